This is an optimization exercise on Yosys and OpenROAD, whose aim is small area and a short achievable clock period, not a production implementation.
RTL that was checked went through simulation tests only; none was proved equivalent to the original.
Runs are listed by start time; runs that overlapped did not see each other's results, and the first one shown may already differ from the original design.
Not every run is shown, and edits may drop behaviour that the tests do not exercise.
The RTL of runs 1 and 3 to 5 was laid out without a check of its function.

<file path="config.mk">
export PLATFORM = sky130hd
export DESIGN_NAME = cor_slot
export DESIGN_NICKNAME = cor_slot
export VERILOG_FILES = /design/flow/design.v
export SDC_FILE = /design/flow/constraint.sdc
export NUM_CORES = 4
export LEC_CHECK = 0
export CAP_MARGIN = 20
export CORE_MARGIN = 2
export CORE_UTILIZATION = 40
export PLACE_DENSITY = 0.6
export SLEW_MARGIN = 20
</file>
<file path="constraint.sdc">
create_clock -name core_clock -period 12.0 [get_ports {clk}]
set_input_delay 2.4000 -clock core_clock [delete_from_list [all_inputs] [get_ports {clk}]]
set_output_delay 2.4000 -clock core_clock [all_outputs]
set_load 0.01 [all_outputs]
</file>
<file path="design.v">
module cor_acc (
    input  wire        clk,
    input  wire        clear,      
    input  wire        en,         
    input  wire signed [11:0] add,
    output reg  signed [23:0] acc,
    output wire signed [31:0] sum,
    output wire        sat         
);
    wire signed [24:0] full = {acc[23], acc} + {{13{add[11]}}, add};
    wire signed [23:0] sum24;
    assign sat   = (full[24] != full[23]);
    assign sum24 = !sat ? full[23:0] : (full[24] ? 24'sh80_0000 : 24'sh7f_ffff);
    assign sum   = {{8{sum24[23]}}, sum24};
    always @(posedge clk) begin
        if (clear)
            acc <= 24'sd0;
        else if (en)
            acc <= sum24;
    end
endmodule
module cor_codegen (
    input  wire        clk,
    input  wire        restart,      
    input  wire        adv,          
    input  wire        epoch,        
    input  wire [1:0]  kind,
    input  wire [26:0] g1_taps,
    input  wire [26:0] g1_init,
    input  wire [26:0] g2_taps,
    input  wire [26:0] g2_init,
    input  wire [15:0] g1_rst,
    input  wire [15:0] g2_rst,
    input  wire [10:0] slen,
    input  wire [31:0] sdat,
    input  wire [10:0] sidx_init,
    output wire        chip,         
    output wire        off,          
    output reg  [10:0] sidx          
);
    reg [26:0] g1, g2;
    reg [15:0] c1, c2;
    reg [4:0] d1, d2;
    integer k;
    always @(*) begin
        d1 = 5'd0;
        d2 = 5'd0;
        for (k = 0; k < 27; k = k + 1) begin
            if (g1_taps[k]) d1 = k[4:0];
            if (g2_taps[k]) d2 = k[4:0];
        end
    end
    wire out1 = (g1_taps != 27'd0) ? g1[d1] : 1'b0;
    wire out2 = (g2_taps != 27'd0) ? g2[d2] : 1'b0;
    wire sec  = (slen >= 11'd2) ? sdat[sidx[4:0]] : 1'b0;
    assign off  = (kind != 2'd1);
    assign chip = out1 ^ out2 ^ sec;
    wire fb1 = ^(g1 & g1_taps);
    wire fb2 = ^(g2 & g2_taps);
    wire [10:0] sidx_inc  = sidx + 11'd1;
    wire [10:0] sidx_next = (slen < 11'd2 || sidx_inc == slen) ? 11'd0 : sidx_inc;
    always @(posedge clk) begin
        if (restart) begin
            g1   <= g1_init;
            g2   <= g2_init;
            c1   <= 16'd0;
            c2   <= 16'd0;
            sidx <= sidx_init;
        end else if (adv) begin
            if (epoch) begin
                g1   <= g1_init;
                g2   <= g2_init;
                c1   <= 16'd0;
                c2   <= 16'd0;
                sidx <= sidx_next;
            end else begin
                if (g1_rst != 16'd0 && c1 + 16'd1 == g1_rst) begin
                    g1 <= g1_init;
                    c1 <= 16'd0;
                end else begin
                    g1 <= {g1[25:0], fb1};
                    c1 <= c1 + 16'd1;
                end
                if (g2_rst != 16'd0 && c2 + 16'd1 == g2_rst) begin
                    g2 <= g2_init;
                    c2 <= 16'd0;
                end else begin
                    g2 <= {g2[25:0], fb2};
                    c2 <= c2 + 16'd1;
                end
            end
        end
    end
endmodule
module cor_replica (
    input  wire        chip,       
    input  wire        off,        
    input  wire [31:0] frac,       
    input  wire [2:0]  sub,        
    input  wire [4:0]  subk,       
    input  wire signed [11:0] yi,
    input  wire signed [11:0] yq,
    output wire signed [11:0] pi,
    output wire signed [11:0] pq
);
    wire [37:0] prod = frac * {subk, 1'b0};
    wire [5:0]  q    = prod[37:32];
    wire [5:0]  qm1  = q - 6'd1;
    reg s;
    always @(*) begin
        case (sub)
            3'd1:    s = q[1];                               
            3'd2:    s = (q == 6'd0) ? 1'b1 : qm1[1];        
            default: s = 1'b0;
        endcase
    end
    wire neg = chip ^ s;
    assign pi = off ? 12'sd0 : (neg ? -yi : yi);
    assign pq = off ? 12'sd0 : (neg ? -yq : yq);
endmodule
module cor_slot (
    input  wire         clk,
    input  wire         rst,           
    input  wire         cfg_we,
    input  wire [4:0]   cfg_addr,
    input  wire [31:0]  cfg_wdata,
    input  wire         start,
    input  wire         s_valid,
    input  wire [3:0]   s_i,
    input  wire [3:0]   s_q,
    input  wire         s_flag,
    output reg          dump_valid,
    output reg  [15:0]  dump_seq,
    output reg          dump_sat,
    output reg  [31:0]  dump_nflag,
    output reg  [31:0]  dump_nsamp,
    output reg  [47:0]  dump_carr,
    output reg  [10:0]  dump_sidx,
    output reg  [223:0] dump_tap_i,    
    output reg  [223:0] dump_tap_q
);
    reg [6:0]  r_ndump;
    reg [31:0] r_carr_rate, r_carr_frac, r_code_rate, r_code_frac;
    reg [15:0] r_carr_int, r_seq;
    reg [10:0] r_sidx_a, r_sidx_b;
    reg [5:0]  r_sp1, r_sp2;
    reg [7:0]  r_nzoff;
    reg [1:0]  r_kind_a, r_kind_b;
    reg [2:0]  r_sub_a, r_sub_b;
    reg [4:0]  r_subk_a, r_subk_b;
    reg [23:0] r_len;
    reg [26:0] r_a_g1t, r_a_g1i, r_a_g2t, r_a_g2i;
    reg [26:0] r_b_g1t, r_b_g1i, r_b_g2t, r_b_g2i;
    reg [15:0] r_a_g1r, r_a_g2r, r_b_g1r, r_b_g2r;
    reg [10:0] r_slen_a, r_slen_b;
    reg [31:0] r_sdat_a, r_sdat_b;
    always @(posedge clk) begin
        if (cfg_we) begin
            case (cfg_addr)
                5'd0:  r_ndump <= cfg_wdata[30:24];
                5'd1:  r_carr_rate <= cfg_wdata;
                5'd2:  r_carr_frac <= cfg_wdata;
                5'd3:  begin r_carr_int <= cfg_wdata[15:0]; r_seq <= cfg_wdata[31:16]; end
                5'd4:  r_code_rate <= cfg_wdata;
                5'd5:  r_code_frac <= cfg_wdata;
                5'd6:  begin r_sidx_a <= cfg_wdata[10:0]; r_sidx_b <= cfg_wdata[26:16]; end
                5'd7:  begin r_sp1 <= cfg_wdata[5:0]; r_sp2 <= cfg_wdata[13:8]; r_nzoff <= cfg_wdata[23:16]; end
                5'd8:  begin r_kind_a <= cfg_wdata[1:0]; r_sub_a <= cfg_wdata[4:2]; r_subk_a <= cfg_wdata[9:5]; end
                5'd9:  r_len <= cfg_wdata[23:0];
                5'd10: r_a_g1t <= cfg_wdata[26:0];
                5'd11: r_a_g1i <= cfg_wdata[26:0];
                5'd12: r_a_g2t <= cfg_wdata[26:0];
                5'd13: r_a_g2i <= cfg_wdata[26:0];
                5'd14: begin r_a_g1r <= cfg_wdata[15:0]; r_a_g2r <= cfg_wdata[31:16]; end
                5'd15: begin r_kind_b <= cfg_wdata[1:0]; r_sub_b <= cfg_wdata[4:2]; r_subk_b <= cfg_wdata[9:5]; end
                5'd16: r_b_g1t <= cfg_wdata[26:0];
                5'd17: r_b_g1i <= cfg_wdata[26:0];
                5'd18: r_b_g2t <= cfg_wdata[26:0];
                5'd19: r_b_g2i <= cfg_wdata[26:0];
                5'd20: begin r_b_g1r <= cfg_wdata[15:0]; r_b_g2r <= cfg_wdata[31:16]; end
                5'd21: r_slen_a <= cfg_wdata[10:0];
                5'd22: r_sdat_a <= cfg_wdata;
                5'd23: r_slen_b <= cfg_wdata[10:0];
                5'd24: r_sdat_b <= cfg_wdata;
                default: ;
            endcase
        end
    end
    reg         running;       
    reg         acc_on;        
    reg [31:0]  carr_rate, code_rate;    
    reg [47:0]  theta;         
    reg [31:0]  code_frac;     
    reg [23:0]  pchip;         
    reg [23:0]  gchip;         
    reg [6:0]   dump_cnt;
    reg [15:0]  seq;
    reg         sat_any;
    reg [31:0]  nflag, nsamp;
    reg [258:0] hist_a;        
    reg [3:0]   hist_b;        
    wire take = running && s_valid && !start;
    wire [32:0] code_sum = {1'b0, code_frac} + {1'b0, code_rate};
    wire        adv      = take && code_sum[32];
    wire        pepoch   = adv && (pchip == r_len - 24'd1);
    wire        gepoch   = (gchip == r_len - 24'd1);
    wire        dump     = pepoch && acc_on && (dump_cnt + 7'd1 == r_ndump);
    wire        acc_en   = take && acc_on;
    wire [47:0] theta_next = theta + {{16{carr_rate[31]}}, carr_rate};
    wire signed [4:0] xi_mag = {1'b0, s_i[2:0], 1'b1};
    wire signed [4:0] xq_mag = {1'b0, s_q[2:0], 1'b1};
    wire signed [4:0] xi = s_flag ? 5'sd0 : (s_i[3] ? -xi_mag : xi_mag);
    wire signed [4:0] xq = s_flag ? 5'sd0 : (s_q[3] ? -xq_mag : xq_mag);
    reg signed [5:0] cw, sw;
    always @(*) begin
        case (theta[31:26])
            6'd0:  begin cw =  6'sd31; sw =  6'sd2;  end
            6'd1:  begin cw =  6'sd31; sw =  6'sd5;  end
            6'd2:  begin cw =  6'sd30; sw =  6'sd8;  end
            6'd3:  begin cw =  6'sd29; sw =  6'sd10; end
            6'd4:  begin cw =  6'sd28; sw =  6'sd13; end
            6'd5:  begin cw =  6'sd27; sw =  6'sd16; end
            6'd6:  begin cw =  6'sd25; sw =  6'sd18; end
            6'd7:  begin cw =  6'sd23; sw =  6'sd21; end
            6'd8:  begin cw =  6'sd21; sw =  6'sd23; end
            6'd9:  begin cw =  6'sd18; sw =  6'sd25; end
            6'd10: begin cw =  6'sd16; sw =  6'sd27; end
            6'd11: begin cw =  6'sd13; sw =  6'sd28; end
            6'd12: begin cw =  6'sd10; sw =  6'sd29; end
            6'd13: begin cw =  6'sd8;  sw =  6'sd30; end
            6'd14: begin cw =  6'sd5;  sw =  6'sd31; end
            6'd15: begin cw =  6'sd2;  sw =  6'sd31; end
            6'd16: begin cw = -6'sd2;  sw =  6'sd31; end
            6'd17: begin cw = -6'sd5;  sw =  6'sd31; end
            6'd18: begin cw = -6'sd8;  sw =  6'sd30; end
            6'd19: begin cw = -6'sd10; sw =  6'sd29; end
            6'd20: begin cw = -6'sd13; sw =  6'sd28; end
            6'd21: begin cw = -6'sd16; sw =  6'sd27; end
            6'd22: begin cw = -6'sd18; sw =  6'sd25; end
            6'd23: begin cw = -6'sd21; sw =  6'sd23; end
            6'd24: begin cw = -6'sd23; sw =  6'sd21; end
            6'd25: begin cw = -6'sd25; sw =  6'sd18; end
            6'd26: begin cw = -6'sd27; sw =  6'sd16; end
            6'd27: begin cw = -6'sd28; sw =  6'sd13; end
            6'd28: begin cw = -6'sd29; sw =  6'sd10; end
            6'd29: begin cw = -6'sd30; sw =  6'sd8;  end
            6'd30: begin cw = -6'sd31; sw =  6'sd5;  end
            6'd31: begin cw = -6'sd31; sw =  6'sd2;  end
            6'd32: begin cw = -6'sd31; sw = -6'sd2;  end
            6'd33: begin cw = -6'sd31; sw = -6'sd5;  end
            6'd34: begin cw = -6'sd30; sw = -6'sd8;  end
            6'd35: begin cw = -6'sd29; sw = -6'sd10; end
            6'd36: begin cw = -6'sd28; sw = -6'sd13; end
            6'd37: begin cw = -6'sd27; sw = -6'sd16; end
            6'd38: begin cw = -6'sd25; sw = -6'sd18; end
            6'd39: begin cw = -6'sd23; sw = -6'sd21; end
            6'd40: begin cw = -6'sd21; sw = -6'sd23; end
            6'd41: begin cw = -6'sd18; sw = -6'sd25; end
            6'd42: begin cw = -6'sd16; sw = -6'sd27; end
            6'd43: begin cw = -6'sd13; sw = -6'sd28; end
            6'd44: begin cw = -6'sd10; sw = -6'sd29; end
            6'd45: begin cw = -6'sd8;  sw = -6'sd30; end
            6'd46: begin cw = -6'sd5;  sw = -6'sd31; end
            6'd47: begin cw = -6'sd2;  sw = -6'sd31; end
            6'd48: begin cw =  6'sd2;  sw = -6'sd31; end
            6'd49: begin cw =  6'sd5;  sw = -6'sd31; end
            6'd50: begin cw =  6'sd8;  sw = -6'sd30; end
            6'd51: begin cw =  6'sd10; sw = -6'sd29; end
            6'd52: begin cw =  6'sd13; sw = -6'sd28; end
            6'd53: begin cw =  6'sd16; sw = -6'sd27; end
            6'd54: begin cw =  6'sd18; sw = -6'sd25; end
            6'd55: begin cw =  6'sd21; sw = -6'sd23; end
            6'd56: begin cw =  6'sd23; sw = -6'sd21; end
            6'd57: begin cw =  6'sd25; sw = -6'sd18; end
            6'd58: begin cw =  6'sd27; sw = -6'sd16; end
            6'd59: begin cw =  6'sd28; sw = -6'sd13; end
            6'd60: begin cw =  6'sd29; sw = -6'sd10; end
            6'd61: begin cw =  6'sd30; sw = -6'sd8;  end
            6'd62: begin cw =  6'sd31; sw = -6'sd5;  end
            default: begin cw = 6'sd31; sw = -6'sd2; end
        endcase
    end
    wire signed [11:0] yi = xi * cw + xq * sw;
    wire signed [11:0] yq = xq * cw - xi * sw;
    wire        chip_a, off_a, chip_b, off_b;
    wire [10:0] sidx_a, sidx_b;
    cor_codegen u_gen_a (
        .clk(clk), .restart(start), .adv(adv), .epoch(gepoch),
        .kind(r_kind_a), .g1_taps(r_a_g1t), .g1_init(r_a_g1i),
        .g2_taps(r_a_g2t), .g2_init(r_a_g2i), .g1_rst(r_a_g1r), .g2_rst(r_a_g2r),
        .slen(r_slen_a), .sdat(r_sdat_a), .sidx_init(r_sidx_a),
        .chip(chip_a), .off(off_a), .sidx(sidx_a)
    );
    cor_codegen u_gen_b (
        .clk(clk), .restart(start), .adv(adv), .epoch(gepoch),
        .kind(r_kind_b), .g1_taps(r_b_g1t), .g1_init(r_b_g1i),
        .g2_taps(r_b_g2t), .g2_init(r_b_g2i), .g1_rst(r_b_g1r), .g2_rst(r_b_g2r),
        .slen(r_slen_b), .sdat(r_sdat_b), .sidx_init(r_sidx_b),
        .chip(chip_b), .off(off_b), .sidx(sidx_b)
    );
    wire [259:0] chips_a = {hist_a, chip_a};
    wire [4:0]   chips_b = {hist_b, chip_b};
    wire [34:0] ph_ve = {3'b000, code_frac} + {1'b0, r_sp2, 28'd0};
    wire [34:0] ph_e  = {3'b000, code_frac} + {1'b0, r_sp1, 28'd0};
    wire [34:0] ph_l  = {3'b000, code_frac} - {1'b0, r_sp1, 28'd0};
    wire [34:0] ph_vl = {3'b000, code_frac} - {1'b0, r_sp2, 28'd0};
    wire [3:0] j_ve = 4'd4 - {1'b0, ph_ve[34:32]};
    wire [3:0] j_e  = 4'd4 - {1'b0, ph_e[34:32]};
    wire [3:0] j_l  = 4'd4 - {ph_l[34],  ph_l[34:32]};
    wire [3:0] j_vl = 4'd4 - {ph_vl[34], ph_vl[34:32]};
    wire [8:0] j_nz = 9'd4 + ((r_nzoff == 8'd0) ? 9'd128 : {1'b0, r_nzoff});
    wire [6:0] tap_chip;
    assign tap_chip[0] = chips_a[{5'd0, j_ve}];
    assign tap_chip[1] = chips_a[{5'd0, j_e}];
    assign tap_chip[2] = chips_a[4];
    assign tap_chip[3] = chips_a[{5'd0, j_l}];
    assign tap_chip[4] = chips_a[{5'd0, j_vl}];
    assign tap_chip[5] = chips_b[4];
    assign tap_chip[6] = chips_a[j_nz];
    wire [31:0] tap_frac [0:6];
    assign tap_frac[0] = ph_ve[31:0];
    assign tap_frac[1] = ph_e[31:0];
    assign tap_frac[2] = code_frac;
    assign tap_frac[3] = ph_l[31:0];
    assign tap_frac[4] = ph_vl[31:0];
    assign tap_frac[5] = code_frac;
    assign tap_frac[6] = code_frac;
    wire [223:0] sum_i, sum_q;
    wire [13:0]  sat_now;
    genvar t;
    generate
        for (t = 0; t < 7; t = t + 1) begin : g_tap
            wire signed [11:0] pi, pq;
            wire signed [23:0] acc_i, acc_q;
            cor_replica u_rep (
                .chip(tap_chip[t]),
                .off(t == 5 ? off_b : off_a),
                .frac(tap_frac[t]),
                .sub(t == 5 ? r_sub_b : r_sub_a),
                .subk(t == 5 ? r_subk_b : r_subk_a),
                .yi(yi), .yq(yq), .pi(pi), .pq(pq)
            );
            cor_acc u_acc_i (
                .clk(clk), .clear(start || dump), .en(acc_en), .add(pi),
                .acc(acc_i), .sum(sum_i[32*t +: 32]), .sat(sat_now[2*t])
            );
            cor_acc u_acc_q (
                .clk(clk), .clear(start || dump), .en(acc_en), .add(pq),
                .acc(acc_q), .sum(sum_q[32*t +: 32]), .sat(sat_now[2*t+1])
            );
        end
    endgenerate
    wire        sat_rec   = sat_any || (acc_en && (sat_now != 14'd0));
    wire [31:0] nflag_rec = (s_flag && nflag != 32'hffff_ffff) ? nflag + 32'd1 : nflag;
    wire [31:0] nsamp_rec = nsamp + 32'd1;
    always @(posedge clk) begin
        if (rst) begin
            running    <= 1'b0;
            acc_on     <= 1'b0;
            dump_valid <= 1'b0;
        end else begin
            dump_valid <= 1'b0;
            if (start) begin
                running   <= 1'b1;
                acc_on    <= 1'b0;
                carr_rate <= r_carr_rate;
                code_rate <= r_code_rate;
                theta     <= {r_carr_int, r_carr_frac};
                code_frac <= r_code_frac;
                pchip     <= r_len - 24'd4;
                gchip     <= 24'd0;
                dump_cnt  <= 7'd0;
                seq       <= r_seq;
                sat_any   <= 1'b0;
                nflag     <= 32'd0;
                nsamp     <= 32'd0;
                hist_a    <= 259'd0;
                hist_b    <= 4'd0;
            end else if (take) begin
                theta     <= theta_next;
                code_frac <= code_sum[31:0];
                if (acc_en) begin
                    sat_any <= sat_rec;
                    nflag   <= nflag_rec;
                    nsamp   <= nsamp_rec;
                end
                if (adv) begin
                    pchip  <= pepoch ? 24'd0 : pchip + 24'd1;
                    gchip  <= gepoch ? 24'd0 : gchip + 24'd1;
                    hist_a <= {hist_a[257:0], chip_a};
                    hist_b <= {hist_b[2:0], chip_b};
                end
                if (pepoch) begin
                    carr_rate <= r_carr_rate;
                    code_rate <= r_code_rate;
                    if (!acc_on) begin
                        acc_on   <= 1'b1;
                        dump_cnt <= 7'd0;
                    end else if (dump) begin
                        dump_cnt <= 7'd0;
                    end else begin
                        dump_cnt <= dump_cnt + 7'd1;
                    end
                end
                if (dump) begin
                    seq        <= seq + 16'd1;
                    sat_any    <= 1'b0;
                    nflag      <= 32'd0;
                    nsamp      <= 32'd0;
                    dump_valid <= 1'b1;
                    dump_seq   <= seq + 16'd1;
                    dump_sat   <= sat_rec;
                    dump_nflag <= nflag_rec;
                    dump_nsamp <= nsamp_rec;
                    dump_carr  <= theta_next;
                    dump_sidx  <= sidx_a;
                    dump_tap_i <= sum_i;
                    dump_tap_q <= sum_q;
                end
            end
        end
    end
endmodule
</file>
<file path="run.sh">
#!/bin/bash
# synth_recipe.tcl (not shown) runs the flow's synth.tcl, then flattens the netlist and writes it again
# the make line also repeats each setting of config.mk as NAME=value (left out here)
make -C /OpenROAD-flow-scripts/flow DESIGN_CONFIG=/design/flow/config.mk WORK_HOME=/design/flow/orfs CLKGATE_MAP_FILE= SYNTH_SCRIPT=/design/flow/synth_recipe.tcl finish
</file>
==> results.cfg, run 1 <==
[worst_setup_path]
start_kind = input pin
worstSetupPathType = input pin to register
critPathMostFrequentCell = buf_4
path_max_fanout = 17
end_kind = register
cpPeakStageDelay_ns = 0.66
cp.required_ns = 12.73
critPathArrivalTime_ns = 12.10
critPathSlowestCell = clkdlybuf4s50_1

[sta]
tightest_slew_ns = 1.19
fmax_mhz = 88.0
fin_worst_skew_ns = 0.0971
fin_crit_sh_pct = 94.7
hold_violations = 0
fin_crit_ns = 11.36
finalSetupTns_ns = 0
slew_headroom_pct = 20.8
rsz0062_at_grt = no
setup_viol = 0
slew_viol_final = 0

[floorplan]
row_count = 209
die_x_um = 573
num_io_pins = 640
core_um2 = 323000
initial_core_util_pct = 40.1
die-height_um = 573
dieArea_um2 = 329000

[logic_synthesis]
ys_seq_area_share_pct = 47.4
netlist_top_cells_area = edfxtp_1, dfxtp_1, ha_1, fa_1, xnor2_1
synth_edf_count = 1768
synthFlopType = edfxtp_1
synth_top_area_share_pct = 40.9
synth_cell_types = 93
ys_ff_latch = 2183
syn-instance-count = 12100
async_flop_share_pct = 0
yosysWarnings = 4
syn_avg_cell_area_um2 = 10.7
synth_top_cell_by_area = edfxtp_1
synth_area_um2 = 130000

[clock_network]
cts_root_buf = clkbuf_16
post_cts_resized = 0
cts_setup_buffers = 0
cts_tree = built
hold_buffers = 0
clk_latency_ns = 0.97
htreeDepth = 4
cts.sinks = 2183
clk_path_buf_depth = 4
cts_made_buffers = 238
cts.clk_slew.worst_paths_ns = 0.06

[routing]
firstDrtPassIters = 7
drt_first_iter_violations = 8624
routed_via_density = 5.41
drc = 0
wl_um = 383000
ant_nets = 0
post_drt_wl_per_cell_um = 21.7
num_vias = 95500

[placement]
gp_congestion = 0.928
numPortBuffers = 639
dp_hpwl_um = 268000
placedCellCount = 17200

[final_layout]
flow.area_growth_from_synthesis_pct = 18.1
mostFrequentLayoutCells = edfxtp_1, nand2_1, nor2_1
stdcell_count = 17700
layout_commonest_cell = edfxtp_1
n_fill_cell = 29800
nets = 14100
drive_gt1_share_pct = 12.4

[grt]
grt_max_degree = 188
grt_pass1_vias = 92100
grt_pass1_wl_um = 577000
grt_overflow = 0
antenna_found_initial = 35
track_usage_pct = 22.6

[min_path]
hold_path.class = register to register

[flow_run]
maxCapViolations = 0

[outcome]
status = finished clean
## final timing paths
check	startpoint	end	slack, ns	cells past startpoint
hold reg to reg	r_code_rate[20]	code_rate[20]	0.40	0
hold / removal	r_code_rate[20]	code_rate[20]	0.40	0
setup / recovery	s_q[3]	g_tap[3].u_acc_q.acc[4]	0.64	43
setup reg to reg	r_subk_a[2]	sat_any	1.00	31
## synth_stat cells (105+ instances only)
cell type / number
a21o_1: 208
a21oi_1: 712
and2_1: 180
and3_1: 105
buf_4: 118
clkbuf_1: 459
dfxtp_1: 415
edfxtp_1: 1768
fa_1: 336
ha_1: 601
inv_1: 497
mux2_2: 180
mux2i_1: 236
mux4_2: 120
nand2_1: 1148
nand2b_1: 120
nand3_1: 209
nand4_1: 136
nor2_1: 1079
nor2b_1: 413
nor3_1: 413
o21a_1: 107
o21ai_0: 432
xnor2_1: 630
xor2_1: 360
## final cells by class
type / instances / area (um2) / area share, %
sequential: 2183 / 61400 / 40.1
timing repair buffer: 1453 / 12700 / 8.28
clock buffer: 283 / 6210 / 4.05
multi-input combinational: 8754 / 63800 / 41.7
tap: 4325 / 5410 / 3.53
inverter: 498 / 1880 / 1.22
antenna: 14 / 35.0 / 0.0229
clock inverter: 154 / 1710 / 1.12
## worst max-delay path: cells and delay by family
family | cells | cell delay (ns)
compound gates | 13 | 2.42
xor+xnor | 2 | 0.35
fa+ha+maj | 7 | 3.07
buf+inv | 12 | 2.34
mux | 2 | 0.58
simple gates | 7 | 0.92
## flip-flops by register name, summed over array words and instances (netlist names), 48 cells and up
signal             flops
dump_carr             48
dump_tap_i           168
dump_tap_q           168
g_tap.u_acc_i.acc    168
g_tap.u_acc_q.acc    168
hist_a               259
theta                 48
## logic make-up after synthesis
| group | synth area share, % |
|---|---|
| compound gates | 10.1 |
| xor+xnor | 6.69 |
| fa+ha+maj | 11.5 |
| buf+inv | 3.64 |
| flops | 47.4 |
| mux | 5.48 |
| simple gates | 15.2 |
## metal layers
layer	global-route usage [%]	vias up	wire, um
met5	0	-	46
met4	7.19	8	12700
met3	2.73	559	23400
met2	36.6	3064	176000
met1	31.6	46600	170000
li1	-	45300	-
## per-stage QoR
step	hold slack, ns	util (%)	instance area (um2)	worst slack, ns
floorplan	0.400	-	130000	0.0274
global placement	0.401	44.9	145000	-0.416
detailed placement	0.405	44.9	145000	-0.500
CTS	0.403	47.3	153000	0.438
global route	0.414	47.3	153000	0.00241
finish	0.404	47.3	153000	0.637
Power of run 1 is not shown: the default activity estimate is doubtful for this run.
==> inputs of run 2 (changes only) <==
==> design.v (replaced) <==
module cor_acc (
    input  wire        clk,
    input  wire        clr,        
    input  wire        en,         
    input  wire        neg,        
    input  wire signed [10:0] y,
    output reg  signed [23:0] acc,
    output wire        sat         
);
    wire [23:0] base = clr ? 24'd0 : acc;
    wire [10:0] op   = en ? (y ^ {11{neg}}) : 11'd0;
    wire [24:0] full = {base[23], base} + {{14{op[10]}}, op} + {24'd0, en & neg};
    assign sat = (full[24] != full[23]);
    always @(posedge clk)
        acc <= sat ? {full[24], {23{~full[24]}}} : full[23:0];
endmodule
module cor_codegen (
    input  wire        clk,
    input  wire        restart,      
    input  wire        adv,          
    input  wire        epoch,        
    input  wire [26:0] g1_taps,
    input  wire [26:0] g1_init,
    input  wire [26:0] g2_taps,
    input  wire [26:0] g2_init,
    input  wire [15:0] g1_rst,
    input  wire [15:0] g2_rst,
    input  wire [10:0] slen,
    input  wire [31:0] sdat,
    input  wire [10:0] sidx_init,
    output wire        chip,         
    output reg  [10:0] sidx          
);
    reg [26:0] g1, g2;
    reg [15:0] k1, k2;               
    wire [26:0] h1 = g1_taps & ~{1'b0, g1_taps[26:1] | (g1_taps[26:1] >> 1) | (g1_taps[26:1] >> 2) |
                     (g1_taps[26:1] >> 3) | (g1_taps[26:1] >> 4) | (g1_taps[26:1] >> 5) |
                     (g1_taps[26:1] >> 6) | (g1_taps[26:1] >> 7) | (g1_taps[26:1] >> 8) |
                     (g1_taps[26:1] >> 9) | (g1_taps[26:1] >> 10) | (g1_taps[26:1] >> 11) |
                     (g1_taps[26:1] >> 12) | (g1_taps[26:1] >> 13) | (g1_taps[26:1] >> 14) |
                     (g1_taps[26:1] >> 15) | (g1_taps[26:1] >> 16) | (g1_taps[26:1] >> 17) |
                     (g1_taps[26:1] >> 18) | (g1_taps[26:1] >> 19) | (g1_taps[26:1] >> 20) |
                     (g1_taps[26:1] >> 21) | (g1_taps[26:1] >> 22) | (g1_taps[26:1] >> 23) |
                     (g1_taps[26:1] >> 24) | (g1_taps[26:1] >> 25)};
    wire [26:0] h2 = g2_taps & ~{1'b0, g2_taps[26:1] | (g2_taps[26:1] >> 1) | (g2_taps[26:1] >> 2) |
                     (g2_taps[26:1] >> 3) | (g2_taps[26:1] >> 4) | (g2_taps[26:1] >> 5) |
                     (g2_taps[26:1] >> 6) | (g2_taps[26:1] >> 7) | (g2_taps[26:1] >> 8) |
                     (g2_taps[26:1] >> 9) | (g2_taps[26:1] >> 10) | (g2_taps[26:1] >> 11) |
                     (g2_taps[26:1] >> 12) | (g2_taps[26:1] >> 13) | (g2_taps[26:1] >> 14) |
                     (g2_taps[26:1] >> 15) | (g2_taps[26:1] >> 16) | (g2_taps[26:1] >> 17) |
                     (g2_taps[26:1] >> 18) | (g2_taps[26:1] >> 19) | (g2_taps[26:1] >> 20) |
                     (g2_taps[26:1] >> 21) | (g2_taps[26:1] >> 22) | (g2_taps[26:1] >> 23) |
                     (g2_taps[26:1] >> 24) | (g2_taps[26:1] >> 25)};
    wire out1 = |(g1 & h1);
    wire out2 = |(g2 & h2);
    wire sec  = (slen >= 11'd2) ? sdat[sidx[4:0]] : 1'b0;
    assign chip = out1 ^ out2 ^ sec;
    wire fb1 = ^(g1 & g1_taps);
    wire fb2 = ^(g2 & g2_taps);
    wire ret1 = (g1_rst != 16'd0) && (k1 == 16'd1);
    wire ret2 = (g2_rst != 16'd0) && (k2 == 16'd1);
    wire [10:0] sidx_inc  = sidx + 11'd1;
    wire [10:0] sidx_next = (slen < 11'd2 || sidx_inc == slen) ? 11'd0 : sidx_inc;
    always @(posedge clk) begin
        if (restart) begin
            g1   <= g1_init;
            g2   <= g2_init;
            k1   <= g1_rst;
            k2   <= g2_rst;
            sidx <= sidx_init;
        end else if (adv) begin
            if (epoch) begin
                g1   <= g1_init;
                g2   <= g2_init;
                k1   <= g1_rst;
                k2   <= g2_rst;
                sidx <= sidx_next;
            end else begin
                g1 <= ret1 ? g1_init : {g1[25:0], fb1};
                k1 <= ret1 ? g1_rst  : k1 - 16'd1;
                g2 <= ret2 ? g2_init : {g2[25:0], fb2};
                k2 <= ret2 ? g2_rst  : k2 - 16'd1;
            end
        end
    end
endmodule
module cor_replica (
    input  wire [3:0]  z4,
    input  wire [2:0]  sub,        
    output wire        s           
);
    assign s = (sub == 3'd1) ? z4[3] :
               (sub == 3'd2) ? ~(z4[3] ^ z4[2]) : 1'b0;
endmodule
module cor_slot (
    input  wire         clk,
    input  wire         rst,           
    input  wire         cfg_we,
    input  wire [4:0]   cfg_addr,
    input  wire [31:0]  cfg_wdata,
    input  wire         start,
    input  wire         s_valid,
    input  wire [3:0]   s_i,
    input  wire [3:0]   s_q,
    input  wire         s_flag,
    output reg          dump_valid,
    output wire [15:0]  dump_seq,
    output wire         dump_sat,
    output wire [31:0]  dump_nflag,
    output wire [31:0]  dump_nsamp,
    output wire [47:0]  dump_carr,
    output wire [10:0]  dump_sidx,
    output wire [223:0] dump_tap_i,    
    output wire [223:0] dump_tap_q
);
    reg        i_rst, i_start, i_we, i_sv, i_sf;
    reg [4:0]  i_addr;
    reg [31:0] i_wd;
    reg [3:0]  i_si, i_sq;
    always @(posedge clk) begin
        i_rst   <= rst;
        i_start <= start;
        i_we    <= cfg_we;
        i_addr  <= cfg_addr;
        i_wd    <= cfg_wdata;
        i_sv    <= s_valid;
        i_si    <= s_i;
        i_sq    <= s_q;
        i_sf    <= s_flag;
    end
    reg [6:0]  r_ndump;
    reg [31:0] r_carr_rate, r_carr_frac, r_code_rate, r_code_frac;
    reg [15:0] r_carr_int, r_seq;
    reg [10:0] r_sidx_a, r_sidx_b;
    reg [5:0]  r_sp1, r_sp2;
    reg [7:0]  r_nzoff;
    reg [1:0]  r_kind_a, r_kind_b;
    reg [2:0]  r_sub_a, r_sub_b;
    reg [4:0]  r_subk_a, r_subk_b;
    reg [23:0] r_len;
    reg [26:0] r_a_g1t, r_a_g1i, r_a_g2t, r_a_g2i;
    reg [26:0] r_b_g1t, r_b_g1i, r_b_g2t, r_b_g2i;
    reg [15:0] r_a_g1r, r_a_g2r, r_b_g1r, r_b_g2r;
    reg [10:0] r_slen_a, r_slen_b;
    reg [31:0] r_sdat_a, r_sdat_b;
    always @(posedge clk) begin
        if (i_we) begin
            case (i_addr)
                5'd0:  r_ndump <= i_wd[30:24];
                5'd1:  r_carr_rate <= i_wd;
                5'd2:  r_carr_frac <= i_wd;
                5'd3:  begin r_carr_int <= i_wd[15:0]; r_seq <= i_wd[31:16]; end
                5'd4:  r_code_rate <= i_wd;
                5'd5:  r_code_frac <= i_wd;
                5'd6:  begin r_sidx_a <= i_wd[10:0]; r_sidx_b <= i_wd[26:16]; end
                5'd7:  begin r_sp1 <= i_wd[5:0]; r_sp2 <= i_wd[13:8]; r_nzoff <= i_wd[23:16]; end
                5'd8:  begin r_kind_a <= i_wd[1:0]; r_sub_a <= i_wd[4:2]; r_subk_a <= i_wd[9:5]; end
                5'd9:  r_len <= i_wd[23:0];
                5'd10: r_a_g1t <= i_wd[26:0];
                5'd11: r_a_g1i <= i_wd[26:0];
                5'd12: r_a_g2t <= i_wd[26:0];
                5'd13: r_a_g2i <= i_wd[26:0];
                5'd14: begin r_a_g1r <= i_wd[15:0]; r_a_g2r <= i_wd[31:16]; end
                5'd15: begin r_kind_b <= i_wd[1:0]; r_sub_b <= i_wd[4:2]; r_subk_b <= i_wd[9:5]; end
                5'd16: r_b_g1t <= i_wd[26:0];
                5'd17: r_b_g1i <= i_wd[26:0];
                5'd18: r_b_g2t <= i_wd[26:0];
                5'd19: r_b_g2i <= i_wd[26:0];
                5'd20: begin r_b_g1r <= i_wd[15:0]; r_b_g2r <= i_wd[31:16]; end
                5'd21: r_slen_a <= i_wd[10:0];
                5'd22: r_sdat_a <= i_wd;
                5'd23: r_slen_b <= i_wd[10:0];
                5'd24: r_sdat_b <= i_wd;
                default: ;
            endcase
        end
    end
    reg         running;       
    reg         acc_on;        
    reg [31:0]  carr_rate, code_rate;    
    reg [47:0]  theta;         
    reg [31:0]  code_frac;     
    reg [23:0]  pleft;         
    reg [6:0]   dleft;         
    reg [15:0]  seq;
    reg [47:0]  carr_rec;      
    reg [258:0] hist_a;        
    reg [3:0]   hist_b;        
    wire take = running && i_sv && !i_start;
    wire [32:0] code_sum = {1'b0, code_frac} + {1'b0, code_rate};
    wire        adv      = take && code_sum[32];
    wire        pepoch   = adv && (pleft == 24'd1);
    wire        gepoch   = (pleft == 24'd5);
    wire        dump     = pepoch && acc_on && (dleft == 7'd1);
    wire        acc_en   = take && acc_on;
    wire [47:0] theta_next = theta + {{16{carr_rate[31]}}, carr_rate};
    wire [5:0] k6 = theta[31:26];
    wire signed [4:0] xi_mag = {1'b0, i_si[2:0], 1'b1};
    wire signed [4:0] xq_mag = {1'b0, i_sq[2:0], 1'b1};
    wire signed [4:0] xi = i_sf ? 5'sd0 : (i_si[3] ? -xi_mag : xi_mag);
    wire signed [4:0] xq = i_sf ? 5'sd0 : (i_sq[3] ? -xq_mag : xq_mag);
    reg signed [5:0] cw, sw;
    always @(*) begin
        case (k6)
            6'd0:  begin cw =  6'sd31; sw =  6'sd2;  end
            6'd1:  begin cw =  6'sd31; sw =  6'sd5;  end
            6'd2:  begin cw =  6'sd30; sw =  6'sd8;  end
            6'd3:  begin cw =  6'sd29; sw =  6'sd10; end
            6'd4:  begin cw =  6'sd28; sw =  6'sd13; end
            6'd5:  begin cw =  6'sd27; sw =  6'sd16; end
            6'd6:  begin cw =  6'sd25; sw =  6'sd18; end
            6'd7:  begin cw =  6'sd23; sw =  6'sd21; end
            6'd8:  begin cw =  6'sd21; sw =  6'sd23; end
            6'd9:  begin cw =  6'sd18; sw =  6'sd25; end
            6'd10: begin cw =  6'sd16; sw =  6'sd27; end
            6'd11: begin cw =  6'sd13; sw =  6'sd28; end
            6'd12: begin cw =  6'sd10; sw =  6'sd29; end
            6'd13: begin cw =  6'sd8;  sw =  6'sd30; end
            6'd14: begin cw =  6'sd5;  sw =  6'sd31; end
            6'd15: begin cw =  6'sd2;  sw =  6'sd31; end
            6'd16: begin cw = -6'sd2;  sw =  6'sd31; end
            6'd17: begin cw = -6'sd5;  sw =  6'sd31; end
            6'd18: begin cw = -6'sd8;  sw =  6'sd30; end
            6'd19: begin cw = -6'sd10; sw =  6'sd29; end
            6'd20: begin cw = -6'sd13; sw =  6'sd28; end
            6'd21: begin cw = -6'sd16; sw =  6'sd27; end
            6'd22: begin cw = -6'sd18; sw =  6'sd25; end
            6'd23: begin cw = -6'sd21; sw =  6'sd23; end
            6'd24: begin cw = -6'sd23; sw =  6'sd21; end
            6'd25: begin cw = -6'sd25; sw =  6'sd18; end
            6'd26: begin cw = -6'sd27; sw =  6'sd16; end
            6'd27: begin cw = -6'sd28; sw =  6'sd13; end
            6'd28: begin cw = -6'sd29; sw =  6'sd10; end
            6'd29: begin cw = -6'sd30; sw =  6'sd8;  end
            6'd30: begin cw = -6'sd31; sw =  6'sd5;  end
            6'd31: begin cw = -6'sd31; sw =  6'sd2;  end
            6'd32: begin cw = -6'sd31; sw = -6'sd2;  end
            6'd33: begin cw = -6'sd31; sw = -6'sd5;  end
            6'd34: begin cw = -6'sd30; sw = -6'sd8;  end
            6'd35: begin cw = -6'sd29; sw = -6'sd10; end
            6'd36: begin cw = -6'sd28; sw = -6'sd13; end
            6'd37: begin cw = -6'sd27; sw = -6'sd16; end
            6'd38: begin cw = -6'sd25; sw = -6'sd18; end
            6'd39: begin cw = -6'sd23; sw = -6'sd21; end
            6'd40: begin cw = -6'sd21; sw = -6'sd23; end
            6'd41: begin cw = -6'sd18; sw = -6'sd25; end
            6'd42: begin cw = -6'sd16; sw = -6'sd27; end
            6'd43: begin cw = -6'sd13; sw = -6'sd28; end
            6'd44: begin cw = -6'sd10; sw = -6'sd29; end
            6'd45: begin cw = -6'sd8;  sw = -6'sd30; end
            6'd46: begin cw = -6'sd5;  sw = -6'sd31; end
            6'd47: begin cw = -6'sd2;  sw = -6'sd31; end
            6'd48: begin cw =  6'sd2;  sw = -6'sd31; end
            6'd49: begin cw =  6'sd5;  sw = -6'sd31; end
            6'd50: begin cw =  6'sd8;  sw = -6'sd30; end
            6'd51: begin cw =  6'sd10; sw = -6'sd29; end
            6'd52: begin cw =  6'sd13; sw = -6'sd28; end
            6'd53: begin cw =  6'sd16; sw = -6'sd27; end
            6'd54: begin cw =  6'sd18; sw = -6'sd25; end
            6'd55: begin cw =  6'sd21; sw = -6'sd23; end
            6'd56: begin cw =  6'sd23; sw = -6'sd21; end
            6'd57: begin cw =  6'sd25; sw = -6'sd18; end
            6'd58: begin cw =  6'sd27; sw = -6'sd16; end
            6'd59: begin cw =  6'sd28; sw = -6'sd13; end
            6'd60: begin cw =  6'sd29; sw = -6'sd10; end
            6'd61: begin cw =  6'sd30; sw = -6'sd8;  end
            6'd62: begin cw =  6'sd31; sw = -6'sd5;  end
            default: begin cw = 6'sd31; sw = -6'sd2; end
        endcase
    end
    wire signed [10:0] yi = xi * cw + xq * sw;
    wire signed [10:0] yq = xq * cw - xi * sw;
    wire        chip_a, chip_b;
    wire [10:0] sidx_a, sidx_b;
    cor_codegen u_gen_a (
        .clk(clk), .restart(i_start), .adv(adv), .epoch(gepoch),
        .g1_taps(r_a_g1t), .g1_init(r_a_g1i),
        .g2_taps(r_a_g2t), .g2_init(r_a_g2i), .g1_rst(r_a_g1r), .g2_rst(r_a_g2r),
        .slen(r_slen_a), .sdat(r_sdat_a), .sidx_init(r_sidx_a),
        .chip(chip_a), .sidx(sidx_a)
    );
    cor_codegen u_gen_b (
        .clk(clk), .restart(i_start), .adv(adv), .epoch(gepoch),
        .g1_taps(r_b_g1t), .g1_init(r_b_g1i),
        .g2_taps(r_b_g2t), .g2_init(r_b_g2i), .g1_rst(r_b_g1r), .g2_rst(r_b_g2r),
        .slen(r_slen_b), .sdat(r_sdat_b), .sidx_init(r_sidx_b),
        .chip(chip_b), .sidx(sidx_b)
    );
    wire [259:0] chips_a = {hist_a, chip_a};
    wire [4:0]   chips_b = {hist_b, chip_b};
    wire [6:0] ph_ve = {3'b000, code_frac[31:28]} + {1'b0, r_sp2};
    wire [6:0] ph_e  = {3'b000, code_frac[31:28]} + {1'b0, r_sp1};
    wire [6:0] ph_l  = {3'b000, code_frac[31:28]} - {1'b0, r_sp1};
    wire [6:0] ph_vl = {3'b000, code_frac[31:28]} - {1'b0, r_sp2};
    wire [3:0] j_ve = 4'd4 - {1'b0, ph_ve[6:4]};
    wire [3:0] j_e  = 4'd4 - {1'b0, ph_e[6:4]};
    wire [3:0] j_l  = 4'd4 - {ph_l[6],  ph_l[6:4]};
    wire [3:0] j_vl = 4'd4 - {ph_vl[6], ph_vl[6:4]};
    wire [8:0] j_nz = 9'd4 + ((r_nzoff == 8'd0) ? 9'd128 : {1'b0, r_nzoff});
    wire [6:0] tap_chip;
    assign tap_chip[0] = chips_a[{5'd0, j_ve}];
    assign tap_chip[1] = chips_a[{5'd0, j_e}];
    assign tap_chip[2] = chips_a[4];
    assign tap_chip[3] = chips_a[{5'd0, j_l}];
    assign tap_chip[4] = chips_a[{5'd0, j_vl}];
    assign tap_chip[5] = chips_b[4];
    assign tap_chip[6] = chips_a[j_nz];
    wire [31:0] za = code_frac * {28'd0, r_subk_a[4:1]};
    wire [31:0] zb = code_frac * {28'd0, r_subk_b[4:1]};
    wire [7:0]  sh1 = r_sp1[3:0] * r_subk_a[4:1];
    wire [7:0]  sh2 = r_sp2[3:0] * r_subk_a[4:1];
    wire [3:0] tap_z [0:6];
    assign tap_z[0] = za[31:28] + sh2[3:0];
    assign tap_z[1] = za[31:28] + sh1[3:0];
    assign tap_z[2] = za[31:28];
    assign tap_z[3] = za[31:28] - sh1[3:0];
    assign tap_z[4] = za[31:28] - sh2[3:0];
    assign tap_z[5] = zb[31:28];
    assign tap_z[6] = za[31:28];
    wire [6:0] tap_neg;
    genvar t;
    generate
        for (t = 0; t < 7; t = t + 1) begin : g_rep
            wire s;
            cor_replica u_rep (.z4(tap_z[t]), .sub(t == 5 ? r_sub_b : r_sub_a), .s(s));
            assign tap_neg[t] = tap_chip[t] ^ s;
        end
    endgenerate
    always @(posedge clk) begin
        if (i_rst) begin
            running <= 1'b0;
            acc_on  <= 1'b0;
        end else if (i_start) begin
            running   <= 1'b1;
            acc_on    <= 1'b0;
            carr_rate <= r_carr_rate;
            code_rate <= r_code_rate;
            theta     <= {r_carr_int, r_carr_frac};
            code_frac <= r_code_frac;
            pleft     <= 24'd4;
            seq       <= r_seq;
            hist_a    <= 259'd0;
            hist_b    <= 4'd0;
        end else if (take) begin
            theta     <= theta_next;
            code_frac <= code_sum[31:0];
            if (adv) begin
                pleft  <= (pleft == 24'd1) ? r_len : pleft - 24'd1;
                hist_a <= {hist_a[257:0], chip_a};
                hist_b <= {hist_b[2:0], chip_b};
            end
            if (pepoch) begin
                carr_rate <= r_carr_rate;
                code_rate <= r_code_rate;
                acc_on    <= 1'b1;
                dleft     <= (!acc_on || dleft == 7'd1) ? r_ndump : dleft - 7'd1;
            end
            if (dump) begin
                seq      <= seq + 16'd1;
                carr_rec <= theta_next;
            end
        end
    end
    reg               b_en, b_flag, b_dump;
    reg signed [10:0] b_yi, b_yq;
    reg [6:0]         b_neg;
    always @(posedge clk) begin
        b_en   <= acc_en && !i_rst;
        b_dump <= dump && !i_rst;
        b_flag <= i_sf;
        b_yi   <= yi;
        b_yq   <= yq;
        b_neg  <= tap_neg;
    end
    reg         clr;           
    reg         sat_any;
    reg [31:0]  nflag, nsamp;
    wire [13:0] sat_now;
    wire [23:0] acc_i [0:6];
    wire [23:0] acc_q [0:6];
    generate
        for (t = 0; t < 7; t = t + 1) begin : g_tap
            wire tap_en = b_en && ((t == 5 ? r_kind_b : r_kind_a) == 2'd1);
            cor_acc u_acc_i (
                .clk(clk), .clr(clr), .en(tap_en), .neg(b_neg[t]), .y(b_yi),
                .acc(acc_i[t]), .sat(sat_now[2*t])
            );
            cor_acc u_acc_q (
                .clk(clk), .clr(clr), .en(tap_en), .neg(b_neg[t]), .y(b_yq),
                .acc(acc_q[t]), .sat(sat_now[2*t+1])
            );
            assign dump_tap_i[32*t +: 32] = {{8{acc_i[t][23]}}, acc_i[t]};
            assign dump_tap_q[32*t +: 32] = {{8{acc_q[t][23]}}, acc_q[t]};
        end
    endgenerate
    wire [31:0] nflag_base = clr ? 32'd0 : nflag;
    wire [31:0] nsamp_base = clr ? 32'd0 : nsamp;
    always @(posedge clk) begin
        clr        <= b_dump || i_start;
        dump_valid <= b_dump && !i_start && !i_rst && !rst;
        sat_any    <= (!clr && sat_any) || (b_en && (sat_now != 14'd0));
        nsamp      <= nsamp_base + {31'd0, b_en};
        nflag      <= nflag_base + {31'd0, b_en && b_flag && (nflag_base != 32'hffff_ffff)};
    end
    assign dump_seq   = seq;
    assign dump_sat   = sat_any;
    assign dump_nflag = nflag;
    assign dump_nsamp = nsamp;
    assign dump_carr  = carr_rec;
    assign dump_sidx  = sidx_a;
endmodule
==> run 2 against run 1 <==
Effect of this change:
- worst setup slack improved by 4.9 ns
- via count fell by 23%
- sequential share of layout area increased by 1.1 points
- still clean
- cell count down 23%
- routed wire length decreased by 23%
- non-clock buffer count fell by 691
- synthesized area decreased by 20%
==> results.cfg, run 2 <==
[outcome]
status = finished clean

[sta]
slew_viol_final = 0
finalSetupTns_ns = 0
fmax_mhz = 155
fin_crit_sh_pct = 53.8
fin_worst_skew_ns = 0.0849
rsz0062_at_grt = no
tightest_slew_ns = 1.07
slew_headroom_pct = 27.0
fin_crit_ns = 6.45
hold_violations = 0
setup_viol = 0

[floorplan]
die_x_um = 513
die-height_um = 513
initial_core_util_pct = 40.3
core_um2 = 257000
row_count = 186
num_io_pins = 640
dieArea_um2 = 263000

[clock_network]
hold_buffers = 0
cts_tree = built
cts_root_buf = clkbuf_16
htreeDepth = 4
cts.sinks = 1811
post_cts_resized = 0
cts.clk_slew.worst_paths_ns = 0.07
clk_latency_ns = 0.87
clk_path_buf_depth = 3
cts_made_buffers = 202
cts_setup_buffers = 0

[routing]
firstDrtPassIters = 7
num_vias = 73200
drc = 0
ant_nets = 0
routed_via_density = 5.39
post_drt_wl_per_cell_um = 21.6
wl_um = 293000
drt_first_iter_violations = 5895

[logic_synthesis]
synthAdderAreaFrac_pct = 12.2
synth_top_cell_by_area = edfxtp_1
yosysWarnings = 3
synth_cell_types = 97
ys_seq_area_share_pct = 47.7
async_flop_share_pct = 0
synth_xor_area_share_pct = 7.33
synth-simple-area-share_pct = 14.1
syn_avg_cell_area_um2 = 10.9
synth_compound_area_share_pct = 11.1
synthFlopType = edfxtp_1
synth_top_area_share_pct = 38.0
synth_comb_area_leader = simple AND/OR/NAND/NOR gates
synth_area_um2 = 104000
post-synth-top-count-cell = edfxtp_1
netlist_top_cells_area = edfxtp_1, dfxtp_1, ha_1, xnor2_1, fa_1
synth_edf_count = 1313
synthMuxAreaShare_pct = 3.92
synth_common_cells = edfxtp_1, nand2_1, nor2b_1
ys_ff_latch = 1811
syn-instance-count = 9503

[final_layout]
top_regs = hist_a (259), g_tap.u_acc_i.acc (168), g_tap.u_acc_q.acc (168)
drive_gt1_share_pct = 7.11
layout_commonest_cell = edfxtp_1
mostFrequentLayoutCells = edfxtp_1, nand2_1, nor2b_1
largest_reg_flops = 259
flow.area_growth_from_synthesis_pct = 15.9
regMostFlops = hist_a
nets = 10900

[placement]
numPortBuffers = 639
gp_congestion = 0.900
dp_hpwl_um = 207000

[grt]
track_usage_pct = 21.8
grt_pass1_wl_um = 446000
grt_pass1_vias = 72900
grt_overflow = 0
antenna_found_initial = 22
grt_max_degree = 223

[worst_setup_path]
critPathArrivalTime_ns = 7.13
worstSetupPathType = register to register
crit_chain = buf_4, nand2_1, fa_1, inv_1, fa_1, ha_1, and4_1, nand3_1, or4_1, a2111oi_0, or3b_1, nor2_1, o21bai_1, xor2_1, ha_1, and3_1, o211a_1, nor3_1, mux2_2, a211oi_1, xor2_1, nor2_1, xnor2_1
r2r-end = b_neg[1]
r2r_cells = 23
r2r-start = r_subk_a[2]
path_max_fanout = 36
path_buf_inv = 2
critical-path-top-delay-family = simple AND/OR/NAND/NOR gates
r2r_slack_ns = 5.55
start_kind = register
cp.required_ns = 12.68
cpPeakStageDelay_ns = 0.57
end_kind = register
critPathSlowestCell = fa_1

[min_path]
hold_path.class = register to register
hold_depth = 0
hold_start = r_carr_rate[18]
hold_end = carr_rate[18]

[flow_run]
maxCapViolations = 0
==> run 2: changes by cell type in the layout (fill, tap and decap cells not counted), sizes merged, moves of 88 or more <==
cell	change
buf	-716
nor2	-535
edfxtp	-455
nor3	-306
nor2b	+254
nand2	-248
mux2i	-207
a21oi	-201
o21ai	+144
xor2	-124
fa	-88
==> run 2: routing by layer <==
metal	routed length, um	track usage (%)	up-vias
met2	140000	36.7	2106
met5	0	0	-
met1	128000	28.9	36100
met4	7660	6.03	0
met3	18200	3.64	370
li1	-	-	34700
==> run 2: cell type report <==
| class | count | area, um2 |
|---|---|---|
| Timing Repair Buffer | 762 | 7390 |
| Fill cell | 23500 | 137000 |
| Tap cell | 3384 | 4230 |
| Sequential cell | 1811 | 49400 |
| Clock inverter | 118 | 1190 |
| Clock buffer | 259 | 5510 |
| Antenna cell | 11 | 27.5 |
| Inverter | 454 | 1710 |
| Multi-Input combinational cell | 6790 | 50600 |
==> run 2: how the worst max path moves through the flow <==
stage	start	to	slack, ns	depth (start not counted)
after CTS	r_subk_a[2]	b_neg[1]	5.51	23
after floorplan	code_frac[0]	hist_a[0]	0.64	15
after global routing	r_subk_a[2]	b_neg[1]	5.09	23
final	r_subk_a[2]	b_neg[1]	5.55	23
after detailed placement	r_subk_a[2]	b_neg[1]	5.58	23
after global placement	r_subk_a[2]	b_neg[1]	5.62	23
==> run 2: stage by stage <==
stage | cells | hold slack [ns] | area, um2 | setup slack, ns | utilization, %
after floorplan | 9503 | 0.368 | 104000 | 0.645 | -
after global placement | 13200 | 0.401 | 113000 | 5.62 | 44.1
after detailed placement | 13200 | 0.405 | 113000 | 5.58 | 44.1
after CTS | 13600 | 0.407 | 120000 | 5.51 | 46.7
after global routing | 13600 | 0.420 | 120000 | 5.09 | 46.7
final | 13600 | 0.408 | 120000 | 5.55 | 46.7
==> run 2: kinds of logic (layout without fill, tap and decap cells) <==
family	after synthesis	count (layout)
simple gates	2935	2935
mux	252	252
xor+xnor	864	864
buf+inv	902	1593
compound gates	1870	1870
flops	1811	1811
other cells	0	11
fa+ha+maj	869	869
Power of run 2 is not shown: the default activity estimate is doubtful for this run.
==> inputs of run 3 (changes only) <==
--- a/design.v
+++ b/design.v
@@ -21,46 +21,30 @@
     input  wire        epoch,        
     input  wire [26:0] g1_taps,
     input  wire [26:0] g1_init,
+    input  wire [26:0] h1,
     input  wire [26:0] g2_taps,
     input  wire [26:0] g2_init,
+    input  wire [26:0] h2,
     input  wire [15:0] g1_rst,
     input  wire [15:0] g2_rst,
-    input  wire [10:0] slen,
+    input  wire        sec_on,       
+    input  wire [4:0]  slen_m1,      
     input  wire [31:0] sdat,
-    input  wire [10:0] sidx_init,
+    input  wire [4:0]  sidx_init,
     output wire        chip,         
-    output reg  [10:0] sidx          
+    output reg  [4:0]  sidx          
 );
     reg [26:0] g1, g2;
     reg [15:0] k1, k2;               
-    wire [26:0] h1 = g1_taps & ~{1'b0, g1_taps[26:1] | (g1_taps[26:1] >> 1) | (g1_taps[26:1] >> 2) |
-                     (g1_taps[26:1] >> 3) | (g1_taps[26:1] >> 4) | (g1_taps[26:1] >> 5) |
-                     (g1_taps[26:1] >> 6) | (g1_taps[26:1] >> 7) | (g1_taps[26:1] >> 8) |
-                     (g1_taps[26:1] >> 9) | (g1_taps[26:1] >> 10) | (g1_taps[26:1] >> 11) |
-                     (g1_taps[26:1] >> 12) | (g1_taps[26:1] >> 13) | (g1_taps[26:1] >> 14) |
-                     (g1_taps[26:1] >> 15) | (g1_taps[26:1] >> 16) | (g1_taps[26:1] >> 17) |
-                     (g1_taps[26:1] >> 18) | (g1_taps[26:1] >> 19) | (g1_taps[26:1] >> 20) |
-                     (g1_taps[26:1] >> 21) | (g1_taps[26:1] >> 22) | (g1_taps[26:1] >> 23) |
-                     (g1_taps[26:1] >> 24) | (g1_taps[26:1] >> 25)};
-    wire [26:0] h2 = g2_taps & ~{1'b0, g2_taps[26:1] | (g2_taps[26:1] >> 1) | (g2_taps[26:1] >> 2) |
-                     (g2_taps[26:1] >> 3) | (g2_taps[26:1] >> 4) | (g2_taps[26:1] >> 5) |
-                     (g2_taps[26:1] >> 6) | (g2_taps[26:1] >> 7) | (g2_taps[26:1] >> 8) |
-                     (g2_taps[26:1] >> 9) | (g2_taps[26:1] >> 10) | (g2_taps[26:1] >> 11) |
-                     (g2_taps[26:1] >> 12) | (g2_taps[26:1] >> 13) | (g2_taps[26:1] >> 14) |
-                     (g2_taps[26:1] >> 15) | (g2_taps[26:1] >> 16) | (g2_taps[26:1] >> 17) |
-                     (g2_taps[26:1] >> 18) | (g2_taps[26:1] >> 19) | (g2_taps[26:1] >> 20) |
-                     (g2_taps[26:1] >> 21) | (g2_taps[26:1] >> 22) | (g2_taps[26:1] >> 23) |
-                     (g2_taps[26:1] >> 24) | (g2_taps[26:1] >> 25)};
     wire out1 = |(g1 & h1);
     wire out2 = |(g2 & h2);
-    wire sec  = (slen >= 11'd2) ? sdat[sidx[4:0]] : 1'b0;
+    wire sec  = sec_on & sdat[sidx];
     assign chip = out1 ^ out2 ^ sec;
     wire fb1 = ^(g1 & g1_taps);
     wire fb2 = ^(g2 & g2_taps);
     wire ret1 = (g1_rst != 16'd0) && (k1 == 16'd1);
     wire ret2 = (g2_rst != 16'd0) && (k2 == 16'd1);
-    wire [10:0] sidx_inc  = sidx + 11'd1;
-    wire [10:0] sidx_next = (slen < 11'd2 || sidx_inc == slen) ? 11'd0 : sidx_inc;
+    wire [4:0] sidx_next = (!sec_on || sidx == slen_m1) ? 5'd0 : sidx + 5'd1;
     always @(posedge clk) begin
         if (restart) begin
             g1   <= g1_init;
@@ -84,13 +68,27 @@
         end
     end
 endmodule
+module cor_hightap (
+    input  wire [26:0] taps,
+    output wire [26:0] h
+);
+    wire [26:0] above;               
+    assign above[26] = 1'b0;
+    genvar k;
+    generate
+        for (k = 25; k >= 0; k = k - 1) begin : g_sm
+            assign above[k] = above[k+1] | taps[k+1];
+        end
+    endgenerate
+    assign h = taps & ~above;
+endmodule
 module cor_replica (
     input  wire [3:0]  z4,
-    input  wire [2:0]  sub,        
+    input  wire        sin,        
+    input  wire        cos,        
     output wire        s           
 );
-    assign s = (sub == 3'd1) ? z4[3] :
-               (sub == 3'd2) ? ~(z4[3] ^ z4[2]) : 1'b0;
+    assign s = (sin & z4[3]) | (cos & ~(z4[3] ^ z4[2]));
 endmodule
 module cor_slot (
     input  wire         clk,
@@ -131,18 +129,26 @@
     reg [6:0]  r_ndump;
     reg [31:0] r_carr_rate, r_carr_frac, r_code_rate, r_code_frac;
     reg [15:0] r_carr_int, r_seq;
-    reg [10:0] r_sidx_a, r_sidx_b;
+    reg [4:0]  r_sidx_a, r_sidx_b;
     reg [5:0]  r_sp1, r_sp2;
-    reg [7:0]  r_nzoff;
-    reg [1:0]  r_kind_a, r_kind_b;
-    reg [2:0]  r_sub_a, r_sub_b;
-    reg [4:0]  r_subk_a, r_subk_b;
+    reg [8:0]  r_nzlag;        
+    reg        r_on_a, r_on_b;         
+    reg        r_sin_a, r_sin_b;       
+    reg        r_cos_a, r_cos_b;       
+    reg [3:0]  r_h_a, r_h_b;           
     reg [23:0] r_len;
     reg [26:0] r_a_g1t, r_a_g1i, r_a_g2t, r_a_g2i;
     reg [26:0] r_b_g1t, r_b_g1i, r_b_g2t, r_b_g2i;
     reg [15:0] r_a_g1r, r_a_g2r, r_b_g1r, r_b_g2r;
-    reg [10:0] r_slen_a, r_slen_b;
+    reg        r_son_a, r_son_b;       
+    reg [4:0]  r_slm1_a, r_slm1_b;     
     reg [31:0] r_sdat_a, r_sdat_b;
+    wire       kind_w  = (i_wd[1:0] == 2'd1);
+    wire       sin_w   = (i_wd[4:2] == 3'd1);
+    wire       cos_w   = (i_wd[4:2] == 3'd2);
+    wire       son_w   = (i_wd[10:0] >= 11'd2);
+    wire [4:0] slm1_w  = i_wd[4:0] - 5'd1;
+    wire [8:0] nzlag_w = 9'd4 + ((i_wd[23:16] == 8'd0) ? 9'd128 : {1'b0, i_wd[23:16]});
     always @(posedge clk) begin
         if (i_we) begin
             case (i_addr)
@@ -152,24 +158,24 @@
                 5'd3:  begin r_carr_int <= i_wd[15:0]; r_seq <= i_wd[31:16]; end
                 5'd4:  r_code_rate <= i_wd;
                 5'd5:  r_code_frac <= i_wd;
-                5'd6:  begin r_sidx_a <= i_wd[10:0]; r_sidx_b <= i_wd[26:16]; end
-                5'd7:  begin r_sp1 <= i_wd[5:0]; r_sp2 <= i_wd[13:8]; r_nzoff <= i_wd[23:16]; end
-                5'd8:  begin r_kind_a <= i_wd[1:0]; r_sub_a <= i_wd[4:2]; r_subk_a <= i_wd[9:5]; end
+                5'd6:  begin r_sidx_a <= i_wd[4:0]; r_sidx_b <= i_wd[20:16]; end
+                5'd7:  begin r_sp1 <= i_wd[5:0]; r_sp2 <= i_wd[13:8]; r_nzlag <= nzlag_w; end
+                5'd8:  begin r_on_a <= kind_w; r_sin_a <= sin_w; r_cos_a <= cos_w; r_h_a <= i_wd[9:6]; end
                 5'd9:  r_len <= i_wd[23:0];
                 5'd10: r_a_g1t <= i_wd[26:0];
                 5'd11: r_a_g1i <= i_wd[26:0];
                 5'd12: r_a_g2t <= i_wd[26:0];
                 5'd13: r_a_g2i <= i_wd[26:0];
                 5'd14: begin r_a_g1r <= i_wd[15:0]; r_a_g2r <= i_wd[31:16]; end
-                5'd15: begin r_kind_b <= i_wd[1:0]; r_sub_b <= i_wd[4:2]; r_subk_b <= i_wd[9:5]; end
+                5'd15: begin r_on_b <= kind_w; r_sin_b <= sin_w; r_cos_b <= cos_w; r_h_b <= i_wd[9:6]; end
                 5'd16: r_b_g1t <= i_wd[26:0];
                 5'd17: r_b_g1i <= i_wd[26:0];
                 5'd18: r_b_g2t <= i_wd[26:0];
                 5'd19: r_b_g2i <= i_wd[26:0];
                 5'd20: begin r_b_g1r <= i_wd[15:0]; r_b_g2r <= i_wd[31:16]; end
-                5'd21: r_slen_a <= i_wd[10:0];
+                5'd21: begin r_son_a <= son_w; r_slm1_a <= slm1_w; end
                 5'd22: r_sdat_a <= i_wd;
-                5'd23: r_slen_b <= i_wd[10:0];
+                5'd23: begin r_son_b <= son_w; r_slm1_b <= slm1_w; end
                 5'd24: r_sdat_b <= i_wd;
                 default: ;
             endcase
@@ -184,7 +190,9 @@
     reg [6:0]   dleft;         
     reg [15:0]  seq;
     reg [47:0]  carr_rec;      
-    reg [258:0] hist_a;        
+    reg [7:0]   hist_a;        
+    reg [8:0]   nz_wait;       
+    reg [23:0]  nz_left;       
     reg [3:0]   hist_b;        
     wire take = running && i_sv && !i_start;
     wire [32:0] code_sum = {1'b0, code_frac} + {1'b0, code_rate};
@@ -270,23 +278,38 @@
     end
     wire signed [10:0] yi = xi * cw + xq * sw;
     wire signed [10:0] yq = xq * cw - xi * sw;
-    wire        chip_a, chip_b;
-    wire [10:0] sidx_a, sidx_b;
+    wire        chip_a, chip_b, chip_n;
+    wire [4:0]  sidx_a, sidx_b, sidx_n;
+    wire [26:0] h_a1, h_a2, h_b1, h_b2;
+    cor_hightap u_ht_a1 (.taps(r_a_g1t), .h(h_a1));
+    cor_hightap u_ht_a2 (.taps(r_a_g2t), .h(h_a2));
+    cor_hightap u_ht_b1 (.taps(r_b_g1t), .h(h_b1));
+    cor_hightap u_ht_b2 (.taps(r_b_g2t), .h(h_b2));
     cor_codegen u_gen_a (
         .clk(clk), .restart(i_start), .adv(adv), .epoch(gepoch),
-        .g1_taps(r_a_g1t), .g1_init(r_a_g1i),
-        .g2_taps(r_a_g2t), .g2_init(r_a_g2i), .g1_rst(r_a_g1r), .g2_rst(r_a_g2r),
-        .slen(r_slen_a), .sdat(r_sdat_a), .sidx_init(r_sidx_a),
+        .g1_taps(r_a_g1t), .g1_init(r_a_g1i), .h1(h_a1),
+        .g2_taps(r_a_g2t), .g2_init(r_a_g2i), .h2(h_a2), .g1_rst(r_a_g1r), .g2_rst(r_a_g2r),
+        .sec_on(r_son_a), .slen_m1(r_slm1_a), .sdat(r_sdat_a), .sidx_init(r_sidx_a),
         .chip(chip_a), .sidx(sidx_a)
     );
     cor_codegen u_gen_b (
         .clk(clk), .restart(i_start), .adv(adv), .epoch(gepoch),
-        .g1_taps(r_b_g1t), .g1_init(r_b_g1i),
-        .g2_taps(r_b_g2t), .g2_init(r_b_g2i), .g1_rst(r_b_g1r), .g2_rst(r_b_g2r),
-        .slen(r_slen_b), .sdat(r_sdat_b), .sidx_init(r_sidx_b),
+        .g1_taps(r_b_g1t), .g1_init(r_b_g1i), .h1(h_b1),
+        .g2_taps(r_b_g2t), .g2_init(r_b_g2i), .h2(h_b2), .g1_rst(r_b_g1r), .g2_rst(r_b_g2r),
+        .sec_on(r_son_b), .slen_m1(r_slm1_b), .sdat(r_sdat_b), .sidx_init(r_sidx_b),
         .chip(chip_b), .sidx(sidx_b)
     );
-    wire [259:0] chips_a = {hist_a, chip_a};
+    wire nz_on  = (nz_wait == 9'd0);
+    wire nz_adv = adv && nz_on;
+    wire nz_ep  = (nz_left == 24'd1);
+    cor_codegen u_gen_n (
+        .clk(clk), .restart(i_start), .adv(nz_adv), .epoch(nz_ep),
+        .g1_taps(r_a_g1t), .g1_init(r_a_g1i), .h1(h_a1),
+        .g2_taps(r_a_g2t), .g2_init(r_a_g2i), .h2(h_a2), .g1_rst(r_a_g1r), .g2_rst(r_a_g2r),
+        .sec_on(r_son_a), .slen_m1(r_slm1_a), .sdat(r_sdat_a), .sidx_init(r_sidx_a),
+        .chip(chip_n), .sidx(sidx_n)
+    );
+    wire [8:0]   chips_a = {hist_a, chip_a};
     wire [4:0]   chips_b = {hist_b, chip_b};
     wire [6:0] ph_ve = {3'b000, code_frac[31:28]} + {1'b0, r_sp2};
     wire [6:0] ph_e  = {3'b000, code_frac[31:28]} + {1'b0, r_sp1};
@@ -296,19 +319,18 @@
     wire [3:0] j_e  = 4'd4 - {1'b0, ph_e[6:4]};
     wire [3:0] j_l  = 4'd4 - {ph_l[6],  ph_l[6:4]};
     wire [3:0] j_vl = 4'd4 - {ph_vl[6], ph_vl[6:4]};
-    wire [8:0] j_nz = 9'd4 + ((r_nzoff == 8'd0) ? 9'd128 : {1'b0, r_nzoff});
     wire [6:0] tap_chip;
-    assign tap_chip[0] = chips_a[{5'd0, j_ve}];
-    assign tap_chip[1] = chips_a[{5'd0, j_e}];
+    assign tap_chip[0] = chips_a[j_ve];
+    assign tap_chip[1] = chips_a[j_e];
     assign tap_chip[2] = chips_a[4];
-    assign tap_chip[3] = chips_a[{5'd0, j_l}];
-    assign tap_chip[4] = chips_a[{5'd0, j_vl}];
+    assign tap_chip[3] = chips_a[j_l];
+    assign tap_chip[4] = chips_a[j_vl];
     assign tap_chip[5] = chips_b[4];
-    assign tap_chip[6] = chips_a[j_nz];
-    wire [31:0] za = code_frac * {28'd0, r_subk_a[4:1]};
-    wire [31:0] zb = code_frac * {28'd0, r_subk_b[4:1]};
-    wire [7:0]  sh1 = r_sp1[3:0] * r_subk_a[4:1];
-    wire [7:0]  sh2 = r_sp2[3:0] * r_subk_a[4:1];
+    assign tap_chip[6] = nz_on & chip_n;
+    wire [31:0] za = code_frac * {28'd0, r_h_a};
+    wire [31:0] zb = code_frac * {28'd0, r_h_b};
+    wire [7:0]  sh1 = r_sp1[3:0] * r_h_a;
+    wire [7:0]  sh2 = r_sp2[3:0] * r_h_a;
     wire [3:0] tap_z [0:6];
     assign tap_z[0] = za[31:28] + sh2[3:0];
     assign tap_z[1] = za[31:28] + sh1[3:0];
@@ -322,7 +344,8 @@
     generate
         for (t = 0; t < 7; t = t + 1) begin : g_rep
             wire s;
-            cor_replica u_rep (.z4(tap_z[t]), .sub(t == 5 ? r_sub_b : r_sub_a), .s(s));
+            cor_replica u_rep (.z4(tap_z[t]), .sin(t == 5 ? r_sin_b : r_sin_a),
+                               .cos(t == 5 ? r_cos_b : r_cos_a), .s(s));
             assign tap_neg[t] = tap_chip[t] ^ s;
         end
     endgenerate
@@ -339,14 +362,20 @@
             code_frac <= r_code_frac;
             pleft     <= 24'd4;
             seq       <= r_seq;
-            hist_a    <= 259'd0;
+            hist_a    <= 8'd0;
+            nz_wait   <= r_nzlag;
+            nz_left   <= r_len;
             hist_b    <= 4'd0;
         end else if (take) begin
             theta     <= theta_next;
             code_frac <= code_sum[31:0];
             if (adv) begin
                 pleft  <= (pleft == 24'd1) ? r_len : pleft - 24'd1;
-                hist_a <= {hist_a[257:0], chip_a};
+                hist_a <= {hist_a[6:0], chip_a};
+                if (!nz_on)
+                    nz_wait <= nz_wait - 9'd1;
+                else
+                    nz_left <= nz_ep ? r_len : nz_left - 24'd1;
                 hist_b <= {hist_b[2:0], chip_b};
             end
             if (pepoch) begin
@@ -380,7 +409,7 @@
     wire [23:0] acc_q [0:6];
     generate
         for (t = 0; t < 7; t = t + 1) begin : g_tap
-            wire tap_en = b_en && ((t == 5 ? r_kind_b : r_kind_a) == 2'd1);
+            wire tap_en = b_en && (t == 5 ? r_on_b : r_on_a);
             cor_acc u_acc_i (
                 .clk(clk), .clr(clr), .en(tap_en), .neg(b_neg[t]), .y(b_yi),
                 .acc(acc_i[t]), .sat(sat_now[2*t])
@@ -407,5 +436,5 @@
     assign dump_nflag = nflag;
     assign dump_nsamp = nsamp;
     assign dump_carr  = carr_rec;
-    assign dump_sidx  = sidx_a;
+    assign dump_sidx  = {6'd0, sidx_a};
 endmodule
--- a/config.mk
+++ b/config.mk
@@ -9,4 +9,5 @@
 export CORE_MARGIN = 2
 export CORE_UTILIZATION = 40
 export PLACE_DENSITY = 0.6
+export SETUP_SLACK_MARGIN = 5
 export SLEW_MARGIN = 20
==> run 3 against run 2 <==
Effect of this change:
- via count decreased by 1.9%
- non-clock buffer count decreased by 26
- cell count decreased by 2.7%
- flip-flop and latch count decreased by 164
- cell area decreased by 5.0%
- register-to-register slack about the same
- global-route usage increased by 0.80 points
- die area decreased by 5.1%
- core utilization increased by 0.081 points
- hold slack improved by 0.0038 ns
- critical path type unchanged
==> results.cfg, run 3 <==
[routing]
drt_first_iter_violations = 5671
routed_via_density = 5.43
post_drt_wl_per_cell_um = 21.9
ant_nets = 0
num_vias = 71800
drc = 0
firstDrtPassIters = 6
wl_um = 290000

[sta]
rsz0062_at_grt = no
fmax_mhz = 155
finalSetupTns_ns = 0
fin_ws_ns = 5.56
setup_viol = 0
fin_crit_ns = 6.44
fin_worst_skew_ns = 0.0883
fin_crit_sh_pct = 53.7
slew_headroom_pct = 22.4
tightest_slew_ns = 1.16
hold_violations = 0
slew_viol_final = 0

[floorplan]
initial_core_util_pct = 40.3
row_count = 181
die-height_um = 500
num_io_pins = 640
core_um2 = 244000
dieArea_um2 = 250000
die_x_um = 500

[logic_synthesis]
yosysWarnings = 3
async_flop_share_pct = 0
synthFlopType = edfxtp_1
syn-instance-count = 9361
syn_avg_cell_area_um2 = 10.5
synth_common_cells = edfxtp_1, nand2_1, xnor2_1
ys_seq_area_share_pct = 45.2
synth_top_cell_by_area = edfxtp_1
synth_top_area_share_pct = 35.1
synth_area_um2 = 98300
synth_cell_types = 104
synth_edf_count = 1149
post-synth-top-count-cell = edfxtp_1
netlist_top_cells_area = edfxtp_1, dfxtp_1, ha_1, xnor2_1, fa_1
ys_ff_latch = 1647

[worst_setup_path]
cp.required_ns = 12.66
start_kind = register
end_kind = register
critPathArrivalTime_ns = 7.10
worstSetupPathType = register to register
path_max_fanout = 81

[final_layout]
flow.area_growth_from_synthesis_pct = 16.0
mostFrequentLayoutCells = edfxtp_1, nand2_1, xnor2_1
utilization_pct = 46.8
layout_commonest_cell = edfxtp_1
nets = 10700
finalInstanceArea_um2 = 114000
drive_gt1_share_pct = 7.14
top_regs = g_tap.u_acc_i.acc (168), g_tap.u_acc_q.acc (168)

[grt]
grt_max_degree = 92
grt_overflow = 0
met3_usage_pct = 3.62
busiest_layer = met2
grt_util_met1_pct = 29.6
grt_pass1_vias = 70700
grt_use_met2_pct = 38.0
antenna_found_initial = 23
track_usage_pct = 22.6
grt_pass1_wl_um = 434000

[clock_network]
htreeDepth = 4
clk_path_buf_depth = 3
cts_made_buffers = 185
cts_tree = built
post_cts_resized = 0
cts.clk_slew.worst_paths_ns = 0.07
cts_root_buf = clkbuf_16
cts.sinks = 1647
cts_setup_buffers = 0
clk_latency_ns = 0.86
hold_buffers = 0

[outcome]
status = finished clean

[placement]
dp_hpwl_um = 207000
dpl_cell_area_um2 = 108000
numPortBuffers = 633
dp_slack_ns = 5.45
gp_congestion = 0.908

[min_path]
hold_path.class = register to register

[flow_run]
maxCapViolations = 0
==> run 3: cell types whose count changed in the layout (fill, tap and decap cells not counted), moves of 37 or more <==
cell and change:
edfxtp_1 -164, xnor2_1 +78, nor2b_1 -236, o21ai_1 -248
nor2_1 +37, o21a_1 +52, o21ai_0 +260, mux2_2 +84
mux4_2 -86
==> run 3: critical path, cell delays in order, from the launching register on <==
cell and delay, ns:
dfxtp_4 0.54, buf_4 0.62, buf_4 0.82, nand2b_1 0.23, fa_1 0.21, inv_1 0.08
fa_1 0.47, a211o_1 0.30, a21oi_1 0.14, o21ai_0 0.15, a2111o_1 0.51, nand3_1 0.11
o21ai_1 0.13, a31o_2 0.28, a31oi_2 0.17, buf_4 0.34, and4b_1 0.38, nand4_1 0.14
nor4_1 0.48, a31oi_1 0.14
==> run 3: path summary, 6_finish.rpt <==
check                        from             to  slack, ns  depth (start not counted)
setup / recovery              clr        sat_any       5.56                         19
hold / removal    r_carr_rate[12]  carr_rate[12]       0.41                          0
setup reg to reg              clr        sat_any       5.56                         19
hold reg to reg   r_carr_rate[12]  carr_rate[12]       0.41                          0
==> run 3: final cells by class <==
class                   count  area, um2
fillers                 22300     130000
multi-input cells        6824      50300
flip-flops and latches   1647      44500
repair buffers            736       7150
clock buffers             237       5090
well taps                3202       4010
inverters                 462       1740
clock inverters           108       1340
diodes                      5       12.5
==> run 3: per-layer routing <==
metal | share of wire, % | vias up | routed length, um
met5 | 0.013 | - | 38
met4 | 3.3 | 6 | 9620
met3 | 6.3 | 369 | 18200
met2 | 47 | 2237 | 138000
met1 | 43 | 35200 | 125000
li1 | - | 34000 | -
==> run 3: kinds of logic (layout without fill, tap and decap cells) <==
group | count (synthesis) | count (layout) | synth area share, %
AO/OA/AOI/OAI | 1903 | 1903 | 12.0
XOR/XNOR | 975 | 975 | 8.76
adder cells (fa/ha/maj) | 902 | 902 | 13.2
other | 1 | 11 | 0.00381
flip-flops | 1647 | 1647 | 45.2
multiplexers | 260 | 260 | 3.19
AND/OR/NAND/NOR | 2778 | 2778 | 13.7
buffers and inverters | 895 | 1543 | 3.90
==> run 3: metrics by stage <==
step           std cells  hold slack, ns
3_3_place_gp       12900           0.400
6_report           13200           0.412
4_1_cts            13200           0.413
5_1_grt            13200           0.415
2_1_floorplan       9366           0.368
3_5_place_dp       12900           0.405
Power of run 3 is not shown: the default activity estimate is doubtful for this run.
==> inputs of run 4 (changes only) <==
==> flow/run.sh (new file) <==
#!/bin/bash
# Standard layout, with timing repair aiming at a larger setup slack margin.
set -uo pipefail
export SETUP_SLACK_MARGIN=8
bash standard.sh > standard.log 2>&1
==> standard.sh (new file) <==
#!/bin/bash
# synth_recipe.tcl (not shown) runs the flow's synth.tcl, then flattens the netlist and writes it again
# the make line also repeats each setting of config.mk as NAME=value (left out here)
make -C /OpenROAD-flow-scripts/flow DESIGN_CONFIG=/design/flow/config.mk WORK_HOME=/design/flow/orfs CLKGATE_MAP_FILE= SYNTH_SCRIPT=/design/flow/synth_recipe.tcl "${@:-finish}"
--- a/config.mk
+++ b/config.mk
@@ -9,5 +9,4 @@
 export CORE_MARGIN = 2
 export CORE_UTILIZATION = 40
 export PLACE_DENSITY = 0.6
-export SETUP_SLACK_MARGIN = 5
 export SLEW_MARGIN = 20
removed: run.sh
==> run 4 against run 3 <==
Effect of this change:
- still clean
- core utilization rose by 5.2 points
- cell count rose by 5.5%
- cell area rose by 11%
- die area did not move
- sequential share of layout area fell by 3.7 points
- hold slack barely moved
- synthesized cell count did not move
- routed wire length rose by 11%
- clock skew fell by 0.0031 ns
- largest cell class unchanged
- highest routed layer unchanged
==> results.cfg, run 4 <==
[outcome]
status = finished clean

[sta]
fin_crit_ns = 5.43
hold_violations = 0
tightest_slew_ns = 1.29
rsz0062_at_grt = yes
finalSetupTns_ns = 0
fin_worst_skew_ns = 0.0852
slew_viol_final = 0
fmax_mhz = 184
setup_viol = 0
fin_crit_sh_pct = 45.2
slew_headroom_pct = 13.9

[placement]
dp_hpwl_um = 204000
numPortBuffers = 633
gp_congestion = 0.901

[logic_synthesis]
synth_common_cells = edfxtp_1, nand2_1, xnor2_1
ys_seq_area_share_pct = 45.2
synth_edf_count = 1149
ys_ff_latch = 1647
post-synth-top-count-cell = edfxtp_1
async_flop_share_pct = 0
yosysWarnings = 3
netlist_top_cells_area = edfxtp_1, dfxtp_1, ha_1, xnor2_1, fa_1
synth_top_cell_by_area = edfxtp_1
syn-instance-count = 9361
synth_cell_types = 104
syn_avg_cell_area_um2 = 10.5
synth_area_um2 = 98300
synth_top_area_share_pct = 35.1
synthFlopType = edfxtp_1

[routing]
drt_first_iter_violations = 6652
firstDrtPassIters = 6
routed_via_density = 5.51
ant_nets = 0
drc = 0
post_drt_wl_per_cell_um = 23.1
wl_um = 322000
num_vias = 76800

[clock_network]
cts_made_buffers = 186
htreeDepth = 4
cts.clk_slew.worst_paths_ns = 0.06
clk_path_buf_depth = 3
cts_tree = built
cts.sinks = 1647
cts_root_buf = clkbuf_16
clk_latency_ns = 0.87

[worst_setup_path]
critPathArrivalTime_ns = 6.10
cp.required_ns = 12.67
critPathSlowestCell = fa_1
r2r-start = r_h_a[1]
path_buf_inv = 4
cpPeakStageDelay_ns = 0.57
end_kind = register
r2r_cells = 22
path_max_fanout = 5
critical_path_depth = 22
critical-path-top-delay-family = adder cells
r2r_slack_ns = 6.57
start_kind = register
worstSetupPathType = register to register
crit_chain = buf_6, clkbuf_16, nand2_1, fa_1, inv_2, fa_2, ha_4, and4_1, a221o_1, a221oi_4, nand2_2, a21oi_4, xnor2_2, buf_4, ha_4, nor2b_4, or3_4, and3_4, o31ai_4, o41ai_2, a221o_1, xor2_1
r2r-end = b_neg[4]

[final_layout]
nets = 11500
drive_gt1_share_pct = 22.2
layout_commonest_cell = edfxtp_1
mostFrequentLayoutCells = edfxtp_1, nand2_1, xnor2_1
n_fill_cell = 21200
flow.area_growth_from_synthesis_pct = 28.9
top_regs = g_tap.u_acc_i.acc (168), g_tap.u_acc_q.acc (168)

[floorplan]
die-height_um = 500
initial_core_util_pct = 40.3
die_x_um = 500
core_um2 = 244000
dieArea_um2 = 250000
num_io_pins = 640
row_count = 181

[flow_run]
maxCapViolations = 0

[min_path]
hold_path.class = register to register
hold_depth = 0
hold_start = r_code_rate[18]
hold_end = code_rate[18]

[grt]
grt_max_degree = 85
antenna_found_initial = 42
grt_pass1_vias = 74700
grt_pass1_wl_um = 466000
grt_overflow = 0
track_usage_pct = 24.3
[run 4: cell counts after synthesis]
No cell type changed its count.
[run 4: what timing repair did]
action / 4_1_cts / 5_1_grt
setup buffers: 399 / 219
gates cloned: 64 / 40
endpoints found under the hold margin: 0 / 0
hold buffers: 0 / 0
pin swaps: 207 / 324
gates resized for setup: 1901 / 712
setup endpoints to repair: 1468 / 956
[run 4: final cells by class]
type,instances,area [um2],share of cell area [%]
clock buffers,266,5280,4.17
repair buffers,1418,14600,11.5
repair inverters,1,7.51,0.00593
diodes,9,22.5,0.0178
clock inverters,79,1060,0.838
inverters,462,1780,1.40
flip-flops and latches,1647,44800,35.3
multi-input cells,6861,55200,43.5
well taps,3202,4010,3.16
[run 4: how the worst max path moves through the flow]
stage	start	to	slack, ns
after detailed placement	clr	g_tap[3].u_acc_i.acc[9]	6.01
final	r_h_a[1]	b_neg[4]	6.57
after global routing	r_h_a[1]	b_neg[3]	6.37
after floorplan	code_frac[13]	u_gen_a.g1[0]	6.09
after CTS	r_h_a[1]	b_neg[4]	6.78
after global placement	clr	g_tap[3].u_acc_i.acc[2]	6.10
[run 4: cells by family (layout without fill, tap and decap cells)]
group	after synthesis	count (layout)	share of synthesized area [%]
flops	1647	1647	45.2
xor+xnor	975	975	8.76
fa+ha+maj	902	902	13.2
compound gates	1903	1908	12.0
simple gates	2778	2808	13.7
buf+inv	895	2226	3.90
other cells	1	15	0.00381
mux	260	262	3.19
[run 4: routing by layer]
| layer | vias up | global-route usage, % | part of all wire (%) |
|---|---|---|---|
| met3 | 593 | 3.85 | 6.9 |
| met2 | 2903 | 40.6 | 47 |
| met4 | 4 | 8.58 | 4.1 |
| met5 | - | 0 | 0.0078 |
| li1 | 35500 | - | - |
| met1 | 37800 | 32.0 | 42 |
[run 4: stage by stage]
stage                     setup slack [ns]  utilization [%]  instances  hold slack [ns]  cell area [um2]
after floorplan                       6.09                -       9366            0.369            99300
after global placement                6.10             44.3      12900            0.401           108000
after detailed placement              6.01             44.4      12900            0.405           108000
after CTS                             6.78             50.0      13700            0.394           122000
after global routing                  6.37             51.9      13900            0.413           127000
final                                 6.57             51.9      13900            0.412           127000
Power of run 4 is not shown: the default activity estimate is doubtful for this run.
==> inputs of run 5 (changes only) <==
--- a/design.v
+++ b/design.v
@@ -187,97 +187,25 @@
     reg [47:0]  theta;         
     reg [31:0]  code_frac;     
     reg [23:0]  pleft;         
+    reg         pl1, pl5;      
     reg [6:0]   dleft;         
+    reg         dl1;           
     reg [15:0]  seq;
     reg [47:0]  carr_rec;      
     reg [7:0]   hist_a;        
     reg [8:0]   nz_wait;       
+    reg         nz_on;         
     reg [23:0]  nz_left;       
+    reg         nz_ep;         
     reg [3:0]   hist_b;        
     wire take = running && i_sv && !i_start;
     wire [32:0] code_sum = {1'b0, code_frac} + {1'b0, code_rate};
     wire        adv      = take && code_sum[32];
-    wire        pepoch   = adv && (pleft == 24'd1);
-    wire        gepoch   = (pleft == 24'd5);
-    wire        dump     = pepoch && acc_on && (dleft == 7'd1);
+    wire        pepoch   = adv && pl1;
+    wire        gepoch   = pl5;
+    wire        dump     = pepoch && acc_on && dl1;
     wire        acc_en   = take && acc_on;
     wire [47:0] theta_next = theta + {{16{carr_rate[31]}}, carr_rate};
-    wire [5:0] k6 = theta[31:26];
-    wire signed [4:0] xi_mag = {1'b0, i_si[2:0], 1'b1};
-    wire signed [4:0] xq_mag = {1'b0, i_sq[2:0], 1'b1};
-    wire signed [4:0] xi = i_sf ? 5'sd0 : (i_si[3] ? -xi_mag : xi_mag);
-    wire signed [4:0] xq = i_sf ? 5'sd0 : (i_sq[3] ? -xq_mag : xq_mag);
-    reg signed [5:0] cw, sw;
-    always @(*) begin
-        case (k6)
-            6'd0:  begin cw =  6'sd31; sw =  6'sd2;  end
-            6'd1:  begin cw =  6'sd31; sw =  6'sd5;  end
-            6'd2:  begin cw =  6'sd30; sw =  6'sd8;  end
-            6'd3:  begin cw =  6'sd29; sw =  6'sd10; end
-            6'd4:  begin cw =  6'sd28; sw =  6'sd13; end
-            6'd5:  begin cw =  6'sd27; sw =  6'sd16; end
-            6'd6:  begin cw =  6'sd25; sw =  6'sd18; end
-            6'd7:  begin cw =  6'sd23; sw =  6'sd21; end
-            6'd8:  begin cw =  6'sd21; sw =  6'sd23; end
-            6'd9:  begin cw =  6'sd18; sw =  6'sd25; end
-            6'd10: begin cw =  6'sd16; sw =  6'sd27; end
-            6'd11: begin cw =  6'sd13; sw =  6'sd28; end
-            6'd12: begin cw =  6'sd10; sw =  6'sd29; end
-            6'd13: begin cw =  6'sd8;  sw =  6'sd30; end
-            6'd14: begin cw =  6'sd5;  sw =  6'sd31; end
-            6'd15: begin cw =  6'sd2;  sw =  6'sd31; end
-            6'd16: begin cw = -6'sd2;  sw =  6'sd31; end
-            6'd17: begin cw = -6'sd5;  sw =  6'sd31; end
-            6'd18: begin cw = -6'sd8;  sw =  6'sd30; end
-            6'd19: begin cw = -6'sd10; sw =  6'sd29; end
-            6'd20: begin cw = -6'sd13; sw =  6'sd28; end
-            6'd21: begin cw = -6'sd16; sw =  6'sd27; end
-            6'd22: begin cw = -6'sd18; sw =  6'sd25; end
-            6'd23: begin cw = -6'sd21; sw =  6'sd23; end
-            6'd24: begin cw = -6'sd23; sw =  6'sd21; end
-            6'd25: begin cw = -6'sd25; sw =  6'sd18; end
-            6'd26: begin cw = -6'sd27; sw =  6'sd16; end
-            6'd27: begin cw = -6'sd28; sw =  6'sd13; end
-            6'd28: begin cw = -6'sd29; sw =  6'sd10; end
-            6'd29: begin cw = -6'sd30; sw =  6'sd8;  end
-            6'd30: begin cw = -6'sd31; sw =  6'sd5;  end
-            6'd31: begin cw = -6'sd31; sw =  6'sd2;  end
-            6'd32: begin cw = -6'sd31; sw = -6'sd2;  end
-            6'd33: begin cw = -6'sd31; sw = -6'sd5;  end
-            6'd34: begin cw = -6'sd30; sw = -6'sd8;  end
-            6'd35: begin cw = -6'sd29; sw = -6'sd10; end
-            6'd36: begin cw = -6'sd28; sw = -6'sd13; end
-            6'd37: begin cw = -6'sd27; sw = -6'sd16; end
-            6'd38: begin cw = -6'sd25; sw = -6'sd18; end
-            6'd39: begin cw = -6'sd23; sw = -6'sd21; end
-            6'd40: begin cw = -6'sd21; sw = -6'sd23; end
-            6'd41: begin cw = -6'sd18; sw = -6'sd25; end
-            6'd42: begin cw = -6'sd16; sw = -6'sd27; end
-            6'd43: begin cw = -6'sd13; sw = -6'sd28; end
-            6'd44: begin cw = -6'sd10; sw = -6'sd29; end
-            6'd45: begin cw = -6'sd8;  sw = -6'sd30; end
-            6'd46: begin cw = -6'sd5;  sw = -6'sd31; end
-            6'd47: begin cw = -6'sd2;  sw = -6'sd31; end
-            6'd48: begin cw =  6'sd2;  sw = -6'sd31; end
-            6'd49: begin cw =  6'sd5;  sw = -6'sd31; end
-            6'd50: begin cw =  6'sd8;  sw = -6'sd30; end
-            6'd51: begin cw =  6'sd10; sw = -6'sd29; end
-            6'd52: begin cw =  6'sd13; sw = -6'sd28; end
-            6'd53: begin cw =  6'sd16; sw = -6'sd27; end
-            6'd54: begin cw =  6'sd18; sw = -6'sd25; end
-            6'd55: begin cw =  6'sd21; sw = -6'sd23; end
-            6'd56: begin cw =  6'sd23; sw = -6'sd21; end
-            6'd57: begin cw =  6'sd25; sw = -6'sd18; end
-            6'd58: begin cw =  6'sd27; sw = -6'sd16; end
-            6'd59: begin cw =  6'sd28; sw = -6'sd13; end
-            6'd60: begin cw =  6'sd29; sw = -6'sd10; end
-            6'd61: begin cw =  6'sd30; sw = -6'sd8;  end
-            6'd62: begin cw =  6'sd31; sw = -6'sd5;  end
-            default: begin cw = 6'sd31; sw = -6'sd2; end
-        endcase
-    end
-    wire signed [10:0] yi = xi * cw + xq * sw;
-    wire signed [10:0] yq = xq * cw - xi * sw;
     wire        chip_a, chip_b, chip_n;
     wire [4:0]  sidx_a, sidx_b, sidx_n;
     wire [26:0] h_a1, h_a2, h_b1, h_b2;
@@ -299,9 +227,7 @@
         .sec_on(r_son_b), .slen_m1(r_slm1_b), .sdat(r_sdat_b), .sidx_init(r_sidx_b),
         .chip(chip_b), .sidx(sidx_b)
     );
-    wire nz_on  = (nz_wait == 9'd0);
     wire nz_adv = adv && nz_on;
-    wire nz_ep  = (nz_left == 24'd1);
     cor_codegen u_gen_n (
         .clk(clk), .restart(i_start), .adv(nz_adv), .epoch(nz_ep),
         .g1_taps(r_a_g1t), .g1_init(r_a_g1i), .h1(h_a1),
@@ -329,26 +255,6 @@
     assign tap_chip[6] = nz_on & chip_n;
     wire [31:0] za = code_frac * {28'd0, r_h_a};
     wire [31:0] zb = code_frac * {28'd0, r_h_b};
-    wire [7:0]  sh1 = r_sp1[3:0] * r_h_a;
-    wire [7:0]  sh2 = r_sp2[3:0] * r_h_a;
-    wire [3:0] tap_z [0:6];
-    assign tap_z[0] = za[31:28] + sh2[3:0];
-    assign tap_z[1] = za[31:28] + sh1[3:0];
-    assign tap_z[2] = za[31:28];
-    assign tap_z[3] = za[31:28] - sh1[3:0];
-    assign tap_z[4] = za[31:28] - sh2[3:0];
-    assign tap_z[5] = zb[31:28];
-    assign tap_z[6] = za[31:28];
-    wire [6:0] tap_neg;
-    genvar t;
-    generate
-        for (t = 0; t < 7; t = t + 1) begin : g_rep
-            wire s;
-            cor_replica u_rep (.z4(tap_z[t]), .sin(t == 5 ? r_sin_b : r_sin_a),
-                               .cos(t == 5 ? r_cos_b : r_cos_a), .s(s));
-            assign tap_neg[t] = tap_chip[t] ^ s;
-        end
-    endgenerate
     always @(posedge clk) begin
         if (i_rst) begin
             running <= 1'b0;
@@ -361,28 +267,38 @@
             theta     <= {r_carr_int, r_carr_frac};
             code_frac <= r_code_frac;
             pleft     <= 24'd4;
+            pl1       <= 1'b0;
+            pl5       <= 1'b0;
             seq       <= r_seq;
             hist_a    <= 8'd0;
             nz_wait   <= r_nzlag;
+            nz_on     <= 1'b0;
             nz_left   <= r_len;
+            nz_ep     <= 1'b0;
             hist_b    <= 4'd0;
         end else if (take) begin
             theta     <= theta_next;
             code_frac <= code_sum[31:0];
             if (adv) begin
-                pleft  <= (pleft == 24'd1) ? r_len : pleft - 24'd1;
+                pleft  <= pl1 ? r_len : pleft - 24'd1;
+                pl1    <= (pleft == 24'd2);
+                pl5    <= (pleft == 24'd6);
                 hist_a <= {hist_a[6:0], chip_a};
-                if (!nz_on)
+                if (!nz_on) begin
                     nz_wait <= nz_wait - 9'd1;
-                else
+                    nz_on   <= (nz_wait == 9'd1);
+                end else begin
                     nz_left <= nz_ep ? r_len : nz_left - 24'd1;
+                    nz_ep   <= (nz_left == 24'd2);
+                end
                 hist_b <= {hist_b[2:0], chip_b};
             end
             if (pepoch) begin
                 carr_rate <= r_carr_rate;
                 code_rate <= r_code_rate;
                 acc_on    <= 1'b1;
-                dleft     <= (!acc_on || dleft == 7'd1) ? r_ndump : dleft - 7'd1;
+                dleft     <= (!acc_on || dl1) ? r_ndump : dleft - 7'd1;
+                dl1       <= (!acc_on || dl1) ? (r_ndump == 7'd1) : (dleft == 7'd2);
             end
             if (dump) begin
                 seq      <= seq + 16'd1;
@@ -390,16 +306,344 @@
             end
         end
     end
-    reg               b_en, b_flag, b_dump;
+    reg         m_en, m_flag, m_dump;
+    reg [5:0]   m_k6;          
+    reg [3:0]   m_si, m_sq;
+    reg [6:0]   m_chip;        
+    reg [3:0]   m_za, m_zb;
+    always @(posedge clk) begin
+        m_en   <= acc_en && !i_rst;
+        m_dump <= dump && !i_rst;
+        m_flag <= i_sf;
+        m_k6   <= theta[31:26];
+        m_si   <= i_si;
+        m_sq   <= i_sq;
+        m_chip <= tap_chip;
+        m_za   <= za[31:28];
+        m_zb   <= zb[31:28];
+    end
+    function [8:0] mul_c;
+        input [6:0] a;
+        begin
+            case (a)
+                7'd0: mul_c = 9'd31;
+                7'd1: mul_c = 9'd31;
+                7'd2: mul_c = 9'd30;
+                7'd3: mul_c = 9'd29;
+                7'd4: mul_c = 9'd28;
+                7'd5: mul_c = 9'd27;
+                7'd6: mul_c = 9'd25;
+                7'd7: mul_c = 9'd23;
+                7'd8: mul_c = 9'd21;
+                7'd9: mul_c = 9'd18;
+                7'd10: mul_c = 9'd16;
+                7'd11: mul_c = 9'd13;
+                7'd12: mul_c = 9'd10;
+                7'd13: mul_c = 9'd8;
+                7'd14: mul_c = 9'd5;
+                7'd15: mul_c = 9'd2;
+                7'd16: mul_c = 9'd93;
+                7'd17: mul_c = 9'd93;
+                7'd18: mul_c = 9'd90;
+                7'd19: mul_c = 9'd87;
+                7'd20: mul_c = 9'd84;
+                7'd21: mul_c = 9'd81;
+                7'd22: mul_c = 9'd75;
+                7'd23: mul_c = 9'd69;
+                7'd24: mul_c = 9'd63;
+                7'd25: mul_c = 9'd54;
+                7'd26: mul_c = 9'd48;
+                7'd27: mul_c = 9'd39;
+                7'd28: mul_c = 9'd30;
+                7'd29: mul_c = 9'd24;
+                7'd30: mul_c = 9'd15;
+                7'd31: mul_c = 9'd6;
+                7'd32: mul_c = 9'd155;
+                7'd33: mul_c = 9'd155;
+                7'd34: mul_c = 9'd150;
+                7'd35: mul_c = 9'd145;
+                7'd36: mul_c = 9'd140;
+                7'd37: mul_c = 9'd135;
+                7'd38: mul_c = 9'd125;
+                7'd39: mul_c = 9'd115;
+                7'd40: mul_c = 9'd105;
+                7'd41: mul_c = 9'd90;
+                7'd42: mul_c = 9'd80;
+                7'd43: mul_c = 9'd65;
+                7'd44: mul_c = 9'd50;
+                7'd45: mul_c = 9'd40;
+                7'd46: mul_c = 9'd25;
+                7'd47: mul_c = 9'd10;
+                7'd48: mul_c = 9'd217;
+                7'd49: mul_c = 9'd217;
+                7'd50: mul_c = 9'd210;
+                7'd51: mul_c = 9'd203;
+                7'd52: mul_c = 9'd196;
+                7'd53: mul_c = 9'd189;
+                7'd54: mul_c = 9'd175;
+                7'd55: mul_c = 9'd161;
+                7'd56: mul_c = 9'd147;
+                7'd57: mul_c = 9'd126;
+                7'd58: mul_c = 9'd112;
+                7'd59: mul_c = 9'd91;
+                7'd60: mul_c = 9'd70;
+                7'd61: mul_c = 9'd56;
+                7'd62: mul_c = 9'd35;
+                7'd63: mul_c = 9'd14;
+                7'd64: mul_c = 9'd279;
+                7'd65: mul_c = 9'd279;
+                7'd66: mul_c = 9'd270;
+                7'd67: mul_c = 9'd261;
+                7'd68: mul_c = 9'd252;
+                7'd69: mul_c = 9'd243;
+                7'd70: mul_c = 9'd225;
+                7'd71: mul_c = 9'd207;
+                7'd72: mul_c = 9'd189;
+                7'd73: mul_c = 9'd162;
+                7'd74: mul_c = 9'd144;
+                7'd75: mul_c = 9'd117;
+                7'd76: mul_c = 9'd90;
+                7'd77: mul_c = 9'd72;
+                7'd78: mul_c = 9'd45;
+                7'd79: mul_c = 9'd18;
+                7'd80: mul_c = 9'd341;
+                7'd81: mul_c = 9'd341;
+                7'd82: mul_c = 9'd330;
+                7'd83: mul_c = 9'd319;
+                7'd84: mul_c = 9'd308;
+                7'd85: mul_c = 9'd297;
+                7'd86: mul_c = 9'd275;
+                7'd87: mul_c = 9'd253;
+                7'd88: mul_c = 9'd231;
+                7'd89: mul_c = 9'd198;
+                7'd90: mul_c = 9'd176;
+                7'd91: mul_c = 9'd143;
+                7'd92: mul_c = 9'd110;
+                7'd93: mul_c = 9'd88;
+                7'd94: mul_c = 9'd55;
+                7'd95: mul_c = 9'd22;
+                7'd96: mul_c = 9'd403;
+                7'd97: mul_c = 9'd403;
+                7'd98: mul_c = 9'd390;
+                7'd99: mul_c = 9'd377;
+                7'd100: mul_c = 9'd364;
+                7'd101: mul_c = 9'd351;
+                7'd102: mul_c = 9'd325;
+                7'd103: mul_c = 9'd299;
+                7'd104: mul_c = 9'd273;
+                7'd105: mul_c = 9'd234;
+                7'd106: mul_c = 9'd208;
+                7'd107: mul_c = 9'd169;
+                7'd108: mul_c = 9'd130;
+                7'd109: mul_c = 9'd104;
+                7'd110: mul_c = 9'd65;
+                7'd111: mul_c = 9'd26;
+                7'd112: mul_c = 9'd465;
+                7'd113: mul_c = 9'd465;
+                7'd114: mul_c = 9'd450;
+                7'd115: mul_c = 9'd435;
+                7'd116: mul_c = 9'd420;
+                7'd117: mul_c = 9'd405;
+                7'd118: mul_c = 9'd375;
+                7'd119: mul_c = 9'd345;
+                7'd120: mul_c = 9'd315;
+                7'd121: mul_c = 9'd270;
+                7'd122: mul_c = 9'd240;
+                7'd123: mul_c = 9'd195;
+                7'd124: mul_c = 9'd150;
+                7'd125: mul_c = 9'd120;
+                7'd126: mul_c = 9'd75;
+                7'd127: mul_c = 9'd30;
+                default: mul_c = 9'd0;
+            endcase
+        end
+    endfunction
+    function [8:0] mul_s;
+        input [6:0] a;
+        begin
+            case (a)
+                7'd0: mul_s = 9'd2;
+                7'd1: mul_s = 9'd5;
+                7'd2: mul_s = 9'd8;
+                7'd3: mul_s = 9'd10;
+                7'd4: mul_s = 9'd13;
+                7'd5: mul_s = 9'd16;
+                7'd6: mul_s = 9'd18;
+                7'd7: mul_s = 9'd21;
+                7'd8: mul_s = 9'd23;
+                7'd9: mul_s = 9'd25;
+                7'd10: mul_s = 9'd27;
+                7'd11: mul_s = 9'd28;
+                7'd12: mul_s = 9'd29;
+                7'd13: mul_s = 9'd30;
+                7'd14: mul_s = 9'd31;
+                7'd15: mul_s = 9'd31;
+                7'd16: mul_s = 9'd6;
+                7'd17: mul_s = 9'd15;
+                7'd18: mul_s = 9'd24;
+                7'd19: mul_s = 9'd30;
+                7'd20: mul_s = 9'd39;
+                7'd21: mul_s = 9'd48;
+                7'd22: mul_s = 9'd54;
+                7'd23: mul_s = 9'd63;
+                7'd24: mul_s = 9'd69;
+                7'd25: mul_s = 9'd75;
+                7'd26: mul_s = 9'd81;
+                7'd27: mul_s = 9'd84;
+                7'd28: mul_s = 9'd87;
+                7'd29: mul_s = 9'd90;
+                7'd30: mul_s = 9'd93;
+                7'd31: mul_s = 9'd93;
+                7'd32: mul_s = 9'd10;
+                7'd33: mul_s = 9'd25;
+                7'd34: mul_s = 9'd40;
+                7'd35: mul_s = 9'd50;
+                7'd36: mul_s = 9'd65;
+                7'd37: mul_s = 9'd80;
+                7'd38: mul_s = 9'd90;
+                7'd39: mul_s = 9'd105;
+                7'd40: mul_s = 9'd115;
+                7'd41: mul_s = 9'd125;
+                7'd42: mul_s = 9'd135;
+                7'd43: mul_s = 9'd140;
+                7'd44: mul_s = 9'd145;
+                7'd45: mul_s = 9'd150;
+                7'd46: mul_s = 9'd155;
+                7'd47: mul_s = 9'd155;
+                7'd48: mul_s = 9'd14;
+                7'd49: mul_s = 9'd35;
+                7'd50: mul_s = 9'd56;
+                7'd51: mul_s = 9'd70;
+                7'd52: mul_s = 9'd91;
+                7'd53: mul_s = 9'd112;
+                7'd54: mul_s = 9'd126;
+                7'd55: mul_s = 9'd147;
+                7'd56: mul_s = 9'd161;
+                7'd57: mul_s = 9'd175;
+                7'd58: mul_s = 9'd189;
+                7'd59: mul_s = 9'd196;
+                7'd60: mul_s = 9'd203;
+                7'd61: mul_s = 9'd210;
+                7'd62: mul_s = 9'd217;
+                7'd63: mul_s = 9'd217;
+                7'd64: mul_s = 9'd18;
+                7'd65: mul_s = 9'd45;
+                7'd66: mul_s = 9'd72;
+                7'd67: mul_s = 9'd90;
+                7'd68: mul_s = 9'd117;
+                7'd69: mul_s = 9'd144;
+                7'd70: mul_s = 9'd162;
+                7'd71: mul_s = 9'd189;
+                7'd72: mul_s = 9'd207;
+                7'd73: mul_s = 9'd225;
+                7'd74: mul_s = 9'd243;
+                7'd75: mul_s = 9'd252;
+                7'd76: mul_s = 9'd261;
+                7'd77: mul_s = 9'd270;
+                7'd78: mul_s = 9'd279;
+                7'd79: mul_s = 9'd279;
+                7'd80: mul_s = 9'd22;
+                7'd81: mul_s = 9'd55;
+                7'd82: mul_s = 9'd88;
+                7'd83: mul_s = 9'd110;
+                7'd84: mul_s = 9'd143;
+                7'd85: mul_s = 9'd176;
+                7'd86: mul_s = 9'd198;
+                7'd87: mul_s = 9'd231;
+                7'd88: mul_s = 9'd253;
+                7'd89: mul_s = 9'd275;
+                7'd90: mul_s = 9'd297;
+                7'd91: mul_s = 9'd308;
+                7'd92: mul_s = 9'd319;
+                7'd93: mul_s = 9'd330;
+                7'd94: mul_s = 9'd341;
+                7'd95: mul_s = 9'd341;
+                7'd96: mul_s = 9'd26;
+                7'd97: mul_s = 9'd65;
+                7'd98: mul_s = 9'd104;
+                7'd99: mul_s = 9'd130;
+                7'd100: mul_s = 9'd169;
+                7'd101: mul_s = 9'd208;
+                7'd102: mul_s = 9'd234;
+                7'd103: mul_s = 9'd273;
+                7'd104: mul_s = 9'd299;
+                7'd105: mul_s = 9'd325;
+                7'd106: mul_s = 9'd351;
+                7'd107: mul_s = 9'd364;
+                7'd108: mul_s = 9'd377;
+                7'd109: mul_s = 9'd390;
+                7'd110: mul_s = 9'd403;
+                7'd111: mul_s = 9'd403;
+                7'd112: mul_s = 9'd30;
+                7'd113: mul_s = 9'd75;
+                7'd114: mul_s = 9'd120;
+                7'd115: mul_s = 9'd150;
+                7'd116: mul_s = 9'd195;
+                7'd117: mul_s = 9'd240;
+                7'd118: mul_s = 9'd270;
+                7'd119: mul_s = 9'd315;
+                7'd120: mul_s = 9'd345;
+                7'd121: mul_s = 9'd375;
+                7'd122: mul_s = 9'd405;
+                7'd123: mul_s = 9'd420;
+                7'd124: mul_s = 9'd435;
+                7'd125: mul_s = 9'd450;
+                7'd126: mul_s = 9'd465;
+                7'd127: mul_s = 9'd465;
+                default: mul_s = 9'd0;
+            endcase
+        end
+    endfunction
+    wire [3:0] r4  = m_k6[3:0];
+    wire       swp = m_k6[4];
+    wire [2:0] mi  = swp ? m_sq[2:0] : m_si[2:0];     
+    wire [2:0] mq  = swp ? m_si[2:0] : m_sq[2:0];
+    wire       ni  = swp ? (m_sq[3] ^ m_k6[5]) : (m_si[3] ^ m_k6[5]);     
+    wire       nq  = swp ? (~m_si[3] ^ m_k6[5]) : (m_sq[3] ^ m_k6[5]);
+    wire [8:0] p1 = mul_c({mi, r4});    
+    wire [8:0] p2 = mul_s({mq, r4});    
+    wire [8:0] p3 = mul_c({mq, r4});    
+    wire [8:0] p4 = mul_s({mi, r4});    
+    wire        e  = ni ^ nq;
+    wire [10:0] ui = {2'b0, p1} + ({2'b0, p2} ^ {11{e}}) + {10'd0, e};
+    wire [10:0] uq = {2'b0, p3} + ({2'b0, p4} ^ {11{~e}}) + {10'd0, ~e};
+    reg  [3:0]  sh1, sh2;
+    wire [7:0]  sh1_w = r_sp1[3:0] * r_h_a;
+    wire [7:0]  sh2_w = r_sp2[3:0] * r_h_a;
+    always @(posedge clk) begin
+        sh1 <= sh1_w[3:0];
+        sh2 <= sh2_w[3:0];
+    end
+    wire [3:0] tap_z [0:6];
+    assign tap_z[0] = m_za + sh2;
+    assign tap_z[1] = m_za + sh1;
+    assign tap_z[2] = m_za;
+    assign tap_z[3] = m_za - sh1;
+    assign tap_z[4] = m_za - sh2;
+    assign tap_z[5] = m_zb;
+    assign tap_z[6] = m_za;
+    wire [6:0] tap_neg;
+    genvar t;
+    generate
+        for (t = 0; t < 7; t = t + 1) begin : g_rep
+            wire s;
+            cor_replica u_rep (.z4(tap_z[t]), .sin(t == 5 ? r_sin_b : r_sin_a),
+                               .cos(t == 5 ? r_cos_b : r_cos_a), .s(s));
+            assign tap_neg[t] = m_chip[t] ^ s;
+        end
+    endgenerate
+    reg               b_en, b_add, b_flag, b_dump;
     reg signed [10:0] b_yi, b_yq;
-    reg [6:0]         b_neg;
+    reg [6:0]         b_negi, b_negq;
     always @(posedge clk) begin
-        b_en   <= acc_en && !i_rst;
-        b_dump <= dump && !i_rst;
-        b_flag <= i_sf;
-        b_yi   <= yi;
-        b_yq   <= yq;
-        b_neg  <= tap_neg;
+        b_en   <= m_en && !i_rst;
+        b_add  <= m_en && !i_rst && !m_flag;       
+        b_dump <= m_dump && !i_rst && !i_start;
+        b_flag <= m_flag;
+        b_yi   <= ui;
+        b_yq   <= uq;
+        b_negi <= tap_neg ^ {7{ni}};
+        b_negq <= tap_neg ^ {7{nq}};
     end
     reg         clr;           
     reg         sat_any;
@@ -409,13 +653,13 @@
     wire [23:0] acc_q [0:6];
     generate
         for (t = 0; t < 7; t = t + 1) begin : g_tap
-            wire tap_en = b_en && (t == 5 ? r_on_b : r_on_a);
+            wire tap_en = b_add && (t == 5 ? r_on_b : r_on_a);
             cor_acc u_acc_i (
-                .clk(clk), .clr(clr), .en(tap_en), .neg(b_neg[t]), .y(b_yi),
+                .clk(clk), .clr(clr), .en(tap_en), .neg(b_negi[t]), .y(b_yi),
                 .acc(acc_i[t]), .sat(sat_now[2*t])
             );
             cor_acc u_acc_q (
-                .clk(clk), .clr(clr), .en(tap_en), .neg(b_neg[t]), .y(b_yq),
+                .clk(clk), .clr(clr), .en(tap_en), .neg(b_negq[t]), .y(b_yq),
                 .acc(acc_q[t]), .sat(sat_now[2*t+1])
             );
             assign dump_tap_i[32*t +: 32] = {{8{acc_i[t][23]}}, acc_i[t]};
--- a/config.mk
+++ b/config.mk
@@ -7,6 +7,6 @@
 export LEC_CHECK = 0
 export CAP_MARGIN = 20
 export CORE_MARGIN = 2
-export CORE_UTILIZATION = 40
-export PLACE_DENSITY = 0.6
+export CORE_UTILIZATION = 55
+export PLACE_DENSITY = 0.7
 export SLEW_MARGIN = 20
==> run 5 against run 4 <==
Effect of this change:
- core utilization is 15 points higher
- flip-flop and latch count grew 40
- still clean
- cell count shrank 7.6%
- global-route usage is 7.1 points higher
- hold slack worse by 0.11 ns
- cell area is 6.1% lower
- clock-buffer cell count down 20
- worst setup slack better by 0.98 ns
- via count increased by 0.38%
- die area is 27% lower
- register-to-register slack better by 0.98 ns
- synthesized cell count rose by 1.7%
==> results.cfg, run 5 <==
[logic_synthesis]
yosysWarnings = 3
synth_common_cells = edfxtp_1, nand2_1, a21oi_1
ys_seq_area_share_pct = 46.2
synth_cell_types = 104
synthFlopType = edfxtp_1
synth_area_um2 = 98200
synth_top_area_share_pct = 35.3
synth_edf_count = 1154
syn_avg_cell_area_um2 = 10.3
syn-instance-count = 9519
async_flop_share_pct = 0
netlist_top_cells_area = edfxtp_1, dfxtp_1, ha_1, xnor2_1, nand2_1
synth_top_cell_by_area = edfxtp_1
post-synth-top-count-cell = edfxtp_1
ys_ff_latch = 1687

[sta]
fin_crit_ns = 4.45
hold_violations = 0
slew_headroom_pct = 24.7
fmax_mhz = 225
finalSetupTns_ns = 0
slew_viol_final = 0
tightest_slew_ns = 1.13
whs_ns = 0.303
setup_viol = 0
fin_worst_skew_ns = 0.0648
rsz0062_at_grt = yes
fin_crit_sh_pct = 37.1

[routing]
routed_via_density = 5.98
met3_length_um = 22500
ant_nets = 0
drc = 0
post_drt_wl_per_cell_um = 23.3
dr.max_layer_used = met5
wl_met2_um = 144000
num_vias = 77100
drt_first_iter_violations = 6938
wl_met1_um = 119000
firstDrtPassIters = 9
wl_um = 300000

[worst_setup_path]
start_kind = register
cp.required_ns = 12.69
critical-path-top-delay-family = compound AO/OA/AOI/OAI gates
worstSetupPathType = register to register
r2r_slack_ns = 7.55
critPathSlowestCell = nor4_4
critical_path_depth = 18
r2r-end = sat_any
end_kind = register
r2r-start = r_on_a
r2r_cells = 18
critPathArrivalTime_ns = 5.14
path_max_fanout = 6
path_buf_inv = 3
critPathMostFrequentCell = fa_2
cpPeakStageDelay_ns = 0.43
crit_chain = and2_4, buf_12, buf_4, nand2_1, fa_2, inv_1, fa_2, a211oi_4, o21ai_2, a211oi_2, a21oi_2, a221oi_2, o21ai_1, a21oi_1, xor2_1, nand3b_1, nor4_4, a41oi_1

[grt]
antenna_found_initial = 16
grt_pass1_vias = 74300
grt_max_degree = 90
grt_overflow = 0
track_usage_pct = 31.4
grt_pass1_wl_um = 440000

[final_layout]
top_regs = g_tap.u_acc_i.acc (168), g_tap.u_acc_q.acc (168)
n_fill_cell = 13600
mostFrequentLayoutCells = edfxtp_1, nand2_1, xnor2_1
regArea_um2 = 45500
multi_input_area_um2 = 52200
finalInstanceArea_um2 = 119000
drive_gt1_share_pct = 15.6
nets = 11100
flow.area_growth_from_synthesis_pct = 21.2
layout_commonest_cell = edfxtp_1

[floorplan]
die-height_um = 426
num_io_pins = 640
row_count = 155
dieArea_um2 = 182000
die_x_um = 426
initial_core_util_pct = 55.2
core_um2 = 178000

[outcome]
status = finished clean

[clock_network]
cts_tree = built
clk_path_buf_depth = 3
cts_root_buf = clkbuf_16
clk_latency_ns = 0.84
cts.sinks = 1687
htreeDepth = 4
hold_buffers = 0
cts_made_buffers = 181
cts.clk_slew.worst_paths_ns = 0.07

[placement]
numPortBuffers = 633
dp_hpwl_um = 194000
dpl_cell_area_um2 = 107000
gp_congestion = 0.945

[min_path]
hold_depth = 0
hold_start = i_sq[0]
hold_path.class = register to register
hold_end = m_sq[0]

[flow_run]
maxCapViolations = 0
## run 5: timing repair
| action | CTS | global route |
|---|---|---|
| hold endpoints to repair | 0 | 0 |
| cloned | 32 | 22 |
| pin swaps | 94 | 172 |
| resized for setup | 1220 | 422 |
| endpoints found under the setup margin | 1352 | 756 |
| setup buffers | 169 | 156 |
## run 5: worst max-delay path by stage
stage	to	slack [ns]	from
global placement	sat_any	5.92	clr
detailed placement	sat_any	5.88	r_on_a
floorplan	hist_a[0]	6.65	code_frac[0]
global route	sat_any	7.43	r_on_a
finish	sat_any	7.55	r_on_a
CTS	sat_any	7.48	r_on_a
## run 5: through the flow
step | setup WS, ns | std cells | utilization (%)
detailed placement | 5.88 | 12200 | 59.9
finish | 7.55 | 12900 | 66.9
global route | 7.43 | 12900 | 66.9
CTS | 7.48 | 12700 | 65.2
global placement | 5.92 | 12200 | 59.9
floorplan | 6.65 | 9524 | -
## run 5: per-layer routing
metal	vias up	track usage [%]
li1	35700	-
met1	37500	39.7
met2	3270	52.8
met3	644	5.48
met4	4	13.6
met5	-	0
## run 5: area by class of cell
| cell class | count | area share (%) |
|---|---|---|
| well taps | 2355 | 2.48 |
| repair buffers | 1110 | 9.08 |
| flip-flops and latches | 1687 | 38.2 |
| diodes | 11 | 0.0231 |
| clock inverters | 91 | 0.865 |
| multi-input cells | 7024 | 43.9 |
| inverters | 363 | 1.16 |
| clock buffers | 246 | 4.23 |
## run 5: logic make-up (layout without fill, tap and decap cells)
group / after synthesis / in the layout / share of synthesized area [%]
fa+ha+maj: 756 / 756 / 10.6
buf+inv: 831 / 1810 / 3.68
other cells: 1 / 17 / 0.00382
mux: 272 / 273 / 3.45
simple gates: 2853 / 2868 / 14.0
flops: 1687 / 1687 / 46.2
xor+xnor: 986 / 987 / 8.81
compound gates: 2133 / 2134 / 13.3
Power of run 5 is not shown: the default activity estimate is doubtful for this run.
==> inputs of run 6 (changes only) <==
--- a/design.v
+++ b/design.v
@@ -9,10 +9,16 @@
 );
     wire [23:0] base = clr ? 24'd0 : acc;
     wire [10:0] op   = en ? (y ^ {11{neg}}) : 11'd0;
-    wire [24:0] full = {base[23], base} + {{14{op[10]}}, op} + {24'd0, en & neg};
-    assign sat = (full[24] != full[23]);
+    wire [11:0] lo   = {1'b0, base[10:0]} + {1'b0, op} + {11'd0, en & neg};
+    wire [12:0] hp   = base[23:11] + 13'd1;
+    wire [12:0] hm   = base[23:11] - 13'd1;
+    wire        up   = lo[11] & ~op[10];
+    wire        dn   = ~lo[11] & op[10];
+    wire [12:0] hi   = up ? hp : dn ? hm : base[23:11];
+    wire ovf = (up & ~base[23] & hp[12]) | (dn & base[23] & ~hm[12]);
+    assign sat = ovf;
     always @(posedge clk)
-        acc <= sat ? {full[24], {23{~full[24]}}} : full[23:0];
+        acc <= ovf ? {base[23], {23{~base[23]}}} : {hi, lo[10:0]};
 endmodule
 module cor_codegen (
     input  wire        clk,
@@ -632,12 +638,13 @@
             assign tap_neg[t] = m_chip[t] ^ s;
         end
     endgenerate
-    reg               b_en, b_add, b_flag, b_dump;
+    reg               b_en, b_add_a, b_add_b, b_flag, b_dump;
     reg signed [10:0] b_yi, b_yq;
     reg [6:0]         b_negi, b_negq;
     always @(posedge clk) begin
         b_en   <= m_en && !i_rst;
-        b_add  <= m_en && !i_rst && !m_flag;       
+        b_add_a <= m_en && !i_rst && !m_flag && r_on_a;    
+        b_add_b <= m_en && !i_rst && !m_flag && r_on_b;    
         b_dump <= m_dump && !i_rst && !i_start;
         b_flag <= m_flag;
         b_yi   <= ui;
@@ -653,7 +660,7 @@
     wire [23:0] acc_q [0:6];
     generate
         for (t = 0; t < 7; t = t + 1) begin : g_tap
-            wire tap_en = b_add && (t == 5 ? r_on_b : r_on_a);
+            wire tap_en = (t == 5) ? b_add_b : b_add_a;
             cor_acc u_acc_i (
                 .clk(clk), .clr(clr), .en(tap_en), .neg(b_negi[t]), .y(b_yi),
                 .acc(acc_i[t]), .sat(sat_now[2*t])
@@ -671,7 +678,7 @@
     always @(posedge clk) begin
         clr        <= b_dump || i_start;
         dump_valid <= b_dump && !i_start && !i_rst && !rst;
-        sat_any    <= (!clr && sat_any) || (b_en && (sat_now != 14'd0));
+        sat_any    <= (!clr && sat_any) || (sat_now != 14'd0);
         nsamp      <= nsamp_base + {31'd0, b_en};
         nflag      <= nflag_base + {31'd0, b_en && b_flag && (nflag_base != 32'hffff_ffff)};
     end
==> flow/run.sh (replaced) <==
#!/bin/bash
# The standard layout (standard.sh: ORFS synthesis to finish), with the
# timing repair after CTS and after global routing aiming at 8 ns of setup
# slack instead of 0, so that it shortens the paths below the 12 ns clock.
# The ORFS logs stay under orfs/logs; standard.sh's own output goes to
# standard.log.
set -uo pipefail
export SETUP_SLACK_MARGIN=8
bash standard.sh > standard.log 2>&1
==> run 6 against run 5 <==
Effect of this change:
- still clean on timing, DRC and antenna
- register-to-register slack improved by 0.44 ns
- core utilization fell by 1.8 points
- hold slack got worse by 0.024 ns
- non-clock buffer count down 205
- via count down 1.5%
- maximum frequency is 10% higher
- routed wire length is 1.4% lower
- cell area decreased by 4.9%
- flip-flop and latch count rose by 1
- sequential share of layout area is 2.2 points higher
- synthesized area fell by 1.9%
==> results.cfg, run 6 <==
[logic_synthesis]
ys_ff_latch = 1688
synth-simple-area-share_pct = 16.2
async_flop_share_pct = 0
synth_common_cells = edfxtp_1, nand2_1, nor2_1, o21ai_0, dfxtp_1
synth_comb_area_leader = simple AND/OR/NAND/NOR gates
synth_top_area_share_pct = 36.0
synthMuxAreaShare_pct = 4.07
synth_top_cell_by_area = edfxtp_1
synth_area_um2 = 96300
synthFlopType = edfxtp_1
synth_xor_area_share_pct = 7.99
yosysWarnings = 3
ys_seq_area_share_pct = 47.1
syn-instance-count = 9515
synth_edf_count = 1154
syn_avg_cell_area_um2 = 10.1
netlist_top_cells_area = edfxtp_1, dfxtp_1, ha_1, xnor2_1, nand2_1
synth_cell_types = 103
synthAdderAreaFrac_pct = 8.15
synth_compound_area_share_pct = 12.5

[placement]
placedCellCount = 12000
numPortBuffers = 633
gp_congestion = 0.946
dp_hpwl_um = 194000
dpl_cell_area_um2 = 104000

[floorplan]
die_x_um = 422
die-height_um = 422
initial_core_util_pct = 55.4
core_um2 = 174000
num_io_pins = 640
dieArea_um2 = 178000
row_count = 153

[sta]
fin_crit_ns = 4.05
hold_violations = 0
tightest_slew_ns = 1.12
fin_crit_sh_pct = 33.7
slew_viol_final = 0
whs_ns = 0.279
rsz0062_at_grt = yes
slew_headroom_pct = 24.1
setup_viol = 0
fmax_mhz = 247
finalSetupTns_ns = 0
fin_worst_skew_ns = 0.0646

[flow_run]
maxCapViolations = 0

[clock_network]
cts_made_buffers = 180
htreeDepth = 4
cts.clk_slew.worst_paths_ns = 0.06
clk_path_buf_depth = 3
cts_root_buf = clkbuf_16
cts_tree = built
cts.sinks = 1688
clk_latency_ns = 0.87
hold_buffers = 0

[routing]
drc = 0
ant_nets = 0
drt_first_iter_violations = 7683
firstDrtPassIters = 6
post_drt_wl_per_cell_um = 23.6
num_vias = 75900
routed_via_density = 6.04
wl_um = 296000

[final_layout]
nets = 10700
flow.area_growth_from_synthesis_pct = 17.6
n_fill_cell = 13900
mostFrequentLayoutCells = edfxtp_1, nand2_1, o21ai_0
drive_gt1_share_pct = 14.0
layout_commonest_cell = edfxtp_1
finalInstanceArea_um2 = 113000
top_regs = g_tap.u_acc_i.acc (168), g_tap.u_acc_q.acc (168)
stdcell_count = 12600

[worst_setup_path]
crit_chain = buf_8, buf_12, buf_6, buf_6
start_kind = register
critPathMostFrequentCell = buf_6
path_max_fanout = 3
cpPeakStageDelay_ns = 0.35
critPathArrivalTime_ns = 1.65
worstSetupPathType = register to output pin
end_kind = output pin
cp.required_ns = 9.60
critPathSlowestCell = dfxtp_4
r2r_slack_ns = 7.99

[grt]
busiest_layer = met2
antenna_found_initial = 13
grt_use_met2_pct = 52.5
met3_usage_pct = 4.72
grt_max_degree = 132
grt_pass1_vias = 72600
track_usage_pct = 32.0
grt_pass1_wl_um = 441000
grt_overflow = 0
grt_util_met1_pct = 41.6

[outcome]
status = finished clean

[min_path]
hold_path.class = register to register
[run 6: changes by cell type after synthesis, moves of 67 or more]
cell and change:
xor2_1 +74, nor2b_1 -113, ha_1 -154, xnor2_1 -182, nand2_1 +188, and2_1 +136, o21ai_0 +67, a21oi_1 -237
a21o_1 -79
[run 6: logic make-up (layout without fill, tap and decap cells)]
logic type	count (synthesis)	in the layout
flops	1688	1688
other cells	1	8
simple gates	3251	3260
mux	321	322
buf+inv	897	1607
xor+xnor	877	877
compound gates	1939	1941
fa+ha+maj	541	541
[run 6: worst max-delay path: cells and delay by family, from the launching register on]
kind / cells / cell delay, ns
buf+inv: 4 / 0.47
flops: 1 / 0.35
[run 6: stage by stage]
step           setup WS, ns  util (%)
2_1_floorplan          6.13         -
3_3_place_gp           6.23      60.0
3_5_place_dp           6.14      60.0
4_1_cts                7.82      64.5
5_1_grt                7.86      65.1
6_report               7.95      65.1
[run 6: area by class of cell]
type | instances | area [um2] | share of cell area, %
Antenna cell | 2 | 5.00 | 0.00442
Clock buffer | 235 | 4990 | 4.41
Clock inverter | 98 | 1050 | 0.927
Inverter | 369 | 1410 | 1.25
Multi-Input combinational cell | 6947 | 48300 | 42.7
Sequential cell | 1688 | 45800 | 40.4
Tap cell | 2325 | 2910 | 2.57
Timing Repair Buffer | 905 | 8790 | 7.76
[run 6: metal layers]
layer,vias to the layer above,routed length (um)
met2,3328,139000
met4,2,15700
met3,604,21900
li1,35000,-
met1,37000,120000
met5,-,7
[run 6: timing repair]
action / CTS / global route
resized for setup: 1489 / 182
setup buffers: 111 / 43
cloned: 18 / 14
setup endpoints to repair: 1390 / 690
pin swaps: 28 / 29
[run 6: final timing paths]
kind                            startpoint         endpoint  cells past startpoint
hold / removal                     i_sq[2]          m_sq[2]                      0
setup / recovery  g_tap[6].u_acc_q.acc[23]  dump_tap_q[216]                      4
hold reg to reg                    i_sq[2]          m_sq[2]                      0
setup reg to reg                   b_yq[0]          sat_any                     13
Power of run 6 is not shown: the default activity estimate is doubtful for this run.
==> inputs of run 7 (changes only) <==
--- a/design.v
+++ b/design.v
@@ -1,15 +1,14 @@
 module cor_acc (
     input  wire        clk,
     input  wire        clr,        
-    input  wire        en,         
     input  wire        neg,        
     input  wire signed [10:0] y,
     output reg  signed [23:0] acc,
     output wire        sat         
 );
     wire [23:0] base = clr ? 24'd0 : acc;
-    wire [10:0] op   = en ? (y ^ {11{neg}}) : 11'd0;
-    wire [11:0] lo   = {1'b0, base[10:0]} + {1'b0, op} + {11'd0, en & neg};
+    wire [10:0] op   = y ^ {11{neg}};
+    wire [11:0] lo   = {1'b0, base[10:0]} + {1'b0, op} + {11'd0, neg};
     wire [12:0] hp   = base[23:11] + 13'd1;
     wire [12:0] hm   = base[23:11] - 13'd1;
     wire        up   = lo[11] & ~op[10];
@@ -638,17 +637,19 @@
             assign tap_neg[t] = m_chip[t] ^ s;
         end
     endgenerate
-    reg               b_en, b_add_a, b_add_b, b_flag, b_dump;
-    reg signed [10:0] b_yi, b_yq;
+    reg               b_en, b_flag, b_dump;
+    reg signed [10:0] b_yi_a, b_yq_a, b_yi_b, b_yq_b;
     reg [6:0]         b_negi, b_negq;
+    wire              add_a = m_en && !i_rst && !m_flag && r_on_a;
+    wire              add_b = m_en && !i_rst && !m_flag && r_on_b;
     always @(posedge clk) begin
         b_en   <= m_en && !i_rst;
-        b_add_a <= m_en && !i_rst && !m_flag && r_on_a;    
-        b_add_b <= m_en && !i_rst && !m_flag && r_on_b;    
         b_dump <= m_dump && !i_rst && !i_start;
         b_flag <= m_flag;
-        b_yi   <= ui;
-        b_yq   <= uq;
+        b_yi_a <= add_a ? ui : 11'd0;
+        b_yq_a <= add_a ? uq : 11'd0;
+        b_yi_b <= add_b ? ui : 11'd0;
+        b_yq_b <= add_b ? uq : 11'd0;
         b_negi <= tap_neg ^ {7{ni}};
         b_negq <= tap_neg ^ {7{nq}};
     end
@@ -660,13 +661,12 @@
     wire [23:0] acc_q [0:6];
     generate
         for (t = 0; t < 7; t = t + 1) begin : g_tap
-            wire tap_en = (t == 5) ? b_add_b : b_add_a;
             cor_acc u_acc_i (
-                .clk(clk), .clr(clr), .en(tap_en), .neg(b_negi[t]), .y(b_yi),
+                .clk(clk), .clr(clr), .neg(b_negi[t]), .y(t == 5 ? b_yi_b : b_yi_a),
                 .acc(acc_i[t]), .sat(sat_now[2*t])
             );
             cor_acc u_acc_q (
-                .clk(clk), .clr(clr), .en(tap_en), .neg(b_negq[t]), .y(b_yq),
+                .clk(clk), .clr(clr), .neg(b_negq[t]), .y(t == 5 ? b_yq_b : b_yq_a),
                 .acc(acc_q[t]), .sat(sat_now[2*t+1])
             );
             assign dump_tap_i[32*t +: 32] = {{8{acc_i[t][23]}}, acc_i[t]};
==> flow/run.sh (replaced) <==
#!/bin/bash
# The standard layout (standard.sh: ORFS synthesis to finish), with:
# - timing repair after CTS and after global routing aiming at 8 ns of setup
#   slack instead of 0, so that it shortens the paths below the 12 ns clock;
# - ports buffered with sky130_fd_sc_hd__buf_2 cells;
# - sizing free to change a cell's footprint.
# The ORFS logs stay under orfs/logs; standard.sh's own output goes to
# standard.log.
set -uo pipefail
export SETUP_SLACK_MARGIN=8
export BUFFER_PORTS_ARGS="-buffer_cell sky130_fd_sc_hd__buf_2"
bash standard.sh MATCH_CELL_FOOTPRINT=0 finish > standard.log 2>&1
==> run 7 against run 6 <==
Effect of this change:
- core utilization fell by 2.1 points
- critical path type is now register to register
- cell area shrank 3.3%
- still clean
- sequential share of layout area rose by 1.5 points
- routed wire length shrank 1.9%
==> results.cfg, run 7 <==
[logic_synthesis]
synthAdderAreaFrac_pct = 7.91
synth_area_um2 = 96100
synth_comb_area_leader = simple AND/OR/NAND/NOR gates
synth-simple-area-share_pct = 15.7
yosysWarnings = 3
syn_avg_cell_area_um2 = 10.2
synth_cell_types = 101
synth_compound_area_share_pct = 12.7
syn-instance-count = 9450
synth_top_area_share_pct = 36.1
synthFlopType = edfxtp_1
synth_edf_count = 1154
synth_top_cell_by_area = edfxtp_1
synthMuxAreaShare_pct = 3.99
ys_seq_area_share_pct = 47.6
synth_common_cells = edfxtp_1, nand2_1, nor2_1
async_flop_share_pct = 0
synth_xor_area_share_pct = 8.09
post-synth-top-count-cell = edfxtp_1
ys_ff_latch = 1708
netlist_top_cells_area = edfxtp_1, dfxtp_1, ha_1, xnor2_1, nand2_1

[floorplan]
row_count = 153
dieArea_um2 = 178000
core_um2 = 174000
die_x_um = 422
initial_core_util_pct = 55.3
num_io_pins = 640
die-height_um = 422

[placement]
gp_congestion = 0.944
dp_hpwl_um = 195000
dp_slack_ns = 6.38
numPortBuffers = 633

[clock_network]
cts_tree = built
cts.clk_slew.worst_paths_ns = 0.06
clk_latency_ns = 0.86
hold_buffers = 0
cts.sinks = 1708
htreeDepth = 4
cts_root_buf = clkbuf_16
cts_made_buffers = 182
clk_path_buf_depth = 3

[sta]
setup_viol = 0
fin_crit_ns = 4.00
fmax_mhz = 250
finalSetupTns_ns = 0
rsz0062_at_grt = yes
fin_worst_skew_ns = 0.0531
slew_viol_final = 0
tightest_slew_ns = 1.20
hold_violations = 0
slew_headroom_pct = 19.9
fin_ws_ns = 8.00
fin_crit_sh_pct = 33.4

[worst_setup_path]
worstSetupPathType = register to register
start_kind = register
cpPeakStageDelay_ns = 0.52
critPathArrivalTime_ns = 4.75
cp.required_ns = 12.74
critical-path-top-delay-family = compound AO/OA/AOI/OAI gates
end_kind = register
path_buf_inv = 3
path_max_fanout = 3
critPathSlowestCell = fa_1
crit_chain = buf_12, nand2_4, fa_1, fa_1, inv_1, ha_1, and4_1, a21oi_2, nor2b_1, o21ai_1, a21oi_2, o31a_1, o311ai_4, a41oi_2, buf_4, xor2_1

[grt]
grt_overflow = 0
track_usage_pct = 31.4
antenna_found_initial = 16
grt_max_degree = 84
grt_pass1_wl_um = 434000
grt_pass1_vias = 72500

[flow_run]
maxCapViolations = 0

[routing]
met3_length_um = 21200
wl_met1_um = 114000
drc = 0
num_vias = 75300
routed_via_density = 6.04
drt_first_iter_violations = 7628
dr.max_layer_used = met5
wl_um = 291000
post_drt_wl_per_cell_um = 23.3
firstDrtPassIters = 7
wl_met2_um = 139000
ant_nets = 0

[outcome]
status = finished clean

[final_layout]
multi_input_area_um2 = 47400
mostFrequentLayoutCells = edfxtp_1, nand2_1, o21ai_0, nor2_1, buf_2
top_regs = g_tap.u_acc_i.acc (168), g_tap.u_acc_q.acc (168)
nets = 10500
flow.area_growth_from_synthesis_pct = 13.9
n_fill_cell = 13900
regArea_um2 = 45900
drive_gt1_share_pct = 16.8
layout_commonest_cell = edfxtp_1

[min_path]
hold_path.class = register to register
==> run 7: changes by cell type in the layout (fill, tap and decap cells not counted), sizes merged, moves of 57 or more <==
cell	previous run	this run
dlygate4sd2	318	0
nand2	1157	1100
clkdlybuf4s15	174	0
and2	245	112
buf	330	809
a21oi	479	544
==> run 7: worst reg2reg max path, stage by stage, from the launching register on <==
cell	delay, ns
edfxtp_1	0.44
buf_12	0.17
nand2_4	0.06
fa_1	0.43
fa_1	0.52
inv_1	0.05
ha_1	0.29
and4_1	0.17
a21oi_2	0.16
nor2b_1	0.07
o21ai_1	0.18
a21oi_2	0.10
o31a_1	0.35
o311ai_4	0.37
a41oi_2	0.22
buf_4	0.19
xor2_1	0.13
==> run 7: cells by family after synthesis <==
family                   after synthesis
buffers and inverters                877
other                                  1
AND/OR/NAND/NOR                     3153
multiplexers                         314
adder cells (fa/ha/maj)              530
AO/OA/AOI/OAI                       1982
XOR/XNOR                             885
flip-flops                          1708
==> run 7: path summary, 6_finish.rpt <==
check / startpoint / endpoint / slack, ns / cells after the start
max: r_h_b[3] / m_zb[2] / 8.00 / 16
min: i_sq[1] / m_sq[1] / 0.32 / 0
max reg2reg: r_h_b[3] / m_zb[2] / 8.00 / 16
min reg2reg: i_sq[1] / m_sq[1] / 0.32 / 0
==> run 7: stage by stage <==
stage          hold WS, ns  instances  utilization, %  instance area (um2)
5_1_grt              0.331      12500            63.0               109000
3_5_place_dp         0.313      12000            58.1               101000
2_1_floorplan        0.310       9455               -                96200
4_1_cts              0.327      12400            62.5               109000
6_report             0.324      12500            63.0               109000
3_3_place_gp         0.315      12000            58.1               101000
==> run 7: cell type report <==
type	count	share of cell area, %
clock buffer	251	4.69
multi-input combinational	6877	43.3
antenna	11	0.0252
tap	2325	2.66
timing repair buffer	833	4.99
inverter	363	1.26
clock inverter	90	1.10
sequential	1708	41.9
==> run 7: routing by layer <==
metal / track usage (%) / vias up
met1: 39.6 / 36700
met2: 52.9 / 3208
li1: - / 34700
met3: 4.88 / 681
met4: 14.8 / 2
met5: 0 / -
==> run 7: timing repair <==
action	in CTS	in global routing
cloned	19	8
pin swaps	12	29
endpoints found under the setup margin	941	557
gates resized for setup	218	99
setup buffers	36	34
hold endpoints to repair	0	0
Power of run 7 is not shown: the default activity estimate is doubtful for this run.
==> inputs of run 8 (changes only) <==
--- a/config.mk
+++ b/config.mk
@@ -7,6 +7,7 @@
 export LEC_CHECK = 0
 export CAP_MARGIN = 20
 export CORE_MARGIN = 2
-export CORE_UTILIZATION = 55
-export PLACE_DENSITY = 0.7
+export CORE_UTILIZATION = 60
+export CTS_CLUSTER_SIZE = 25
+export PLACE_DENSITY = 0.75
 export SLEW_MARGIN = 20
==> run 8 against run 7 <==
Effect of this change:
- still clean on timing, DRC and antenna
- routed wire length grew 0.84%
- synthesized cell count is the same
- via count grew 1.1%
- synthesized area is the same
- clock skew grew 0.0067 ns
- hold slack lost 0.017 ns
- critical endpoint is now m_zb[3]
- highest routed layer unchanged
==> results.cfg, run 8 <==
[outcome]
status = finished clean

[grt]
track_usage_pct = 34.6
grt_pass1_vias = 72900
grt_max_degree = 87
grt_pass1_wl_um = 436000
grt_overflow = 0
antenna_found_initial = 22

[routing]
wl_um = 293000
firstDrtPassIters = 8
drt_first_iter_violations = 8381
routed_via_density = 6.23
ant_nets = 0
post_drt_wl_per_cell_um = 24.0
num_vias = 76100
drc = 0

[min_path]
hold_depth = 0
hold_path.class = register to register
hold_start = i_sf
hold_end = m_flag

[clock_network]
hold_buffers = 0
clk_latency_ns = 0.87
cts.sinks = 1708
cts.clk_slew.worst_paths_ns = 0.07
cts_root_buf = clkbuf_16
cts_tree = built
clk_path_buf_depth = 3
htreeDepth = 4
cts_made_buffers = 181

[logic_synthesis]
syn-instance-count = 9450
post-synth-top-count-cell = edfxtp_1
yosysWarnings = 3
ys_ff_latch = 1708
synth_top_cell_by_area = edfxtp_1
synth_area_um2 = 96100
ys_seq_area_share_pct = 47.6
synth_edf_count = 1154
synth_common_cells = edfxtp_1, nand2_1, nor2_1
synthFlopType = edfxtp_1
synth_cell_types = 101
async_flop_share_pct = 0
synth_top_area_share_pct = 36.1
netlist_top_cells_area = edfxtp_1, dfxtp_1, ha_1, xnor2_1, nand2_1
syn_avg_cell_area_um2 = 10.2

[worst_setup_path]
critical_path_depth = 16
worstSetupPathType = register to register
crit_chain = buf_4, clkbuf_16, nand2_1, fa_1, inv_1, fa_1, ha_1, o21ai_0, nand2b_1, a21oi_1, nor4_1, o31a_1, o311ai_2, a41oi_2, a21oi_2, xnor2_2
r2r_cells = 16
critical-path-top-delay-family = adder cells
critPathMostFrequentCell = fa_1
critPathSlowestCell = fa_1
critPathArrivalTime_ns = 4.73
cp.required_ns = 12.72
r2r_slack_ns = 7.99
path_buf_inv = 3
start_kind = register
r2r-start = r_h_b[1]
end_kind = register
cpPeakStageDelay_ns = 0.55
path_max_fanout = 6
r2r-end = m_zb[3]

[final_layout]
nets = 10600
drive_gt1_share_pct = 16.8
top_regs = g_tap.u_acc_i.acc (168), g_tap.u_acc_q.acc (168)
layout_commonest_cell = edfxtp_1
mostFrequentLayoutCells = edfxtp_1, nand2_1, nor2_1
flow.area_growth_from_synthesis_pct = 13.7
n_fill_cell = 11900

[sta]
slew_headroom_pct = 27.3
setup_viol = 0
hold_violations = 0
slew_viol_final = 0
fin_crit_sh_pct = 33.4
tightest_slew_ns = 1.08
rsz0062_at_grt = yes
finalSetupTns_ns = 0
fmax_mhz = 249
fin_worst_skew_ns = 0.0597
fin_crit_ns = 4.01

[floorplan]
num_io_pins = 640
core_um2 = 159000
dieArea_um2 = 163000
row_count = 146
die_x_um = 404
initial_core_util_pct = 60.5
die-height_um = 404

[placement]
dp_hpwl_um = 197000
gp_congestion = 0.976
numPortBuffers = 633

[flow_run]
maxCapViolations = 0
[run 8: cell types whose count changed in the layout (fill, tap and decap cells not counted), moves of 6 or more]
cell and delta:
buf_4 +24, bufinv_16 +6, clkbuf_1 -6, clkbuf_8 -7, clkinv_2 +7, dfxtp_2 -6, nand2_1 +6
[run 8: worst max path at each step]
stage / from / endpoint / slack, ns
2_1_floorplan: code_frac[0] / hist_a[0] / 7.22
3_3_place_gp: code_frac[0] / u_gen_a.g2[4] / 6.47
3_5_place_dp: code_frac[0] / u_gen_a.g2[4] / 6.35
4_1_cts: code_frac[0] / u_gen_a.k1[1] / 7.92
5_1_grt: r_h_b[2] / m_zb[3] / 7.95
6_report: r_h_b[1] / m_zb[3] / 7.99
[run 8: cell type report]
cell class,instances,area [um2],area share (%)
Timing Repair Buffer,855,5580,5.11
Antenna cell,7,17.5,0.0160
Inverter,363,1380,1.27
Clock buffer,236,4950,4.53
Tap cell,2072,2590,2.37
Multi-Input combinational cell,6875,47300,43.3
Clock inverter,101,1470,1.35
Sequential cell,1708,45900,42.0
[run 8: stage by stage]
stage	instances	worst slack (ns)	utilization, %	hold WS, ns	instance area [um2]
floorplan	9455	7.22	-	0.310	96200
CTS	12100	7.92	68.1	0.301	108000
detailed placement	11800	6.35	63.3	0.312	101000
global route	12200	7.95	68.8	0.310	109000
global placement	11800	6.47	63.3	0.314	101000
finish	12200	7.99	68.8	0.307	109000
[run 8: logic make-up (layout without fill, tap and decap cells)]
logic type               after synthesis  count (layout)  share of synthesized area [%]
multiplexers                         314             314                           3.99
buffers and inverters                877            1555                           3.97
flip-flops                          1708            1708                           47.6
AND/OR/NAND/NOR                     3153            3157                           15.7
AO/OA/AOI/OAI                       1982            1983                           12.7
adder cells (fa/ha/maj)              530             530                           7.91
XOR/XNOR                             885             885                           8.09
other                                  1              13                        0.00390
[run 8: routing by layer]
metal | part of all wire (%) | track usage, %
met1 | 38 | 44.1
met2 | 47 | 56.1
met3 | 9.2 | 6.62
met4 | 5.6 | 18.5
met5 | 0.024 | 0
[run 8: timing repair]
action,in CTS,in global routing
resized for setup,185,104
setup endpoints to repair,942,513
cloned,18,9
setup buffers,30,56
pin swaps,9,23
Power of run 8 is not shown: the default activity estimate is doubtful for this run.
==> inputs of run 9 (changes only) <==
--- a/config.mk
+++ b/config.mk
@@ -7,7 +7,6 @@
 export LEC_CHECK = 0
 export CAP_MARGIN = 20
 export CORE_MARGIN = 2
-export CORE_UTILIZATION = 60
-export CTS_CLUSTER_SIZE = 25
-export PLACE_DENSITY = 0.75
+export CORE_UTILIZATION = 65
+export PLACE_DENSITY = 0.8
 export SLEW_MARGIN = 20
==> run 9 against run 8 <==
Effect of this change:
- clock-buffer cell count up 6
- cell area down 0.86%
- synthesized cell count unchanged
- core utilization up 4.7 points
- via count up 0.96%
- global-route usage up 2.7 points
- register-to-register slack better by 0.06 ns
- highest routed layer is now met4
- non-clock buffer count down 15
- maximum frequency up 0.68%
- clock skew up 0.014 ns
- cell count down 1.3%
- critical endpoint is now dump_nflag[28]
- synthesized area unchanged
==> results.cfg, run 9 <==
[placement]
placedCellCount = 11600
numPortBuffers = 633
gp_congestion = 0.976
dp_hpwl_um = 195000

[logic_synthesis]
synth-simple-area-share_pct = 15.7
synth_common_cells = edfxtp_1, nand2_1, nor2_1
ys_seq_area_share_pct = 47.6
synth_comb_area_leader = simple AND/OR/NAND/NOR gates
synthMuxAreaShare_pct = 3.99
synth_top_area_share_pct = 36.1
synth_area_um2 = 96100
synth_edf_count = 1154
async_flop_share_pct = 0
syn-instance-count = 9450
syn_avg_cell_area_um2 = 10.2
synth_compound_area_share_pct = 12.7
synth_xor_area_share_pct = 8.09
synth_top_cell_by_area = edfxtp_1
synthAdderAreaFrac_pct = 7.91
post-synth-top-count-cell = edfxtp_1
netlist_top_cells_area = edfxtp_1, dfxtp_1, ha_1, xnor2_1, nand2_1
synthFlopType = edfxtp_1
synth_cell_types = 101
ys_ff_latch = 1708
yosysWarnings = 3

[min_path]
hold_path.class = register to register
hold_start = i_sq[0]

[outcome]
status = finished clean

[routing]
num_vias = 76900
ant_nets = 0
post_drt_wl_per_cell_um = 24.2
drt_first_iter_violations = 8285
firstDrtPassIters = 10
drc = 0
wl_um = 292000
routed_via_density = 6.38

[grt]
track_usage_pct = 37.3
grt_pass1_wl_um = 436000
antenna_found_initial = 13
grt_overflow = 0
grt_pass1_vias = 73400
grt_max_degree = 169

[clock_network]
cts.sinks = 1708
htreeDepth = 4
cts.clk_slew.worst_paths_ns = 0.06
clk_path_buf_depth = 3
cts_made_buffers = 176
hold_buffers = 0
cts_root_buf = clkbuf_16
clk_latency_ns = 0.85
cts_tree = built

[final_layout]
layout_commonest_cell = edfxtp_1
top_regs = g_tap.u_acc_i.acc (168), g_tap.u_acc_q.acc (168)
drive_gt1_share_pct = 16.4
mostFrequentLayoutCells = edfxtp_1, nand2_1, o21ai_0
multi_input_area_um2 = 47300
nets = 10500
n_fill_cell = 10100
regArea_um2 = 45900
stdcell_count = 12100
flow.area_growth_from_synthesis_pct = 12.7

[worst_setup_path]
path_buf_inv = 1
cpPeakStageDelay_ns = 0.54
cp-startpoint = nflag[28]
worstSetupPathType = register to output pin
path_max_fanout = 3
r2r-start = r_a_g2t[26]
critical-path-top-delay-family = flip-flops
r2r_slack_ns = 8.05
end_kind = output pin
cp.required_ns = 9.60
critPathArrivalTime_ns = 1.58
crit_chain = buf_2
critPathSlowestCell = dfxtp_1
start_kind = register

[floorplan]
core_um2 = 147000
num_io_pins = 640
initial_core_util_pct = 65.2
die-height_um = 388
dieArea_um2 = 151000
die_x_um = 388
row_count = 141

[sta]
fin_crit_sh_pct = 33.2
fin_crit_ns = 3.98
fmax_mhz = 251
slew_headroom_pct = 20.0
setup_viol = 0
tightest_slew_ns = 1.20
rsz0062_at_grt = yes
finalSetupTns_ns = 0
fin_worst_skew_ns = 0.0741
hold_violations = 0
slew_viol_final = 0

[flow_run]
maxCapViolations = 0
==> run 9: cell counts after synthesis <==
No cell type changed its count.
==> run 9: through the flow <==
stage	worst slack [ns]	instance area, um2	utilization (%)	hold WS [ns]
floorplan	7.22	96200	-	0.310
global placement	6.81	100000	68.0	0.311
detailed placement	6.79	100000	68.0	0.312
CTS	7.82	107000	72.9	0.326
global route	7.89	108000	73.5	0.334
finish	8.02	108000	73.5	0.325
==> run 9: area by class of cell <==
type | instances | share of cell area (%)
Multi-Input combinational cell | 6878 | 43.7
Clock buffer | 242 | 4.60
Antenna cell | 7 | 0.0162
Tap cell | 1930 | 2.23
Clock inverter | 86 | 0.938
Sequential cell | 1708 | 42.4
Inverter | 363 | 1.28
Timing Repair Buffer | 840 | 4.88
Timing Repair inverter | 1 | 0.00462
==> run 9: worst paths after layout <==
| path | cells past startpoint | endpoint |
|---|---|---|
| setup / recovery | 1 | dump_nflag[28] |
| hold / removal | 0 | m_sq[0] |
| setup reg to reg | 9 | m_chip[0] |
| hold reg to reg | 0 | m_sq[0] |
==> run 9: layer usage <==
| metal | GRT usage (%) | wire (um) | vias to the layer above | part of all wire [%] |
|---|---|---|---|---|
| met5 | 0 | 0 | - | 0 |
| met4 | 22.4 | 20300 | 0 | 7.0 |
| met3 | 7.32 | 27600 | 946 | 9.5 |
| met2 | 60.1 | 135000 | 4147 | 46 |
| met1 | 46.8 | 109000 | 37100 | 37 |
| li1 | - | - | 34700 | - |
==> run 9: cell families (layout without fill, tap and decap cells) <==
family | after synthesis | in the layout
multiplexers | 314 | 314
XOR/XNOR | 885 | 885
AND/OR/NAND/NOR | 3153 | 3160
flip-flops | 1708 | 1708
adder cells (fa/ha/maj) | 530 | 530
AO/OA/AOI/OAI | 1982 | 1983
other | 1 | 13
buffers and inverters | 877 | 1532
==> run 9: repair_timing <==
| action | CTS | global route |
|---|---|---|
| cloned | 14 | 8 |
| setup endpoints to repair | 888 | 663 |
| setup buffers | 47 | 51 |
| gates resized for setup | 149 | 113 |
| pin swaps | 7 | 17 |
Power of run 9 is not shown: the default activity estimate is doubtful for this run.

[afterwards: timing with drivers on the ports]
How much do the figures lean on ideal ports? The routed layouts below were timed once more, with nothing changed but the port constraints. Step 1, drivers: a clkbuf_16 drives clk and a buf_2 each remaining input, both assumed. Step 2 adds t to the input delays and takes it off the output delays; t is the mean of the earliest and latest rising clock arrival at the registers after step 1. Input paths then give back, and output paths get back, about the clock's delay inside the block. Slacks: no drivers / after step 1 / after step 2; pairs: no drivers / after step 1.
run	t, ns	slack for setup (ns)	worst setup path after step 2	latest minus earliest clock arrival (ns)	worst slew at a driven data input, ns
run 1	1.028	0.637 / 0.723 / -0.306	input to register	0.097 / 0.097	0.17
run 2	0.925	5.550 / 5.550 / 5.550	register to register	0.086 / 0.086	0.06
run 3	0.907	5.561 / 5.561 / 5.561	register to register	0.091 / 0.091	0.04
run 4	0.922	6.574 / 6.574 / 6.574	register to register	0.086 / 0.086	0.16
run 5	0.900	7.549 / 7.549 / 7.549	register to register	0.068 / 0.068	0.12
run 6	0.923	7.954 / 7.865 / 7.989	register to register	0.065 / 0.066	0.05
run 7	0.903	7.997 / 7.971 / 7.997	register to register	0.071 / 0.071	0.14
run 8	0.923	7.992 / 7.944 / 7.992	register to register	0.063 / 0.062	0.12
run 9	0.899	8.019 / 7.934 / 8.054	register to register	0.075 / 0.075	0.14
With both steps, setup timing fails in run 1, where it was met with ideal ports. For run 1, which loses most, drivers alone change the setup slack by +0.086 ns; drivers and shift together by -0.943 ns.
